This design comes from an exercise in tuning for a short achievable clock period and few clock cycles per item on the open sky130 flow, not from production work.
Where RTL was checked, it was by simulation tests only, not by an equivalence proof against the original.
Order is by start time. A run may have started before the one above it ended, and the first run may already hold edits.
Not every run is shown, and edits may drop behaviour that the tests do not exercise.
Function not checked in runs 2 to 7 and 10: the RTL went through the layout flow alone.
No activity file was given, so power comes from the tool's default toggle rates.

==> flow/design.v <==
module chk_unit (
    input  wire        clk,
    input  wire        rst,         
    input  wire        wr_ctrl,
    input  wire        wr_state,
    input  wire        wr_aux,
    input  wire        wr_count,
    input  wire        wr_feed,
    input  wire [2:0]  feed_bytes,  
    input  wire [31:0] wdata,
    output wire        busy,
    output wire        bad_alg,     
    output wire [31:0] rd_ctrl,
    output wire [31:0] rd_state,
    output wire [31:0] rd_aux,
    output wire [31:0] rd_result,
    output wire [31:0] rd_count
);
    localparam [2:0] ALG_CRC8   = 3'd0;
    localparam [2:0] ALG_CRC16  = 3'd1;
    localparam [2:0] ALG_CRC32  = 3'd2;
    localparam [2:0] ALG_CRC32C = 3'd3;
    localparam [2:0] ALG_FLETCH = 3'd4;
    reg  [2:0]  alg;
    reg  [31:0] state;
    reg         pending;
    reg  [7:0]  aux_byte;
    reg  [31:0] count;
    reg  [23:0] feed_buf;
    reg  [1:0]  feed_left;
    assign busy = (feed_left != 2'd0);
    function [15:0] add_mod65535;
        input [15:0] a;
        input [15:0] b;
        reg   [16:0] s;
        reg   [15:0] t;
        begin
            s = {1'b0, a} + {1'b0, b};
            t = s[15:0] + {15'd0, s[16]};
            add_mod65535 = (t == 16'hFFFF) ? 16'h0000 : t;
        end
    endfunction
    function [31:0] fletcher_word;
        input [31:0] st;
        input [15:0] w;
        reg   [15:0] s1;
        reg   [15:0] s2;
        begin
            s1 = add_mod65535(st[15:0], w);
            s2 = add_mod65535(st[31:16], s1);
            fletcher_word = {s2, s1};
        end
    endfunction
    function [7:0] crc8_byte;
        input [7:0] crc;
        input [7:0] d;
        integer i;
        reg [7:0] c;
        begin
            c = crc ^ d;
            for (i = 0; i < 8; i = i + 1)
                c = c[7] ? ((c << 1) ^ 8'h07) : (c << 1);
            crc8_byte = c;
        end
    endfunction
    function [15:0] crc16_byte;
        input [15:0] crc;
        input [7:0]  d;
        integer i;
        reg [15:0] c;
        begin
            c = crc ^ {d, 8'h00};
            for (i = 0; i < 8; i = i + 1)
                c = c[15] ? ((c << 1) ^ 16'h1021) : (c << 1);
            crc16_byte = c;
        end
    endfunction
    function [31:0] crc32r_byte;
        input [31:0] crc;
        input [7:0]  d;
        input [31:0] rpoly;
        integer i;
        reg [31:0] c;
        begin
            c = crc ^ {24'd0, d};
            for (i = 0; i < 8; i = i + 1)
                c = c[0] ? ((c >> 1) ^ rpoly) : (c >> 1);
            crc32r_byte = c;
        end
    endfunction
    wire [7:0] cur_byte = busy ? feed_buf[7:0] : wdata[7:0];
    reg [31:0] step_state;
    reg        step_pending;
    always @(*) begin
        step_state   = state;
        step_pending = pending;
        case (alg)
            ALG_CRC8:   step_state = {state[31:8],  crc8_byte(state[7:0], cur_byte)};
            ALG_CRC16:  step_state = {state[31:16], crc16_byte(state[15:0], cur_byte)};
            ALG_CRC32:  step_state = crc32r_byte(state, cur_byte, 32'hEDB8_8320);
            ALG_CRC32C: step_state = crc32r_byte(state, cur_byte, 32'h82F6_3B78);
            ALG_FLETCH: begin
                if (pending) begin
                    step_state   = fletcher_word(state, {cur_byte, aux_byte});
                    step_pending = 1'b0;
                end else begin
                    step_pending = 1'b1;
                end
            end
            default: ;
        endcase
    end
    wire fletch_hold = (alg == ALG_FLETCH) && !pending;
    wire       ctrl_init   = wdata[31];
    wire       alg_ok      = (wdata[2:0] <= 3'd4);
    wire [2:0] alg_next    = alg_ok ? wdata[2:0] : alg;
    assign     bad_alg     = wr_ctrl && !alg_ok;
    reg [31:0] init_value;
    always @(*) begin
        case (alg_next)
            ALG_CRC8:   init_value = 32'h0000_0000;
            ALG_CRC16:  init_value = 32'h0000_FFFF;
            ALG_CRC32:  init_value = 32'hFFFF_FFFF;
            ALG_CRC32C: init_value = 32'hFFFF_FFFF;
            default:    init_value = 32'h0000_0000;
        endcase
    end
    reg [31:0] width_mask;
    always @(*) begin
        case (alg)
            ALG_CRC8:  width_mask = 32'h0000_00FF;
            ALG_CRC16: width_mask = 32'h0000_FFFF;
            default:   width_mask = 32'hFFFF_FFFF;
        endcase
    end
    always @(posedge clk) begin
        if (rst) begin
            alg       <= ALG_CRC32;
            state     <= 32'hFFFF_FFFF;
            pending   <= 1'b0;
            aux_byte  <= 8'h00;
            count     <= 32'd0;
            feed_buf  <= 24'd0;
            feed_left <= 2'd0;
        end else if (busy) begin
            state     <= step_state;
            pending   <= step_pending;
            if (fletch_hold)
                aux_byte <= feed_buf[7:0];
            count     <= count + 32'd1;
            feed_buf  <= {8'h00, feed_buf[23:8]};
            feed_left <= feed_left - 2'd1;
        end else if (wr_feed) begin
            state     <= step_state;
            pending   <= step_pending;
            if (fletch_hold)
                aux_byte <= wdata[7:0];
            count     <= count + 32'd1;
            feed_buf  <= wdata[31:8];
            feed_left <= feed_bytes[1:0] - 2'd1;  
        end else begin
            if (wr_ctrl) begin
                alg <= alg_next;
                if (ctrl_init) begin
                    state    <= init_value;
                    pending  <= 1'b0;
                    aux_byte <= 8'h00;
                    count    <= 32'd0;
                end
            end
            if (wr_state)
                state <= (state & ~width_mask) | (wdata & width_mask);
            if (wr_aux) begin
                pending  <= wdata[8];
                aux_byte <= wdata[7:0];
            end
            if (wr_count)
                count <= wdata;
        end
    end
    reg [31:0] result;
    always @(*) begin
        case (alg)
            ALG_CRC8:   result = state & 32'h0000_00FF;
            ALG_CRC16:  result = state & 32'h0000_FFFF;
            ALG_CRC32:  result = ~state;
            ALG_CRC32C: result = ~state;
            ALG_FLETCH: result = pending ? fletcher_word(state, {8'h00, aux_byte}) : state;
            default:    result = state;
        endcase
    end
    assign rd_ctrl   = {29'd0, alg};
    assign rd_state  = state & width_mask;
    assign rd_aux    = {23'd0, pending, aux_byte};
    assign rd_result = result;
    assign rd_count  = count;
endmodule
module chk_block (
    input  wire        clk,
    input  wire        rst,          
    input  wire        flr,          
    input  wire        req_valid,
    output wire        req_ready,
    input  wire        req_write,
    input  wire        req_host,     
    input  wire [7:0]  req_addr,
    input  wire [31:0] req_wdata,
    output reg         rsp_valid,
    output reg  [31:0] rsp_rdata
);
    wire       is_status = (req_addr == 8'h00);
    wire       is_unit   = (req_addr[7:6] == 2'b01 || req_addr[7:6] == 2'b10)
                           && (req_addr[3] == 1'b0);
    wire [2:0] unit_sel  = {req_addr[7], req_addr[5:4]};
    wire [2:0] reg_sel   = req_addr[2:0];
    wire [7:0] unit_busy;
    wire       target_busy = is_unit && unit_busy[unit_sel];
    assign req_ready = !flr && !target_busy;
    wire accept   = req_valid && req_ready;
    wire do_write = accept && req_write;
    wire do_read  = accept && !req_write;
    wire owned_drop = do_write && is_unit && req_host && !unit_sel[2];
    wire unit_wr    = do_write && is_unit && !owned_drop;
    wire [7:0]  unit_bad_alg;
    wire [31:0] rd_ctrl   [0:7];
    wire [31:0] rd_state  [0:7];
    wire [31:0] rd_aux    [0:7];
    wire [31:0] rd_result [0:7];
    wire [31:0] rd_count  [0:7];
    genvar g;
    generate
        for (g = 0; g < 8; g = g + 1) begin : u
            wire sel = unit_wr && (unit_sel == g);
            wire [2:0] nbytes = (reg_sel == 3'd1) ? 3'd1 :
                                (reg_sel == 3'd2) ? 3'd2 : 3'd4;
            chk_unit unit (
                .clk        (clk),
                .rst        (rst || (flr && (g >= 4))),
                .wr_ctrl    (sel && reg_sel == 3'd0),
                .wr_state   (sel && reg_sel == 3'd4),
                .wr_aux     (sel && reg_sel == 3'd5),
                .wr_count   (sel && reg_sel == 3'd7),
                .wr_feed    (sel && (reg_sel == 3'd1 || reg_sel == 3'd2 ||
                                     reg_sel == 3'd3)),
                .feed_bytes (nbytes),
                .wdata      (req_wdata),
                .busy       (unit_busy[g]),
                .bad_alg    (unit_bad_alg[g]),
                .rd_ctrl    (rd_ctrl[g]),
                .rd_state   (rd_state[g]),
                .rd_aux     (rd_aux[g]),
                .rd_result  (rd_result[g]),
                .rd_count   (rd_count[g])
            );
        end
    endgenerate
    reg bad_alg_flag;
    reg unit_owned_flag;
    wire status_clr = do_write && is_status;
    always @(posedge clk) begin
        if (rst) begin
            bad_alg_flag    <= 1'b0;
            unit_owned_flag <= 1'b0;
        end else begin
            if (|unit_bad_alg)
                bad_alg_flag <= 1'b1;
            else if (status_clr && req_wdata[1])
                bad_alg_flag <= 1'b0;
            if (owned_drop)
                unit_owned_flag <= 1'b1;
            else if (status_clr && req_wdata[0])
                unit_owned_flag <= 1'b0;
        end
    end
    reg [31:0] rd_value;
    always @(*) begin
        rd_value = 32'd0;
        if (is_status)
            rd_value = {30'd0, bad_alg_flag, unit_owned_flag};
        else if (is_unit) begin
            case (reg_sel)
                3'd0: rd_value = rd_ctrl[unit_sel];
                3'd4: rd_value = rd_state[unit_sel];
                3'd5: rd_value = rd_aux[unit_sel];
                3'd6: rd_value = rd_result[unit_sel];
                3'd7: rd_value = rd_count[unit_sel];
                default: rd_value = 32'd0;    
            endcase
        end
    end
    always @(posedge clk) begin
        if (rst) begin
            rsp_valid <= 1'b0;
            rsp_rdata <= 32'd0;
        end else begin
            rsp_valid <= do_read;
            rsp_rdata <= do_read ? rd_value : 32'd0;
        end
    end
endmodule
==> flow/run.sh <==
#!/bin/bash
# synth_recipe.tcl (not shown) runs the flow's synth.tcl, then flattens the netlist and writes it again
# the make line also repeats each setting of config.mk as NAME=value (left out here)
make -C /OpenROAD-flow-scripts/flow DESIGN_CONFIG=/design/flow/config.mk WORK_HOME=/design/flow/orfs CLKGATE_MAP_FILE= SYNTH_SCRIPT=/design/flow/synth_recipe.tcl finish
==> flow/config.mk <==
export PLATFORM = sky130hd
export DESIGN_NAME = chk_block
export DESIGN_NICKNAME = chk_block
export VERILOG_FILES = /design/flow/design.v
export SDC_FILE = /design/flow/constraint.sdc
export NUM_CORES = 8
export LEC_CHECK = 0
export CAP_MARGIN = 20
export CORE_MARGIN = 2
export CORE_UTILIZATION = 30
export PLACE_DENSITY = 0.5
export SLEW_MARGIN = 20
==> flow/constraint.sdc <==
create_clock -name core_clock -period 13.0 [get_ports {clk}]
set_input_delay 2.6000 -clock core_clock [delete_from_list [all_inputs] [get_ports {clk}]]
set_output_delay 2.6000 -clock core_clock [all_outputs]
set_load 0.01 [all_outputs]
==> results.tsv, run 1 <==
stage	metric	value	unit
status	status	finished clean	
sta	Fin. Hold Viols	0	
grt	grt met3 use	0.107	
route	drt wl/cell	37.1	um
route	Post-DRT Antenna Nets	0	
route	drt via density	6.48	
setup_path	Reg2Reg Depth	49	
flow_run	max cap viols	0	
cts	post-cts sizing count	0	
sta	Worst-Margin Slew	1.39	ns
yosys	Mapped Avg Cell Area	6.96	sq um
min_path	hold depth	2	
sta	hold slack	0.455	ns
finish	Register Area	17000	sq um
sta	fin crit share	0.957	
sta	RSZ-0062 raised after global routing	false	
pwr	Net Sw Power	4.14	mW
place	Post-DP HPWL	593000	um
place	Cell Count Post-Placement	20300	
min_path	HP Start	u[3].unit.feed_buf[18]	
cts	Clk Latency, worst-skew pair	0.97	ns
yosys	Syn Inst Count	15600	
yosys	ranking of synthesized cells by area	dfxtp_1, xnor2_1, a21oi_1	
yosys	Main synth FF type	dfxtp_1	
cts	CTS Sinks	851	
yosys	most frequent cells after synthesis	nand2_1, nor2_1, a21oi_1	
yosys	Seq/Total Area, Yosys	0.157	
finish	Non-Filler Instances	20600	
route	DRC viols	0	
route	final WL	765000	um
floorplanning	die height	605	um
yosys	Synth area leader	dfxtp_1	
yosys	most frequent cell after synthesis	nand2_1	
yosys	Post-synth EDFFs	0	
yosys	Yosys top cell area share	0.157	
pwr	pwr/cell area	84.0	nW/um^2
cts	H-tree lvl count	3	
pwr	leak pwr	46.3	nW
setup_path	WP data arrival	13.10	ns
grt	GRT busiest layer	met2	
setup_path	FF-to-FF setup slack	0.56	ns
finish	share of layout cells above drive strength 1	0.108	
floorplanning	CORE AREA	359000	sq um
setup_path	Critical Path Fanout Max	8	
finish	Area Growth Syn to Fin	14.0	%
place	count of input and output buffers	79	
finish	Multi-input gate area	85700	sq um
pwr	Peak VDD IR	0.119	mV
place	pre-CTS setup slack	-0.372	ns
setup_path	RR Endpoint	rsp_rdata[16]	
cts	postcts setup bufs	0	
setup_path	Worst setup SP type	flip-flop	
yosys	post-synth cell types	137	
sta	Final Worst Setup Slack	0.555	ns
min_path	WHS Endpoint	u[3].unit.feed_buf[18]	
route	Initial DRC Count	22000	
floorplanning	die footprint	366000	sq um
setup_path	slowest CP cell	a311oi_1	
cts	TritonCTS clock tree	done	
finish	NumNets Final	16100	
setup_path	WP buf/inv	5	
grt	largest net degree at the start of global routing	81	
cts	TritonCTS buffer count	120	
grt	first-pass GRT wire length	1030000	um
place	Placed Area	119000	sq um
yosys	asr flop ratio synth	0	
sta	Final Setup Violations	0	
cts	Clock Pin Slew Worst Setup and Hold Paths	0.06	ns
pwr	Reg power frac	0.252	
setup_path	kind of end point of the critical path	flip-flop	
pwr	Sw Ratio	0.399	
setup_path	delay-heaviest family, CP	simple AND/OR/NAND/NOR gates	
pwr	Comb pwr share	0.392	
finish	Final Instance Area	124000	sq um
setup_path	RR Startpoint	u[3].unit.aux_byte[0]	
sta	Max-slew headroom	0.0705	
finish	Finished Core Util	0.344	
min_path	Hold WC Path Type	reg -> reg	
pwr	Clock power frac	0.356	
grt	grt met1 use	0.518	
grt	gr ovfl total	0	
setup_path	WS Path Type	reg -> reg	
floorplanning	Die X	605	um
grt	number of global-route vias before repair	119000	
sta	Achievable Freq	80.4	MHz
sta	Slew Viols, Final	0	
pwr	Int Power	6.24	mW
yosys	area of the mapped netlist	108000	sq um
sta	post-layout min period	12.44	ns
grt	initial antenna violation count	125	
sta	clock skew	0.119	ns
yosys	#FFs+latches synth	851	
floorplanning	placement row count	220	
grt	met2 Use GR	0.557	
setup_path	CP max stage delay	0.97	ns
sta	Final TNS setup	0	ns
pwr	Power Total	10.4	mW
cts	CTS Hold Bufs	0	
yosys	Synth warnings	2	
place	routability-driven placement congestion ratio	1.10	
floorplanning	Top Ports	80	
grt	Overall Global Routing Usage	0.398	
setup_path	most frequent CP cell	ha_1	
finish	filler instances	39200	
setup_path	Crit path required time	13.66	ns
floorplanning	Starting Density	0.302	
route	Vias	134000	
cts	clk buf depth	4	
yosys	Mapped Nets	16100	
cts	clk root buf	clkbuf_16	
route	DRT Pass-1 Iters	10	
## power by group through the flow
stage               registers, mW  logic, mW  clock network, mW
floorplan                    2.67       2.51                  0
global placement             2.67       3.93                  0
detailed placement           2.67       3.90                  0
CTS                          2.61       3.92               3.70
global route                 2.61       4.25               3.80
finish                       2.61       4.07               3.70
## worst register-to-register path, delay by kind of cell, from the launching register on
kind / cells / cell delay [ns]
compound gates: 15 / 3.73
xor+xnor: 2 / 0.60
fa+ha+maj: 7 / 2.29
buf+inv: 5 / 0.75
flops: 1 / 0.60
simple gates: 20 / 4.15
## cell usage in the layout, fill, tap and decap left out, drive strengths merged, types with 199 or more instances in the layout
master / n
nand2: 1674
nor2: 1569
a21oi: 1518
xnor2: 1456
buf: 1105
dfxtp: 851
o21ai: 829
xor2: 625
ha: 419
nor3: 410
inv: 409
nand3: 390
and3: 263
a221oi: 230
o22ai: 213
a22oi: 208
a211oi: 208
a311oi: 199
## cell families after synthesis
logic type / Yosys count / synth area share
XOR/XNOR: 2091 / 0.171
flip-flops: 851 / 0.157
buffers and inverters: 1635 / 0.0576
adder cells (fa/ha/maj): 483 / 0.0565
AND/OR/NAND/NOR: 5325 / 0.230
multiplexers: 218 / 0.0238
AO/OA/AOI/OAI: 4969 / 0.304
## area by class of cell
type	instances	share of cell area
well taps	4773	0.0483
diodes	124	0.00251
flip-flops and latches	851	0.138
clock inverters	63	0.00651
repair buffers	1148	0.0716
inverters	420	0.0128
clock buffers	153	0.0273
multi-input cells	13100	0.693
## metal layers
| layer | part of all wire | vias to the layer above | routed length [um] |
|---|---|---|---|
| li1 | - | 57000 | - |
| met2 | 0.40 | 9295 | 307000 |
| met5 | 0.00047 | - | 359 |
| met1 | 0.40 | 65200 | 307000 |
| met4 | 0.083 | 41 | 63600 |
| met3 | 0.11 | 2064 | 87200 |
## worst max path at each step
stage,endpoint,start,cells past startpoint,slack [ns]
finish,rsp_rdata[16],u[3].unit.aux_byte[0],49,0.56
global route,flip-flop,req_wdata[0],56,0.01
CTS,flip-flop,req_wdata[1],53,0.52
detailed placement,flip-flop,req_wdata[1],53,-0.37
global placement,flip-flop,req_wdata[1],53,-0.38
floorplan,flip-flop,req_wdata[0],57,0.21
Testbench counts, summed over its fixed seeds: cycles 9,006, bytes 12,977.
==> run 2: changes to the inputs <==
==> flow/design.v (replaced) <==
module chk_unit (
    input  wire        clk,
    input  wire        rst,         
    input  wire        we,          
    input  wire [2:0]  n_alg,
    input  wire [31:0] n_state,
    input  wire        n_pend,
    input  wire [7:0]  n_aux,
    input  wire [31:0] n_cnt,
    output reg  [2:0]  alg,
    output reg  [31:0] state,
    output reg         pend,
    output reg  [7:0]  aux,
    output reg  [31:0] cnt
);
    always @(posedge clk) begin
        if (rst) begin
            alg   <= 3'd2;
            state <= 32'hFFFF_FFFF;
            pend  <= 1'b0;
            aux   <= 8'h00;
            cnt   <= 32'd0;
        end else if (we) begin
            alg   <= n_alg;
            state <= n_state;
            pend  <= n_pend;
            aux   <= n_aux;
            cnt   <= n_cnt;
        end
    end
endmodule
module chk_feedpre (
    input  wire [31:0] d,
    input  wire        n1,          
    input  wire        n2,          
    input  wire        n4,          
    output wire [7:0]  d8,          
    output wire [15:0] d16,
    output wire [31:0] d32,
    output wire [31:0] d32c,
    output wire [15:0] x1p0,        
    output wire [15:0] x2p0,
    output wire [15:0] x1p1,        
    output wire [15:0] x2p1,
    output wire [7:0]  hb0,         
    output wire [7:0]  hb1          
);
    function [7:0] crc8_b;
        input [7:0] crc;
        input [7:0] dv;
        integer i;
        reg [7:0] c;
        begin
            c = crc ^ dv;
            for (i = 0; i < 8; i = i + 1)
                c = c[7] ? ((c << 1) ^ 8'h07) : (c << 1);
            crc8_b = c;
        end
    endfunction
    function [15:0] crc16_b;
        input [15:0] crc;
        input [7:0]  dv;
        integer i;
        reg [15:0] c;
        begin
            c = crc ^ {dv, 8'h00};
            for (i = 0; i < 8; i = i + 1)
                c = c[15] ? ((c << 1) ^ 16'h1021) : (c << 1);
            crc16_b = c;
        end
    endfunction
    function [31:0] crc32_b;
        input [31:0] crc;
        input [7:0]  dv;
        integer i;
        reg [31:0] c;
        begin
            c = crc ^ {24'd0, dv};
            for (i = 0; i < 8; i = i + 1)
                c = c[0] ? ((c >> 1) ^ 32'hEDB8_8320) : (c >> 1);
            crc32_b = c;
        end
    endfunction
    function [31:0] crc32c_b;
        input [31:0] crc;
        input [7:0]  dv;
        integer i;
        reg [31:0] c;
        begin
            c = crc ^ {24'd0, dv};
            for (i = 0; i < 8; i = i + 1)
                c = c[0] ? ((c >> 1) ^ 32'h82F6_3B78) : (c >> 1);
            crc32c_b = c;
        end
    endfunction
    function [15:0] rotl1;
        input [15:0] a;
        rotl1 = {a[14:0], a[15]};
    endfunction
    function [15:0] madd;
        input [15:0] a;
        input [15:0] b;
        reg [16:0] t0;
        reg [16:0] t1;
        begin
            t0 = {1'b0, a} + {1'b0, b};
            t1 = {1'b0, a} + {1'b0, b} + 17'd1;
            madd = t1[16] ? t1[15:0] : t0[15:0];
        end
    endfunction
    wire [7:0] b0 = d[7:0];
    wire [7:0] b1 = d[15:8];
    wire [7:0] b2 = d[23:16];
    wire [7:0] b3 = d[31:24];
    assign d8  = n1 ? crc8_b(8'h00, b0) :
                 n2 ? crc8_b(crc8_b(8'h00, b0), b1) :
                      crc8_b(crc8_b(crc8_b(crc8_b(8'h00, b0), b1), b2), b3);
    assign d16 = n1 ? crc16_b(16'h0000, b0) :
                 n2 ? crc16_b(crc16_b(16'h0000, b0), b1) :
                      crc16_b(crc16_b(crc16_b(crc16_b(16'h0000, b0), b1), b2), b3);
    assign d32 = n1 ? crc32_b(32'd0, b0) :
                 n2 ? crc32_b(crc32_b(32'd0, b0), b1) :
                      crc32_b(crc32_b(crc32_b(crc32_b(32'd0, b0), b1), b2), b3);
    assign d32c = n1 ? crc32c_b(32'd0, b0) :
                  n2 ? crc32c_b(crc32c_b(32'd0, b0), b1) :
                       crc32c_b(crc32c_b(crc32c_b(crc32c_b(32'd0, b0), b1), b2), b3);
    wire [15:0] w0 = {b1, b0};
    wire [15:0] w1 = {b3, b2};
    assign x1p0 = n1 ? 16'd0 : n2 ? w0 : madd(w0, w1);
    assign x2p0 = n1 ? 16'd0 : n2 ? w0 : madd(rotl1(w0), w1);
    wire [15:0] v0 = {b0, 8'h00};
    wire [15:0] v1 = {b2, b1};
    assign x1p1 = n4 ? madd(v0, v1) : v0;
    assign x2p1 = n4 ? madd(rotl1(v0), v1) : v0;
    assign hb0 = n4 ? b2 : b0;
    assign hb1 = n2 ? b1 : b3;
endmodule
module chk_engine (
    input  wire [2:0]  alg,
    input  wire [31:0] state,
    input  wire        pend,
    input  wire [7:0]  aux,
    input  wire [31:0] cnt,
    input  wire        k_ctrl,
    input  wire        k_feed,
    input  wire        k_state,
    input  wire        k_aux,
    input  wire        k_count,
    input  wire [31:0] wd,
    input  wire        n1,
    input  wire        n2,
    input  wire        n4,
    input  wire [7:0]  d8,
    input  wire [15:0] d16,
    input  wire [31:0] d32,
    input  wire [31:0] d32c,
    input  wire [15:0] x1p0,
    input  wire [15:0] x2p0,
    input  wire [15:0] x1p1,
    input  wire [15:0] x2p1,
    input  wire [7:0]  hb0,
    input  wire [7:0]  hb1,
    output reg  [2:0]  n_alg,
    output reg  [31:0] n_state,
    output reg         n_pend,
    output reg  [7:0]  n_aux,
    output reg  [31:0] n_cnt,
    output wire        bad_alg      
);
    function [7:0] crc8_b;
        input [7:0] crc;
        input [7:0] dv;
        integer i;
        reg [7:0] c;
        begin
            c = crc ^ dv;
            for (i = 0; i < 8; i = i + 1)
                c = c[7] ? ((c << 1) ^ 8'h07) : (c << 1);
            crc8_b = c;
        end
    endfunction
    function [15:0] crc16_b;
        input [15:0] crc;
        input [7:0]  dv;
        integer i;
        reg [15:0] c;
        begin
            c = crc ^ {dv, 8'h00};
            for (i = 0; i < 8; i = i + 1)
                c = c[15] ? ((c << 1) ^ 16'h1021) : (c << 1);
            crc16_b = c;
        end
    endfunction
    function [31:0] crc32_b;
        input [31:0] crc;
        input [7:0]  dv;
        integer i;
        reg [31:0] c;
        begin
            c = crc ^ {24'd0, dv};
            for (i = 0; i < 8; i = i + 1)
                c = c[0] ? ((c >> 1) ^ 32'hEDB8_8320) : (c >> 1);
            crc32_b = c;
        end
    endfunction
    function [31:0] crc32c_b;
        input [31:0] crc;
        input [7:0]  dv;
        integer i;
        reg [31:0] c;
        begin
            c = crc ^ {24'd0, dv};
            for (i = 0; i < 8; i = i + 1)
                c = c[0] ? ((c >> 1) ^ 32'h82F6_3B78) : (c >> 1);
            crc32c_b = c;
        end
    endfunction
    function [15:0] rotl1;
        input [15:0] a;
        rotl1 = {a[14:0], a[15]};
    endfunction
    function [15:0] madd;
        input [15:0] a;
        input [15:0] b;
        reg [16:0] t0;
        reg [16:0] t1;
        begin
            t0 = {1'b0, a} + {1'b0, b};
            t1 = {1'b0, a} + {1'b0, b} + 17'd1;
            madd = t1[16] ? t1[15:0] : t0[15:0];
        end
    endfunction
    wire [7:0]  c8_1  = crc8_b(state[7:0], 8'h00);
    wire [7:0]  c8_2  = crc8_b(c8_1, 8'h00);
    wire [7:0]  c8_4  = crc8_b(crc8_b(c8_2, 8'h00), 8'h00);
    wire [15:0] c16_1 = crc16_b(state[15:0], 8'h00);
    wire [15:0] c16_2 = crc16_b(c16_1, 8'h00);
    wire [15:0] c16_4 = crc16_b(crc16_b(c16_2, 8'h00), 8'h00);
    wire [31:0] c32_1 = crc32_b(state, 8'h00);
    wire [31:0] c32_2 = crc32_b(c32_1, 8'h00);
    wire [31:0] c32_4 = crc32_b(crc32_b(c32_2, 8'h00), 8'h00);
    wire [31:0] cc_1  = crc32c_b(state, 8'h00);
    wire [31:0] cc_2  = crc32c_b(cc_1, 8'h00);
    wire [31:0] cc_4  = crc32c_b(crc32c_b(cc_2, 8'h00), 8'h00);
    wire [7:0]  crc8  = (n1 ? c8_1  : n2 ? c8_2  : c8_4)  ^ d8;
    wire [15:0] crc16 = (n1 ? c16_1 : n2 ? c16_2 : c16_4) ^ d16;
    wire [31:0] crc32 = (n1 ? c32_1 : n2 ? c32_2 : c32_4) ^ d32;
    wire [31:0] crc32c = (n1 ? cc_1 : n2 ? cc_2 : cc_4) ^ d32c;
    wire [15:0] s1 = state[15:0];
    wire [15:0] s2 = state[31:16];
    wire [15:0] x1 = pend ? x1p1 : x1p0;
    wire [15:0] x2 = pend ? x2p1 : x2p0;
    wire [15:0] at1 = pend ? {8'h00, aux} : 16'h0000;
    wire [15:0] at2 = !pend ? 16'h0000 : n4 ? {7'h00, aux, 1'b0} : {8'h00, aux};
    wire [15:0] ks1 = n4 ? rotl1(s1) : s1;
    wire [15:0] a_s, a_c, b_s, b_c, e_s, e_c;
    assign a_s = s1 ^ x1 ^ at1;
    assign a_c = rotl1((s1 & x1) | (s1 & at1) | (x1 & at1));
    assign b_s = s2 ^ x2 ^ at2;
    assign b_c = rotl1((s2 & x2) | (s2 & at2) | (x2 & at2));
    assign e_s = b_s ^ b_c ^ ks1;
    assign e_c = rotl1((b_s & b_c) | (b_s & ks1) | (b_c & ks1));
    wire [15:0] f1 = madd(a_s, a_c);
    wire [15:0] f2 = madd(e_s, e_c);
    wire        f_keep = !pend && n1;      
    wire        f_hold = !pend || !n1;
    wire [7:0]  f_hb   = pend ? hb1 : hb0;
    wire       alg_ok   = (wd[2:0] <= 3'd4);
    wire [2:0] alg_next = alg_ok ? wd[2:0] : alg;
    wire       init     = k_ctrl && wd[31];
    assign     bad_alg  = k_ctrl && !alg_ok;
    reg [31:0] init_value;
    always @(*) begin
        case (alg_next)
            3'd1:    init_value = 32'h0000_FFFF;
            3'd2:    init_value = 32'hFFFF_FFFF;
            3'd3:    init_value = 32'hFFFF_FFFF;
            default: init_value = 32'h0000_0000;
        endcase
    end
    wire [31:0] width_mask = (alg == 3'd0) ? 32'h0000_00FF :
                             (alg == 3'd1) ? 32'h0000_FFFF : 32'hFFFF_FFFF;
    reg [31:0] feed_state;
    always @(*) begin
        case (alg)
            3'd0:    feed_state = {state[31:8], crc8};
            3'd1:    feed_state = {state[31:16], crc16};
            3'd2:    feed_state = crc32;
            3'd3:    feed_state = crc32c;
            3'd4:    feed_state = f_keep ? state : {f2, f1};
            default: feed_state = state;
        endcase
    end
    wire is_fl = (alg == 3'd4);
    always @(*) begin
        n_alg   = k_ctrl ? alg_next : alg;
        n_state = state;
        n_pend  = pend;
        n_aux   = aux;
        n_cnt   = cnt;
        if (init) begin
            n_state = init_value;
            n_pend  = 1'b0;
            n_aux   = 8'h00;
            n_cnt   = 32'd0;
        end
        if (k_feed) begin
            n_state = feed_state;
            if (is_fl) begin
                n_pend = pend ^ n1;
                if (f_hold)
                    n_aux = f_hb;
            end
            n_cnt = cnt + {29'd0, n4, n2, n1};
        end
        if (k_state)
            n_state = (state & ~width_mask) | (wd & width_mask);
        if (k_aux) begin
            n_pend = wd[8];
            n_aux  = wd[7:0];
        end
        if (k_count)
            n_cnt = wd;
    end
endmodule
module chk_block (
    input  wire        clk,
    input  wire        rst,          
    input  wire        flr,          
    input  wire        req_valid,
    output wire        req_ready,
    input  wire        req_write,
    input  wire        req_host,     
    input  wire [7:0]  req_addr,
    input  wire [31:0] req_wdata,
    output reg         rsp_valid,
    output reg  [31:0] rsp_rdata
);
    function [15:0] madd;
        input [15:0] a;
        input [15:0] b;
        reg [16:0] t0;
        reg [16:0] t1;
        begin
            t0 = {1'b0, a} + {1'b0, b};
            t1 = {1'b0, a} + {1'b0, b} + 17'd1;
            madd = t1[16] ? t1[15:0] : t0[15:0];
        end
    endfunction
    reg rst_q;                       
    reg ready_q;
    always @(posedge clk) begin
        rst_q <= rst;
        if (rst)
            ready_q <= 1'b1;
    end
    assign req_ready = ready_q;
    reg        v0, f0, w0, h0;
    reg [7:0]  a0;
    reg [31:0] d0;
    always @(posedge clk) begin
        v0 <= req_valid && !rst;
        f0 <= flr && !rst;
        w0 <= req_write;
        h0 <= req_host;
        a0 <= req_addr;
        d0 <= req_wdata;
    end
    wire       is_status = (a0 == 8'h00);
    wire       is_unit   = (a0[7:6] == 2'b01 || a0[7:6] == 2'b10) && !a0[3];
    wire [2:0] usel      = {a0[7], a0[5:4]};
    wire [2:0] rsel      = a0[2:0];
    wire owned_drop = v0 && w0 && is_unit && h0 && !usel[2];
    wire uwr        = v0 && w0 && is_unit && !owned_drop;
    reg        v1, f1;               
    reg        u1_op;                
    reg [2:0]  u1;
    reg [7:0]  we1;                  
    reg        k_ctrl1, k_feed1, k_state1, k_aux1, k_count1;
    reg        n1_1, n2_1, n4_1;
    reg [31:0] wd1;
    reg        own1, clr1;
    reg        rd1, rd_unit1, rd_status1;
    reg [2:0]  rreg1;
    reg        fwd1;                 
    reg [2:0]  op_alg;
    reg [31:0] op_state;
    reg        op_pend;
    reg [7:0]  op_aux;
    reg [31:0] op_cnt;
    wire [2:0]  u_alg   [0:7];
    wire [31:0] u_state [0:7];
    wire        u_pend  [0:7];
    wire [7:0]  u_aux   [0:7];
    wire [31:0] u_cnt   [0:7];
    wire [7:0]  pd8;
    wire [15:0] pd16;
    wire [31:0] pd32, pd32c;
    wire [15:0] px1p0, px2p0, px1p1, px2p1;
    wire [7:0]  phb0, phb1;
    chk_feedpre pre (
        .d(d0), .n1(rsel == 3'd1), .n2(rsel == 3'd2), .n4(rsel == 3'd3),
        .d8(pd8), .d16(pd16), .d32(pd32), .d32c(pd32c),
        .x1p0(px1p0), .x2p0(px2p0), .x1p1(px1p1), .x2p1(px2p1),
        .hb0(phb0), .hb1(phb1)
    );
    reg [7:0]  d8_1;
    reg [15:0] d16_1;
    reg [31:0] d32_1, d32c_1;
    reg [15:0] x1p0_1, x2p0_1, x1p1_1, x2p1_1;
    reg [7:0]  hb0_1, hb1_1;
    wire zap = f1 && usel[2];        
    integer j;
    always @(posedge clk) begin
        if (rst_q) begin
            v1 <= 1'b0; f1 <= 1'b0; u1_op <= 1'b0; we1 <= 8'd0;
            k_ctrl1 <= 1'b0; k_feed1 <= 1'b0; k_state1 <= 1'b0;
            k_aux1 <= 1'b0; k_count1 <= 1'b0;
            own1 <= 1'b0; clr1 <= 1'b0;
            rd1 <= 1'b0; rd_unit1 <= 1'b0; rd_status1 <= 1'b0;
            fwd1 <= 1'b0;
        end else begin
            v1 <= v0;
            f1 <= f0;
            u1_op <= v0 && is_unit;
            for (j = 0; j < 8; j = j + 1)
                we1[j] <= uwr && (usel == j);
            k_ctrl1  <= uwr && (rsel == 3'd0);
            k_feed1  <= uwr && (rsel == 3'd1 || rsel == 3'd2 || rsel == 3'd3);
            k_state1 <= uwr && (rsel == 3'd4);
            k_aux1   <= uwr && (rsel == 3'd5);
            k_count1 <= uwr && (rsel == 3'd7);
            own1 <= owned_drop;
            clr1 <= v0 && w0 && is_status;
            rd1        <= v0 && !w0;
            rd_unit1   <= v0 && !w0 && is_unit;
            rd_status1 <= v0 && !w0 && is_status;
            fwd1 <= u1_op && v0 && is_unit && (u1 == usel);
        end
        u1    <= usel;
        rreg1 <= rsel;
        n1_1  <= (rsel == 3'd1);
        n2_1  <= (rsel == 3'd2);
        n4_1  <= (rsel == 3'd3);
        wd1   <= d0;
        d8_1 <= pd8; d16_1 <= pd16; d32_1 <= pd32; d32c_1 <= pd32c;
        x1p0_1 <= px1p0; x2p0_1 <= px2p0; x1p1_1 <= px1p1; x2p1_1 <= px2p1;
        hb0_1 <= phb0; hb1_1 <= phb1;
        if (zap) begin
            op_alg   <= 3'd2;
            op_state <= 32'hFFFF_FFFF;
            op_pend  <= 1'b0;
            op_aux   <= 8'h00;
            op_cnt   <= 32'd0;
        end else begin
            op_alg   <= u_alg[usel];
            op_state <= u_state[usel];
            op_pend  <= u_pend[usel];
            op_aux   <= u_aux[usel];
            op_cnt   <= u_cnt[usel];
        end
    end
    reg [2:0]  l_alg;                
    reg [31:0] l_state;
    reg        l_pend;
    reg [7:0]  l_aux;
    reg [31:0] l_cnt;
    wire [2:0]  c_alg   = fwd1 ? l_alg   : op_alg;
    wire [31:0] c_state = fwd1 ? l_state : op_state;
    wire        c_pend  = fwd1 ? l_pend  : op_pend;
    wire [7:0]  c_aux   = fwd1 ? l_aux   : op_aux;
    wire [31:0] c_cnt   = fwd1 ? l_cnt   : op_cnt;
    wire [2:0]  e_alg;
    wire [31:0] e_state;
    wire        e_pend;
    wire [7:0]  e_aux;
    wire [31:0] e_cnt;
    wire        e_bad;
    chk_engine eng (
        .alg(c_alg), .state(c_state), .pend(c_pend), .aux(c_aux), .cnt(c_cnt),
        .k_ctrl(k_ctrl1), .k_feed(k_feed1), .k_state(k_state1),
        .k_aux(k_aux1), .k_count(k_count1), .wd(wd1),
        .n1(n1_1), .n2(n2_1), .n4(n4_1),
        .d8(d8_1), .d16(d16_1), .d32(d32_1), .d32c(d32c_1),
        .x1p0(x1p0_1), .x2p0(x2p0_1), .x1p1(x1p1_1), .x2p1(x2p1_1),
        .hb0(hb0_1), .hb1(hb1_1),
        .n_alg(e_alg), .n_state(e_state), .n_pend(e_pend), .n_aux(e_aux),
        .n_cnt(e_cnt), .bad_alg(e_bad)
    );
    always @(posedge clk) begin
        l_alg   <= e_alg;
        l_state <= e_state;
        l_pend  <= e_pend;
        l_aux   <= e_aux;
        l_cnt   <= e_cnt;
    end
    genvar g;
    generate
        for (g = 0; g < 8; g = g + 1) begin : u
            chk_unit unit (
                .clk(clk),
                .rst(rst_q || (f1 && (g >= 4))),
                .we(we1[g]),
                .n_alg(e_alg), .n_state(e_state), .n_pend(e_pend),
                .n_aux(e_aux), .n_cnt(e_cnt),
                .alg(u_alg[g]), .state(u_state[g]), .pend(u_pend[g]),
                .aux(u_aux[g]), .cnt(u_cnt[g])
            );
        end
    endgenerate
    reg bad_alg_flag;
    reg unit_owned_flag;
    always @(posedge clk) begin
        if (rst_q) begin
            bad_alg_flag    <= 1'b0;
            unit_owned_flag <= 1'b0;
        end else begin
            if (e_bad)
                bad_alg_flag <= 1'b1;
            else if (clr1 && wd1[1])
                bad_alg_flag <= 1'b0;
            if (own1)
                unit_owned_flag <= 1'b1;
            else if (clr1 && wd1[0])
                unit_owned_flag <= 1'b0;
        end
    end
    reg        rv2, rs2, ru2;
    reg [2:0]  rr2;
    reg [2:0]  q_alg;
    reg [31:0] q_state;
    reg        q_pend;
    reg [7:0]  q_aux;
    reg [31:0] q_cnt;
    reg [1:0]  q_flags;
    always @(posedge clk) begin
        if (rst_q) begin
            rv2 <= 1'b0;
        end else begin
            rv2 <= rd1;
        end
        rs2     <= rd_status1;
        ru2     <= rd_unit1;
        rr2     <= rreg1;
        q_alg   <= c_alg;
        q_state <= c_state;
        q_pend  <= c_pend;
        q_aux   <= c_aux;
        q_cnt   <= c_cnt;
        q_flags <= {bad_alg_flag, unit_owned_flag};
    end
    wire [31:0] q_mask = (q_alg == 3'd0) ? 32'h0000_00FF :
                         (q_alg == 3'd1) ? 32'h0000_FFFF : 32'hFFFF_FFFF;
    wire [15:0] q_s1 = q_state[15:0];
    wire [15:0] q_s2 = q_state[31:16];
    wire [15:0] q_b  = {8'h00, q_aux};
    wire [15:0] r_cs = q_s2 ^ q_s1 ^ q_b;
    wire [15:0] r_cc = (q_s2 & q_s1) | (q_s2 & q_b) | (q_s1 & q_b);
    wire [15:0] fl_s1 = madd(q_s1, q_b);
    wire [15:0] fl_s2 = madd(r_cs, {r_cc[14:0], r_cc[15]});
    reg [31:0] result;
    always @(*) begin
        case (q_alg)
            3'd0:    result = q_state & 32'h0000_00FF;
            3'd1:    result = q_state & 32'h0000_FFFF;
            3'd2:    result = ~q_state;
            3'd3:    result = ~q_state;
            3'd4:    result = q_pend ? {fl_s2, fl_s1} : q_state;
            default: result = q_state;
        endcase
    end
    reg [31:0] rd_value;
    always @(*) begin
        rd_value = 32'd0;
        if (rs2)
            rd_value = {30'd0, q_flags};
        else if (ru2) begin
            case (rr2)
                3'd0: rd_value = {29'd0, q_alg};
                3'd4: rd_value = q_state & q_mask;
                3'd5: rd_value = {23'd0, q_pend, q_aux};
                3'd6: rd_value = result;
                3'd7: rd_value = q_cnt;
                default: rd_value = 32'd0;    
            endcase
        end
    end
    always @(posedge clk) begin
        if (rst_q)
            rsp_valid <= 1'b0;
        else
            rsp_valid <= rv2;
        rsp_rdata <= rd_value;
    end
endmodule
--- a/flow/config.mk
+++ b/flow/config.mk
@@ -5,8 +5,10 @@
 export SDC_FILE = /design/flow/constraint.sdc
 export NUM_CORES = 8
 export LEC_CHECK = 0
+export ABC_CLOCK_PERIOD_IN_PS = 3000
 export CAP_MARGIN = 20
 export CORE_MARGIN = 2
 export CORE_UTILIZATION = 30
 export PLACE_DENSITY = 0.5
+export SETUP_SLACK_MARGIN = 5
 export SLEW_MARGIN = 20
==> run 2 against run 1 <==
Setup slack better by 4.5 ns. Critical path depth shrank 32. Via count down 53%. Maximum frequency rose by 56%. Register-to-register slack improved by 4.5 ns. Core utilization down 0.48 points. Global-route usage down 15 points. Synthesized cell count down 47%. Highest routed layer unchanged.
==> results.tsv, run 2 <==
stage	metric	value	unit	change
floorplanning	die footprint	251000	sq um	was 366,000 sq um
finish	Area Growth Syn to Fin	12.4	%	was 14.0%
route	final WL	324000	um	was 765,000 um
finish	Regs by FF count	u.unit.cnt: 256 flops, u.unit.state: 256 flops, u.unit.aux: 64 flops		
route	Post-DRT Antenna Nets	0		unchanged
yosys	Synth area leader	dfxtp_1		unchanged
yosys	ranking of synthesized cells by area	dfxtp_1, xnor2_1, mux2i_1		was dfxtp_1, xnor2_1, a21oi_1
place	pre-CTS setup slack	4.91	ns	was -0.372 ns
floorplanning	Starting Density	0.302		about the same
floorplanning	die height	501	um	was 605 um
yosys	Main synth FF type	dfxtp_1		unchanged
yosys	Mapped Nets	8528		was 16,100
floorplanning	Top Ports	80		unchanged
finish	Non-Filler Instances	11500		was 20,600
min_path	hold depth	0		was 2
grt	largest net degree at the start of global routing	181		was 81
finish	most common cell after layout, fill and taps aside	dfxtp_1		was nand2_1
setup_path	kind of end point of the critical path	flip-flop		unchanged
sta	Final Worst Setup Slack	5.02	ns	was 0.555 ns
grt	number of global-route vias before repair	60800		was 119,000
yosys	Post-synth EDFFs	0		unchanged
yosys	most frequent cells after synthesis	dfxtp_1, xnor2_1, nor2_1		was nand2_1, nor2_1, a21oi_1
setup_path	Worst setup SP type	flip-flop		unchanged
cts	clk buf depth	3		was 4
grt	Overall Global Routing Usage	0.250		was 0.398
grt	first-pass GRT wire length	457000	um	was 1,030,000 um
setup_path	Reg2Reg Depth	17		was 49
route	Initial DRC Count	6714		was 22,000
route	DRC viols	0		unchanged
finish	NumNets Final	8389		was 16,100
yosys	Seq/Total Area, Yosys	0.311		was 0.157
min_path	Hold WC Path Type	reg -> reg		unchanged
place	count of input and output buffers	78		was 79
setup_path	WS Path Type	reg -> reg		unchanged
cts	H-tree lvl count	4		was 3
route	Vias	63100		was 134,000
yosys	most frequent cell after synthesis	dfxtp_1		was nand2_1
sta	Max-slew headroom	0.126		was 0.0705
place	Post-DP HPWL	230000	um	was 593,000 um
yosys	asr flop ratio synth	0		unchanged
sta	Slew Viols, Final	0		unchanged
yosys	Syn Inst Count	8307		was 15,600
route	DRT Pass-1 Iters	8		was 10
place	routability-driven placement congestion ratio	0.981		was 1.10
place	Cell Count Post-Placement	11200		was 20,300
yosys	post-synth cell types	106		was 137
setup_path	WP data arrival	8.72	ns	was 13.10 ns
sta	Final TNS setup	0	ns	unchanged
sta	Worst-Margin Slew	1.27	ns	was 1.39 ns
yosys	Synth warnings	4		was 2
yosys	Mapped Avg Cell Area	8.93	sq um	was 6.96 sq um
cts	TritonCTS clock tree	done		unchanged
cts	Clk Latency, worst-skew pair	0.80	ns	was 0.97 ns
finish	most frequent cells in the layout	dfxtp_1, xnor2_1, nor2_1, a21oi_1, nand2_1		was nand2_1, nor2_1, a21oi_1, xnor2_1, buf_4
yosys	Yosys top cell area share	0.311		was 0.157
sta	RSZ-0062 raised after global routing	false		unchanged
cts	TritonCTS buffer count	134		was 120
cts	Clock Pin Slew Worst Setup and Hold Paths	0.06	ns	about the same
floorplanning	Die X	501	um	was 605 um
sta	Achievable Freq	125	MHz	was 80.4 MHz
grt	gr ovfl total	0		unchanged
route	drt wl/cell	28.2	um	was 37.1 um
sta	Final Setup Violations	0		unchanged
status	status	finished clean		unchanged
sta	post-layout min period	7.98	ns	was 12.44 ns
flow_run	max cap viols	0		unchanged
setup_path	Crit path required time	13.73	ns	was 13.66 ns
yosys	#FFs+latches synth	1154		was 851
grt	initial antenna violation count	34		was 125
yosys	area of the mapped netlist	74200	sq um	was 108,000 sq um
finish	share of layout cells above drive strength 1	0.104		was 0.108
setup_path	Critical Path Fanout Max	13		was 8
floorplanning	placement row count	182		was 220
sta	clock skew	0.0597	ns	was 0.119 ns
sta	Fin. Hold Viols	0		unchanged
sta	fin crit share	0.614		was 0.957
cts	CTS Sinks	1154		was 851
floorplanning	CORE AREA	246000	sq um	was 359,000 sq um
cts	clk root buf	clkbuf_16		unchanged
route	drt via density	5.49		was 6.48
==> run 2: cell types whose count changed after synthesis, moves of 319 or more <==
cell	change
nand2_1	-1070
nor2_1	-747
a21oi_1	-885
xnor2_1	-354
nor3_1	-319
o21ai_0	-376
clkbuf_1	-612
mux2i_1	+337
==> run 2: what timing repair did <==
| action | in CTS | in global routing |
|---|---|---|
| setup buffers | 1 | 6 |
| endpoints found under the setup margin | 44 | 254 |
| hold buffers | 0 | 0 |
| pin swaps | 0 | 0 |
| gates cloned | 1 | 0 |
| resized for setup | 3 | 12 |
==> run 2: per-stage QoR <==
step | hold slack [ns] | utilization | cell area (sq um)
after floorplan | 0.310 | - | 74500
after global placement | 0.314 | 0.319 | 78500
after detailed placement | 0.312 | 0.319 | 78500
after CTS | 0.295 | 0.338 | 83200
after global routing | 0.302 | 0.339 | 83400
final | 0.305 | 0.339 | 83400
==> run 2: cells by family (layout without fill, tap and decap cells) <==
family | count (synthesis) | in the layout | synth area share
buffers and inverters | 760 | 727 | 0.0412
AO/OA/AOI/OAI | 1998 | 1998 | 0.173
XOR/XNOR | 1732 | 1732 | 0.238
AND/OR/NAND/NOR | 1851 | 1851 | 0.107
other | 1 | 3 | 0.0000505
multiplexers | 636 | 636 | 0.0953
adder cells (fa/ha/maj) | 175 | 175 | 0.0344
flip-flops | 1154 | 1154 | 0.311
==> run 2: routing by layer <==
layer | GRT usage | vias up | share of wire
met5 | 0 | - | 0.00041
met4 | 0.100 | 12 | 0.043
met3 | 0.0422 | 546 | 0.080
met2 | 0.390 | 2818 | 0.44
met1 | 0.340 | 31300 | 0.43
li1 | - | 28500 | -
==> run 2: cell type report <==
| type | instances | area (sq um) |
|---|---|---|
| repair buffers | 280 | 2400 |
| clock buffers | 193 | 3940 |
| diodes | 2 | 5.00 |
| fillers | 25400 | 163000 |
| flip-flops and latches | 1154 | 23200 |
| well taps | 3220 | 4030 |
| clock inverters | 49 | 711 |
| multi-input cells | 6393 | 48400 |
| inverters | 205 | 774 |
==> run 2: final timing paths <==
check	from	end	slack [ns]
max	op_state[2]	u[4].unit.state[18]	5.02
max reg2reg	op_state[2]	u[4].unit.state[18]	5.02
min	rd_status1	rs2	0.31
min reg2reg	rd_status1	rs2	0.31
==> run 2: worst max-delay path: stages (launching register included) <==
cell,delay [ns]
dfxtp_1,1.02
xor3_1,0.51
xnor2_1,0.17
mux2i_4,0.57
xnor2_1,0.23
xnor2_1,0.91
xnor2_2,0.29
xnor2_4,0.49
xor3_1,0.59
xnor3_2,0.48
xnor2_1,0.18
xnor3_1,0.28
o21a_1,0.20
xnor2_1,0.12
mux2i_1,0.79
a221oi_1,0.23
a22oi_2,0.66
a21o_1,0.20
Power of run 2 is not shown: default switching activity piles up to over one toggle a cycle in this logic, so the estimate is an artifact.
==> run 3: changes to the inputs <==
==> flow/design.v (replaced) <==
module chk_unit (
    input  wire        clk,
    input  wire        rst,         
    input  wire        we,          
    input  wire [2:0]  n_alg,
    input  wire [31:0] n_state,
    input  wire        n_pend,
    input  wire [7:0]  n_aux,
    input  wire [31:0] n_cnt,
    output reg  [2:0]  alg,
    output reg  [31:0] state,
    output reg         pend,
    output reg  [7:0]  aux,
    output reg  [31:0] cnt
);
    always @(posedge clk) begin
        if (rst) begin
            alg   <= 3'd2;
            state <= 32'hFFFF_FFFF;
            pend  <= 1'b0;
            aux   <= 8'h00;
            cnt   <= 32'd0;
        end else if (we) begin
            alg   <= n_alg;
            state <= n_state;
            pend  <= n_pend;
            aux   <= n_aux;
            cnt   <= n_cnt;
        end
    end
endmodule
module chk_feedpre (
    input  wire [31:0] d,
    input  wire        n1,          
    input  wire        n2,          
    input  wire        n4,          
    output wire [7:0]  d8,          
    output wire [15:0] d16,
    output wire [31:0] d32,
    output wire [31:0] d32c,
    output wire [15:0] y1p0,        
    output wire [15:0] y2p0,        
    output wire [7:0]  hb0,         
    output wire [7:0]  hb1          
);
    function [7:0] crc8_b;
        input [7:0] crc;
        input [7:0] dv;
        integer i;
        reg [7:0] c;
        begin
            c = crc ^ dv;
            for (i = 0; i < 8; i = i + 1)
                c = c[7] ? ((c << 1) ^ 8'h07) : (c << 1);
            crc8_b = c;
        end
    endfunction
    function [15:0] crc16_b;
        input [15:0] crc;
        input [7:0]  dv;
        integer i;
        reg [15:0] c;
        begin
            c = crc ^ {dv, 8'h00};
            for (i = 0; i < 8; i = i + 1)
                c = c[15] ? ((c << 1) ^ 16'h1021) : (c << 1);
            crc16_b = c;
        end
    endfunction
    function [31:0] crc32_b;
        input [31:0] crc;
        input [7:0]  dv;
        integer i;
        reg [31:0] c;
        begin
            c = crc ^ {24'd0, dv};
            for (i = 0; i < 8; i = i + 1)
                c = c[0] ? ((c >> 1) ^ 32'hEDB8_8320) : (c >> 1);
            crc32_b = c;
        end
    endfunction
    function [31:0] crc32c_b;
        input [31:0] crc;
        input [7:0]  dv;
        integer i;
        reg [31:0] c;
        begin
            c = crc ^ {24'd0, dv};
            for (i = 0; i < 8; i = i + 1)
                c = c[0] ? ((c >> 1) ^ 32'h82F6_3B78) : (c >> 1);
            crc32c_b = c;
        end
    endfunction
    function [15:0] rotl1;
        input [15:0] a;
        rotl1 = {a[14:0], a[15]};
    endfunction
    function [15:0] madd;
        input [15:0] a;
        input [15:0] b;
        reg [16:0] t0;
        reg [16:0] t1;
        begin
            t0 = {1'b0, a} + {1'b0, b};
            t1 = {1'b0, a} + {1'b0, b} + 17'd1;
            madd = t1[16] ? t1[15:0] : t0[15:0];
        end
    endfunction
    function [15:0] maj;
        input [15:0] a;
        input [15:0] b;
        input [15:0] e;
        maj = (a & b) | (a & e) | (b & e);
    endfunction
    wire [7:0] b0 = d[7:0];
    wire [7:0] b1 = d[15:8];
    wire [7:0] b2 = d[23:16];
    wire [7:0] b3 = d[31:24];
    assign d8  = n1 ? crc8_b(8'h00, b0) :
                 n2 ? crc8_b(crc8_b(8'h00, b0), b1) :
                      crc8_b(crc8_b(crc8_b(crc8_b(8'h00, b0), b1), b2), b3);
    assign d16 = n1 ? crc16_b(16'h0000, b0) :
                 n2 ? crc16_b(crc16_b(16'h0000, b0), b1) :
                      crc16_b(crc16_b(crc16_b(crc16_b(16'h0000, b0), b1), b2), b3);
    assign d32 = n1 ? crc32_b(32'd0, b0) :
                 n2 ? crc32_b(crc32_b(32'd0, b0), b1) :
                      crc32_b(crc32_b(crc32_b(crc32_b(32'd0, b0), b1), b2), b3);
    assign d32c = n1 ? crc32c_b(32'd0, b0) :
                  n2 ? crc32c_b(crc32c_b(32'd0, b0), b1) :
                       crc32c_b(crc32c_b(crc32c_b(crc32c_b(32'd0, b0), b1), b2), b3);
    wire [15:0] w0 = {b1, b0};
    wire [15:0] w1 = {b3, b2};
    assign y1p0 = n2 ? w0 : madd(w0, w1);
    assign y2p0 = n2 ? w0 : madd(rotl1(w0), w1);
    assign hb0 = n4 ? b2 : b0;
    assign hb1 = n2 ? b1 : b3;
endmodule
module chk_engine (
    input  wire [31:0] v,           
    input  wire [31:0] c,
    input  wire [31:0] kv,          
    input  wire        kc,          
    input  wire [31:0] kx,          
    input  wire [2:0]  s8,          
    input  wire [2:0]  s16,         
    input  wire [2:0]  s32,         
    input  wire [2:0]  s32c,        
    input  wire        s_fl,        
    input  wire        s_red,       
    input  wire        k2,          
    input  wire [15:0] y1,
    input  wire [15:0] y2,
    output wire [31:0] n_v,
    output wire [31:0] n_c
);
    function [7:0] crc8_b;
        input [7:0] crc;
        input [7:0] dv;
        integer i;
        reg [7:0] c;
        begin
            c = crc ^ dv;
            for (i = 0; i < 8; i = i + 1)
                c = c[7] ? ((c << 1) ^ 8'h07) : (c << 1);
            crc8_b = c;
        end
    endfunction
    function [15:0] crc16_b;
        input [15:0] crc;
        input [7:0]  dv;
        integer i;
        reg [15:0] c;
        begin
            c = crc ^ {dv, 8'h00};
            for (i = 0; i < 8; i = i + 1)
                c = c[15] ? ((c << 1) ^ 16'h1021) : (c << 1);
            crc16_b = c;
        end
    endfunction
    function [31:0] crc32_b;
        input [31:0] crc;
        input [7:0]  dv;
        integer i;
        reg [31:0] c;
        begin
            c = crc ^ {24'd0, dv};
            for (i = 0; i < 8; i = i + 1)
                c = c[0] ? ((c >> 1) ^ 32'hEDB8_8320) : (c >> 1);
            crc32_b = c;
        end
    endfunction
    function [31:0] crc32c_b;
        input [31:0] crc;
        input [7:0]  dv;
        integer i;
        reg [31:0] c;
        begin
            c = crc ^ {24'd0, dv};
            for (i = 0; i < 8; i = i + 1)
                c = c[0] ? ((c >> 1) ^ 32'h82F6_3B78) : (c >> 1);
            crc32c_b = c;
        end
    endfunction
    function [15:0] rotl1;
        input [15:0] a;
        rotl1 = {a[14:0], a[15]};
    endfunction
    function [15:0] madd;
        input [15:0] a;
        input [15:0] b;
        reg [16:0] t0;
        reg [16:0] t1;
        begin
            t0 = {1'b0, a} + {1'b0, b};
            t1 = {1'b0, a} + {1'b0, b} + 17'd1;
            madd = t1[16] ? t1[15:0] : t0[15:0];
        end
    endfunction
    function [15:0] maj;
        input [15:0] a;
        input [15:0] b;
        input [15:0] e;
        maj = (a & b) | (a & e) | (b & e);
    endfunction
    wire [7:0]  c8_1  = crc8_b(v[7:0], 8'h00);
    wire [7:0]  c8_2  = crc8_b(c8_1, 8'h00);
    wire [7:0]  c8_4  = crc8_b(crc8_b(c8_2, 8'h00), 8'h00);
    wire [15:0] c16_1 = crc16_b(v[15:0], 8'h00);
    wire [15:0] c16_2 = crc16_b(c16_1, 8'h00);
    wire [15:0] c16_4 = crc16_b(crc16_b(c16_2, 8'h00), 8'h00);
    wire [31:0] c32_1 = crc32_b(v, 8'h00);
    wire [31:0] c32_2 = crc32_b(c32_1, 8'h00);
    wire [31:0] c32_4 = crc32_b(crc32_b(c32_2, 8'h00), 8'h00);
    wire [31:0] cc_1  = crc32c_b(v, 8'h00);
    wire [31:0] cc_2  = crc32c_b(cc_1, 8'h00);
    wire [31:0] cc_4  = crc32c_b(crc32c_b(cc_2, 8'h00), 8'h00);
    wire [31:0] crc_t =
        ({32{s8[0]}}   & {24'd0, c8_1})  | ({32{s8[1]}}   & {24'd0, c8_2})  |
        ({32{s8[2]}}   & {24'd0, c8_4})  |
        ({32{s16[0]}}  & {16'd0, c16_1}) | ({32{s16[1]}}  & {16'd0, c16_2}) |
        ({32{s16[2]}}  & {16'd0, c16_4}) |
        ({32{s32[0]}}  & c32_1) | ({32{s32[1]}}  & c32_2) | ({32{s32[2]}}  & c32_4) |
        ({32{s32c[0]}} & cc_1)  | ({32{s32c[1]}} & cc_2)  | ({32{s32c[2]}} & cc_4);
    wire [15:0] v1 = v[15:0];
    wire [15:0] c1 = c[15:0];
    wire [15:0] v2 = v[31:16];
    wire [15:0] c2 = c[31:16];
    wire [15:0] f1v = v1 ^ c1 ^ y1;
    wire [15:0] f1c = rotl1(maj(v1, c1, y1));
    wire [15:0] kv1 = k2 ? rotl1(v1) : v1;
    wire [15:0] kc1 = k2 ? rotl1(c1) : c1;
    wire [15:0] ga  = v2 ^ c2 ^ y2;
    wire [15:0] gb  = rotl1(maj(v2, c2, y2));
    wire [15:0] ha  = ga ^ gb ^ kv1;
    wire [15:0] hb  = rotl1(maj(ga, gb, kv1));
    wire [15:0] f2v = ha ^ hb ^ kc1;
    wire [15:0] f2c = rotl1(maj(ha, hb, kc1));
    wire [31:0] red = {madd(v2, c2), madd(v1, c1)};
    assign n_v = (kv & v) | ({32{s_fl}} & {f2v, f1v}) | ({32{s_red}} & red) |
                 (crc_t ^ kx);
    assign n_c = ({32{kc}} & c) | ({32{s_fl}} & {f2c, f1c});
endmodule
module chk_block (
    input  wire        clk,
    input  wire        rst,          
    input  wire        flr,          
    input  wire        req_valid,
    output wire        req_ready,
    input  wire        req_write,
    input  wire        req_host,     
    input  wire [7:0]  req_addr,
    input  wire [31:0] req_wdata,
    output reg         rsp_valid,
    output reg  [31:0] rsp_rdata
);
    function [15:0] rotl1;
        input [15:0] a;
        rotl1 = {a[14:0], a[15]};
    endfunction
    function [15:0] madd;
        input [15:0] a;
        input [15:0] b;
        reg [16:0] t0;
        reg [16:0] t1;
        begin
            t0 = {1'b0, a} + {1'b0, b};
            t1 = {1'b0, a} + {1'b0, b} + 17'd1;
            madd = t1[16] ? t1[15:0] : t0[15:0];
        end
    endfunction
    function [15:0] maj;
        input [15:0] a;
        input [15:0] b;
        input [15:0] e;
        maj = (a & b) | (a & e) | (b & e);
    endfunction
    function [31:0] width_mask;
        input [2:0] alg;
        width_mask = (alg == 3'd0) ? 32'h0000_00FF :
                     (alg == 3'd1) ? 32'h0000_FFFF : 32'hFFFF_FFFF;
    endfunction
    reg rst_q;                       
    reg ready_q;
    always @(posedge clk) begin
        rst_q <= rst;
        if (rst)
            ready_q <= 1'b1;
    end
    assign req_ready = ready_q;
    reg        v0, f0, w0, h0;
    reg [7:0]  a0;
    reg [31:0] d0;
    always @(posedge clk) begin
        v0 <= req_valid && !rst;
        f0 <= flr && !rst;
        w0 <= req_write;
        h0 <= req_host;
        a0 <= req_addr;
        d0 <= req_wdata;
    end
    reg        f2, uop2, wr2, own2, clr2, bad2, rd2, rdu2, rds2;
    reg [2:0]  u2, rr2;
    reg [1:0]  wd2;                  
    reg [2:0]  a_alg2;               
    reg        a_pend2, a_red2;
    reg [7:0]  a_aux2;
    reg [31:0] a_cnt2;
    reg [31:0] cv2, cc2;             
    reg [31:0] kv2, kx2;             
    reg        kc2, sfl2, sred2, k2_2;
    reg [2:0]  s8_2, s16_2, s32_2, s32c_2;
    reg [15:0] y1_2, y2_2;
    reg        luop, lwe, rv3, rs3, ru3;
    reg [2:0]  lu, rr3;
    reg [2:0]  l_alg;
    reg        l_pend, l_red;
    reg [7:0]  l_aux;
    reg [31:0] l_cnt, l_v, l_c;
    reg [1:0]  flags3;
    wire [2:0]  u_alg   [0:7];
    wire [31:0] u_state [0:7];
    wire        u_pend  [0:7];
    wire [7:0]  u_aux   [0:7];
    wire [31:0] u_cnt   [0:7];
    wire       is_status = (a0 == 8'h00);
    wire       is_unit   = (a0[7:6] == 2'b01 || a0[7:6] == 2'b10) && !a0[3];
    wire [2:0] usel      = {a0[7], a0[5:4]};
    wire [2:0] rsel      = a0[2:0];
    wire owned_drop = v0 && w0 && is_unit && h0 && !usel[2];
    wire uwr        = v0 && w0 && is_unit && !owned_drop;
    wire k_ctrl     = uwr && (rsel == 3'd0);
    wire k_feed     = uwr && (rsel == 3'd1 || rsel == 3'd2 || rsel == 3'd3);
    wire k_state    = uwr && (rsel == 3'd4);
    wire k_aux      = uwr && (rsel == 3'd5);
    wire k_count    = uwr && (rsel == 3'd7);
    wire n1 = (rsel == 3'd1);
    wire n2 = (rsel == 3'd2);
    wire n4 = (rsel == 3'd3);
    wire zap  = f2 && usel[2];                   
    wire fwd1 = uop2 && (u2 == usel);            
    wire fwd2 = luop && (lu == usel);            
    reg [2:0]  s_alg;
    reg        s_pend, s_red;
    reg [7:0]  s_aux;
    reg [31:0] s_cnt;
    reg [31:0] o_v, o_c;             
    always @(*) begin
        if (zap) begin
            s_alg = 3'd2; s_pend = 1'b0; s_aux = 8'h00; s_cnt = 32'd0;
            s_red = 1'b0;
        end else if (fwd1) begin
            s_alg = a_alg2; s_pend = a_pend2; s_aux = a_aux2; s_cnt = a_cnt2;
            s_red = a_red2;
        end else if (fwd2) begin
            s_alg = l_alg; s_pend = l_pend; s_aux = l_aux; s_cnt = l_cnt;
            s_red = l_red;
        end else begin
            s_alg = u_alg[usel]; s_pend = u_pend[usel]; s_aux = u_aux[usel];
            s_cnt = u_cnt[usel]; s_red = 1'b0;
        end
        if (zap) begin
            o_v = 32'hFFFF_FFFF; o_c = 32'd0;
        end else if (fwd2) begin
            o_v = l_v; o_c = l_c;
        end else begin
            o_v = u_state[usel]; o_c = 32'd0;
        end
    end
    wire [7:0]  pd8;
    wire [15:0] pd16;
    wire [31:0] pd32, pd32c;
    wire [15:0] py1p0, py2p0;
    wire [7:0]  phb0, phb1;
    chk_feedpre pre (
        .d(d0), .n1(n1), .n2(n2), .n4(n4),
        .d8(pd8), .d16(pd16), .d32(pd32), .d32c(pd32c),
        .y1p0(py1p0), .y2p0(py2p0), .hb0(phb0), .hb1(phb1)
    );
    wire [15:0] pu  = {d0[7:0], s_aux};
    wire [15:0] pw  = d0[23:8];
    wire [15:0] py1 = !s_pend ? py1p0 : n4 ? madd(pu, pw) : pu;
    wire [15:0] py2 = !s_pend ? py2p0 : n4 ? madd(rotl1(pu), pw) : pu;
    wire       alg_ok  = (d0[2:0] <= 3'd4);
    wire [2:0] alg_new = alg_ok ? d0[2:0] : s_alg;
    wire       init    = k_ctrl && d0[31];
    wire       is_c8   = (s_alg == 3'd0);
    wire       is_c16  = (s_alg == 3'd1);
    wire       is_c32  = (s_alg == 3'd2);
    wire       is_c32c = (s_alg == 3'd3);
    wire       is_fl   = (s_alg == 3'd4);
    wire       fl_upd  = k_feed && is_fl && (s_pend || !n1);
    wire [31:0] mask   = width_mask(s_alg);
    reg [31:0] init_value;
    always @(*) begin
        case (alg_new)
            3'd1:    init_value = 32'h0000_FFFF;
            3'd2:    init_value = 32'hFFFF_FFFF;
            3'd3:    init_value = 32'hFFFF_FFFF;
            default: init_value = 32'h0000_0000;
        endcase
    end
    reg [31:0] p_kv, p_kx;
    always @(*) begin
        p_kv = 32'hFFFF_FFFF;
        p_kx = 32'd0;
        if (k_feed) begin
            if (is_c8) begin
                p_kv = 32'hFFFF_FF00; p_kx = {24'd0, pd8};
            end else if (is_c16) begin
                p_kv = 32'hFFFF_0000; p_kx = {16'd0, pd16};
            end else if (is_c32) begin
                p_kv = 32'd0; p_kx = pd32;
            end else if (is_c32c) begin
                p_kv = 32'd0; p_kx = pd32c;
            end else if (fl_upd) begin
                p_kv = 32'd0;
            end
        end
        if (k_ctrl && (init || s_red))
            p_kv = 32'd0;
        if (init)
            p_kx = init_value;
        if (k_state) begin
            p_kv = ~mask;
            p_kx = d0 & mask;
        end
    end
    wire p_kc = !(init || (k_ctrl && s_red) || k_state || fl_upd);
    wire [2:0] nsz = {n4, n2, n1};
    always @(posedge clk) begin
        if (rst_q) begin
            f2 <= 1'b0; uop2 <= 1'b0; wr2 <= 1'b0; own2 <= 1'b0; clr2 <= 1'b0;
            bad2 <= 1'b0; rd2 <= 1'b0; rdu2 <= 1'b0; rds2 <= 1'b0;
        end else begin
            f2   <= f0;
            uop2 <= v0 && is_unit;
            wr2  <= uwr;
            own2 <= owned_drop;
            clr2 <= v0 && w0 && is_status;
            bad2 <= k_ctrl && !alg_ok;
            rd2  <= v0 && !w0;
            rdu2 <= v0 && !w0 && is_unit;
            rds2 <= v0 && !w0 && is_status;
        end
        u2  <= usel;
        rr2 <= rsel;
        wd2 <= d0[1:0];
        a_alg2  <= k_ctrl ? alg_new : s_alg;
        a_pend2 <= init ? 1'b0 :
                   (k_feed && is_fl) ? (s_pend ^ n1) :
                   k_aux ? d0[8] : s_pend;
        a_aux2  <= init ? 8'h00 :
                   (k_feed && is_fl && (!s_pend || !n1)) ? (s_pend ? phb1 : phb0) :
                   k_aux ? d0[7:0] : s_aux;
        a_cnt2  <= init ? 32'd0 :
                   k_feed ? s_cnt + {29'd0, nsz} :
                   k_count ? d0 : s_cnt;
        a_red2  <= (init || k_ctrl || k_state) ? 1'b0 :
                   fl_upd ? 1'b1 : s_red;
        kv2    <= p_kv;
        kx2    <= p_kx;
        kc2    <= p_kc;
        s8_2   <= (k_feed && is_c8)   ? nsz : 3'd0;
        s16_2  <= (k_feed && is_c16)  ? nsz : 3'd0;
        s32_2  <= (k_feed && is_c32)  ? nsz : 3'd0;
        s32c_2 <= (k_feed && is_c32c) ? nsz : 3'd0;
        sfl2   <= fl_upd;
        sred2  <= k_ctrl && !init && s_red;
        k2_2   <= n4;
        y1_2   <= py1;
        y2_2   <= py2;
    end
    wire [31:0] e_v, e_c;
    chk_engine eng (
        .v(cv2), .c(cc2), .kv(kv2), .kc(kc2), .kx(kx2),
        .s8(s8_2), .s16(s16_2), .s32(s32_2), .s32c(s32c_2),
        .s_fl(sfl2), .s_red(sred2), .k2(k2_2), .y1(y1_2), .y2(y2_2),
        .n_v(e_v), .n_c(e_c)
    );
    always @(posedge clk) begin
        cv2 <= fwd1 ? e_v : o_v;
        cc2 <= fwd1 ? e_c : o_c;
    end
    reg bad_alg_flag;
    reg unit_owned_flag;
    always @(posedge clk) begin
        if (rst_q) begin
            bad_alg_flag    <= 1'b0;
            unit_owned_flag <= 1'b0;
        end else begin
            if (bad2)
                bad_alg_flag <= 1'b1;
            else if (clr2 && wd2[1])
                bad_alg_flag <= 1'b0;
            if (own2)
                unit_owned_flag <= 1'b1;
            else if (clr2 && wd2[0])
                unit_owned_flag <= 1'b0;
        end
    end
    always @(posedge clk) begin
        if (rst_q) begin
            luop <= 1'b0; lwe <= 1'b0; rv3 <= 1'b0;
        end else begin
            luop <= uop2;
            lwe  <= wr2;
            rv3  <= rd2;
        end
        lu     <= u2;
        rs3    <= rds2;
        ru3    <= rdu2;
        rr3    <= rr2;
        l_alg  <= a_alg2;
        l_pend <= a_pend2;
        l_red  <= a_red2;
        l_aux  <= a_aux2;
        l_cnt  <= a_cnt2;
        l_v    <= e_v;
        l_c    <= e_c;
        flags3 <= {bad_alg_flag, unit_owned_flag};
    end
    wire [15:0] lv1 = l_v[15:0];
    wire [15:0] lc1 = l_c[15:0];
    wire [15:0] lv2 = l_v[31:16];
    wire [15:0] lc2 = l_c[31:16];
    wire [31:0] plain = l_red ? {madd(lv2, lc2), madd(lv1, lc1)} : l_v;
    genvar g;
    generate
        for (g = 0; g < 8; g = g + 1) begin : u
            chk_unit unit (
                .clk(clk),
                .rst(rst_q || (f2 && (g >= 4))),
                .we(lwe && (lu == g)),
                .n_alg(l_alg), .n_state(plain), .n_pend(l_pend),
                .n_aux(l_aux), .n_cnt(l_cnt),
                .alg(u_alg[g]), .state(u_state[g]), .pend(u_pend[g]),
                .aux(u_aux[g]), .cnt(u_cnt[g])
            );
        end
    endgenerate
    wire [15:0] lb  = {8'h00, l_aux};
    wire [15:0] r1v = lv1 ^ lc1 ^ lb;
    wire [15:0] r1c = rotl1(maj(lv1, lc1, lb));
    wire [15:0] ta  = lv2 ^ lc2 ^ lv1;
    wire [15:0] tb  = rotl1(maj(lv2, lc2, lv1));
    wire [15:0] tc  = ta ^ tb ^ lc1;
    wire [15:0] td  = rotl1(maj(ta, tb, lc1));
    wire [15:0] r2v = tc ^ td ^ lb;
    wire [15:0] r2c = rotl1(maj(tc, td, lb));
    reg        rv4, rs4, ru4;
    reg [2:0]  rr4, q_alg;
    reg        q_pend;
    reg [7:0]  q_aux;
    reg [31:0] q_cnt, q_plain, q_fl;
    reg [1:0]  q_flags;
    always @(posedge clk) begin
        if (rst_q)
            rv4 <= 1'b0;
        else
            rv4 <= rv3;
        rs4     <= rs3;
        ru4     <= ru3;
        rr4     <= rr3;
        q_alg   <= l_alg;
        q_pend  <= l_pend;
        q_aux   <= l_aux;
        q_cnt   <= l_cnt;
        q_plain <= plain;
        q_fl    <= {madd(r2v, r2c), madd(r1v, r1c)};
        q_flags <= flags3;
    end
    reg [31:0] result;
    always @(*) begin
        case (q_alg)
            3'd0:    result = q_plain & 32'h0000_00FF;
            3'd1:    result = q_plain & 32'h0000_FFFF;
            3'd2:    result = ~q_plain;
            3'd3:    result = ~q_plain;
            3'd4:    result = q_pend ? q_fl : q_plain;
            default: result = q_plain;
        endcase
    end
    reg [31:0] rd_value;
    always @(*) begin
        rd_value = 32'd0;
        if (rs4)
            rd_value = {30'd0, q_flags};
        else if (ru4) begin
            case (rr4)
                3'd0: rd_value = {29'd0, q_alg};
                3'd4: rd_value = q_plain & width_mask(q_alg);
                3'd5: rd_value = {23'd0, q_pend, q_aux};
                3'd6: rd_value = result;
                3'd7: rd_value = q_cnt;
                default: rd_value = 32'd0;    
            endcase
        end
    end
    always @(posedge clk) begin
        if (rst_q)
            rsp_valid <= 1'b0;
        else
            rsp_valid <= rv4;
        rsp_rdata <= rd_value;
    end
endmodule
==> run 3 against run 2 <==
Still clean on timing, DRC and antenna. Global-route usage up 0.76 points. Sequential share of layout area decreased by 0.60 points. Maximum frequency up 4.5%. Critical path depth grew 1. Core utilization decreased by 0.25 points. Final cell count up 6.0%. Area after synthesis rose by 1.1%. Non-clock buffer count unchanged. Worst hold slack got worse by 0.012 ns. Die area is 1.1% higher. Flip-flop and latch count is 19 lower. Routed wire length up 5.5%.
==> results.tsv, run 3 <==
stage	metric	value	unit	change
sta	Slew Viols, Final	0		unchanged
cts	clk root buf	clkbuf_16		unchanged
setup_path	RR Startpoint	d0[1]		was op_state[2]
sta	Fin. Hold Viols	0		unchanged
setup_path	Critical Path Fanout Max	18		was 13
finish	most common cell after layout, fill and taps aside	nand2_1		was dfxtp_1
setup_path	RR Endpoint	kx2[8]		was u[4].unit.state[18]
yosys	Synth area leader	dfxtp_1		unchanged
route	DRC viols	0		unchanged
route	drt via density	5.56		was 5.49
route	drt wl/cell	28.0	um	was 28.2 um
yosys	Main synth FF type	dfxtp_1		unchanged
place	count of input and output buffers	78		unchanged
finish	most frequent cells in the layout	nand2_1, xnor2_1, dfxtp_1, a21oi_1, o21ai_0		was dfxtp_1, xnor2_1, nor2_1, a21oi_1, nand2_1
sta	post-layout min period	7.64	ns	was 7.98 ns
yosys	Synth warnings	4		unchanged
sta	RSZ-0062 raised after global routing	false		unchanged
route	DRT Pass-1 Iters	7		was 8
status	status	finished clean		unchanged
finish	Area Growth Syn to Fin	11.6	%	was 12.4%
yosys	Seq/Total Area, Yosys	0.303		was 0.311
route	final WL	342000	um	was 324,000 um
setup_path	CP Launch Point	d0[1]		was op_state[2]
grt	gr ovfl total	0		unchanged
grt	largest net degree at the start of global routing	136		was 181
floorplanning	Starting Density	0.302		about the same
setup_path	Worst setup SP type	flip-flop		unchanged
floorplanning	placement row count	183		was 182
grt	first-pass GRT wire length	484000	um	was 457,000 um
yosys	area of the mapped netlist	75000	sq um	was 74,200 sq um
sta	Final TNS setup	0	ns	unchanged
finish	share of layout cells above drive strength 1	0.0765		was 0.104
yosys	most frequent cells after synthesis	nand2_1, xnor2_1, dfxtp_1		was dfxtp_1, xnor2_1, nor2_1
sta	Max-slew headroom	0.197		was 0.126
setup_path	kind of end point of the critical path	flip-flop		unchanged
route	Post-DRT Antenna Nets	0		unchanged
cts	Clock Pin Slew Worst Setup and Hold Paths	0.07	ns	was 0.06 ns
yosys	post-synth cell types	94		was 106
sta	Final Setup Violations	0		unchanged
cts	TritonCTS buffer count	121		was 134
cts	CTS Hold Bufs	0		unchanged
yosys	Syn Inst Count	8985		was 8,307
setup_path	Reg2Reg Depth	18		was 17
yosys	Yosys top cell area share	0.303		was 0.311
grt	number of global-route vias before repair	64300		was 60,800
setup_path	critical path, cell by cell	buf_4 -> clkinv_1 -> ha_1 -> xnor2_1 -> xnor2_1 -> xnor2_1 -> xnor2_1 -> xnor2_1 -> xor2_1 -> xnor2_1 -> xnor2_1 -> xor2_1 -> xnor2_1 -> nor2_1 -> o311ai_0 -> a21oi_1 -> a311oi_1 -> a211oi_1		was xor3_1 -> xnor2_1 -> mux2i_4 -> xnor2_1 -> xnor2_1 -> xnor2_2 -> xnor2_4 -> xor3_1 -> xnor3_2 -> xnor2_1 -> xnor3_1 -> o21a_1 -> xnor2_1 -> mux2i_1 -> a221oi_1 -> a22oi_2 -> a21o_1
cts	TritonCTS clock tree	done		unchanged
route	Vias	67800		was 63,100
yosys	#FFs+latches synth	1135		was 1,154
finish	Regs by FF count	u.unit.cnt: 256 flops, u.unit.state: 256 flops, u.unit.aux: 64 flops		unchanged
floorplanning	Die X	504	um	was 501 um
yosys	most frequent cell after synthesis	nand2_1		was dfxtp_1
setup_path	WP data arrival	8.28	ns	was 8.72 ns
sta	Achievable Freq	131	MHz	was 125 MHz
cts	clk buf depth	3		unchanged
floorplanning	die footprint	254000	sq um	was 251,000 sq um
cts	CTS Sinks	1135		was 1,154
place	routability-driven placement congestion ratio	0.973		was 0.981
yosys	Mapped Avg Cell Area	8.35	sq um	was 8.93 sq um
grt	initial antenna violation count	19		was 34
yosys	Post-synth EDFFs	0		unchanged
finish	filler instances	26000		was 25,400
floorplanning	die height	504	um	was 501 um
cts	H-tree lvl count	3		was 4
cts	Clk Latency, worst-skew pair	0.81	ns	was 0.80 ns
place	Post-DP HPWL	248000	um	was 230,000 um
setup_path	FF-to-FF setup slack	5.36	ns	was 5.02 ns
sta	clock skew	0.0750	ns	was 0.0597 ns
yosys	ranking of synthesized cells by area	dfxtp_1, xnor2_1, nand2_1		was dfxtp_1, xnor2_1, mux2i_1
setup_path	WS Path Type	reg -> reg		unchanged
setup_path	slowest CP cell	xnor2_1		was dfxtp_1
sta	fin crit share	0.588		was 0.614
min_path	Hold WC Path Type	reg -> reg		unchanged
flow_run	max cap viols	0		unchanged
setup_path	CP endpoint	kx2[8]		was u[4].unit.state[18]
floorplanning	CORE AREA	249000	sq um	was 246,000 sq um
setup_path	CP max stage delay	0.71	ns	was 1.02 ns
setup_path	Crit path required time	13.64	ns	was 13.73 ns
grt	Overall Global Routing Usage	0.257		was 0.250
yosys	asr flop ratio synth	0		unchanged
floorplanning	Top Ports	80		unchanged
sta	Worst-Margin Slew	1.18	ns	was 1.27 ns
route	Initial DRC Count	8374		was 6,714
yosys	Mapped Nets	9331		was 8,528
setup_path	most frequent CP cell	xnor2_1		unchanged
finish	NumNets Final	9096		was 8,389
-- run 3: worst min path at each step --
stage | from | endpoint | slack (ns) | cells after the start
6_report | a_cnt2[4] | l_cnt[4] | 0.29 | 0
5_1_grt | a_cnt2[5] | l_cnt[5] | 0.30 | 0
4_1_cts | a_cnt2[15] | l_cnt[15] | 0.29 | 0
3_5_place_dp | rr3[0] | rr4[0] | 0.31 | 0
3_3_place_gp | rr2[1] | rr3[1] | 0.31 | 0
2_1_floorplan | flags3[0] | q_flags[0] | 0.31 | 0
-- run 3: kinds of logic after synthesis --
group / Yosys count / share of synthesized area
AO/OA/AOI/OAI: 2448 / 0.205
multiplexers: 235 / 0.0378
other: 1 / 0.0000500
buffers and inverters: 926 / 0.0475
AND/OR/NAND/NOR: 2170 / 0.122
adder cells (fa/ha/maj): 300 / 0.0631
flip-flops: 1135 / 0.303
XOR/XNOR: 1770 / 0.222
-- run 3: per-stage QoR --
step	worst slack (ns)	hold WS [ns]	std cells	cell area (sq um)	util
CTS	5.06	0.290	12200	83600	0.336
global placement	5.10	0.310	12000	79300	0.319
floorplan	5.00	0.310	8985	75000	-
global route	5.03	0.297	12200	83700	0.336
detailed placement	5.10	0.312	12000	79300	0.319
finish	5.36	0.293	12200	83700	0.336
-- run 3: critical path, delay by kind of cell (launching register included) --
kind	cells	cell delay (ns)
flops	1	0.30
simple gates	1	0.06
compound gates	4	1.22
xor+xnor	10	4.46
buf+inv	2	0.72
fa+ha+maj	1	0.68
-- run 3: area by class of cell --
class / count / area [sq um] / area share
inverters: 287 / 1080 / 0.0129
multi-input cells: 6925 / 49000 / 0.586
repair buffers: 280 / 2330 / 0.0279
clock buffers: 162 / 3420 / 0.0409
flip-flops and latches: 1135 / 22700 / 0.272
diodes: 8 / 20.0 / 0.000239
well taps: 3330 / 4170 / 0.0498
clock inverters: 63 / 883 / 0.0106
-- run 3: per-layer routing --
metal / global-route usage / vias to the layer above / part of all wire
met5: 0 / - / 0.00019
met4: 0.103 / 8 / 0.044
met3: 0.0339 / 578 / 0.075
met2: 0.403 / 3143 / 0.45
met1: 0.356 / 33500 / 0.43
li1: - / 30600 / -
-- run 3: what timing repair did --
action,in CTS,in global routing
resized for setup,0,13
setup endpoints to repair,0,31
setup buffers,0,2
Power of run 3 is left out for the same reason.
==> run 4: changes to the inputs <==
==> flow/flow/run.sh (new file) <==
#!/bin/bash
# Standard synthesis, then the standard layout with timing repair aiming
# well below the clock period (the SDC is unchanged).
set -e
bash standard.sh synth > synth.log 2>&1
bash standard.sh SETUP_SLACK_MARGIN=9.5 finish > layout.log 2>&1
==> flow/standard.sh (new file) <==
#!/bin/bash
# synth_recipe.tcl (not shown) runs the flow's synth.tcl, then flattens the netlist and writes it again
# the make line also repeats each setting of config.mk as NAME=value (left out here)
make -C /OpenROAD-flow-scripts/flow DESIGN_CONFIG=/design/flow/config.mk WORK_HOME=/design/flow/orfs CLKGATE_MAP_FILE= SYNTH_SCRIPT=/design/flow/synth_recipe.tcl "${@:-finish}"
--- a/flow/config.mk
+++ b/flow/config.mk
@@ -10,5 +10,4 @@
 export CORE_MARGIN = 2
 export CORE_UTILIZATION = 30
 export PLACE_DENSITY = 0.5
-export SETUP_SLACK_MARGIN = 5
 export SLEW_MARGIN = 20
removed: flow/run.sh
==> run 4 against run 3 <==
First-iteration DRC count up 5.9%. Still clean. Via count up 8.9%. Synthesized cell count unchanged. Area after synthesis unchanged. Global-route usage increased by 2.2 points. Flip-flop and latch count did not move. Design area is 25% higher. Worst hold slack worse by 0.0018 ns. Final cell count grew 7.5%. Critical endpoint is now y2_2[13]. Die area is the same. Sequential share of layout area is 5.3 points lower.
==> results.tsv, run 4 <==
stage	metric	value	unit	change
finish	Finished Core Util	0.419		was 0.336
finish	filler instances	24100		was 26,000
setup_path	Crit path required time	13.65	ns	was 13.64 ns
sta	Worst-Margin Slew	1.13	ns	was 1.18 ns
yosys	#FFs+latches synth	1135		unchanged
finish	most common cell after layout, fill and taps aside	nand2_1		unchanged
status	status	finished clean		unchanged
cts	TritonCTS buffer count	133		was 121
setup_path	FF-to-FF setup slack	7.16	ns	was 5.36 ns
route	Vias	73800		was 67,800
route	DRC viols	0		unchanged
yosys	Mapped Nets	9331		unchanged
route	Post-DRT Antenna Nets	0		unchanged
setup_path	kind of end point of the critical path	flip-flop		unchanged
finish	share of layout cells above drive strength 1	0.284		was 0.0765
sta	Final Setup Violations	0		unchanged
floorplanning	die footprint	254000	sq um	unchanged
yosys	most frequent cell after synthesis	nand2_1		unchanged
floorplanning	Top Ports	80		unchanged
setup_path	RR Endpoint	y2_2[13]		was kx2[8]
setup_path	Worst setup SP type	flip-flop		unchanged
yosys	Seq/Total Area, Yosys	0.303		unchanged
finish	Regs by FF count	u.unit.cnt: 256 flops, u.unit.state: 256 flops, u.unit.aux: 64 flops		unchanged
floorplanning	CORE AREA	249000	sq um	unchanged
min_path	Hold WC Path Type	reg -> reg		unchanged
cts	TritonCTS clock tree	done		unchanged
floorplanning	placement row count	183		unchanged
place	count of input and output buffers	78		unchanged
place	routability-driven placement congestion ratio	0.976		was 0.973
setup_path	slowest CP cell	or3_4		was xnor2_1
setup_path	CP Launch Point	a0[7]		was d0[1]
yosys	Synth warnings	4		unchanged
yosys	area of the mapped netlist	75000	sq um	unchanged
grt	largest net degree at the start of global routing	219		was 136
route	Initial DRC Count	8866		was 8,374
sta	Final TNS setup	0	ns	unchanged
sta	Slew Viols, Final	0		unchanged
grt	Overall Global Routing Usage	0.279		was 0.257
sta	Achievable Freq	171	MHz	was 131 MHz
sta	clock skew	0.0925	ns	was 0.0750 ns
cts	H-tree lvl count	4		was 3
yosys	Post-synth EDFFs	0		unchanged
setup_path	Reg2Reg Depth	31		was 18
grt	initial antenna violation count	18		was 19
route	drt via density	5.64		was 5.56
route	drt wl/cell	28.7	um	was 28.0 um
sta	Max-slew headroom	0.236		was 0.197
min_path	hold depth	0		unchanged
sta	post-layout min period	5.84	ns	was 7.64 ns
setup_path	RR Startpoint	a0[7]		was d0[1]
setup_path	Critical Path Fanout Max	6		was 18
setup_path	most frequent CP cell	a21oi_2		was xnor2_1
yosys	Synth area leader	dfxtp_1		unchanged
flow_run	max cap viols	0		unchanged
min_path	WHS Endpoint	l_cnt[16]		was l_cnt[4]
route	final WL	376000	um	was 342,000 um
cts	clk buf depth	3		unchanged
finish	NumNets Final	10000		was 9,096
grt	number of global-route vias before repair	70000		was 64,300
floorplanning	die height	504	um	unchanged
place	Post-DP HPWL	249000	um	was 248,000 um
cts	clk root buf	clkbuf_16		unchanged
cts	CTS Hold Bufs	0		unchanged
route	DRT Pass-1 Iters	9		was 7
sta	fin crit share	0.449		was 0.588
grt	first-pass GRT wire length	522000	um	was 484,000 um
setup_path	CP max stage delay	0.46	ns	was 0.71 ns
setup_path	WP data arrival	6.49	ns	was 8.28 ns
finish	most frequent cells in the layout	nand2_1, dfxtp_1, xnor2_1, a21oi_1, buf_4		was nand2_1, xnor2_1, dfxtp_1, a21oi_1, o21ai_0
floorplanning	Starting Density	0.302		unchanged
cts	Clock Pin Slew Worst Setup and Hold Paths	0.06	ns	was 0.07 ns
cts	Clk Latency, worst-skew pair	0.85	ns	was 0.81 ns
sta	RSZ-0062 raised after global routing	true		was false
sta	Fin. Hold Viols	0		unchanged
grt	gr ovfl total	0		unchanged
setup_path	WS Path Type	reg -> reg		unchanged
cts	CTS Sinks	1135		unchanged
yosys	Syn Inst Count	8985		unchanged
yosys	asr flop ratio synth	0		unchanged
min_path	HP Start	a_cnt2[16]		was a_cnt2[4]
floorplanning	Die X	504	um	unchanged
finish	Area Growth Syn to Fin	39.1	%	was 11.6%
yosys	Main synth FF type	dfxtp_1		unchanged
yosys	most frequent cells after synthesis	nand2_1, xnor2_1, dfxtp_1		unchanged
yosys	ranking of synthesized cells by area	dfxtp_1, xnor2_1, nand2_1		unchanged
yosys	Yosys top cell area share	0.303		unchanged
yosys	Mapped Avg Cell Area	8.35	sq um	unchanged
yosys	post-synth cell types	94		unchanged
-- run 4: logic make-up (layout without fill, tap and decap cells) --
family | count (synthesis) | after routing | synth area share
other | 1 | 9 | 0.0000500
buffers and inverters | 926 | 1696 | 0.0475
and+or+nand+nor | 2170 | 2175 | 0.122
muxes | 235 | 235 | 0.0378
AOI/OAI and AO/OA | 2448 | 2451 | 0.205
adders and majority gates | 300 | 300 | 0.0631
xor gates and xnor gates | 1770 | 1771 | 0.222
DFF | 1135 | 1135 | 0.303
-- run 4: cell type report --
| cell class | instances | area (sq um) | share of cell area |
|---|---|---|---|
| diodes | 8 | 20.0 | 0.000192 |
| clock buffers | 198 | 3860 | 0.0370 |
| multi-input cells | 6933 | 59700 | 0.572 |
| clock inverters | 43 | 701 | 0.00672 |
| flip-flops and latches | 1135 | 22900 | 0.219 |
| well taps | 3330 | 4170 | 0.0399 |
| inverters | 287 | 1150 | 0.0110 |
| repair buffers | 1168 | 11900 | 0.114 |
-- run 4: metrics by stage --
stage	hold WS, ns	area, sq um	cells	worst slack [ns]
floorplan	0.310	78700	8985	7.38
CTS	0.303	99500	12900	7.24
global route	0.314	104000	13100	6.98
finish	0.292	104000	13100	7.16
detailed placement	0.314	82200	11900	5.47
global placement	0.314	82200	11900	5.46
-- run 4: what timing repair did --
action	CTS	global route
cloned	26	10
setup buffers	656	224
pin swaps	475	421
setup endpoints to repair	635	535
resized for setup	1197	505
-- run 4: how the worst max path moves through the flow --
| stage | endpoint | slack [ns] |
|---|---|---|
| 6_report | y2_2[13] | 7.16 |
| 5_1_grt | y2_2[3] | 6.98 |
| 4_1_cts | y1_2[14] | 7.24 |
| 3_5_place_dp | y1_2[15] | 5.47 |
| 3_3_place_gp | y1_2[15] | 5.46 |
| 2_1_floorplan | y1_2[12] | 7.38 |
-- run 4: worst max-delay path, delay by kind of cell (launching register included) --
family	cells	cell delay, ns
flip-flops	1	0.39
adder cells (fa/ha/maj)	1	0.20
buffers and inverters	5	0.66
XOR/XNOR	1	0.16
AND/OR/NAND/NOR	4	0.84
multiplexers	1	0.30
AO/OA/AOI/OAI	19	3.10
-- run 4: layer usage --
metal | GRT usage | part of all wire | vias to the layer above | wire length (um)
met5 | 0 | 0.00018 | - | 69
met4 | 0.132 | 0.059 | 10 | 22100
li1 | - | - | 32400 | -
met1 | 0.378 | 0.41 | 36700 | 155000
met3 | 0.0495 | 0.092 | 862 | 34500
met2 | 0.428 | 0.44 | 3902 | 164000
Power of run 4 is left out for the same reason.
## Run 5: large edit since run 4, in outline
flow/design.v: 626 -> 1088 lines; modules unchanged: 1
  chk_feedpre: edited, 106 -> 332 lines, shown in part
  chk_engine: edited, 125 -> 358 lines, not shown
  chk_block: edited, 364 -> 367 lines
==> module chk_feedpre as of run 5, first 50 of 332 lines <==
module chk_feedpre (
    input  wire [31:0] d,
    input  wire        n1,          
    input  wire        n2,          
    input  wire        n4,          
    output wire [7:0]  d8,          
    output wire [15:0] d16,
    output wire [31:0] d32,
    output wire [31:0] d32c,
    output wire [15:0] y1p0,        
    output wire [15:0] y2p0,        
    output wire [15:0] y1p1,        
    output wire [15:0] y2p1,
    output wire [7:0]  hb0,         
    output wire [7:0]  hb1          
);
    function [15:0] rotl1;
        input [15:0] a;
        rotl1 = {a[14:0], a[15]};
    endfunction
    function [15:0] madd;
        input [15:0] a;
        input [15:0] b;
        reg [16:0] t0;
        reg [16:0] t1;
        begin
            t0 = {1'b0, a} + {1'b0, b};
            t1 = {1'b0, a} + {1'b0, b} + 17'd1;
            madd = t1[16] ? t1[15:0] : t0[15:0];
        end
    endfunction
    function [15:0] maj;
        input [15:0] a;
        input [15:0] b;
        input [15:0] e;
        maj = (a & b) | (a & e) | (b & e);
    endfunction
    wire [7:0] bc8_1;    
    assign bc8_1[0] = ((d[0] ^ d[6]) ^ d[7]);
    assign bc8_1[1] = ((d[0] ^ d[1]) ^ d[6]);
    assign bc8_1[2] = ((d[0] ^ d[1]) ^ (d[2] ^ d[6]));
    assign bc8_1[3] = ((d[1] ^ d[2]) ^ (d[3] ^ d[7]));
    assign bc8_1[4] = ((d[2] ^ d[3]) ^ d[4]);
    assign bc8_1[5] = ((d[3] ^ d[4]) ^ d[5]);
    assign bc8_1[6] = ((d[4] ^ d[5]) ^ d[6]);
    assign bc8_1[7] = ((d[5] ^ d[6]) ^ d[7]);
    wire [7:0] bc8_2;    
    assign bc8_2[0] = (((d[0] ^ d[4]) ^ (d[6] ^ d[8])) ^ (d[14] ^ d[15]));
    assign bc8_2[1] = (((d[1] ^ d[4]) ^ (d[5] ^ d[6])) ^ ((d[7] ^ d[8]) ^ (d[9] ^ d[14])));
    assign bc8_2[2] = ((((d[0] ^ d[2]) ^ (d[4] ^ d[5])) ^ ((d[7] ^ d[8]) ^ (d[9] ^ d[10]))) ^ d[14]);
==> module chk_block, changes in run 5 <==
@@ -67,7 +67,10 @@
     reg [31:0] kv2, kx2;             
     reg        kc2, sfl2, sred2, k2_2;
     reg [2:0]  s8_2, s16_2, s32_2, s32c_2;
-    reg [15:0] y1_2, y2_2;
+    reg [15:0] y1_2, y2_2, at1_2, at2_2;
+    reg [7:0]  d8_2;
+    reg [15:0] d16_2;
+    reg [31:0] d32_2, d32c_2;
     reg        luop, lwe, rv3, rs3, ru3;
     reg [2:0]  lu, rr3;
     reg [2:0]  l_alg;
@@ -127,17 +130,14 @@
     wire [7:0]  pd8;
     wire [15:0] pd16;
     wire [31:0] pd32, pd32c;
-    wire [15:0] py1p0, py2p0;
+    wire [15:0] py1p0, py2p0, py1p1, py2p1;
     wire [7:0]  phb0, phb1;
     chk_feedpre pre (
         .d(d0), .n1(n1), .n2(n2), .n4(n4),
         .d8(pd8), .d16(pd16), .d32(pd32), .d32c(pd32c),
-        .y1p0(py1p0), .y2p0(py2p0), .hb0(phb0), .hb1(phb1)
+        .y1p0(py1p0), .y2p0(py2p0), .y1p1(py1p1), .y2p1(py2p1),
+        .hb0(phb0), .hb1(phb1)
     );
-    wire [15:0] pu  = {d0[7:0], s_aux};
-    wire [15:0] pw  = d0[23:8];
-    wire [15:0] py1 = !s_pend ? py1p0 : n4 ? madd(pu, pw) : pu;
-    wire [15:0] py2 = !s_pend ? py2p0 : n4 ? madd(rotl1(pu), pw) : pu;
     wire       alg_ok  = (d0[2:0] <= 3'd4);
     wire [2:0] alg_new = alg_ok ? d0[2:0] : s_alg;
     wire       init    = k_ctrl && d0[31];
@@ -162,17 +162,12 @@
         p_kv = 32'hFFFF_FFFF;
         p_kx = 32'd0;
         if (k_feed) begin
-            if (is_c8) begin
-                p_kv = 32'hFFFF_FF00; p_kx = {24'd0, pd8};
-            end else if (is_c16) begin
-                p_kv = 32'hFFFF_0000; p_kx = {16'd0, pd16};
-            end else if (is_c32) begin
-                p_kv = 32'd0; p_kx = pd32;
-            end else if (is_c32c) begin
-                p_kv = 32'd0; p_kx = pd32c;
-            end else if (fl_upd) begin
+            if (is_c8)
+                p_kv = 32'hFFFF_FF00;
+            else if (is_c16)
+                p_kv = 32'hFFFF_0000;
+            else if (is_c32 || is_c32c || fl_upd)
                 p_kv = 32'd0;
-            end
         end
         if (k_ctrl && (init || s_red))
             p_kv = 32'd0;
@@ -225,14 +220,22 @@
         sfl2   <= fl_upd;
         sred2  <= k_ctrl && !init && s_red;
         k2_2   <= n4;
-        y1_2   <= py1;
-        y2_2   <= py2;
+        y1_2   <= s_pend ? py1p1 : py1p0;
+        y2_2   <= s_pend ? py2p1 : py2p0;
+        at1_2  <= s_pend ? {8'h00, s_aux} : 16'h0000;
+        at2_2  <= !s_pend ? 16'h0000 : n4 ? {7'h00, s_aux, 1'b0} : {8'h00, s_aux};
+        d8_2   <= pd8;
+        d16_2  <= pd16;
+        d32_2  <= pd32;
+        d32c_2 <= pd32c;
     end
     wire [31:0] e_v, e_c;
     chk_engine eng (
         .v(cv2), .c(cc2), .kv(kv2), .kc(kc2), .kx(kx2),
         .s8(s8_2), .s16(s16_2), .s32(s32_2), .s32c(s32c_2),
+        .d8(d8_2), .d16(d16_2), .d32(d32_2), .d32c(d32c_2),
         .s_fl(sfl2), .s_red(sred2), .k2(k2_2), .y1(y1_2), .y2(y2_2),
+        .at1(at1_2), .at2(at2_2),
         .n_v(e_v), .n_c(e_c)
     );
     always @(posedge clk) begin
--- a/flow/config.mk
+++ b/flow/config.mk
@@ -5,7 +5,7 @@
 export SDC_FILE = /design/flow/constraint.sdc
 export NUM_CORES = 8
 export LEC_CHECK = 0
-export ABC_CLOCK_PERIOD_IN_PS = 3000
+export ABC_CLOCK_PERIOD_IN_PS = 2000
 export CAP_MARGIN = 20
 export CORE_MARGIN = 2
 export CORE_UTILIZATION = 30
==> run 5 against run 4 <==
Final cell count increased by 5.3%. Sequential share of layout area increased by 1.5 points. Worst hold slack improved by 0.0077 ns. Area after synthesis increased by 8.2%. Global-route usage increased by 1.9 points. Maximum frequency increased by 6.7%. Flip-flop and latch count increased by 105.
==> results.tsv, run 5 <==
stage	metric	value	unit	change
sta	RSZ-0062 raised after global routing	true		unchanged
pwr	Peak VDD IR	0.134	mV	
yosys	Synth area leader	dfxtp_1		unchanged
setup_path	WS Path Type	reg -> reg		unchanged
floorplanning	Top Ports	80		unchanged
yosys	Syn Inst Count	9695		was 8,985
route	DRT Pass-1 Iters	10		was 9
min_path	Hold WC Path Type	reg -> reg		unchanged
route	DRC viols	0		unchanged
setup_path	RR Endpoint	q_fl[17]		was y2_2[13]
pwr	pwr/cell area	131	nW/um^2	
finish	most common cell after layout, fill and taps aside	xnor2_1		was nand2_1
yosys	Mapped Avg Cell Area	8.37	sq um	was 8.35 sq um
floorplanning	placement row count	190		was 183
yosys	Main synth FF type	dfxtp_1		unchanged
grt	Overall Global Routing Usage	0.298		was 0.279
yosys	largest family of logic cells by synthesized area	compound AO/OA/AOI/OAI gates		was XOR/XNOR gates
yosys	Seq/Total Area, Yosys	0.306		was 0.303
yosys	compound-gate portion of the synthesized area	0.208		was 0.205
place	pre-CTS setup slack	7.20	ns	was 5.47 ns
cts	Clk Latency, worst-skew pair	0.83	ns	was 0.85 ns
sta	Final TNS setup	0	ns	unchanged
finish	Final Instance Area	107000	sq um	was 104,000 sq um
yosys	ranking of synthesized cells by area	dfxtp_1, xnor2_1, nand2_1		unchanged
yosys	Yosys top cell area share	0.306		was 0.303
route	Vias	80500		was 73,800
grt	gr ovfl total	0		unchanged
route	drt via density	5.84		was 5.64
setup_path	Critical Path Fanout Max	6		unchanged
setup_path	slowest CP cell	or4b_4		was or3_4
pwr	Reg power frac	0.305		
yosys	simple-gate share of the synthesized area	0.135		was 0.122
setup_path	critical path, cell by cell	fa_1 -> fa_1 -> fa_1 -> ha_1 -> a21o_1 -> a21o_4 -> a2111oi_4 -> o21ai_2 -> a2111oi_4 -> nand4_1 -> or4b_4 -> or4_4 -> o21a_4 -> mux2_4		
status	status	finished clean		unchanged
setup_path	kind of end point of the critical path	flip-flop		unchanged
floorplanning	Starting Density	0.302		about the same
floorplanning	Die X	524	um	was 504 um
route	drt wl/cell	31.2	um	was 28.7 um
sta	Fin. Hold Viols	0		unchanged
setup_path	WP buf/inv	0		was 5
sta	Final Setup Violations	0		unchanged
pwr	leak pwr	39.0	nW	
setup_path	CP max stage delay	0.60	ns	was 0.46 ns
yosys	Post-synth EDFFs	0		unchanged
finish	Finished Core Util	0.399		was 0.419
place	Placed Area	86800	sq um	was 82,200 sq um
sta	Achievable Freq	183	MHz	was 171 MHz
cts	H-tree lvl count	4		unchanged
cts	TritonCTS buffer count	142		was 133
place	routability-driven placement congestion ratio	0.997		was 0.976
grt	first-pass GRT wire length	588000	um	was 522,000 um
sta	Max-slew headroom	0.0948		was 0.236
finish	Area Growth Syn to Fin	32.0	%	was 39.1%
min_path	hold depth	0		unchanged
cts	clk buf depth	3		unchanged
grt	initial antenna violation count	22		was 18
flow_run	max cap viols	0		unchanged
yosys	most frequent cell after synthesis	xnor2_1		was nand2_1
yosys	xor and xnor area share after synthesis	0.202		was 0.222
finish	share of layout cells above drive strength 1	0.241		was 0.284
yosys	area of the mapped netlist	81100	sq um	was 75,000 sq um
yosys	#FFs+latches synth	1240		was 1,135
route	Initial DRC Count	10600		was 8,866
finish	most frequent cells in the layout	xnor2_1, nand2_1, dfxtp_1, a21oi_1, buf_4		was nand2_1, dfxtp_1, xnor2_1, a21oi_1, buf_4
pwr	Comb pwr share	0.394		
floorplanning	CORE AREA	268000	sq um	was 249,000 sq um
route	final WL	430000	um	was 376,000 um
route	Post-DRT Antenna Nets	0		unchanged
setup_path	WP data arrival	6.17	ns	was 6.49 ns
setup_path	Reg2Reg Depth	14		was 31
setup_path	most frequent CP cell	fa_1		was a21oi_2
sta	clock skew	0.0629	ns	was 0.0925 ns
setup_path	RR Startpoint	l_c[17]		was a0[7]
place	Post-DP HPWL	277000	um	was 249,000 um
cts	Clock Pin Slew Worst Setup and Hold Paths	0.07	ns	was 0.06 ns
setup_path	FF-to-FF setup slack	7.53	ns	was 7.16 ns
min_path	WHS Endpoint	rr3[2]		was l_cnt[16]
pwr	Clock power frac	0.302		
yosys	most frequent cells after synthesis	xnor2_1, nand2_1, dfxtp_1		was nand2_1, xnor2_1, dfxtp_1
yosys	Synth warnings	4		unchanged
sta	Slew Viols, Final	0		unchanged
yosys	Mapped Nets	10100		was 9,331
yosys	asr flop ratio synth	0		unchanged
sta	fin crit share	0.421		was 0.449
yosys	area share of fa/ha/maj cells after synthesis	0.0629		was 0.0631
pwr	Sw Ratio	0.374		
place	count of input and output buffers	78		unchanged
grt	number of global-route vias before repair	75300		was 70,000
sta	Final Worst Setup Slack	7.53	ns	was 7.16 ns
grt	largest net degree at the start of global routing	182		was 219
min_path	HP Start	rr2[2]		was a_cnt2[16]
yosys	mux share of post-synthesis cell area	0.0374		was 0.0378
sta	post-layout min period	5.47	ns	was 5.84 ns
floorplanning	die height	524	um	was 504 um
sta	Worst-Margin Slew	1.35	ns	was 1.13 ns
setup_path	Worst setup SP type	flip-flop		unchanged
pwr	Int Power	8.81	mW	
setup_path	delay-heaviest family, CP	adder cells		was compound AO/OA/AOI/OAI gates
yosys	post-synth cell types	104		was 94
cts	CTS Hold Bufs	0		unchanged
cts	clk root buf	clkbuf_16		unchanged
setup_path	Crit path required time	13.70	ns	was 13.65 ns
floorplanning	die footprint	275000	sq um	was 254,000 sq um
finish	NumNets Final	10500		was 10,000
cts	CTS Sinks	1240		was 1,135
cts	TritonCTS clock tree	done		unchanged
finish	Regs by FF count	u.unit.cnt: 256 flops, u.unit.state: 256 flops, u.unit.aux: 64 flops		unchanged
pwr	Net Sw Power	5.26	mW	
run 5: changes by cell type in the layout (fill, tap and decap cells not counted), moves of 51 or more:
| cell | before | now |
|---|---|---|
| xnor2_2 | 233 | 114 |
| o21bai_1 | 69 | 7 |
| a21oi_2 | 96 | 31 |
| nor2_1 | 395 | 446 |
| o21ai_1 | 176 | 70 |
| xnor2_4 | 167 | 47 |
| xnor2_1 | 868 | 1235 |
| o21ai_0 | 259 | 322 |
| buf_6 | 221 | 139 |
| buf_4 | 732 | 623 |
| dfxtp_1 | 1069 | 1135 |
| xor2_1 | 300 | 362 |
| xor2_4 | 89 | 16 |
run 5: routing by layer:
metal	part of all wire	global-route usage
met2	0.42	0.443
met3	0.10	0.0615
met5	0.00016	0
met1	0.41	0.406
met4	0.060	0.147
run 5: cells by family (layout without fill, tap and decap cells):
family	after synthesis	in the layout
AOI/OAI and AO/OA	2566	2573
xor gates and xnor gates	1835	1835
DFF	1240	1240
buffers and inverters	1014	1544
muxes	247	247
and+or+nand+nor	2471	2477
other	1	8
adders and majority gates	321	321
run 5: power by group through the flow:
stage / clock, mW / combinational, mW / sequential [mW]
2_1_floorplan: 0 / 3.17 / 4.23
3_3_place_gp: 0 / 4.59 / 4.35
3_5_place_dp: 0 / 4.56 / 4.36
4_1_cts: 4.29 / 5.13 / 4.28
5_1_grt: 4.44 / 5.75 / 4.30
6_report: 4.25 / 5.54 / 4.29
run 5: area by class of cell:
class,count,area [sq um]
antenna,7,17.5
clock buffer,192,4060
clock inverter,55,838
fill,26300,161000
inverter,266,1100
multi-input combinational,7454,60300
sequential,1240,25000
tap,3552,4440
timing repair buffer,1029,11300
timing repair inverter,2,12.5
run 5: through the flow:
stage | power, mW | hold WS (ns) | instances
floorplan | 7.40 | 0.310 | 9695
CTS | 13.7 | 0.305 | 13600
global placement | 8.94 | 0.312 | 12800
detailed placement | 8.92 | 0.314 | 12800
global route | 14.5 | 0.314 | 13800
finish | 14.1 | 0.299 | 13800
run 5: worst max path at each step:
stage                  from  endpoint  slack [ns]  cells past startpoint
floorplan           l_c[16]  q_fl[17]        7.64                     17
global placement     l_v[4]  q_fl[17]        7.22                     16
detailed placement  l_v[18]  q_fl[17]        7.20                     16
CTS                 l_c[17]  q_fl[17]        7.54                     14
global route        l_v[16]  q_fl[22]        7.33                     17
finish              l_c[17]  q_fl[17]        7.53                     14
run 5: what timing repair did:
action | CTS | global route
endpoints found under the setup margin | 642 | 536
pin swaps | 314 | 316
gates resized for setup | 1285 | 620
cloned | 45 | 17
endpoints found under the hold margin | 0 | 0
setup buffers | 430 | 209
==> run 6: changes to the inputs <==
--- a/flow/design.v
+++ b/flow/design.v
@@ -3,29 +3,37 @@
     input  wire        rst,         
     input  wire        we,          
     input  wire [2:0]  n_alg,
-    input  wire [31:0] n_state,
+    input  wire [31:0] n_v,
+    input  wire [31:0] n_c,
+    input  wire        n_red,
     input  wire        n_pend,
     input  wire [7:0]  n_aux,
     input  wire [31:0] n_cnt,
     output reg  [2:0]  alg,
-    output reg  [31:0] state,
+    output reg  [31:0] v,
+    output reg  [31:0] c,
+    output reg         red,
     output reg         pend,
     output reg  [7:0]  aux,
     output reg  [31:0] cnt
 );
     always @(posedge clk) begin
         if (rst) begin
-            alg   <= 3'd2;
-            state <= 32'hFFFF_FFFF;
-            pend  <= 1'b0;
-            aux   <= 8'h00;
-            cnt   <= 32'd0;
+            alg  <= 3'd2;
+            v    <= 32'hFFFF_FFFF;
+            c    <= 32'd0;
+            red  <= 1'b0;
+            pend <= 1'b0;
+            aux  <= 8'h00;
+            cnt  <= 32'd0;
         end else if (we) begin
-            alg   <= n_alg;
-            state <= n_state;
-            pend  <= n_pend;
-            aux   <= n_aux;
-            cnt   <= n_cnt;
+            alg  <= n_alg;
+            v    <= n_v;
+            c    <= n_c;
+            red  <= n_red;
+            pend <= n_pend;
+            aux  <= n_aux;
+            cnt  <= n_cnt;
         end
     end
 endmodule
@@ -371,10 +379,6 @@
     input  wire [2:0]  s16,         
     input  wire [2:0]  s32,         
     input  wire [2:0]  s32c,        
-    input  wire [7:0]  d8,          
-    input  wire [15:0] d16,
-    input  wire [31:0] d32,
-    input  wire [31:0] d32c,
     input  wire        s_fl,        
     input  wire        s_red,       
     input  wire        k2,          
@@ -682,13 +686,6 @@
     assign cc_4[29] = (((((v[1] ^ v[2]) ^ (v[3] ^ v[4])) ^ ((v[6] ^ v[8]) ^ (v[11] ^ v[12]))) ^ (((v[13] ^ v[17]) ^ (v[20] ^ v[21])) ^ ((v[22] ^ v[23]) ^ (v[24] ^ v[25])))) ^ v[29]);
     assign cc_4[30] = (((((v[0] ^ v[2]) ^ (v[3] ^ v[4])) ^ ((v[5] ^ v[7]) ^ (v[9] ^ v[12]))) ^ (((v[13] ^ v[14]) ^ (v[18] ^ v[21])) ^ ((v[22] ^ v[23]) ^ (v[24] ^ v[25])))) ^ (v[26] ^ v[30]));
     assign cc_4[31] = (((((v[0] ^ v[1]) ^ (v[3] ^ v[4])) ^ ((v[5] ^ v[6]) ^ (v[8] ^ v[10]))) ^ (((v[13] ^ v[14]) ^ (v[15] ^ v[19])) ^ ((v[22] ^ v[23]) ^ (v[24] ^ v[25])))) ^ ((v[26] ^ v[27]) ^ v[31]));
-    wire t8  = |s8;
-    wire t16 = |s16;
-    wire t32 = |s32;
-    wire t32c = |s32c;
-    wire [31:0] crc_d =
-        ({32{t8}} & {24'd0, d8}) | ({32{t16}} & {16'd0, d16}) |
-        ({32{t32}} & d32) | ({32{t32c}} & d32c);
     wire [31:0] crc_t =
         ({32{s8[0]}}   & {24'd0, c8_1})  | ({32{s8[1]}}   & {24'd0, c8_2})  |
         ({32{s8[2]}}   & {24'd0, c8_4})  |
@@ -716,7 +713,7 @@
     wire [15:0] f2c = rotl1(maj(ha, hb, gd));
     wire [31:0] red = {madd(v2, c2), madd(v1, c1)};
     assign n_v = (kv & v) | ({32{s_fl}} & {f2v, f1v}) | ({32{s_red}} & red) |
-                 (crc_t ^ crc_d) | kx;
+                 (crc_t ^ kx);
     assign n_c = ({32{kc}} & c) | ({32{s_fl}} & {f2c, f1c});
 endmodule
 module chk_block (
@@ -777,6 +774,71 @@
         a0 <= req_addr;
         d0 <= req_wdata;
     end
+    wire       is_status = (a0 == 8'h00);
+    wire       is_unit   = (a0[7:6] == 2'b01 || a0[7:6] == 2'b10) && !a0[3];
+    wire [2:0] usel      = {a0[7], a0[5:4]};
+    wire [2:0] rsel      = a0[2:0];
+    wire owned_drop = v0 && w0 && is_unit && h0 && !usel[2];
+    wire uwr        = v0 && w0 && is_unit && !owned_drop;
+    wire [7:0]  pd8;
+    wire [15:0] pd16;
+    wire [31:0] pd32, pd32c;
+    wire [15:0] py1p0, py2p0, py1p1, py2p1;
+    wire [7:0]  phb0, phb1;
+    chk_feedpre pre (
+        .d(d0), .n1(rsel == 3'd1), .n2(rsel == 3'd2), .n4(rsel == 3'd3),
+        .d8(pd8), .d16(pd16), .d32(pd32), .d32c(pd32c),
+        .y1p0(py1p0), .y2p0(py2p0), .y1p1(py1p1), .y2p1(py2p1),
+        .hb0(phb0), .hb1(phb1)
+    );
+    reg        f1, uop1, uwr1, own1, clr1, rd1, rdu1, rds1;
+    reg        k_ctrl1, k_feed1, k_state1, k_aux1, k_count1;
+    reg        n1_1, n2_1, n4_1;
+    reg [2:0]  u1, rr1;
+    reg [31:0] wd1;
+    reg [7:0]  d8_1;
+    reg [15:0] d16_1;
+    reg [31:0] d32_1, d32c_1;
+    reg [15:0] y1p0_1, y2p0_1, y1p1_1, y2p1_1;
+    reg [7:0]  hb0_1, hb1_1;
+    always @(posedge clk) begin
+        if (rst_q) begin
+            f1 <= 1'b0; uop1 <= 1'b0; uwr1 <= 1'b0; own1 <= 1'b0;
+            clr1 <= 1'b0; rd1 <= 1'b0; rdu1 <= 1'b0; rds1 <= 1'b0;
+            k_ctrl1 <= 1'b0; k_feed1 <= 1'b0; k_state1 <= 1'b0;
+            k_aux1 <= 1'b0; k_count1 <= 1'b0;
+        end else begin
+            f1       <= f0;
+            uop1     <= v0 && is_unit;
+            uwr1     <= uwr;
+            own1     <= owned_drop;
+            clr1     <= v0 && w0 && is_status;
+            rd1      <= v0 && !w0;
+            rdu1     <= v0 && !w0 && is_unit;
+            rds1     <= v0 && !w0 && is_status;
+            k_ctrl1  <= uwr && (rsel == 3'd0);
+            k_feed1  <= uwr && (rsel == 3'd1 || rsel == 3'd2 || rsel == 3'd3);
+            k_state1 <= uwr && (rsel == 3'd4);
+            k_aux1   <= uwr && (rsel == 3'd5);
+            k_count1 <= uwr && (rsel == 3'd7);
+        end
+        n1_1   <= (rsel == 3'd1);
+        n2_1   <= (rsel == 3'd2);
+        n4_1   <= (rsel == 3'd3);
+        u1     <= usel;
+        rr1    <= rsel;
+        wd1    <= d0;
+        d8_1   <= pd8;
+        d16_1  <= pd16;
+        d32_1  <= pd32;
+        d32c_1 <= pd32c;
+        y1p0_1 <= py1p0;
+        y2p0_1 <= py2p0;
+        y1p1_1 <= py1p1;
+        y2p1_1 <= py2p1;
+        hb0_1  <= phb0;
+        hb1_1  <= phb1;
+    end
     reg        f2, uop2, wr2, own2, clr2, bad2, rd2, rdu2, rds2;
     reg [2:0]  u2, rr2;
     reg [1:0]  wd2;                  
@@ -789,9 +851,6 @@
     reg        kc2, sfl2, sred2, k2_2;
     reg [2:0]  s8_2, s16_2, s32_2, s32c_2;
     reg [15:0] y1_2, y2_2, at1_2, at2_2;
-    reg [7:0]  d8_2;
-    reg [15:0] d16_2;
-    reg [31:0] d32_2, d32c_2;
     reg        luop, lwe, rv3, rs3, ru3;
     reg [2:0]  lu, rr3;
     reg [2:0]  l_alg;
@@ -799,28 +858,17 @@
     reg [7:0]  l_aux;
     reg [31:0] l_cnt, l_v, l_c;
     reg [1:0]  flags3;
-    wire [2:0]  u_alg   [0:7];
-    wire [31:0] u_state [0:7];
-    wire        u_pend  [0:7];
-    wire [7:0]  u_aux   [0:7];
-    wire [31:0] u_cnt   [0:7];
-    wire       is_status = (a0 == 8'h00);
-    wire       is_unit   = (a0[7:6] == 2'b01 || a0[7:6] == 2'b10) && !a0[3];
-    wire [2:0] usel      = {a0[7], a0[5:4]};
-    wire [2:0] rsel      = a0[2:0];
-    wire owned_drop = v0 && w0 && is_unit && h0 && !usel[2];
-    wire uwr        = v0 && w0 && is_unit && !owned_drop;
-    wire k_ctrl     = uwr && (rsel == 3'd0);
-    wire k_feed     = uwr && (rsel == 3'd1 || rsel == 3'd2 || rsel == 3'd3);
-    wire k_state    = uwr && (rsel == 3'd4);
-    wire k_aux      = uwr && (rsel == 3'd5);
-    wire k_count    = uwr && (rsel == 3'd7);
-    wire n1 = (rsel == 3'd1);
-    wire n2 = (rsel == 3'd2);
-    wire n4 = (rsel == 3'd3);
-    wire zap  = f2 && usel[2];                   
-    wire fwd1 = uop2 && (u2 == usel);            
-    wire fwd2 = luop && (lu == usel);            
+    reg [15:0] l_r1v, l_r1c, l_r2v, l_r2c;
+    wire [2:0]  u_alg  [0:7];
+    wire [31:0] u_v    [0:7];
+    wire [31:0] u_c    [0:7];
+    wire        u_red  [0:7];
+    wire        u_pend [0:7];
+    wire [7:0]  u_aux  [0:7];
+    wire [31:0] u_cnt  [0:7];
+    wire zap  = f2 && u1[2];                     
+    wire fwd1 = uop2 && (u2 == u1);              
+    wire fwd2 = luop && (lu == u1);              
     reg [2:0]  s_alg;
     reg        s_pend, s_red;
     reg [7:0]  s_aux;
@@ -837,37 +885,26 @@
             s_alg = l_alg; s_pend = l_pend; s_aux = l_aux; s_cnt = l_cnt;
             s_red = l_red;
         end else begin
-            s_alg = u_alg[usel]; s_pend = u_pend[usel]; s_aux = u_aux[usel];
-            s_cnt = u_cnt[usel]; s_red = 1'b0;
+            s_alg = u_alg[u1]; s_pend = u_pend[u1]; s_aux = u_aux[u1];
+            s_cnt = u_cnt[u1]; s_red = u_red[u1];
         end
         if (zap) begin
             o_v = 32'hFFFF_FFFF; o_c = 32'd0;
         end else if (fwd2) begin
             o_v = l_v; o_c = l_c;
         end else begin
-            o_v = u_state[usel]; o_c = 32'd0;
+            o_v = u_v[u1]; o_c = u_c[u1];
         end
     end
-    wire [7:0]  pd8;
-    wire [15:0] pd16;
-    wire [31:0] pd32, pd32c;
-    wire [15:0] py1p0, py2p0, py1p1, py2p1;
-    wire [7:0]  phb0, phb1;
-    chk_feedpre pre (
-        .d(d0), .n1(n1), .n2(n2), .n4(n4),
-        .d8(pd8), .d16(pd16), .d32(pd32), .d32c(pd32c),
-        .y1p0(py1p0), .y2p0(py2p0), .y1p1(py1p1), .y2p1(py2p1),
-        .hb0(phb0), .hb1(phb1)
-    );
-    wire       alg_ok  = (d0[2:0] <= 3'd4);
-    wire [2:0] alg_new = alg_ok ? d0[2:0] : s_alg;
-    wire       init    = k_ctrl && d0[31];
+    wire       alg_ok  = (wd1[2:0] <= 3'd4);
+    wire [2:0] alg_new = alg_ok ? wd1[2:0] : s_alg;
+    wire       init    = k_ctrl1 && wd1[31];
     wire       is_c8   = (s_alg == 3'd0);
     wire       is_c16  = (s_alg == 3'd1);
     wire       is_c32  = (s_alg == 3'd2);
     wire       is_c32c = (s_alg == 3'd3);
     wire       is_fl   = (s_alg == 3'd4);
-    wire       fl_upd  = k_feed && is_fl && (s_pend || !n1);
+    wire       fl_upd  = k_feed1 && is_fl && (s_pend || !n1_1);
     wire [31:0] mask   = width_mask(s_alg);
     reg [31:0] init_value;
     always @(*) begin
@@ -882,79 +919,79 @@
     always @(*) begin
         p_kv = 32'hFFFF_FFFF;
         p_kx = 32'd0;
-        if (k_feed) begin
-            if (is_c8)
-                p_kv = 32'hFFFF_FF00;
-            else if (is_c16)
-                p_kv = 32'hFFFF_0000;
-            else if (is_c32 || is_c32c || fl_upd)
+        if (k_feed1) begin
+            if (is_c8) begin
+                p_kv = 32'hFFFF_FF00; p_kx = {24'd0, d8_1};
+            end else if (is_c16) begin
+                p_kv = 32'hFFFF_0000; p_kx = {16'd0, d16_1};
+            end else if (is_c32) begin
+                p_kv = 32'd0; p_kx = d32_1;
+            end else if (is_c32c) begin
+                p_kv = 32'd0; p_kx = d32c_1;
+            end else if (fl_upd) begin
                 p_kv = 32'd0;
+            end
         end
-        if (k_ctrl && (init || s_red))
+        if (k_ctrl1 && (init || s_red))
             p_kv = 32'd0;
         if (init)
             p_kx = init_value;
-        if (k_state) begin
+        if (k_state1) begin
             p_kv = ~mask;
-            p_kx = d0 & mask;
+            p_kx = wd1 & mask;
         end
     end
-    wire p_kc = !(init || (k_ctrl && s_red) || k_state || fl_upd);
-    wire [2:0] nsz = {n4, n2, n1};
+    wire p_kc = !(init || (k_ctrl1 && s_red) || k_state1 || fl_upd);
+    wire [2:0] nsz = {n4_1, n2_1, n1_1};
     always @(posedge clk) begin
         if (rst_q) begin
             f2 <= 1'b0; uop2 <= 1'b0; wr2 <= 1'b0; own2 <= 1'b0; clr2 <= 1'b0;
             bad2 <= 1'b0; rd2 <= 1'b0; rdu2 <= 1'b0; rds2 <= 1'b0;
         end else begin
-            f2   <= f0;
-            uop2 <= v0 && is_unit;
-            wr2  <= uwr;
-            own2 <= owned_drop;
-            clr2 <= v0 && w0 && is_status;
-            bad2 <= k_ctrl && !alg_ok;
-            rd2  <= v0 && !w0;
-            rdu2 <= v0 && !w0 && is_unit;
-            rds2 <= v0 && !w0 && is_status;
+            f2   <= f1;
+            uop2 <= uop1;
+            wr2  <= uwr1;
+            own2 <= own1;
+            clr2 <= clr1;
+            bad2 <= k_ctrl1 && !alg_ok;
+            rd2  <= rd1;
+            rdu2 <= rdu1;
+            rds2 <= rds1;
         end
-        u2  <= usel;
-        rr2 <= rsel;
-        wd2 <= d0[1:0];
-        a_alg2  <= k_ctrl ? alg_new : s_alg;
+        u2  <= u1;
+        rr2 <= rr1;
+        wd2 <= wd1[1:0];
+        a_alg2  <= k_ctrl1 ? alg_new : s_alg;
         a_pend2 <= init ? 1'b0 :
-                   (k_feed && is_fl) ? (s_pend ^ n1) :
-                   k_aux ? d0[8] : s_pend;
+                   (k_feed1 && is_fl) ? (s_pend ^ n1_1) :
+                   k_aux1 ? wd1[8] : s_pend;
         a_aux2  <= init ? 8'h00 :
-                   (k_feed && is_fl && (!s_pend || !n1)) ? (s_pend ? phb1 : phb0) :
-                   k_aux ? d0[7:0] : s_aux;
+                   (k_feed1 && is_fl && (!s_pend || !n1_1)) ? (s_pend ? hb1_1 : hb0_1) :
+                   k_aux1 ? wd1[7:0] : s_aux;
         a_cnt2  <= init ? 32'd0 :
-                   k_feed ? s_cnt + {29'd0, nsz} :
-                   k_count ? d0 : s_cnt;
-        a_red2  <= (init || k_ctrl || k_state) ? 1'b0 :
+                   k_feed1 ? s_cnt + {29'd0, nsz} :
+                   k_count1 ? wd1 : s_cnt;
+        a_red2  <= (init || k_ctrl1 || k_state1) ? 1'b0 :
                    fl_upd ? 1'b1 : s_red;
         kv2    <= p_kv;
         kx2    <= p_kx;
         kc2    <= p_kc;
-        s8_2   <= (k_feed && is_c8)   ? nsz : 3'd0;
-        s16_2  <= (k_feed && is_c16)  ? nsz : 3'd0;
-        s32_2  <= (k_feed && is_c32)  ? nsz : 3'd0;
-        s32c_2 <= (k_feed && is_c32c) ? nsz : 3'd0;
+        s8_2   <= (k_feed1 && is_c8)   ? nsz : 3'd0;
+        s16_2  <= (k_feed1 && is_c16)  ? nsz : 3'd0;
+        s32_2  <= (k_feed1 && is_c32)  ? nsz : 3'd0;
+        s32c_2 <= (k_feed1 && is_c32c) ? nsz : 3'd0;
         sfl2   <= fl_upd;
-        sred2  <= k_ctrl && !init && s_red;
-        k2_2   <= n4;
-        y1_2   <= s_pend ? py1p1 : py1p0;
-        y2_2   <= s_pend ? py2p1 : py2p0;
+        sred2  <= k_ctrl1 && !init && s_red;
+        k2_2   <= n4_1;
+        y1_2   <= s_pend ? y1p1_1 : y1p0_1;
+        y2_2   <= s_pend ? y2p1_1 : y2p0_1;
         at1_2  <= s_pend ? {8'h00, s_aux} : 16'h0000;
-        at2_2  <= !s_pend ? 16'h0000 : n4 ? {7'h00, s_aux, 1'b0} : {8'h00, s_aux};
-        d8_2   <= pd8;
-        d16_2  <= pd16;
-        d32_2  <= pd32;
-        d32c_2 <= pd32c;
+        at2_2  <= !s_pend ? 16'h0000 : n4_1 ? {7'h00, s_aux, 1'b0} : {8'h00, s_aux};
     end
     wire [31:0] e_v, e_c;
     chk_engine eng (
         .v(cv2), .c(cc2), .kv(kv2), .kc(kc2), .kx(kx2),
         .s8(s8_2), .s16(s16_2), .s32(s32_2), .s32c(s32c_2),
-        .d8(d8_2), .d16(d16_2), .d32(d32_2), .d32c(d32c_2),
         .s_fl(sfl2), .s_red(sred2), .k2(k2_2), .y1(y1_2), .y2(y2_2),
         .at1(at1_2), .at2(at2_2),
         .n_v(e_v), .n_c(e_c)
@@ -963,6 +1000,19 @@
         cv2 <= fwd1 ? e_v : o_v;
         cc2 <= fwd1 ? e_c : o_c;
     end
+    wire [15:0] cv2a = cv2[15:0];
+    wire [15:0] cc2a = cc2[15:0];
+    wire [15:0] cv2b = cv2[31:16];
+    wire [15:0] cc2b = cc2[31:16];
+    wire [15:0] rb   = {8'h00, a_aux2};
+    wire [15:0] r1v  = cv2a ^ cc2a ^ rb;
+    wire [15:0] r1c  = rotl1(maj(cv2a, cc2a, rb));
+    wire [15:0] ta   = cv2b ^ cc2b ^ cv2a;
+    wire [15:0] tb   = rotl1(maj(cv2b, cc2b, cv2a));
+    wire [15:0] tc   = cc2a ^ rb ^ ta;
+    wire [15:0] td   = rotl1(maj(cc2a, rb, ta));
+    wire [15:0] r2v  = tb ^ tc ^ td;
+    wire [15:0] r2c  = rotl1(maj(tb, tc, td));
     reg bad_alg_flag;
     reg unit_owned_flag;
     always @(posedge clk) begin
@@ -1000,12 +1050,11 @@
         l_v    <= e_v;
         l_c    <= e_c;
         flags3 <= {bad_alg_flag, unit_owned_flag};
+        l_r1v  <= r1v;
+        l_r1c  <= r1c;
+        l_r2v  <= r2v;
+        l_r2c  <= r2c;
     end
-    wire [15:0] lv1 = l_v[15:0];
-    wire [15:0] lc1 = l_c[15:0];
-    wire [15:0] lv2 = l_v[31:16];
-    wire [15:0] lc2 = l_c[31:16];
-    wire [31:0] plain = l_red ? {madd(lv2, lc2), madd(lv1, lc1)} : l_v;
     genvar g;
     generate
         for (g = 0; g < 8; g = g + 1) begin : u
@@ -1013,67 +1062,39 @@
                 .clk(clk),
                 .rst(rst_q || (f2 && (g >= 4))),
                 .we(lwe && (lu == g)),
-                .n_alg(l_alg), .n_state(plain), .n_pend(l_pend),
-                .n_aux(l_aux), .n_cnt(l_cnt),
-                .alg(u_alg[g]), .state(u_state[g]), .pend(u_pend[g]),
-                .aux(u_aux[g]), .cnt(u_cnt[g])
+                .n_alg(l_alg), .n_v(l_v), .n_c(l_c), .n_red(l_red),
+                .n_pend(l_pend), .n_aux(l_aux), .n_cnt(l_cnt),
+                .alg(u_alg[g]), .v(u_v[g]), .c(u_c[g]), .red(u_red[g]),
+                .pend(u_pend[g]), .aux(u_aux[g]), .cnt(u_cnt[g])
             );
         end
     endgenerate
-    wire [15:0] lb  = {8'h00, l_aux};
-    wire [15:0] r1v = lv1 ^ lc1 ^ lb;
-    wire [15:0] r1c = rotl1(maj(lv1, lc1, lb));
-    wire [15:0] ta  = lv2 ^ lc2 ^ lv1;
-    wire [15:0] tb  = rotl1(maj(lv2, lc2, lv1));
-    wire [15:0] tc  = ta ^ tb ^ lc1;
-    wire [15:0] td  = rotl1(maj(ta, tb, lc1));
-    wire [15:0] r2v = tc ^ td ^ lb;
-    wire [15:0] r2c = rotl1(maj(tc, td, lb));
-    reg        rv4, rs4, ru4;
-    reg [2:0]  rr4, q_alg;
-    reg        q_pend;
-    reg [7:0]  q_aux;
-    reg [31:0] q_cnt, q_plain, q_fl;
-    reg [1:0]  q_flags;
-    always @(posedge clk) begin
-        if (rst_q)
-            rv4 <= 1'b0;
-        else
-            rv4 <= rv3;
-        rs4     <= rs3;
-        ru4     <= ru3;
-        rr4     <= rr3;
-        q_alg   <= l_alg;
-        q_pend  <= l_pend;
-        q_aux   <= l_aux;
-        q_cnt   <= l_cnt;
-        q_plain <= plain;
-        q_fl    <= {madd(r2v, r2c), madd(r1v, r1c)};
-        q_flags <= flags3;
-    end
+    wire [31:0] plain = l_red ? {madd(l_v[31:16], l_c[31:16]),
+                                 madd(l_v[15:0], l_c[15:0])} : l_v;
+    wire [31:0] q_fl  = {madd(l_r2v, l_r2c), madd(l_r1v, l_r1c)};
     reg [31:0] result;
     always @(*) begin
-        case (q_alg)
-            3'd0:    result = q_plain & 32'h0000_00FF;
-            3'd1:    result = q_plain & 32'h0000_FFFF;
-            3'd2:    result = ~q_plain;
-            3'd3:    result = ~q_plain;
-            3'd4:    result = q_pend ? q_fl : q_plain;
-            default: result = q_plain;
+        case (l_alg)
+            3'd0:    result = plain & 32'h0000_00FF;
+            3'd1:    result = plain & 32'h0000_FFFF;
+            3'd2:    result = ~plain;
+            3'd3:    result = ~plain;
+            3'd4:    result = l_pend ? q_fl : plain;
+            default: result = plain;
         endcase
     end
     reg [31:0] rd_value;
     always @(*) begin
         rd_value = 32'd0;
-        if (rs4)
-            rd_value = {30'd0, q_flags};
-        else if (ru4) begin
-            case (rr4)
-                3'd0: rd_value = {29'd0, q_alg};
-                3'd4: rd_value = q_plain & width_mask(q_alg);
-                3'd5: rd_value = {23'd0, q_pend, q_aux};
+        if (rs3)
+            rd_value = {30'd0, flags3};
+        else if (ru3) begin
+            case (rr3)
+                3'd0: rd_value = {29'd0, l_alg};
+                3'd4: rd_value = plain & width_mask(l_alg);
+                3'd5: rd_value = {23'd0, l_pend, l_aux};
                 3'd6: rd_value = result;
-                3'd7: rd_value = q_cnt;
+                3'd7: rd_value = l_cnt;
                 default: rd_value = 32'd0;    
             endcase
         end
@@ -1082,7 +1103,7 @@
         if (rst_q)
             rsp_valid <= 1'b0;
         else
-            rsp_valid <= rv4;
+            rsp_valid <= rv3;
         rsp_rdata <= rd_value;
     end
 endmodule
==> run 6 against run 5 <==
Sequential share of layout area increased by 3.6 points. Die area increased by 16%. Worst hold slack got worse by 0.0076 ns. Setup slack improved by 1.1 ns. Combinational power increased by 8.1%. Sequential power increased by 27%. Core utilization decreased by 1.7 points. Via count increased by 11%. Largest cell class unchanged. Synthesized cell count increased by 19%. Critical path depth increased by 1.
==> results.tsv, run 6 <==
stage	metric	value	unit	change
status	status	finished clean		unchanged
setup_path	RR Startpoint	l_v[1]		was l_c[17]
setup_path	Reg2Reg Depth	15		was 14
sta	Final TNS setup	0	ns	unchanged
yosys	simple-gate share of the synthesized area	0.175		was 0.135
finish	NumNets Final	12200		was 10,500
finish	Area Growth Syn to Fin	26.7	%	was 32.0%
sta	Max-slew headroom	0.167		was 0.0948
setup_path	Worst setup SP type	flip-flop		unchanged
route	final WL	464000	um	was 430,000 um
cts	Clk Latency, worst-skew pair	0.92	ns	was 0.83 ns
setup_path	WP data arrival	5.11	ns	was 6.17 ns
sta	RSZ-0062 raised after global routing	true		unchanged
finish	share of layout cells above drive strength 1	0.204		was 0.241
yosys	Post-synth EDFFs	0		unchanged
route	Initial DRC Count	11800		was 10,600
floorplanning	CORE AREA	312000	sq um	was 268,000 sq um
route	DRT Pass-1 Iters	10		unchanged
setup_path	CP endpoint	rsp_rdata[6]		was q_fl[17]
yosys	compound-gate portion of the synthesized area	0.160		was 0.208
yosys	area share of fa/ha/maj cells after synthesis	0.0535		was 0.0629
finish	most common cell after layout, fill and taps aside	nand2_1		was xnor2_1
sta	Final Setup Violations	0		unchanged
grt	grt met3 use	0.0585		was 0.0615
yosys	Mapped Avg Cell Area	8.16	sq um	was 8.37 sq um
sta	fin crit share	0.336		was 0.421
finish	Regs by FF count	u.unit.c: 256 flops, u.unit.cnt: 256 flops, u.unit.v: 256 flops		was u.unit.cnt: 256 flops, u.unit.state: 256 flops, u.unit.aux: 64 flops
finish	Finished Core Util	0.382		was 0.399
grt	gr ovfl total	0		unchanged
min_path	Hold WC Path Type	reg -> reg		unchanged
route	drt wl/cell	28.8	um	was 31.2 um
floorplanning	placement row count	205		was 190
route	DRC viols	0		unchanged
yosys	largest family of logic cells by synthesized area	XOR/XNOR gates		was compound AO/OA/AOI/OAI gates
floorplanning	die height	564	um	was 524 um
setup_path	Crit path required time	13.75	ns	was 13.70 ns
route	drt via density	5.56		was 5.84
place	count of input and output buffers	78		unchanged
floorplanning	Top Ports	80		unchanged
cts	clk root buf	clkbuf_16		unchanged
grt	GRT busiest layer	met2		unchanged
yosys	mux share of post-synthesis cell area	0.0454		was 0.0374
yosys	Synth area leader	dfxtp_1		unchanged
yosys	Mapped Nets	11900		was 10,100
setup_path	critical path, cell by cell	inv_4 -> fa_2 -> nor2b_2 -> o31a_1 -> buf_6 -> nor3_4 -> nor3_2 -> nand4_1 -> or4_4 -> or2_4 -> xnor2_4 -> or4_4 -> a31oi_4 -> mux2i_1 -> o211ai_1		was fa_1 -> fa_1 -> fa_1 -> ha_1 -> a21o_1 -> a21o_4 -> a2111oi_4 -> o21ai_2 -> a2111oi_4 -> nand4_1 -> or4b_4 -> or4_4 -> o21a_4 -> mux2_4
floorplanning	Starting Density	0.301		was 0.302
setup_path	slowest CP cell	or4_4		was or4b_4
pwr	Clock power frac	0.322		was 0.302
yosys	Main synth FF type	dfxtp_1		unchanged
cts	CTS Hold Bufs	0		unchanged
floorplanning	die footprint	318000	sq um	was 275,000 sq um
sta	Achievable Freq	229	MHz	was 183 MHz
setup_path	kind of end point of the critical path	flip-flop		unchanged
yosys	#FFs+latches synth	1586		was 1,240
route	Vias	89400		was 80,500
grt	number of global-route vias before repair	83700		was 75,300
sta	Worst-Margin Slew	1.24	ns	was 1.35 ns
sta	clock skew	0.128	ns	was 0.0629 ns
yosys	most frequent cell after synthesis	nand2_1		was xnor2_1
sta	post-layout min period	4.37	ns	was 5.47 ns
setup_path	most frequent CP cell	or4_4		was fa_1
grt	Overall Global Routing Usage	0.279		was 0.298
setup_path	Critical Path Fanout Max	7		was 6
pwr	Net Sw Power	5.99	mW	was 5.26 mW
cts	H-tree lvl count	4		unchanged
cts	TritonCTS buffer count	186		was 142
floorplanning	Die X	564	um	was 524 um
setup_path	CP Launch Point	l_v[1]		was l_c[17]
yosys	Yosys top cell area share	0.338		was 0.306
setup_path	CP max stage delay	0.56	ns	was 0.60 ns
cts	CTS Sinks	1586		was 1,240
pwr	pwr/cell area	142	nW/um^2	was 131 nW/um^2
yosys	Seq/Total Area, Yosys	0.338		was 0.306
route	Post-DRT Antenna Nets	0		unchanged
pwr	leak pwr	44.3	nW	was 39.0 nW
yosys	Syn Inst Count	11500		was 9,695
grt	largest net degree at the start of global routing	155		was 182
sta	Fin. Hold Viols	0		unchanged
pwr	Peak VDD IR	0.101	mV	was 0.134 mV
pwr	Sw Ratio	0.355		was 0.374
grt	grt met1 use	0.361		was 0.406
place	Post-DP HPWL	295000	um	was 277,000 um
yosys	asr flop ratio synth	0		unchanged
setup_path	WS Path Type	reg -> reg		unchanged
yosys	area of the mapped netlist	94000	sq um	was 81,100 sq um
grt	first-pass GRT wire length	643000	um	was 588,000 um
yosys	ranking of synthesized cells by area	dfxtp_1, xnor2_1, nand2_1		unchanged
cts	Clock Pin Slew Worst Setup and Hold Paths	0.07	ns	about the same
grt	initial antenna violation count	24		was 22
pwr	Comb pwr share	0.355		was 0.394
finish	most frequent cells in the layout	nand2_1, dfxtp_1, xnor2_1, a21oi_1, buf_4		was xnor2_1, nand2_1, dfxtp_1, a21oi_1, buf_4
yosys	xor and xnor area share after synthesis	0.179		was 0.202
cts	clk buf depth	4		was 3
yosys	most frequent cells after synthesis	nand2_1, dfxtp_1, xnor2_1		was xnor2_1, nand2_1, dfxtp_1
pwr	Reg power frac	0.322		was 0.305
flow_run	max cap viols	0		unchanged
grt	met2 Use GR	0.415		was 0.443
setup_path	FF-to-FF setup slack	8.63	ns	was 7.53 ns
yosys	Synth warnings	4		unchanged
sta	Slew Viols, Final	0		unchanged
cts	TritonCTS clock tree	done		unchanged
pwr	Int Power	10.9	mW	was 8.81 mW
place	routability-driven placement congestion ratio	1.02		was 0.997
setup_path	RR Endpoint	rsp_rdata[6]		was q_fl[17]
yosys	post-synth cell types	122		was 104
==> run 6: per-layer routing <==
| layer | up-vias | part of all wire | wire length, um |
|---|---|---|---|
| li1 | 39400 | - | - |
| met1 | 43400 | 0.40 | 184000 |
| met2 | 5226 | 0.42 | 195000 |
| met3 | 1329 | 0.10 | 46800 |
| met4 | 8 | 0.081 | 37400 |
| met5 | - | 0.00012 | 57 |
==> run 6: critical path, delay by kind of cell (launching register included) <==
| family | cells | cell delay (ns) |
|---|---|---|
| flops | 1 | 0.45 |
| compound gates | 3 | 0.97 |
| xor+xnor | 1 | 0.17 |
| buf+inv | 2 | 0.26 |
| fa+ha+maj | 1 | 0.40 |
| mux | 1 | 0.11 |
| simple gates | 7 | 1.85 |
==> run 6: layout make-up <==
class | count | area, sq um
timing repair buffer | 992 | 10400
multi-input combinational | 8745 | 64000
sequential | 1586 | 32100
tap | 4140 | 5180
clock inverter | 50 | 728
inverter | 273 | 1110
fill | 31500 | 193000
clock buffer | 275 | 5470
antenna | 7 | 17.5
timing repair inverter | 4 | 38.8
==> run 6: metrics by stage <==
stage / area, sq um / power (mW) / hold slack [ns] / setup WS [ns] / cells
CTS: 116000 / 16.5 / 0.288 / 8.85 / 15900
global route: 119000 / 17.4 / 0.291 / 8.55 / 16100
detailed placement: 99400 / 10.4 / 0.313 / 7.25 / 15100
global placement: 99300 / 10.4 / 0.314 / 7.26 / 15100
floorplan: 94500 / 8.77 / 0.310 / 8.77 / 11500
finish: 119000 / 16.9 / 0.292 / 8.63 / 16100
==> run 6: worst min-delay path by stage <==
stage          startpoint        end  slack, ns  depth (start not counted)
2_1_floorplan      rr1[0]     rr2[0]       0.31                          0
3_3_place_gp         rds2        rs3       0.31                          0
3_5_place_dp         rdu2        ru3       0.31                          0
4_1_cts        a_cnt2[15]  l_cnt[15]       0.29                          0
5_1_grt        a_cnt2[15]  l_cnt[15]       0.29                          0
6_report       a_cnt2[15]  l_cnt[15]       0.29                          0
==> run 6: power groups by stage <==
stage                     clock network (mW)  registers, mW  logic [mW]
final                                   5.44           5.43        5.99
after global routing                    5.68           5.44        6.26
after CTS                               5.49           5.42        5.60
after detailed placement                   0           5.54        4.82
after global placement                     0           5.54        4.84
after floorplan                            0           5.34        3.43
==> run 6: what timing repair did <==
action                                  4_1_cts  5_1_grt
endpoints found under the setup margin      572      306
endpoints found under the hold margin         0        0
gates cloned                                 42        6
pin swaps                                   372      231
resized for setup                          1393      354
setup buffers                               463      119
==> run 6: cells by family after synthesis <==
group,Yosys count
buf+inv,1189
xor+xnor,1897
fa+ha+maj,319
compound gates,2410
mux,332
simple gates,3775
other cells,1
flops,1586
==> run 7: changes to the inputs <==
--- a/flow/config.mk
+++ b/flow/config.mk
@@ -8,6 +8,6 @@
 export ABC_CLOCK_PERIOD_IN_PS = 2000
 export CAP_MARGIN = 20
 export CORE_MARGIN = 2
-export CORE_UTILIZATION = 30
-export PLACE_DENSITY = 0.5
+export CORE_UTILIZATION = 55
+export PLACE_DENSITY = 0.65
 export SLEW_MARGIN = 20
==> run 7 against run 6 <==
Still clean. Die area shrank 45%. Maximum frequency grew 4.1%. Power up 1.7%. Area after synthesis unchanged. Combinational power is 11% higher. First-iteration DRC count increased by 43%. Global-route usage up 23 points. Synthesized cell count did not move.
==> results.tsv, run 7 <==
stage	metric	value	unit	change
sta	Max-slew headroom	0.139		was 0.167
grt	largest net degree at the start of global routing	218		was 155
setup_path	Worst setup SP type	flip-flop		unchanged
grt	first-pass GRT wire length	637000	um	was 643,000 um
yosys	Synth area leader	dfxtp_1		unchanged
sta	post-layout min period	4.19	ns	was 4.37 ns
route	Post-DRT Antenna Nets	0		unchanged
place	count of input and output buffers	78		unchanged
sta	fin crit share	0.322		was 0.336
route	final WL	467000	um	was 464,000 um
flow_run	max cap viols	0		unchanged
floorplanning	Starting Density	0.554		was 0.301
setup_path	kind of end point of the critical path	flip-flop		unchanged
route	Vias	95500		was 89,400
place	Post-DP HPWL	293000	um	was 295,000 um
cts	Clk Latency, worst-skew pair	0.88	ns	was 0.92 ns
sta	clock skew	0.0993	ns	was 0.128 ns
cts	clk root buf	clkbuf_16		unchanged
pwr	Clock power frac	0.295		was 0.322
cts	CTS Sinks	1586		unchanged
floorplanning	Die X	417	um	was 564 um
yosys	Mapped Avg Cell Area	8.16	sq um	unchanged
setup_path	Crit path required time	13.72	ns	was 13.75 ns
route	drt via density	6.73		was 5.56
cts	clk buf depth	3		was 4
yosys	most frequent cell after synthesis	nand2_1		unchanged
route	DRC viols	0		unchanged
setup_path	WS Path Type	reg -> reg		unchanged
finish	Multi-input gate area	64700	sq um	was 64,000 sq um
yosys	Synth warnings	4		unchanged
sta	RSZ-0062 raised after global routing	true		unchanged
sta	Fin. Hold Viols	0		unchanged
finish	Finished Core Util	0.694		was 0.382
cts	TritonCTS clock tree	done		unchanged
yosys	ranking of synthesized cells by area	dfxtp_1, xnor2_1, nand2_1		unchanged
yosys	most frequent cells after synthesis	nand2_1, dfxtp_1, xnor2_1		unchanged
grt	initial antenna violation count	34		was 24
floorplanning	CORE AREA	169000	sq um	was 312,000 sq um
pwr	leak pwr	44.6	nW	was 44.3 nW
setup_path	Critical Path Fanout Max	13		was 7
yosys	Yosys top cell area share	0.338		unchanged
finish	Area Growth Syn to Fin	25.1	%	was 26.7%
pwr	Comb pwr share	0.387		was 0.355
finish	Non-Filler Instances	14200		was 16,100
setup_path	Reg2Reg Depth	17		was 15
status	status	finished clean		unchanged
pwr	Sw Ratio	0.374		was 0.355
pwr	Power Total	17.1	mW	was 16.9 mW
place	routability-driven placement congestion ratio	1.06		was 1.02
yosys	area of the mapped netlist	94000	sq um	unchanged
finish	Register Area	32100	sq um	about the same
floorplanning	placement row count	151		was 205
finish	filler instances	13100		was 31,500
finish	most frequent cells in the layout	nand2_1, dfxtp_1, xnor2_1, a21oi_1, buf_4		unchanged
yosys	Main synth FF type	dfxtp_1		unchanged
route	Initial DRC Count	16800		was 11,800
yosys	Mapped Nets	11900		unchanged
finish	most common cell after layout, fill and taps aside	nand2_1		unchanged
yosys	Post-synth EDFFs	0		unchanged
floorplanning	Top Ports	80		unchanged
yosys	asr flop ratio synth	0		unchanged
sta	Slew Viols, Final	0		unchanged
finish	Regs by FF count	u.unit.c: 256 flops, u.unit.cnt: 256 flops, u.unit.v: 256 flops		unchanged
cts	TritonCTS buffer count	166		was 186
pwr	Net Sw Power	6.41	mW	was 5.99 mW
setup_path	WP data arrival	4.91	ns	was 5.11 ns
floorplanning	die footprint	174000	sq um	was 318,000 sq um
route	drt wl/cell	32.9	um	was 28.8 um
pwr	pwr/cell area	146	nW/um^2	was 142 nW/um^2
pwr	Peak VDD IR	0.154	mV	was 0.101 mV
yosys	Syn Inst Count	11500		unchanged
cts	Clock Pin Slew Worst Setup and Hold Paths	0.06	ns	was 0.07 ns
min_path	hold depth	0		unchanged
yosys	#FFs+latches synth	1586		unchanged
grt	number of global-route vias before repair	87500		was 83,700
floorplanning	die height	417	um	was 564 um
grt	Overall Global Routing Usage	0.504		was 0.279
min_path	Hold WC Path Type	reg -> reg		unchanged
grt	gr ovfl total	0		unchanged
place	pre-CTS setup slack	6.81	ns	was 7.25 ns
pwr	Int Power	10.7	mW	was 10.9 mW
sta	Achievable Freq	239	MHz	was 229 MHz
pwr	Reg power frac	0.318		was 0.322
finish	NumNets Final	12200		about the same
sta	Final Worst Setup Slack	8.81	ns	was 8.63 ns
sta	Final TNS setup	0	ns	unchanged
yosys	Seq/Total Area, Yosys	0.338		unchanged
route	DRT Pass-1 Iters	10		unchanged
sta	Final Setup Violations	0		unchanged
finish	share of layout cells above drive strength 1	0.215		was 0.204
yosys	post-synth cell types	122		unchanged
place	Cell Count Post-Placement	13200		was 15,100
cts	H-tree lvl count	4		unchanged
sta	Worst-Margin Slew	1.29	ns	was 1.24 ns
## run 7: cell counts after synthesis
No cell type changed its count.
## run 7: routing by layer
metal | vias up | global-route usage | part of all wire
li1 | 39400 | - | -
met5 | - | 0 | 0.00036
met2 | 8086 | 0.702 | 0.40
met4 | 28 | 0.358 | 0.094
met3 | 2271 | 0.189 | 0.16
met1 | 45700 | 0.639 | 0.35
## run 7: layout make-up
class / count / area share
inverters: 273 / 0.00975
clock buffers: 240 / 0.0409
multi-input cells: 8746 / 0.551
repair inverters: 3 / 0.000213
clock inverters: 64 / 0.00829
well taps: 2218 / 0.0236
diodes: 12 / 0.000255
repair buffers: 1055 / 0.0933
flip-flops and latches: 1586 / 0.273
## run 7: stage by stage
| stage | instance area, sq um | hold WS, ns |
|---|---|---|
| floorplan | 94500 | 0.310 |
| CTS | 113000 | 0.326 |
| finish | 118000 | 0.327 |
| global route | 118000 | 0.333 |
| detailed placement | 96900 | 0.312 |
| global placement | 96900 | 0.311 |
## run 7: critical path, cell delays in order, from the launching register on
cell and delay [ns]:
dfxtp_2 0.40, buf_12 0.26, ha_4 0.30, a21oi_1 0.25, inv_1 0.11, a311oi_4 0.37
buf_4 0.18, o211ai_1 0.13, xnor2_1 0.54, nor2_1 0.07, nor4bb_2 0.19, nand3_1 0.20
xnor2_4 0.16, buf_6 0.14, buf_12 0.13, nand4_1 0.15, xor2_2 0.30, o21ai_0 0.14
## run 7: final timing paths
path                            startpoint          to  slack [ns]
worst max-delay path                 d0[3]  y2p0_1[10]        8.81
worst min-delay path                rr2[1]      rr3[1]        0.33
worst max register to register       d0[3]  y2p0_1[10]        8.81
worst min register to register      rr2[1]      rr3[1]        0.33
## run 7: timing repair
item | 4_1_cts | 5_1_grt
gates cloned | 43 | 11
setup endpoints to repair | 544 | 306
pin swaps | 377 | 308
gates resized for setup | 1339 | 489
setup buffers | 418 | 233
hold buffers | 0 | 0
## run 7: power by group through the flow
stage / logic [mW] / registers, mW / clock network, mW
floorplan: 3.43 / 5.34 / 0
global placement: 4.88 / 5.54 / 0
detailed placement: 4.90 / 5.54 / 0
CTS: 5.81 / 5.42 / 5.03
global route: 6.80 / 5.45 / 5.24
finish: 6.63 / 5.45 / 5.07
## run 7: cell families (layout without fill, tap and decap cells)
kind of cell / count (synthesis) / count (layout) / share of synthesized area
adders and majority gates: 319 / 319 / 0.0535
AOI/OAI and AO/OA: 2410 / 2412 / 0.160
and+or+nand+nor: 3775 / 3782 / 0.175
other: 1 / 13 / 0.0000399
muxes: 332 / 332 / 0.0454
buffers and inverters: 1189 / 1635 / 0.0500
DFF: 1586 / 1586 / 0.338
xor gates and xnor gates: 1897 / 1900 / 0.179
==> run 8: changes to the inputs <==
--- a/flow/design.v
+++ b/flow/design.v
@@ -60,14 +60,35 @@
     function [15:0] madd;
         input [15:0] a;
         input [15:0] b;
-        reg [16:0] t0;
-        reg [16:0] t1;
+        reg [15:0] g, p, gg, pp, gn, pn;
+        reg        cin;
+        integer i, d;
         begin
-            t0 = {1'b0, a} + {1'b0, b};
-            t1 = {1'b0, a} + {1'b0, b} + 17'd1;
-            madd = t1[16] ? t1[15:0] : t0[15:0];
+            g = a & b;
+            p = a ^ b;
+            gg = g;
+            pp = p;
+            for (d = 1; d < 16; d = d * 2) begin
+                gn = gg;
+                pn = pp;
+                for (i = d; i < 16; i = i + 1) begin
+                    gn[i] = gg[i] | (pp[i] & gg[i - d]);
+                    pn[i] = pp[i] & pp[i - d];
+                end
+                gg = gn;
+                pp = pn;
+            end
+            cin = gg[15] | pp[15];
+            madd[0] = p[0] ^ cin;
+            for (i = 1; i < 16; i = i + 1)
+                madd[i] = p[i] ^ (gg[i - 1] | (pp[i - 1] & cin));
         end
     endfunction
+    function [15:0] madd_c;
+        input [15:0] a;
+        input [15:0] b;
+        madd_c = madd(a, b) & {16{~&(a & b)}};
+    endfunction
     function [15:0] maj;
         input [15:0] a;
         input [15:0] b;
@@ -396,14 +417,35 @@
     function [15:0] madd;
         input [15:0] a;
         input [15:0] b;
-        reg [16:0] t0;
-        reg [16:0] t1;
+        reg [15:0] g, p, gg, pp, gn, pn;
+        reg        cin;
+        integer i, d;
         begin
-            t0 = {1'b0, a} + {1'b0, b};
-            t1 = {1'b0, a} + {1'b0, b} + 17'd1;
-            madd = t1[16] ? t1[15:0] : t0[15:0];
+            g = a & b;
+            p = a ^ b;
+            gg = g;
+            pp = p;
+            for (d = 1; d < 16; d = d * 2) begin
+                gn = gg;
+                pn = pp;
+                for (i = d; i < 16; i = i + 1) begin
+                    gn[i] = gg[i] | (pp[i] & gg[i - d]);
+                    pn[i] = pp[i] & pp[i - d];
+                end
+                gg = gn;
+                pp = pn;
+            end
+            cin = gg[15] | pp[15];
+            madd[0] = p[0] ^ cin;
+            for (i = 1; i < 16; i = i + 1)
+                madd[i] = p[i] ^ (gg[i - 1] | (pp[i - 1] & cin));
         end
     endfunction
+    function [15:0] madd_c;
+        input [15:0] a;
+        input [15:0] b;
+        madd_c = madd(a, b) & {16{~&(a & b)}};
+    endfunction
     function [15:0] maj;
         input [15:0] a;
         input [15:0] b;
@@ -711,7 +753,7 @@
     wire [15:0] hb  = rotl1(maj(ga, gb, gc));
     wire [15:0] f2v = ha ^ hb ^ gd;
     wire [15:0] f2c = rotl1(maj(ha, hb, gd));
-    wire [31:0] red = {madd(v2, c2), madd(v1, c1)};
+    wire [31:0] red = {madd_c(v2, c2), madd_c(v1, c1)};
     assign n_v = (kv & v) | ({32{s_fl}} & {f2v, f1v}) | ({32{s_red}} & red) |
                  (crc_t ^ kx);
     assign n_c = ({32{kc}} & c) | ({32{s_fl}} & {f2c, f1c});
@@ -736,14 +778,35 @@
     function [15:0] madd;
         input [15:0] a;
         input [15:0] b;
-        reg [16:0] t0;
-        reg [16:0] t1;
+        reg [15:0] g, p, gg, pp, gn, pn;
+        reg        cin;
+        integer i, d;
         begin
-            t0 = {1'b0, a} + {1'b0, b};
-            t1 = {1'b0, a} + {1'b0, b} + 17'd1;
-            madd = t1[16] ? t1[15:0] : t0[15:0];
+            g = a & b;
+            p = a ^ b;
+            gg = g;
+            pp = p;
+            for (d = 1; d < 16; d = d * 2) begin
+                gn = gg;
+                pn = pp;
+                for (i = d; i < 16; i = i + 1) begin
+                    gn[i] = gg[i] | (pp[i] & gg[i - d]);
+                    pn[i] = pp[i] & pp[i - d];
+                end
+                gg = gn;
+                pp = pn;
+            end
+            cin = gg[15] | pp[15];
+            madd[0] = p[0] ^ cin;
+            for (i = 1; i < 16; i = i + 1)
+                madd[i] = p[i] ^ (gg[i - 1] | (pp[i - 1] & cin));
         end
     endfunction
+    function [15:0] madd_c;
+        input [15:0] a;
+        input [15:0] b;
+        madd_c = madd(a, b) & {16{~&(a & b)}};
+    endfunction
     function [15:0] maj;
         input [15:0] a;
         input [15:0] b;
@@ -845,7 +908,10 @@
     reg [2:0]  a_alg2;               
     reg        a_pend2, a_red2;
     reg [7:0]  a_aux2;
-    reg [31:0] a_cnt2;
+    reg [31:0] cnt2;                 
+    reg        ci2, cf2, cw2;        
+    reg [2:0]  cn2;                  
+    reg [31:0] cwd2;                 
     reg [31:0] cv2, cc2;             
     reg [31:0] kv2, kx2;             
     reg        kc2, sfl2, sred2, k2_2;
@@ -872,28 +938,25 @@
     reg [2:0]  s_alg;
     reg        s_pend, s_red;
     reg [7:0]  s_aux;
-    reg [31:0] s_cnt;
     reg [31:0] o_v, o_c;             
+    reg [31:0] o_cnt;                
     always @(*) begin
         if (zap) begin
-            s_alg = 3'd2; s_pend = 1'b0; s_aux = 8'h00; s_cnt = 32'd0;
-            s_red = 1'b0;
+            s_alg = 3'd2; s_pend = 1'b0; s_aux = 8'h00; s_red = 1'b0;
         end else if (fwd1) begin
-            s_alg = a_alg2; s_pend = a_pend2; s_aux = a_aux2; s_cnt = a_cnt2;
-            s_red = a_red2;
+            s_alg = a_alg2; s_pend = a_pend2; s_aux = a_aux2; s_red = a_red2;
         end else if (fwd2) begin
-            s_alg = l_alg; s_pend = l_pend; s_aux = l_aux; s_cnt = l_cnt;
-            s_red = l_red;
+            s_alg = l_alg; s_pend = l_pend; s_aux = l_aux; s_red = l_red;
         end else begin
             s_alg = u_alg[u1]; s_pend = u_pend[u1]; s_aux = u_aux[u1];
-            s_cnt = u_cnt[u1]; s_red = u_red[u1];
+            s_red = u_red[u1];
         end
         if (zap) begin
-            o_v = 32'hFFFF_FFFF; o_c = 32'd0;
+            o_v = 32'hFFFF_FFFF; o_c = 32'd0; o_cnt = 32'd0;
         end else if (fwd2) begin
-            o_v = l_v; o_c = l_c;
+            o_v = l_v; o_c = l_c; o_cnt = l_cnt;
         end else begin
-            o_v = u_v[u1]; o_c = u_c[u1];
+            o_v = u_v[u1]; o_c = u_c[u1]; o_cnt = u_cnt[u1];
         end
     end
     wire       alg_ok  = (wd1[2:0] <= 3'd4);
@@ -968,9 +1031,11 @@
         a_aux2  <= init ? 8'h00 :
                    (k_feed1 && is_fl && (!s_pend || !n1_1)) ? (s_pend ? hb1_1 : hb0_1) :
                    k_aux1 ? wd1[7:0] : s_aux;
-        a_cnt2  <= init ? 32'd0 :
-                   k_feed1 ? s_cnt + {29'd0, nsz} :
-                   k_count1 ? wd1 : s_cnt;
+        ci2     <= init;
+        cf2     <= k_feed1;
+        cw2     <= k_count1;
+        cn2     <= nsz;
+        cwd2    <= wd1;
         a_red2  <= (init || k_ctrl1 || k_state1) ? 1'b0 :
                    fl_upd ? 1'b1 : s_red;
         kv2    <= p_kv;
@@ -996,9 +1061,13 @@
         .at1(at1_2), .at2(at2_2),
         .n_v(e_v), .n_c(e_c)
     );
+    wire [31:0] e_cnt = ci2 ? 32'd0 :
+                        cf2 ? cnt2 + {29'd0, cn2} :
+                        cw2 ? cwd2 : cnt2;
     always @(posedge clk) begin
-        cv2 <= fwd1 ? e_v : o_v;
-        cc2 <= fwd1 ? e_c : o_c;
+        cv2  <= fwd1 ? e_v : o_v;
+        cc2  <= fwd1 ? e_c : o_c;
+        cnt2 <= fwd1 ? e_cnt : o_cnt;
     end
     wire [15:0] cv2a = cv2[15:0];
     wire [15:0] cc2a = cc2[15:0];
@@ -1046,7 +1115,7 @@
         l_pend <= a_pend2;
         l_red  <= a_red2;
         l_aux  <= a_aux2;
-        l_cnt  <= a_cnt2;
+        l_cnt  <= e_cnt;
         l_v    <= e_v;
         l_c    <= e_c;
         flags3 <= {bad_alg_flag, unit_owned_flag};
@@ -1069,9 +1138,9 @@
             );
         end
     endgenerate
-    wire [31:0] plain = l_red ? {madd(l_v[31:16], l_c[31:16]),
-                                 madd(l_v[15:0], l_c[15:0])} : l_v;
-    wire [31:0] q_fl  = {madd(l_r2v, l_r2c), madd(l_r1v, l_r1c)};
+    wire [31:0] plain = l_red ? {madd_c(l_v[31:16], l_c[31:16]),
+                                 madd_c(l_v[15:0], l_c[15:0])} : l_v;
+    wire [31:0] q_fl  = {madd_c(l_r2v, l_r2c), madd_c(l_r1v, l_r1c)};
     reg [31:0] result;
     always @(*) begin
         case (l_alg)
==> run 8 against run 7 <==
Largest power group is now registers. Via count is 11% lower. Critical path depth is 16 lower. Highest routed layer unchanged. Final cell count is 9.7% lower. Die area is 4.0% lower. Largest cell class unchanged. Still clean on timing, DRC and antenna.
==> results.tsv, run 8 <==
stage	metric	value	unit	change
status	status	finished clean		unchanged
yosys	compound-gate portion of the synthesized area	0.176		was 0.160
yosys	area of the mapped netlist	90100	sq um	was 94,000 sq um
setup_path	WS Path Type	reg -> out		was reg -> reg
sta	clock skew	0.0687	ns	was 0.0993 ns
floorplanning	Die X	409	um	was 417 um
finish	most frequent cells in the layout	nand2_1, dfxtp_1, xnor2_1, a21oi_1, nor2_1		was nand2_1, dfxtp_1, xnor2_1, a21oi_1, buf_4
yosys	simple-gate share of the synthesized area	0.142		was 0.175
pwr	Peak VDD IR	0.163	mV	was 0.154 mV
finish	filler instances	13600		was 13,100
sta	RSZ-0062 raised after global routing	true		unchanged
setup_path	CP Launch Point	rsp_rdata[30]		was d0[3]
route	final WL	415000	um	was 467,000 um
setup_path	CP max stage delay	0.39	ns	was 0.54 ns
yosys	xor and xnor area share after synthesis	0.177		was 0.179
yosys	Yosys top cell area share	0.360		was 0.338
place	Post-DP HPWL	282000	um	was 293,000 um
yosys	most frequent cell after synthesis	nand2_1		unchanged
finish	NumNets Final	10900		was 12,200
yosys	Main synth FF type	dfxtp_1		unchanged
setup_path	WP data arrival	1.36	ns	was 4.91 ns
sta	Worst-Margin Slew	1.27	ns	was 1.29 ns
yosys	Post-synth EDFFs	0		unchanged
yosys	largest family of logic cells by synthesized area	XOR/XNOR gates		unchanged
setup_path	kind of end point of the critical path	output pin		was flip-flop
place	routability-driven placement congestion ratio	1.07		was 1.06
sta	Slew Viols, Final	0		unchanged
yosys	area share of fa/ha/maj cells after synthesis	0.0547		was 0.0535
grt	largest net degree at the start of global routing	81		was 218
sta	Final TNS setup	0	ns	unchanged
place	Placed Area	92600	sq um	was 96,900 sq um
grt	number of global-route vias before repair	79400		was 87,500
finish	most common cell after layout, fill and taps aside	nand2_1		unchanged
finish	Register Area	32700	sq um	was 32,100 sq um
setup_path	FF-to-FF setup slack	9.37	ns	was 8.81 ns
setup_path	Critical Path Fanout Max	1		was 13
sta	Final Setup Violations	0		unchanged
flow_run	max cap viols	0		unchanged
grt	first-pass GRT wire length	579000	um	was 637,000 um
route	Vias	85200		was 95,500
setup_path	slowest CP cell	dfxtp_4		was xnor2_1
grt	initial antenna violation count	19		was 34
place	Cell Count Post-Placement	12400		was 13,200
min_path	Hold WC Path Type	reg -> reg		unchanged
min_path	HP Start	a_alg2[1]		was rr2[1]
cts	clk root buf	clkbuf_16		unchanged
floorplanning	die height	409	um	was 417 um
yosys	Syn Inst Count	10700		was 11,500
floorplanning	CORE AREA	163000	sq um	was 169,000 sq um
setup_path	RR Startpoint	cv2[24]		was d0[3]
finish	Area Growth Syn to Fin	14.0	%	was 25.1%
cts	TritonCTS clock tree	done		unchanged
sta	Achievable Freq	252	MHz	was 239 MHz
route	drt wl/cell	32.3	um	was 32.9 um
cts	CTS Sinks	1621		was 1,586
route	met2 WL	167000	um	was 185,000 um
finish	Final Instance Area	103000	sq um	was 118,000 sq um
yosys	Mapped Avg Cell Area	8.40	sq um	was 8.16 sq um
floorplanning	die footprint	167000	sq um	was 174,000 sq um
grt	gr ovfl total	0		unchanged
sta	post-layout min period	3.96	ns	was 4.19 ns
yosys	#FFs+latches synth	1621		was 1,586
yosys	Synth warnings	4		unchanged
sta	fin crit share	0.305		was 0.322
route	Initial DRC Count	14600		was 16,800
cts	Clock Pin Slew Worst Setup and Hold Paths	0.07	ns	was 0.06 ns
finish	Non-Filler Instances	12800		was 14,200
yosys	Mapped Nets	11100		was 11,900
cts	TritonCTS buffer count	166		unchanged
route	DRC viols	0		unchanged
route	DRT Pass-1 Iters	17		was 10
floorplanning	Starting Density	0.554		about the same
grt	Overall Global Routing Usage	0.475		was 0.504
floorplanning	placement row count	148		was 151
finish	Multi-input gate area	55700	sq um	was 64,700 sq um
sta	Fin. Hold Viols	0		unchanged
sta	Max-slew headroom	0.150		was 0.139
finish	share of layout cells above drive strength 1	0.128		was 0.215
setup_path	delay-heaviest family, CP	flip-flops		was XOR/XNOR gates
cts	H-tree lvl count	4		unchanged
pwr	pwr/cell area	157	nW/um^2	was 146 nW/um^2
cts	CTS Hold Bufs	0		unchanged
floorplanning	Top Ports	80		unchanged
yosys	ranking of synthesized cells by area	dfxtp_1, xnor2_1, nand2_1		unchanged
setup_path	critical path, cell by cell	buf_6		was buf_12 -> ha_4 -> a21oi_1 -> inv_1 -> a311oi_4 -> buf_4 -> o211ai_1 -> xnor2_1 -> nor2_1 -> nor4bb_2 -> nand3_1 -> xnor2_4 -> buf_6 -> buf_12 -> nand4_1 -> xor2_2 -> o21ai_0
yosys	Seq/Total Area, Yosys	0.360		was 0.338
yosys	asr flop ratio synth	0		unchanged
route	drt via density	6.65		was 6.73
yosys	post-synth cell types	94		was 122
place	count of input and output buffers	78		unchanged
setup_path	WP buf/inv	1		was 5
cts	clk buf depth	3		unchanged
route	WL met1	155000	um	was 165,000 um
route	Top Layer Used	met5		unchanged
setup_path	Worst setup SP type	flip-flop		unchanged
route	Post-DRT Antenna Nets	0		unchanged
finish	Regs by FF count	u.unit.c: 256 flops, u.unit.cnt: 256 flops, u.unit.v: 256 flops		unchanged
yosys	most frequent cells after synthesis	nand2_1, dfxtp_1, xnor2_1		unchanged
yosys	mux share of post-synthesis cell area	0.0412		was 0.0454
cts	Clk Latency, worst-skew pair	0.86	ns	was 0.88 ns
setup_path	Crit path required time	10.40	ns	was 13.72 ns
pwr	leak pwr	38.1	nW	was 44.6 nW
route	wire length on met3	62600	um	was 73,000 um
pwr	Power Total	16.1	mW	was 17.1 mW
yosys	Synth area leader	dfxtp_1		unchanged
[run 8: path summary, 6_finish.rpt]
kind                        end  cells after the start
hold reg to reg        l_alg[1]                      0
setup / recovery  rsp_rdata[30]                      1
setup reg to reg         cv2[2]                     10
hold / removal         l_alg[1]                      0
[run 8: logic make-up (layout without fill, tap and decap cells)]
kind of cell / Yosys count / count (layout)
fa+ha+maj: 311 / 311
buf+inv: 1127 / 1038
flops: 1621 / 1621
compound gates: 2544 / 2544
mux: 288 / 288
other cells: 1 / 9
xor+xnor: 1751 / 1751
simple gates: 3085 / 3088
[run 8: report_power, final]
group	internal, mW	switching (mW)
registers	5.28	0.295
clock network	2.81	2.16
logic	2.16	3.39
[run 8: metal layers]
layer | track usage | vias to the layer above
li1 | - | 36000
met1 | 0.618 | 40900
met3 | 0.181 | 1564
met2 | 0.665 | 6815
met4 | 0.278 | 14
met5 | 0 | -
[run 8: layout make-up]
class | instances | area share
timing repair inverter | 1 | 0.0000852
clock inverter | 65 | 0.00834
timing repair buffer | 452 | 0.0467
sequential | 1621 | 0.318
tap | 2175 | 0.0265
clock buffer | 234 | 0.0469
inverter | 286 | 0.0112
multi-input combinational | 7983 | 0.542
antenna | 8 | 0.000195
[run 8: what timing repair did]
action,4_1_cts,5_1_grt
setup buffers,53,62
endpoints found under the setup margin,533,331
cloned,10,7
pin swaps,32,51
gates resized for setup,563,266
[run 8: metrics by stage]
step           hold WS [ns]   util  setup slack, ns
6_report              0.317  0.631             9.04
5_1_grt               0.331  0.631             9.05
3_5_place_dp          0.314  0.569             7.51
2_1_floorplan         0.310      -             9.51
3_3_place_gp          0.311  0.569             7.45
4_1_cts               0.314  0.619             9.03
Testbench counts for the RTL of run 8, summed over its fixed seeds: cycles 4,740, bytes 12,977.
==> run 9: changes to the inputs <==
--- a/flow/design.v
+++ b/flow/design.v
@@ -3,37 +3,29 @@
     input  wire        rst,         
     input  wire        we,          
     input  wire [2:0]  n_alg,
-    input  wire [31:0] n_v,
-    input  wire [31:0] n_c,
-    input  wire        n_red,
+    input  wire [31:0] n_state,
     input  wire        n_pend,
     input  wire [7:0]  n_aux,
     input  wire [31:0] n_cnt,
     output reg  [2:0]  alg,
-    output reg  [31:0] v,
-    output reg  [31:0] c,
-    output reg         red,
+    output reg  [31:0] state,
     output reg         pend,
     output reg  [7:0]  aux,
     output reg  [31:0] cnt
 );
     always @(posedge clk) begin
         if (rst) begin
-            alg  <= 3'd2;
-            v    <= 32'hFFFF_FFFF;
-            c    <= 32'd0;
-            red  <= 1'b0;
-            pend <= 1'b0;
-            aux  <= 8'h00;
-            cnt  <= 32'd0;
+            alg   <= 3'd2;
+            state <= 32'hFFFF_FFFF;
+            pend  <= 1'b0;
+            aux   <= 8'h00;
+            cnt   <= 32'd0;
         end else if (we) begin
-            alg  <= n_alg;
-            v    <= n_v;
-            c    <= n_c;
-            red  <= n_red;
-            pend <= n_pend;
-            aux  <= n_aux;
-            cnt  <= n_cnt;
+            alg   <= n_alg;
+            state <= n_state;
+            pend  <= n_pend;
+            aux   <= n_aux;
+            cnt   <= n_cnt;
         end
     end
 endmodule
@@ -927,8 +919,6 @@
     reg [15:0] l_r1v, l_r1c, l_r2v, l_r2c;
     wire [2:0]  u_alg  [0:7];
     wire [31:0] u_v    [0:7];
-    wire [31:0] u_c    [0:7];
-    wire        u_red  [0:7];
     wire        u_pend [0:7];
     wire [7:0]  u_aux  [0:7];
     wire [31:0] u_cnt  [0:7];
@@ -949,14 +939,14 @@
             s_alg = l_alg; s_pend = l_pend; s_aux = l_aux; s_red = l_red;
         end else begin
             s_alg = u_alg[u1]; s_pend = u_pend[u1]; s_aux = u_aux[u1];
-            s_red = u_red[u1];
+            s_red = 1'b0;
         end
         if (zap) begin
             o_v = 32'hFFFF_FFFF; o_c = 32'd0; o_cnt = 32'd0;
         end else if (fwd2) begin
             o_v = l_v; o_c = l_c; o_cnt = l_cnt;
         end else begin
-            o_v = u_v[u1]; o_c = u_c[u1]; o_cnt = u_cnt[u1];
+            o_v = u_v[u1]; o_c = 32'd0; o_cnt = u_cnt[u1];
         end
     end
     wire       alg_ok  = (wd1[2:0] <= 3'd4);
@@ -1124,6 +1114,8 @@
         l_r2v  <= r2v;
         l_r2c  <= r2c;
     end
+    wire [31:0] plain = l_red ? {madd_c(l_v[31:16], l_c[31:16]),
+                                 madd_c(l_v[15:0], l_c[15:0])} : l_v;
     genvar g;
     generate
         for (g = 0; g < 8; g = g + 1) begin : u
@@ -1131,15 +1123,13 @@
                 .clk(clk),
                 .rst(rst_q || (f2 && (g >= 4))),
                 .we(lwe && (lu == g)),
-                .n_alg(l_alg), .n_v(l_v), .n_c(l_c), .n_red(l_red),
-                .n_pend(l_pend), .n_aux(l_aux), .n_cnt(l_cnt),
-                .alg(u_alg[g]), .v(u_v[g]), .c(u_c[g]), .red(u_red[g]),
-                .pend(u_pend[g]), .aux(u_aux[g]), .cnt(u_cnt[g])
+                .n_alg(l_alg), .n_state(plain), .n_pend(l_pend),
+                .n_aux(l_aux), .n_cnt(l_cnt),
+                .alg(u_alg[g]), .state(u_v[g]), .pend(u_pend[g]),
+                .aux(u_aux[g]), .cnt(u_cnt[g])
             );
         end
     endgenerate
-    wire [31:0] plain = l_red ? {madd_c(l_v[31:16], l_c[31:16]),
-                                 madd_c(l_v[15:0], l_c[15:0])} : l_v;
     wire [31:0] q_fl  = {madd_c(l_r2v, l_r2c), madd_c(l_r1v, l_r1c)};
     reg [31:0] result;
     always @(*) begin
--- a/flow/config.mk
+++ b/flow/config.mk
@@ -9,5 +9,7 @@
 export CAP_MARGIN = 20
 export CORE_MARGIN = 2
 export CORE_UTILIZATION = 55
+export CTS_CLUSTER_DIAMETER = 80
+export CTS_CLUSTER_SIZE = 30
 export PLACE_DENSITY = 0.65
 export SLEW_MARGIN = 20
==> run 9 against run 8 <==
Clock power is 42% lower. Critical path type unchanged. Die area is 12% lower. Power fell by 22%. Area after synthesis down 12%. Worst hold slack better by 0.015 ns. Final cell count down 14%. Register-to-register slack is essentially flat.
==> results.tsv, run 9 <==
stage	metric	value	unit	change
setup_path	delay-heaviest family, CP	flip-flops		unchanged
route	Vias	72600		was 85,200
finish	Final Instance Area	88700	sq um	was 103,000 sq um
flow_run	max cap viols	0		unchanged
sta	Final Setup Violations	0		unchanged
sta	Worst-Margin Slew	1.21	ns	was 1.27 ns
route	final WL	344000	um	was 415,000 um
cts	clk root buf	clkbuf_16		unchanged
finish	most common cell after layout, fill and taps aside	nand2_1		unchanged
route	drt via density	6.55		was 6.65
grt	initial antenna violation count	15		was 19
setup_path	Crit path required time	10.40	ns	about the same
cts	H-tree lvl count	3		was 4
pwr	leak pwr	34.3	nW	was 38.1 nW
yosys	ranking of synthesized cells by area	dfxtp_1, xnor2_1, nand2_1		unchanged
finish	most frequent cells in the layout	nand2_1, dfxtp_1, xnor2_1, a21oi_1, nor2_1		unchanged
floorplanning	CORE AREA	143000	sq um	was 163,000 sq um
grt	first-pass GRT wire length	484000	um	was 579,000 um
sta	Final TNS setup	0	ns	unchanged
pwr	Int Power	7.75	mW	was 10.2 mW
sta	Fin. Hold Viols	0		unchanged
finish	Non-Filler Instances	11100		was 12,800
finish	share of layout cells above drive strength 1	0.113		was 0.128
setup_path	critical path, cell by cell	buf_6		unchanged
floorplanning	die height	384	um	was 409 um
grt	number of global-route vias before repair	66900		was 79,400
grt	Overall Global Routing Usage	0.449		was 0.475
cts	CTS Hold Bufs	0		unchanged
floorplanning	Top Ports	80		unchanged
yosys	Seq/Total Area, Yosys	0.343		was 0.360
grt	largest net degree at the start of global routing	97		was 81
yosys	Yosys top cell area share	0.343		was 0.360
finish	Multi-input gate area	50300	sq um	was 55,700 sq um
finish	Finished Core Util	0.619		was 0.631
sta	Slew Viols, Final	0		unchanged
route	DRC viols	0		unchanged
setup_path	RR Startpoint	cv2[2]		was cv2[24]
status	status	finished clean		unchanged
yosys	Synth area leader	dfxtp_1		unchanged
finish	Regs by FF count	u.unit.cnt: 256 flops, u.unit.state: 256 flops, u.unit.aux: 64 flops		was u.unit.c: 256 flops, u.unit.cnt: 256 flops, u.unit.v: 256 flops
floorplanning	die footprint	147000	sq um	was 167,000 sq um
setup_path	kind of end point of the critical path	output pin		unchanged
floorplanning	placement row count	139		was 148
place	count of input and output buffers	78		unchanged
pwr	Peak VDD IR	0.159	mV	was 0.163 mV
min_path	Hold WC Path Type	reg -> reg		unchanged
setup_path	WP buf/inv	1		unchanged
setup_path	slowest CP cell	dfxtp_4		unchanged
cts	CTS Sinks	1357		was 1,621
yosys	Mapped Avg Cell Area	8.55	sq um	was 8.40 sq um
pwr	Clock power frac	0.231		was 0.309
cts	Clk Latency, worst-skew pair	0.74	ns	was 0.86 ns
yosys	Syn Inst Count	9272		was 10,700
finish	Area Growth Syn to Fin	11.9	%	was 14.0%
sta	fin crit share	0.295		was 0.305
yosys	asr flop ratio synth	0		unchanged
cts	clk buf depth	3		unchanged
yosys	Synth warnings	4		unchanged
yosys	most frequent cells after synthesis	nand2_1, dfxtp_1, xnor2_1		unchanged
pwr	Reg power frac	0.371		was 0.346
sta	Achievable Freq	261	MHz	was 252 MHz
route	Post-DRT Antenna Nets	0		unchanged
floorplanning	Die X	384	um	was 409 um
sta	Max-slew headroom	0.190		was 0.150
setup_path	Worst setup SP type	flip-flop		unchanged
pwr	Net Sw Power	4.84	mW	was 5.84 mW
yosys	Main synth FF type	dfxtp_1		unchanged
place	Cell Count Post-Placement	10800		was 12,400
cts	TritonCTS buffer count	75		was 166
route	Initial DRC Count	10900		was 14,600
setup_path	WS Path Type	reg -> out		unchanged
place	routability-driven placement congestion ratio	1.05		was 1.07
pwr	Comb pwr share	0.397		was 0.345
grt	gr ovfl total	0		unchanged
cts	Clock Pin Slew Worst Setup and Hold Paths	0.12	ns	was 0.07 ns
pwr	Sw Ratio	0.385		was 0.363
finish	Register Area	27300	sq um	was 32,700 sq um
finish	NumNets Final	9482		was 10,900
floorplanning	Starting Density	0.553		was 0.554
cts	TritonCTS clock tree	done		unchanged
setup_path	CP Launch Point	rsp_rdata[1]		was rsp_rdata[30]
sta	clock skew	0.0673	ns	was 0.0687 ns
yosys	most frequent cell after synthesis	nand2_1		unchanged
place	Placed Area	81700	sq um	was 92,600 sq um
yosys	post-synth cell types	98		was 94
pwr	Power Total	12.6	mW	was 16.1 mW
pwr	pwr/cell area	142	nW/um^2	was 157 nW/um^2
route	DRT Pass-1 Iters	10		was 17
route	drt wl/cell	31.0	um	was 32.3 um
yosys	Post-synth EDFFs	0		unchanged
setup_path	WP data arrival	1.24	ns	was 1.36 ns
setup_path	CP max stage delay	0.38	ns	was 0.39 ns
yosys	#FFs+latches synth	1357		was 1,621
sta	post-layout min period	3.84	ns	was 3.96 ns
place	Post-DP HPWL	240000	um	was 282,000 um
yosys	area of the mapped netlist	79300	sq um	was 90,100 sq um
setup_path	Critical Path Fanout Max	1		unchanged
sta	RSZ-0062 raised after global routing	true		unchanged
min_path	HP Start	rr2[2]		was a_alg2[1]
finish	filler instances	12500		was 13,600
yosys	Mapped Nets	9629		was 11,100
run 9: cell count changes after synthesis, moves of 38 or more:
| cell | delta |
|---|---|
| nor2_1 | -91 |
| a211o_1 | -68 |
| buf_1 | -39 |
| mux2_2 | -38 |
| o211ai_1 | +107 |
| dfxtp_1 | -264 |
| a21oi_1 | -359 |
| clkbuf_1 | -96 |
| xor2_1 | -45 |
| xnor2_1 | -69 |
| nand3b_1 | -53 |
| o21ai_0 | -58 |
| nand2_1 | -472 |
run 9: layout make-up:
class	count	share of cell area
repair buffers	476	0.0546
flip-flops and latches	1357	0.307
clock buffers	82	0.0222
diodes	6	0.000169
inverters	281	0.0126
clock inverters	46	0.00908
multi-input cells	6934	0.567
well taps	1903	0.0268
run 9: logic make-up after synthesis:
group | count (synthesis) | share of synthesized area
other cells | 1 | 0.0000473
buf+inv | 982 | 0.0485
simple gates | 2512 | 0.134
compound gates | 2256 | 0.187
fa+ha+maj | 311 | 0.0622
mux | 187 | 0.0288
flops | 1357 | 0.343
xor+xnor | 1666 | 0.197
run 9: final timing paths:
| path | cells past startpoint | slack (ns) | endpoint |
|---|---|---|---|
| max | 1 | 9.16 | rsp_rdata[1] |
| min reg2reg | 0 | 0.33 | rr3[2] |
| max reg2reg | 11 | 9.38 | cv2[3] |
| min | 0 | 0.33 | rr3[2] |
run 9: what timing repair did:
item,4_1_cts,5_1_grt
endpoints found under the setup margin,476,321
setup buffers,71,95
endpoints found under the hold margin,0,0
resized for setup,428,236
cloned,3,8
pin swaps,37,59
run 9: power groups by stage:
stage                     clock (mW)  sequential [mW]  combinational (mW)
after floorplan                    0             4.61                3.17
after global placement             0             4.75                4.47
after detailed placement           0             4.75                4.48
after CTS                       2.93             4.65                4.65
after global routing            3.07             4.68                5.18
final                           2.91             4.67                5.00
run 9: through the flow:
| step | hold slack (ns) | worst slack (ns) |
|---|---|---|
| floorplan | 0.310 | 9.46 |
| global placement | 0.311 | 7.94 |
| detailed placement | 0.312 | 8.00 |
| CTS | 0.326 | 9.13 |
| global route | 0.333 | 9.13 |
| finish | 0.332 | 9.16 |
run 9: per-layer routing:
metal	wire length [um]	vias up	GRT usage	share of wire
li1	-	31500	-	-
met1	132000	34800	0.602	0.39
met2	142000	5206	0.653	0.41
met3	42900	1121	0.104	0.12
met4	26500	12	0.277	0.077
met5	65	-	0	0.00019
Testbench counts for the RTL of run 9, summed over its fixed seeds: cycles 4,740, bytes 12,977.
==> run 10: changes to the inputs <==
--- a/flow/design.v
+++ b/flow/design.v
@@ -87,286 +87,103 @@
         input [15:0] e;
         maj = (a & b) | (a & e) | (b & e);
     endfunction
-    wire [7:0] bc8_1;    
-    assign bc8_1[0] = ((d[0] ^ d[6]) ^ d[7]);
-    assign bc8_1[1] = ((d[0] ^ d[1]) ^ d[6]);
-    assign bc8_1[2] = ((d[0] ^ d[1]) ^ (d[2] ^ d[6]));
-    assign bc8_1[3] = ((d[1] ^ d[2]) ^ (d[3] ^ d[7]));
-    assign bc8_1[4] = ((d[2] ^ d[3]) ^ d[4]);
-    assign bc8_1[5] = ((d[3] ^ d[4]) ^ d[5]);
-    assign bc8_1[6] = ((d[4] ^ d[5]) ^ d[6]);
-    assign bc8_1[7] = ((d[5] ^ d[6]) ^ d[7]);
-    wire [7:0] bc8_2;    
-    assign bc8_2[0] = (((d[0] ^ d[4]) ^ (d[6] ^ d[8])) ^ (d[14] ^ d[15]));
-    assign bc8_2[1] = (((d[1] ^ d[4]) ^ (d[5] ^ d[6])) ^ ((d[7] ^ d[8]) ^ (d[9] ^ d[14])));
-    assign bc8_2[2] = ((((d[0] ^ d[2]) ^ (d[4] ^ d[5])) ^ ((d[7] ^ d[8]) ^ (d[9] ^ d[10]))) ^ d[14]);
-    assign bc8_2[3] = (((d[1] ^ d[3]) ^ (d[5] ^ d[6])) ^ ((d[9] ^ d[10]) ^ (d[11] ^ d[15])));
-    assign bc8_2[4] = (((d[0] ^ d[2]) ^ (d[4] ^ d[6])) ^ ((d[7] ^ d[10]) ^ (d[11] ^ d[12])));
-    assign bc8_2[5] = (((d[1] ^ d[3]) ^ (d[5] ^ d[7])) ^ ((d[11] ^ d[12]) ^ d[13]));
-    assign bc8_2[6] = (((d[2] ^ d[4]) ^ (d[6] ^ d[12])) ^ (d[13] ^ d[14]));
-    assign bc8_2[7] = (((d[3] ^ d[5]) ^ (d[7] ^ d[13])) ^ (d[14] ^ d[15]));
-    wire [7:0] bc8_4;    
-    assign bc8_4[0] = ((((d[4] ^ d[6]) ^ (d[7] ^ d[8])) ^ ((d[10] ^ d[11]) ^ (d[13] ^ d[15]))) ^ (((d[16] ^ d[20]) ^ (d[22] ^ d[24])) ^ (d[30] ^ d[31])));
-    assign bc8_4[1] = (((((d[0] ^ d[4]) ^ (d[5] ^ d[6])) ^ ((d[8] ^ d[9]) ^ (d[10] ^ d[12]))) ^ (((d[13] ^ d[14]) ^ (d[15] ^ d[17])) ^ ((d[20] ^ d[21]) ^ (d[22] ^ d[23])))) ^ ((d[24] ^ d[25]) ^ d[30]));
-    assign bc8_4[2] = ((((d[0] ^ d[1]) ^ (d[4] ^ d[5])) ^ ((d[9] ^ d[14]) ^ (d[16] ^ d[18]))) ^ (((d[20] ^ d[21]) ^ (d[23] ^ d[24])) ^ ((d[25] ^ d[26]) ^ d[30])));
-    assign bc8_4[3] = ((((d[1] ^ d[2]) ^ (d[5] ^ d[6])) ^ ((d[8] ^ d[10]) ^ (d[15] ^ d[17]))) ^ (((d[19] ^ d[21]) ^ (d[22] ^ d[25])) ^ ((d[26] ^ d[27]) ^ d[31])));
-    assign bc8_4[4] = ((((d[0] ^ d[2]) ^ (d[3] ^ d[6])) ^ ((d[7] ^ d[9]) ^ (d[11] ^ d[16]))) ^ (((d[18] ^ d[20]) ^ (d[22] ^ d[23])) ^ ((d[26] ^ d[27]) ^ d[28])));
-    assign bc8_4[5] = ((((d[1] ^ d[3]) ^ (d[4] ^ d[7])) ^ ((d[8] ^ d[10]) ^ (d[12] ^ d[17]))) ^ (((d[19] ^ d[21]) ^ (d[23] ^ d[27])) ^ (d[28] ^ d[29])));
-    assign bc8_4[6] = ((((d[2] ^ d[4]) ^ (d[5] ^ d[8])) ^ ((d[9] ^ d[11]) ^ (d[13] ^ d[18]))) ^ (((d[20] ^ d[22]) ^ (d[28] ^ d[29])) ^ d[30]));
-    assign bc8_4[7] = ((((d[3] ^ d[5]) ^ (d[6] ^ d[9])) ^ ((d[10] ^ d[12]) ^ (d[14] ^ d[19]))) ^ (((d[21] ^ d[23]) ^ (d[29] ^ d[30])) ^ d[31]));
-    wire [15:0] bc16_1;    
-    assign bc16_1[0] = (d[0] ^ d[4]);
-    assign bc16_1[1] = (d[1] ^ d[5]);
-    assign bc16_1[2] = (d[2] ^ d[6]);
-    assign bc16_1[3] = (d[3] ^ d[7]);
-    assign bc16_1[4] = d[4];
-    assign bc16_1[5] = ((d[0] ^ d[4]) ^ d[5]);
-    assign bc16_1[6] = ((d[1] ^ d[5]) ^ d[6]);
-    assign bc16_1[7] = ((d[2] ^ d[6]) ^ d[7]);
-    assign bc16_1[8] = (d[3] ^ d[7]);
-    assign bc16_1[9] = d[4];
-    assign bc16_1[10] = d[5];
-    assign bc16_1[11] = d[6];
-    assign bc16_1[12] = ((d[0] ^ d[4]) ^ d[7]);
-    assign bc16_1[13] = (d[1] ^ d[5]);
-    assign bc16_1[14] = (d[2] ^ d[6]);
-    assign bc16_1[15] = (d[3] ^ d[7]);
-    wire [15:0] bc16_2;    
-    assign bc16_2[0] = (((d[0] ^ d[3]) ^ (d[4] ^ d[8])) ^ d[12]);
-    assign bc16_2[1] = (((d[1] ^ d[4]) ^ (d[5] ^ d[9])) ^ d[13]);
-    assign bc16_2[2] = (((d[2] ^ d[5]) ^ (d[6] ^ d[10])) ^ d[14]);
-    assign bc16_2[3] = (((d[3] ^ d[6]) ^ (d[7] ^ d[11])) ^ d[15]);
-    assign bc16_2[4] = ((d[0] ^ d[4]) ^ (d[7] ^ d[12]));
-    assign bc16_2[5] = (((d[0] ^ d[1]) ^ (d[3] ^ d[4])) ^ ((d[5] ^ d[8]) ^ (d[12] ^ d[13])));
-    assign bc16_2[6] = (((d[1] ^ d[2]) ^ (d[4] ^ d[5])) ^ ((d[6] ^ d[9]) ^ (d[13] ^ d[14])));
-    assign bc16_2[7] = (((d[2] ^ d[3]) ^ (d[5] ^ d[6])) ^ ((d[7] ^ d[10]) ^ (d[14] ^ d[15])));
-    assign bc16_2[8] = (((d[0] ^ d[3]) ^ (d[4] ^ d[6])) ^ ((d[7] ^ d[11]) ^ d[15]));
-    assign bc16_2[9] = (((d[0] ^ d[1]) ^ (d[4] ^ d[5])) ^ (d[7] ^ d[12]));
-    assign bc16_2[10] = (((d[1] ^ d[2]) ^ (d[5] ^ d[6])) ^ d[13]);
-    assign bc16_2[11] = (((d[2] ^ d[3]) ^ (d[6] ^ d[7])) ^ d[14]);
-    assign bc16_2[12] = (((d[0] ^ d[7]) ^ (d[8] ^ d[12])) ^ d[15]);
-    assign bc16_2[13] = ((d[0] ^ d[1]) ^ (d[9] ^ d[13]));
-    assign bc16_2[14] = ((d[1] ^ d[2]) ^ (d[10] ^ d[14]));
-    assign bc16_2[15] = ((d[2] ^ d[3]) ^ (d[11] ^ d[15]));
-    wire [15:0] bc16_4;    
-    assign bc16_4[0] = ((((d[2] ^ d[3]) ^ (d[4] ^ d[11])) ^ ((d[12] ^ d[14]) ^ (d[16] ^ d[19]))) ^ ((d[20] ^ d[24]) ^ d[28]));
-    assign bc16_4[1] = ((((d[3] ^ d[4]) ^ (d[5] ^ d[12])) ^ ((d[13] ^ d[15]) ^ (d[17] ^ d[20]))) ^ ((d[21] ^ d[25]) ^ d[29]));
-    assign bc16_4[2] = ((((d[0] ^ d[4]) ^ (d[5] ^ d[6])) ^ ((d[13] ^ d[14]) ^ (d[18] ^ d[21]))) ^ ((d[22] ^ d[26]) ^ d[30]));
-    assign bc16_4[3] = ((((d[1] ^ d[5]) ^ (d[6] ^ d[7])) ^ ((d[14] ^ d[15]) ^ (d[19] ^ d[22]))) ^ ((d[23] ^ d[27]) ^ d[31]));
-    assign bc16_4[4] = ((((d[0] ^ d[2]) ^ (d[6] ^ d[7])) ^ ((d[8] ^ d[15]) ^ (d[16] ^ d[20]))) ^ (d[23] ^ d[28]));
-    assign bc16_4[5] = (((((d[0] ^ d[1]) ^ (d[2] ^ d[4])) ^ ((d[7] ^ d[8]) ^ (d[9] ^ d[11]))) ^ (((d[12] ^ d[14]) ^ (d[16] ^ d[17])) ^ ((d[19] ^ d[20]) ^ (d[21] ^ d[24])))) ^ (d[28] ^ d[29]));
-    assign bc16_4[6] = (((((d[1] ^ d[2]) ^ (d[3] ^ d[5])) ^ ((d[9] ^ d[10]) ^ (d[12] ^ d[13]))) ^ (((d[15] ^ d[17]) ^ (d[18] ^ d[20])) ^ ((d[21] ^ d[22]) ^ (d[25] ^ d[29])))) ^ d[30]);
-    assign bc16_4[7] = (((((d[0] ^ d[2]) ^ (d[3] ^ d[4])) ^ ((d[6] ^ d[10]) ^ (d[11] ^ d[13]))) ^ (((d[14] ^ d[18]) ^ (d[19] ^ d[21])) ^ ((d[22] ^ d[23]) ^ (d[26] ^ d[30])))) ^ d[31]);
-    assign bc16_4[8] = (((((d[1] ^ d[3]) ^ (d[4] ^ d[5])) ^ ((d[7] ^ d[8]) ^ (d[11] ^ d[12]))) ^ (((d[14] ^ d[15]) ^ (d[16] ^ d[19])) ^ ((d[20] ^ d[22]) ^ (d[23] ^ d[27])))) ^ d[31]);
-    assign bc16_4[9] = ((((d[0] ^ d[2]) ^ (d[4] ^ d[5])) ^ ((d[6] ^ d[8]) ^ (d[9] ^ d[12]))) ^ (((d[13] ^ d[15]) ^ (d[16] ^ d[17])) ^ ((d[20] ^ d[21]) ^ (d[23] ^ d[28]))));
-    assign bc16_4[10] = ((((d[0] ^ d[1]) ^ (d[3] ^ d[5])) ^ ((d[6] ^ d[7]) ^ (d[8] ^ d[9]))) ^ (((d[10] ^ d[13]) ^ (d[14] ^ d[17])) ^ ((d[18] ^ d[21]) ^ (d[22] ^ d[29]))));
-    assign bc16_4[11] = ((((d[1] ^ d[2]) ^ (d[4] ^ d[6])) ^ ((d[7] ^ d[9]) ^ (d[10] ^ d[11]))) ^ (((d[14] ^ d[15]) ^ (d[18] ^ d[19])) ^ ((d[22] ^ d[23]) ^ d[30])));
-    assign bc16_4[12] = ((((d[0] ^ d[4]) ^ (d[5] ^ d[7])) ^ ((d[8] ^ d[10]) ^ (d[14] ^ d[15]))) ^ (((d[16] ^ d[23]) ^ (d[24] ^ d[28])) ^ d[31]));
-    assign bc16_4[13] = ((((d[0] ^ d[1]) ^ (d[5] ^ d[6])) ^ ((d[8] ^ d[9]) ^ (d[11] ^ d[15]))) ^ ((d[16] ^ d[17]) ^ (d[25] ^ d[29])));
-    assign bc16_4[14] = ((((d[0] ^ d[1]) ^ (d[2] ^ d[6])) ^ ((d[7] ^ d[9]) ^ (d[10] ^ d[12]))) ^ ((d[17] ^ d[18]) ^ (d[26] ^ d[30])));
-    assign bc16_4[15] = ((((d[1] ^ d[2]) ^ (d[3] ^ d[7])) ^ ((d[10] ^ d[11]) ^ (d[13] ^ d[18]))) ^ ((d[19] ^ d[27]) ^ d[31]));
-    wire [31:0] bc32_1;    
-    assign bc32_1[0] = d[2];
-    assign bc32_1[1] = (d[0] ^ d[3]);
-    assign bc32_1[2] = ((d[0] ^ d[1]) ^ d[4]);
-    assign bc32_1[3] = ((d[1] ^ d[2]) ^ d[5]);
-    assign bc32_1[4] = ((d[0] ^ d[2]) ^ (d[3] ^ d[6]));
-    assign bc32_1[5] = ((d[1] ^ d[3]) ^ (d[4] ^ d[7]));
-    assign bc32_1[6] = (d[4] ^ d[5]);
-    assign bc32_1[7] = ((d[0] ^ d[5]) ^ d[6]);
-    assign bc32_1[8] = ((d[1] ^ d[6]) ^ d[7]);
-    assign bc32_1[9] = d[7];
-    assign bc32_1[10] = d[2];
-    assign bc32_1[11] = d[3];
-    assign bc32_1[12] = (d[0] ^ d[4]);
-    assign bc32_1[13] = ((d[0] ^ d[1]) ^ d[5]);
-    assign bc32_1[14] = ((d[1] ^ d[2]) ^ d[6]);
-    assign bc32_1[15] = ((d[2] ^ d[3]) ^ d[7]);
-    assign bc32_1[16] = ((d[0] ^ d[2]) ^ (d[3] ^ d[4]));
-    assign bc32_1[17] = (((d[0] ^ d[1]) ^ (d[3] ^ d[4])) ^ d[5]);
-    assign bc32_1[18] = (((d[0] ^ d[1]) ^ (d[2] ^ d[4])) ^ (d[5] ^ d[6]));
-    assign bc32_1[19] = (((d[1] ^ d[2]) ^ (d[3] ^ d[5])) ^ (d[6] ^ d[7]));
-    assign bc32_1[20] = ((d[3] ^ d[4]) ^ (d[6] ^ d[7]));
-    assign bc32_1[21] = ((d[2] ^ d[4]) ^ (d[5] ^ d[7]));
-    assign bc32_1[22] = ((d[2] ^ d[3]) ^ (d[5] ^ d[6]));
-    assign bc32_1[23] = ((d[3] ^ d[4]) ^ (d[6] ^ d[7]));
-    assign bc32_1[24] = (((d[0] ^ d[2]) ^ (d[4] ^ d[5])) ^ d[7]);
-    assign bc32_1[25] = (((d[0] ^ d[1]) ^ (d[2] ^ d[3])) ^ (d[5] ^ d[6]));
-    assign bc32_1[26] = (((d[0] ^ d[1]) ^ (d[2] ^ d[3])) ^ ((d[4] ^ d[6]) ^ d[7]));
-    assign bc32_1[27] = (((d[1] ^ d[3]) ^ (d[4] ^ d[5])) ^ d[7]);
-    assign bc32_1[28] = ((d[0] ^ d[4]) ^ (d[5] ^ d[6]));
-    assign bc32_1[29] = (((d[0] ^ d[1]) ^ (d[5] ^ d[6])) ^ d[7]);
-    assign bc32_1[30] = ((d[0] ^ d[1]) ^ (d[6] ^ d[7]));
-    assign bc32_1[31] = (d[1] ^ d[7]);
-    wire [31:0] bc32_2;    
-    assign bc32_2[0] = (((d[0] ^ d[4]) ^ (d[6] ^ d[7])) ^ d[10]);
-    assign bc32_2[1] = (((d[1] ^ d[5]) ^ (d[7] ^ d[8])) ^ d[11]);
-    assign bc32_2[2] = (((d[2] ^ d[6]) ^ (d[8] ^ d[9])) ^ d[12]);
-    assign bc32_2[3] = (((d[3] ^ d[7]) ^ (d[9] ^ d[10])) ^ d[13]);
-    assign bc32_2[4] = (((d[4] ^ d[8]) ^ (d[10] ^ d[11])) ^ d[14]);
-    assign bc32_2[5] = (((d[5] ^ d[9]) ^ (d[11] ^ d[12])) ^ d[15]);
-    assign bc32_2[6] = (((d[0] ^ d[4]) ^ (d[7] ^ d[12])) ^ d[13]);
-    assign bc32_2[7] = (((d[1] ^ d[5]) ^ (d[8] ^ d[13])) ^ d[14]);
-    assign bc32_2[8] = (((d[0] ^ d[2]) ^ (d[6] ^ d[9])) ^ (d[14] ^ d[15]));
-    assign bc32_2[9] = (((d[1] ^ d[3]) ^ (d[4] ^ d[6])) ^ d[15]);
-    assign bc32_2[10] = ((d[2] ^ d[5]) ^ (d[6] ^ d[10]));
-    assign bc32_2[11] = ((d[3] ^ d[6]) ^ (d[7] ^ d[11]));
-    assign bc32_2[12] = (((d[0] ^ d[4]) ^ (d[7] ^ d[8])) ^ d[12]);
-    assign bc32_2[13] = (((d[0] ^ d[1]) ^ (d[5] ^ d[8])) ^ (d[9] ^ d[13]));
-    assign bc32_2[14] = (((d[1] ^ d[2]) ^ (d[6] ^ d[9])) ^ (d[10] ^ d[14]));
-    assign bc32_2[15] = (((d[2] ^ d[3]) ^ (d[7] ^ d[10])) ^ (d[11] ^ d[15]));
-    assign bc32_2[16] = (((d[0] ^ d[3]) ^ (d[6] ^ d[7])) ^ ((d[8] ^ d[10]) ^ (d[11] ^ d[12])));
-    assign bc32_2[17] = ((((d[0] ^ d[1]) ^ (d[4] ^ d[7])) ^ ((d[8] ^ d[9]) ^ (d[11] ^ d[12]))) ^ d[13]);
-    assign bc32_2[18] = ((((d[1] ^ d[2]) ^ (d[5] ^ d[8])) ^ ((d[9] ^ d[10]) ^ (d[12] ^ d[13]))) ^ d[14]);
-    assign bc32_2[19] = ((((d[0] ^ d[2]) ^ (d[3] ^ d[6])) ^ ((d[9] ^ d[10]) ^ (d[11] ^ d[13]))) ^ (d[14] ^ d[15]));
-    assign bc32_2[20] = (((d[0] ^ d[1]) ^ (d[3] ^ d[6])) ^ ((d[11] ^ d[12]) ^ (d[14] ^ d[15])));
-    assign bc32_2[21] = (((d[1] ^ d[2]) ^ (d[6] ^ d[10])) ^ ((d[12] ^ d[13]) ^ d[15]));
-    assign bc32_2[22] = (((d[2] ^ d[3]) ^ (d[4] ^ d[6])) ^ ((d[10] ^ d[11]) ^ (d[13] ^ d[14])));
-    assign bc32_2[23] = (((d[3] ^ d[4]) ^ (d[5] ^ d[7])) ^ ((d[11] ^ d[12]) ^ (d[14] ^ d[15])));
-    assign bc32_2[24] = (((d[0] ^ d[5]) ^ (d[7] ^ d[8])) ^ ((d[10] ^ d[12]) ^ (d[13] ^ d[15])));
-    assign bc32_2[25] = ((((d[1] ^ d[4]) ^ (d[7] ^ d[8])) ^ ((d[9] ^ d[10]) ^ (d[11] ^ d[13]))) ^ d[14]);
-    assign bc32_2[26] = ((((d[2] ^ d[5]) ^ (d[8] ^ d[9])) ^ ((d[10] ^ d[11]) ^ (d[12] ^ d[14]))) ^ d[15]);
-    assign bc32_2[27] = ((((d[0] ^ d[3]) ^ (d[4] ^ d[7])) ^ ((d[9] ^ d[11]) ^ (d[12] ^ d[13]))) ^ d[15]);
-    assign bc32_2[28] = ((((d[0] ^ d[1]) ^ (d[5] ^ d[6])) ^ ((d[7] ^ d[8]) ^ (d[12] ^ d[13]))) ^ d[14]);
-    assign bc32_2[29] = ((((d[1] ^ d[2]) ^ (d[6] ^ d[7])) ^ ((d[8] ^ d[9]) ^ (d[13] ^ d[14]))) ^ d[15]);
-    assign bc32_2[30] = (((d[2] ^ d[3]) ^ (d[4] ^ d[6])) ^ ((d[8] ^ d[9]) ^ (d[14] ^ d[15])));
-    assign bc32_2[31] = (((d[3] ^ d[5]) ^ (d[6] ^ d[9])) ^ d[15]);
-    wire [31:0] bc32_4;    
-    assign bc32_4[0] = ((((d[0] ^ d[1]) ^ (d[2] ^ d[3])) ^ ((d[4] ^ d[6]) ^ (d[7] ^ d[8]))) ^ (((d[16] ^ d[20]) ^ (d[22] ^ d[23])) ^ d[26]));
-    assign bc32_4[1] = ((((d[1] ^ d[2]) ^ (d[3] ^ d[4])) ^ ((d[5] ^ d[7]) ^ (d[8] ^ d[9]))) ^ (((d[17] ^ d[21]) ^ (d[23] ^ d[24])) ^ d[27]));
-    assign bc32_4[2] = ((((d[0] ^ d[2]) ^ (d[3] ^ d[4])) ^ ((d[5] ^ d[6]) ^ (d[8] ^ d[9]))) ^ (((d[10] ^ d[18]) ^ (d[22] ^ d[24])) ^ (d[25] ^ d[28])));
-    assign bc32_4[3] = ((((d[1] ^ d[3]) ^ (d[4] ^ d[5])) ^ ((d[6] ^ d[7]) ^ (d[9] ^ d[10]))) ^ (((d[11] ^ d[19]) ^ (d[23] ^ d[25])) ^ (d[26] ^ d[29])));
-    assign bc32_4[4] = ((((d[2] ^ d[4]) ^ (d[5] ^ d[6])) ^ ((d[7] ^ d[8]) ^ (d[10] ^ d[11]))) ^ (((d[12] ^ d[20]) ^ (d[24] ^ d[26])) ^ (d[27] ^ d[30])));
-    assign bc32_4[5] = ((((d[0] ^ d[3]) ^ (d[5] ^ d[6])) ^ ((d[7] ^ d[8]) ^ (d[9] ^ d[11]))) ^ (((d[12] ^ d[13]) ^ (d[21] ^ d[25])) ^ ((d[27] ^ d[28]) ^ d[31])));
-    assign bc32_4[6] = ((((d[0] ^ d[2]) ^ (d[3] ^ d[9])) ^ ((d[10] ^ d[12]) ^ (d[13] ^ d[14]))) ^ (((d[16] ^ d[20]) ^ (d[23] ^ d[28])) ^ d[29]));
-    assign bc32_4[7] = ((((d[1] ^ d[3]) ^ (d[4] ^ d[10])) ^ ((d[11] ^ d[13]) ^ (d[14] ^ d[15]))) ^ (((d[17] ^ d[21]) ^ (d[24] ^ d[29])) ^ d[30]));
-    assign bc32_4[8] = ((((d[0] ^ d[2]) ^ (d[4] ^ d[5])) ^ ((d[11] ^ d[12]) ^ (d[14] ^ d[15]))) ^ (((d[16] ^ d[18]) ^ (d[22] ^ d[25])) ^ (d[30] ^ d[31])));
-    assign bc32_4[9] = ((((d[0] ^ d[2]) ^ (d[4] ^ d[5])) ^ ((d[7] ^ d[8]) ^ (d[12] ^ d[13]))) ^ (((d[15] ^ d[17]) ^ (d[19] ^ d[20])) ^ (d[22] ^ d[31])));
-    assign bc32_4[10] = ((((d[0] ^ d[2]) ^ (d[4] ^ d[5])) ^ ((d[7] ^ d[9]) ^ (d[13] ^ d[14]))) ^ ((d[18] ^ d[21]) ^ (d[22] ^ d[26])));
-    assign bc32_4[11] = ((((d[1] ^ d[3]) ^ (d[5] ^ d[6])) ^ ((d[8] ^ d[10]) ^ (d[14] ^ d[15]))) ^ ((d[19] ^ d[22]) ^ (d[23] ^ d[27])));
-    assign bc32_4[12] = ((((d[2] ^ d[4]) ^ (d[6] ^ d[7])) ^ ((d[9] ^ d[11]) ^ (d[15] ^ d[16]))) ^ ((d[20] ^ d[23]) ^ (d[24] ^ d[28])));
-    assign bc32_4[13] = ((((d[0] ^ d[3]) ^ (d[5] ^ d[7])) ^ ((d[8] ^ d[10]) ^ (d[12] ^ d[16]))) ^ (((d[17] ^ d[21]) ^ (d[24] ^ d[25])) ^ d[29]));
-    assign bc32_4[14] = ((((d[0] ^ d[1]) ^ (d[4] ^ d[6])) ^ ((d[8] ^ d[9]) ^ (d[11] ^ d[13]))) ^ (((d[17] ^ d[18]) ^ (d[22] ^ d[25])) ^ (d[26] ^ d[30])));
-    assign bc32_4[15] = ((((d[1] ^ d[2]) ^ (d[5] ^ d[7])) ^ ((d[9] ^ d[10]) ^ (d[12] ^ d[14]))) ^ (((d[18] ^ d[19]) ^ (d[23] ^ d[26])) ^ (d[27] ^ d[31])));
-    assign bc32_4[16] = ((((d[1] ^ d[4]) ^ (d[7] ^ d[10])) ^ ((d[11] ^ d[13]) ^ (d[15] ^ d[16]))) ^ (((d[19] ^ d[22]) ^ (d[23] ^ d[24])) ^ ((d[26] ^ d[27]) ^ d[28])));
-    assign bc32_4[17] = ((((d[2] ^ d[5]) ^ (d[8] ^ d[11])) ^ ((d[12] ^ d[14]) ^ (d[16] ^ d[17]))) ^ (((d[20] ^ d[23]) ^ (d[24] ^ d[25])) ^ ((d[27] ^ d[28]) ^ d[29])));
-    assign bc32_4[18] = ((((d[0] ^ d[3]) ^ (d[6] ^ d[9])) ^ ((d[12] ^ d[13]) ^ (d[15] ^ d[17]))) ^ (((d[18] ^ d[21]) ^ (d[24] ^ d[25])) ^ ((d[26] ^ d[28]) ^ (d[29] ^ d[30]))));
-    assign bc32_4[19] = (((((d[0] ^ d[1]) ^ (d[4] ^ d[7])) ^ ((d[10] ^ d[13]) ^ (d[14] ^ d[16]))) ^ (((d[18] ^ d[19]) ^ (d[22] ^ d[25])) ^ ((d[26] ^ d[27]) ^ (d[29] ^ d[30])))) ^ d[31]);
-    assign bc32_4[20] = (((((d[0] ^ d[3]) ^ (d[4] ^ d[5])) ^ ((d[6] ^ d[7]) ^ (d[11] ^ d[14]))) ^ (((d[15] ^ d[16]) ^ (d[17] ^ d[19])) ^ ((d[22] ^ d[27]) ^ (d[28] ^ d[30])))) ^ d[31]);
-    assign bc32_4[21] = ((((d[0] ^ d[2]) ^ (d[3] ^ d[5])) ^ ((d[12] ^ d[15]) ^ (d[17] ^ d[18]))) ^ (((d[22] ^ d[26]) ^ (d[28] ^ d[29])) ^ d[31]));
-    assign bc32_4[22] = ((((d[2] ^ d[7]) ^ (d[8] ^ d[13])) ^ ((d[18] ^ d[19]) ^ (d[20] ^ d[22]))) ^ ((d[26] ^ d[27]) ^ (d[29] ^ d[30])));
-    assign bc32_4[23] = ((((d[0] ^ d[3]) ^ (d[8] ^ d[9])) ^ ((d[14] ^ d[19]) ^ (d[20] ^ d[21]))) ^ (((d[23] ^ d[27]) ^ (d[28] ^ d[30])) ^ d[31]));
-    assign bc32_4[24] = ((((d[2] ^ d[3]) ^ (d[6] ^ d[7])) ^ ((d[8] ^ d[9]) ^ (d[10] ^ d[15]))) ^ (((d[16] ^ d[21]) ^ (d[23] ^ d[24])) ^ ((d[26] ^ d[28]) ^ (d[29] ^ d[31]))));
-    assign bc32_4[25] = ((((d[1] ^ d[2]) ^ (d[6] ^ d[9])) ^ ((d[10] ^ d[11]) ^ (d[17] ^ d[20]))) ^ (((d[23] ^ d[24]) ^ (d[25] ^ d[26])) ^ ((d[27] ^ d[29]) ^ d[30])));
-    assign bc32_4[26] = ((((d[2] ^ d[3]) ^ (d[7] ^ d[10])) ^ ((d[11] ^ d[12]) ^ (d[18] ^ d[21]))) ^ (((d[24] ^ d[25]) ^ (d[26] ^ d[27])) ^ ((d[28] ^ d[30]) ^ d[31])));
-    assign bc32_4[27] = (((((d[0] ^ d[1]) ^ (d[2] ^ d[6])) ^ ((d[7] ^ d[11]) ^ (d[12] ^ d[13]))) ^ (((d[16] ^ d[19]) ^ (d[20] ^ d[23])) ^ ((d[25] ^ d[27]) ^ (d[28] ^ d[29])))) ^ d[31]);
-    assign bc32_4[28] = ((((d[0] ^ d[4]) ^ (d[6] ^ d[12])) ^ ((d[13] ^ d[14]) ^ (d[16] ^ d[17]))) ^ (((d[21] ^ d[22]) ^ (d[23] ^ d[24])) ^ ((d[28] ^ d[29]) ^ d[30])));
-    assign bc32_4[29] = ((((d[0] ^ d[1]) ^ (d[5] ^ d[7])) ^ ((d[13] ^ d[14]) ^ (d[15] ^ d[17]))) ^ (((d[18] ^ d[22]) ^ (d[23] ^ d[24])) ^ ((d[25] ^ d[29]) ^ (d[30] ^ d[31]))));
-    assign bc32_4[30] = ((((d[3] ^ d[4]) ^ (d[7] ^ d[14])) ^ ((d[15] ^ d[18]) ^ (d[19] ^ d[20]))) ^ (((d[22] ^ d[24]) ^ (d[25] ^ d[30])) ^ d[31]));
-    assign bc32_4[31] = ((((d[0] ^ d[1]) ^ (d[2] ^ d[3])) ^ ((d[5] ^ d[6]) ^ (d[7] ^ d[15]))) ^ (((d[19] ^ d[21]) ^ (d[22] ^ d[25])) ^ d[31]));
-    wire [31:0] bcc_1;    
-    assign bcc_1[0] = (((d[0] ^ d[1]) ^ (d[2] ^ d[3])) ^ d[4]);
-    assign bcc_1[1] = (((d[0] ^ d[1]) ^ (d[2] ^ d[3])) ^ (d[4] ^ d[5]));
-    assign bcc_1[2] = (((d[1] ^ d[2]) ^ (d[3] ^ d[4])) ^ (d[5] ^ d[6]));
-    assign bcc_1[3] = (((d[2] ^ d[3]) ^ (d[4] ^ d[5])) ^ (d[6] ^ d[7]));
-    assign bcc_1[4] = (((d[1] ^ d[2]) ^ (d[5] ^ d[6])) ^ d[7]);
-    assign bcc_1[5] = ((d[1] ^ d[4]) ^ (d[6] ^ d[7]));
-    assign bcc_1[6] = (((d[1] ^ d[3]) ^ (d[4] ^ d[5])) ^ d[7]);
-    assign bcc_1[7] = ((d[1] ^ d[3]) ^ (d[5] ^ d[6]));
-    assign bcc_1[8] = (((d[0] ^ d[2]) ^ (d[4] ^ d[6])) ^ d[7]);
-    assign bcc_1[9] = (((d[0] ^ d[2]) ^ (d[4] ^ d[5])) ^ d[7]);
-    assign bcc_1[10] = ((d[2] ^ d[4]) ^ (d[5] ^ d[6]));
-    assign bcc_1[11] = ((d[3] ^ d[5]) ^ (d[6] ^ d[7]));
-    assign bcc_1[12] = (((d[1] ^ d[2]) ^ (d[3] ^ d[6])) ^ d[7]);
-    assign bcc_1[13] = (d[1] ^ d[7]);
-    assign bcc_1[14] = ((d[1] ^ d[3]) ^ d[4]);
-    assign bcc_1[15] = ((d[0] ^ d[2]) ^ (d[4] ^ d[5]));
-    assign bcc_1[16] = (((d[0] ^ d[1]) ^ (d[3] ^ d[5])) ^ d[6]);
-    assign bcc_1[17] = (((d[0] ^ d[1]) ^ (d[2] ^ d[4])) ^ (d[6] ^ d[7]));
-    assign bcc_1[18] = ((d[4] ^ d[5]) ^ d[7]);
-    assign bcc_1[19] = (((d[0] ^ d[1]) ^ (d[2] ^ d[3])) ^ ((d[4] ^ d[5]) ^ d[6]));
-    assign bcc_1[20] = (((d[1] ^ d[2]) ^ (d[3] ^ d[4])) ^ ((d[5] ^ d[6]) ^ d[7]));
-    assign bcc_1[21] = (((d[0] ^ d[1]) ^ (d[5] ^ d[6])) ^ d[7]);
-    assign bcc_1[22] = (((d[0] ^ d[3]) ^ (d[4] ^ d[6])) ^ d[7]);
-    assign bcc_1[23] = ((d[2] ^ d[3]) ^ (d[5] ^ d[7]));
-    assign bcc_1[24] = ((d[1] ^ d[2]) ^ d[6]);
-    assign bcc_1[25] = ((d[0] ^ d[2]) ^ (d[3] ^ d[7]));
-    assign bcc_1[26] = d[2];
-    assign bcc_1[27] = d[3];
-    assign bcc_1[28] = (d[0] ^ d[4]);
-    assign bcc_1[29] = ((d[0] ^ d[1]) ^ d[5]);
-    assign bcc_1[30] = ((d[0] ^ d[1]) ^ (d[2] ^ d[6]));
-    assign bcc_1[31] = (((d[0] ^ d[1]) ^ (d[2] ^ d[3])) ^ d[7]);
-    wire [31:0] bcc_2;    
-    assign bcc_2[0] = (((d[0] ^ d[4]) ^ (d[7] ^ d[8])) ^ ((d[9] ^ d[10]) ^ (d[11] ^ d[12])));
-    assign bcc_2[1] = ((((d[0] ^ d[1]) ^ (d[5] ^ d[8])) ^ ((d[9] ^ d[10]) ^ (d[11] ^ d[12]))) ^ d[13]);
-    assign bcc_2[2] = ((((d[0] ^ d[1]) ^ (d[2] ^ d[6])) ^ ((d[9] ^ d[10]) ^ (d[11] ^ d[12]))) ^ (d[13] ^ d[14]));
-    assign bcc_2[3] = ((((d[1] ^ d[2]) ^ (d[3] ^ d[7])) ^ ((d[10] ^ d[11]) ^ (d[12] ^ d[13]))) ^ (d[14] ^ d[15]));
-    assign bcc_2[4] = ((((d[0] ^ d[2]) ^ (d[3] ^ d[7])) ^ ((d[9] ^ d[10]) ^ (d[13] ^ d[14]))) ^ d[15]);
-    assign bcc_2[5] = (((d[0] ^ d[1]) ^ (d[3] ^ d[7])) ^ ((d[9] ^ d[12]) ^ (d[14] ^ d[15])));
-    assign bcc_2[6] = ((((d[0] ^ d[1]) ^ (d[2] ^ d[7])) ^ ((d[9] ^ d[11]) ^ (d[12] ^ d[13]))) ^ d[15]);
-    assign bcc_2[7] = ((((d[1] ^ d[2]) ^ (d[3] ^ d[4])) ^ ((d[7] ^ d[9]) ^ (d[11] ^ d[13]))) ^ d[14]);
-    assign bcc_2[8] = ((((d[2] ^ d[3]) ^ (d[4] ^ d[5])) ^ ((d[8] ^ d[10]) ^ (d[12] ^ d[14]))) ^ d[15]);
-    assign bcc_2[9] = ((((d[3] ^ d[5]) ^ (d[6] ^ d[7])) ^ ((d[8] ^ d[10]) ^ (d[12] ^ d[13]))) ^ d[15]);
-    assign bcc_2[10] = (((d[6] ^ d[10]) ^ (d[12] ^ d[13])) ^ d[14]);
-    assign bcc_2[11] = (((d[0] ^ d[7]) ^ (d[11] ^ d[13])) ^ (d[14] ^ d[15]));
-    assign bcc_2[12] = ((((d[0] ^ d[1]) ^ (d[4] ^ d[7])) ^ ((d[9] ^ d[10]) ^ (d[11] ^ d[14]))) ^ d[15]);
-    assign bcc_2[13] = (((d[1] ^ d[2]) ^ (d[4] ^ d[5])) ^ ((d[7] ^ d[9]) ^ d[15]));
-    assign bcc_2[14] = ((((d[2] ^ d[3]) ^ (d[4] ^ d[5])) ^ ((d[6] ^ d[7]) ^ (d[9] ^ d[11]))) ^ d[12]);
-    assign bcc_2[15] = ((((d[0] ^ d[3]) ^ (d[4] ^ d[5])) ^ ((d[6] ^ d[7]) ^ (d[8] ^ d[10]))) ^ (d[12] ^ d[13]));
-    assign bcc_2[16] = ((((d[1] ^ d[4]) ^ (d[5] ^ d[6])) ^ ((d[7] ^ d[8]) ^ (d[9] ^ d[11]))) ^ (d[13] ^ d[14]));
-    assign bcc_2[17] = ((((d[0] ^ d[2]) ^ (d[5] ^ d[6])) ^ ((d[7] ^ d[8]) ^ (d[9] ^ d[10]))) ^ ((d[12] ^ d[14]) ^ d[15]));
-    assign bcc_2[18] = (((d[1] ^ d[3]) ^ (d[4] ^ d[6])) ^ ((d[12] ^ d[13]) ^ d[15]));
-    assign bcc_2[19] = ((((d[2] ^ d[5]) ^ (d[8] ^ d[9])) ^ ((d[10] ^ d[11]) ^ (d[12] ^ d[13]))) ^ d[14]);
-    assign bcc_2[20] = ((((d[3] ^ d[6]) ^ (d[9] ^ d[10])) ^ ((d[11] ^ d[12]) ^ (d[13] ^ d[14]))) ^ d[15]);
-    assign bcc_2[21] = (((d[0] ^ d[8]) ^ (d[9] ^ d[13])) ^ (d[14] ^ d[15]));
-    assign bcc_2[22] = (((d[1] ^ d[4]) ^ (d[7] ^ d[8])) ^ ((d[11] ^ d[12]) ^ (d[14] ^ d[15])));
-    assign bcc_2[23] = ((((d[0] ^ d[2]) ^ (d[4] ^ d[5])) ^ ((d[7] ^ d[10]) ^ (d[11] ^ d[13]))) ^ d[15]);
-    assign bcc_2[24] = ((((d[0] ^ d[1]) ^ (d[3] ^ d[4])) ^ ((d[5] ^ d[6]) ^ (d[7] ^ d[9]))) ^ (d[10] ^ d[14]));
-    assign bcc_2[25] = ((((d[0] ^ d[1]) ^ (d[2] ^ d[4])) ^ ((d[5] ^ d[6]) ^ (d[7] ^ d[8]))) ^ ((d[10] ^ d[11]) ^ d[15]));
-    assign bcc_2[26] = (((d[1] ^ d[2]) ^ (d[3] ^ d[4])) ^ ((d[5] ^ d[6]) ^ d[10]));
-    assign bcc_2[27] = (((d[2] ^ d[3]) ^ (d[4] ^ d[5])) ^ ((d[6] ^ d[7]) ^ d[11]));
-    assign bcc_2[28] = (((d[0] ^ d[3]) ^ (d[4] ^ d[5])) ^ ((d[6] ^ d[7]) ^ (d[8] ^ d[12])));
-    assign bcc_2[29] = (((d[1] ^ d[4]) ^ (d[5] ^ d[6])) ^ ((d[7] ^ d[8]) ^ (d[9] ^ d[13])));
-    assign bcc_2[30] = (((d[2] ^ d[5]) ^ (d[6] ^ d[7])) ^ ((d[8] ^ d[9]) ^ (d[10] ^ d[14])));
-    assign bcc_2[31] = (((d[3] ^ d[6]) ^ (d[7] ^ d[8])) ^ ((d[9] ^ d[10]) ^ (d[11] ^ d[15])));
-    wire [31:0] bcc_4;    
-    assign bcc_4[0] = (((((d[1] ^ d[2]) ^ (d[4] ^ d[5])) ^ ((d[6] ^ d[7]) ^ (d[9] ^ d[11]))) ^ (((d[14] ^ d[15]) ^ (d[16] ^ d[20])) ^ ((d[23] ^ d[24]) ^ (d[25] ^ d[26])))) ^ (d[27] ^ d[28]));
-    assign bcc_4[1] = (((((d[2] ^ d[3]) ^ (d[5] ^ d[6])) ^ ((d[7] ^ d[8]) ^ (d[10] ^ d[12]))) ^ (((d[15] ^ d[16]) ^ (d[17] ^ d[21])) ^ ((d[24] ^ d[25]) ^ (d[26] ^ d[27])))) ^ (d[28] ^ d[29]));
-    assign bcc_4[2] = (((((d[3] ^ d[4]) ^ (d[6] ^ d[7])) ^ ((d[8] ^ d[9]) ^ (d[11] ^ d[13]))) ^ (((d[16] ^ d[17]) ^ (d[18] ^ d[22])) ^ ((d[25] ^ d[26]) ^ (d[27] ^ d[28])))) ^ (d[29] ^ d[30]));
-    assign bcc_4[3] = (((((d[0] ^ d[4]) ^ (d[5] ^ d[7])) ^ ((d[8] ^ d[9]) ^ (d[10] ^ d[12]))) ^ (((d[14] ^ d[17]) ^ (d[18] ^ d[19])) ^ ((d[23] ^ d[26]) ^ (d[27] ^ d[28])))) ^ ((d[29] ^ d[30]) ^ d[31]));
-    assign bcc_4[4] = (((((d[0] ^ d[2]) ^ (d[4] ^ d[7])) ^ ((d[8] ^ d[10]) ^ (d[13] ^ d[14]))) ^ (((d[16] ^ d[18]) ^ (d[19] ^ d[23])) ^ ((d[25] ^ d[26]) ^ (d[29] ^ d[30])))) ^ d[31]);
-    assign bcc_4[5] = ((((d[0] ^ d[2]) ^ (d[3] ^ d[4])) ^ ((d[6] ^ d[7]) ^ (d[8] ^ d[16]))) ^ (((d[17] ^ d[19]) ^ (d[23] ^ d[25])) ^ ((d[28] ^ d[30]) ^ d[31])));
-    assign bcc_4[6] = ((((d[2] ^ d[3]) ^ (d[6] ^ d[8])) ^ ((d[11] ^ d[14]) ^ (d[15] ^ d[16]))) ^ (((d[17] ^ d[18]) ^ (d[23] ^ d[25])) ^ ((d[27] ^ d[28]) ^ (d[29] ^ d[31]))));
-    assign bcc_4[7] = (((((d[0] ^ d[1]) ^ (d[2] ^ d[3])) ^ ((d[5] ^ d[6]) ^ (d[11] ^ d[12]))) ^ (((d[14] ^ d[17]) ^ (d[18] ^ d[19])) ^ ((d[20] ^ d[23]) ^ (d[25] ^ d[27])))) ^ (d[29] ^ d[30]));
-    assign bcc_4[8] = (((((d[1] ^ d[2]) ^ (d[3] ^ d[4])) ^ ((d[6] ^ d[7]) ^ (d[12] ^ d[13]))) ^ (((d[15] ^ d[18]) ^ (d[19] ^ d[20])) ^ ((d[21] ^ d[24]) ^ (d[26] ^ d[28])))) ^ (d[30] ^ d[31]));
-    assign bcc_4[9] = (((((d[0] ^ d[1]) ^ (d[3] ^ d[6])) ^ ((d[8] ^ d[9]) ^ (d[11] ^ d[13]))) ^ (((d[15] ^ d[19]) ^ (d[21] ^ d[22])) ^ ((d[23] ^ d[24]) ^ (d[26] ^ d[28])))) ^ (d[29] ^ d[31]));
-    assign bcc_4[10] = ((((d[5] ^ d[6]) ^ (d[10] ^ d[11])) ^ ((d[12] ^ d[15]) ^ (d[22] ^ d[26]))) ^ ((d[28] ^ d[29]) ^ d[30]));
-    assign bcc_4[11] = ((((d[0] ^ d[6]) ^ (d[7] ^ d[11])) ^ ((d[12] ^ d[13]) ^ (d[16] ^ d[23]))) ^ ((d[27] ^ d[29]) ^ (d[30] ^ d[31])));
-    assign bcc_4[12] = (((((d[2] ^ d[4]) ^ (d[5] ^ d[6])) ^ ((d[8] ^ d[9]) ^ (d[11] ^ d[12]))) ^ (((d[13] ^ d[15]) ^ (d[16] ^ d[17])) ^ ((d[20] ^ d[23]) ^ (d[25] ^ d[26])))) ^ ((d[27] ^ d[30]) ^ d[31]));
-    assign bcc_4[13] = (((((d[0] ^ d[1]) ^ (d[2] ^ d[3])) ^ ((d[4] ^ d[10]) ^ (d[11] ^ d[12]))) ^ (((d[13] ^ d[15]) ^ (d[17] ^ d[18])) ^ ((d[20] ^ d[21]) ^ (d[23] ^ d[25])))) ^ d[31]);
-    assign bcc_4[14] = ((((d[3] ^ d[6]) ^ (d[7] ^ d[9])) ^ ((d[12] ^ d[13]) ^ (d[15] ^ d[18]))) ^ (((d[19] ^ d[20]) ^ (d[21] ^ d[22])) ^ ((d[23] ^ d[25]) ^ (d[27] ^ d[28]))));
-    assign bcc_4[15] = (((((d[0] ^ d[4]) ^ (d[7] ^ d[8])) ^ ((d[10] ^ d[13]) ^ (d[14] ^ d[16]))) ^ (((d[19] ^ d[20]) ^ (d[21] ^ d[22])) ^ ((d[23] ^ d[24]) ^ (d[26] ^ d[28])))) ^ d[29]);
-    assign bcc_4[16] = (((((d[0] ^ d[1]) ^ (d[5] ^ d[8])) ^ ((d[9] ^ d[11]) ^ (d[14] ^ d[15]))) ^ (((d[17] ^ d[20]) ^ (d[21] ^ d[22])) ^ ((d[23] ^ d[24]) ^ (d[25] ^ d[27])))) ^ (d[29] ^ d[30]));
-    assign bcc_4[17] = (((((d[1] ^ d[2]) ^ (d[6] ^ d[9])) ^ ((d[10] ^ d[12]) ^ (d[15] ^ d[16]))) ^ (((d[18] ^ d[21]) ^ (d[22] ^ d[23])) ^ ((d[24] ^ d[25]) ^ (d[26] ^ d[28])))) ^ (d[30] ^ d[31]));
-    assign bcc_4[18] = (((((d[0] ^ d[1]) ^ (d[3] ^ d[4])) ^ ((d[5] ^ d[6]) ^ (d[9] ^ d[10]))) ^ (((d[13] ^ d[14]) ^ (d[15] ^ d[17])) ^ ((d[19] ^ d[20]) ^ (d[22] ^ d[28])))) ^ (d[29] ^ d[31]));
-    assign bcc_4[19] = ((((d[9] ^ d[10]) ^ (d[18] ^ d[21])) ^ ((d[24] ^ d[25]) ^ (d[26] ^ d[27]))) ^ ((d[28] ^ d[29]) ^ d[30]));
-    assign bcc_4[20] = ((((d[10] ^ d[11]) ^ (d[19] ^ d[22])) ^ ((d[25] ^ d[26]) ^ (d[27] ^ d[28]))) ^ ((d[29] ^ d[30]) ^ d[31]));
-    assign bcc_4[21] = ((((d[1] ^ d[2]) ^ (d[4] ^ d[5])) ^ ((d[6] ^ d[7]) ^ (d[9] ^ d[12]))) ^ (((d[14] ^ d[15]) ^ (d[16] ^ d[24])) ^ ((d[25] ^ d[29]) ^ (d[30] ^ d[31]))));
-    assign bcc_4[22] = (((((d[0] ^ d[1]) ^ (d[3] ^ d[4])) ^ ((d[8] ^ d[9]) ^ (d[10] ^ d[11]))) ^ (((d[13] ^ d[14]) ^ (d[17] ^ d[20])) ^ ((d[23] ^ d[24]) ^ (d[27] ^ d[28])))) ^ (d[30] ^ d[31]));
-    assign bcc_4[23] = ((((d[6] ^ d[7]) ^ (d[10] ^ d[12])) ^ ((d[16] ^ d[18]) ^ (d[20] ^ d[21]))) ^ (((d[23] ^ d[26]) ^ (d[27] ^ d[29])) ^ d[31]));
-    assign bcc_4[24] = (((((d[0] ^ d[1]) ^ (d[2] ^ d[4])) ^ ((d[5] ^ d[6]) ^ (d[8] ^ d[9]))) ^ (((d[13] ^ d[14]) ^ (d[15] ^ d[16])) ^ ((d[17] ^ d[19]) ^ (d[20] ^ d[21])))) ^ (((d[22] ^ d[23]) ^ (d[25] ^ d[26])) ^ d[30]));
-    assign bcc_4[25] = (((((d[1] ^ d[2]) ^ (d[3] ^ d[5])) ^ ((d[6] ^ d[7]) ^ (d[9] ^ d[10]))) ^ (((d[14] ^ d[15]) ^ (d[16] ^ d[17])) ^ ((d[18] ^ d[20]) ^ (d[21] ^ d[22])))) ^ (((d[23] ^ d[24]) ^ (d[26] ^ d[27])) ^ d[31]));
-    assign bcc_4[26] = ((((d[0] ^ d[1]) ^ (d[3] ^ d[5])) ^ ((d[8] ^ d[9]) ^ (d[10] ^ d[14]))) ^ (((d[17] ^ d[18]) ^ (d[19] ^ d[20])) ^ ((d[21] ^ d[22]) ^ d[26])));
-    assign bcc_4[27] = ((((d[0] ^ d[1]) ^ (d[2] ^ d[4])) ^ ((d[6] ^ d[9]) ^ (d[10] ^ d[11]))) ^ (((d[15] ^ d[18]) ^ (d[19] ^ d[20])) ^ ((d[21] ^ d[22]) ^ (d[23] ^ d[27]))));
-    assign bcc_4[28] = (((((d[0] ^ d[1]) ^ (d[2] ^ d[3])) ^ ((d[5] ^ d[7]) ^ (d[10] ^ d[11]))) ^ (((d[12] ^ d[16]) ^ (d[19] ^ d[20])) ^ ((d[21] ^ d[22]) ^ (d[23] ^ d[24])))) ^ d[28]);
-    assign bcc_4[29] = (((((d[1] ^ d[2]) ^ (d[3] ^ d[4])) ^ ((d[6] ^ d[8]) ^ (d[11] ^ d[12]))) ^ (((d[13] ^ d[17]) ^ (d[20] ^ d[21])) ^ ((d[22] ^ d[23]) ^ (d[24] ^ d[25])))) ^ d[29]);
-    assign bcc_4[30] = (((((d[0] ^ d[2]) ^ (d[3] ^ d[4])) ^ ((d[5] ^ d[7]) ^ (d[9] ^ d[12]))) ^ (((d[13] ^ d[14]) ^ (d[18] ^ d[21])) ^ ((d[22] ^ d[23]) ^ (d[24] ^ d[25])))) ^ (d[26] ^ d[30]));
-    assign bcc_4[31] = (((((d[0] ^ d[1]) ^ (d[3] ^ d[4])) ^ ((d[5] ^ d[6]) ^ (d[8] ^ d[10]))) ^ (((d[13] ^ d[14]) ^ (d[15] ^ d[19])) ^ ((d[22] ^ d[23]) ^ (d[24] ^ d[25])))) ^ ((d[26] ^ d[27]) ^ d[31]));
-    assign d8   = n1 ? bc8_1  : n2 ? bc8_2  : bc8_4;
-    assign d16  = n1 ? bc16_1 : n2 ? bc16_2 : bc16_4;
-    assign d32  = n1 ? bc32_1 : n2 ? bc32_2 : bc32_4;
-    assign d32c = n1 ? bcc_1  : n2 ? bcc_2  : bcc_4;
+    wire [31:0] dd = n4 ? d : n2 ? {d[15:0], 16'h0000} : {d[7:0], 24'h000000};
+    wire [7:0] bc8;    
+    assign bc8[0] = ((((dd[4] ^ dd[6]) ^ (dd[7] ^ dd[8])) ^ ((dd[10] ^ dd[11]) ^ (dd[13] ^ dd[15]))) ^ (((dd[16] ^ dd[20]) ^ (dd[22] ^ dd[24])) ^ (dd[30] ^ dd[31])));
+    assign bc8[1] = (((((dd[0] ^ dd[4]) ^ (dd[5] ^ dd[6])) ^ ((dd[8] ^ dd[9]) ^ (dd[10] ^ dd[12]))) ^ (((dd[13] ^ dd[14]) ^ (dd[15] ^ dd[17])) ^ ((dd[20] ^ dd[21]) ^ (dd[22] ^ dd[23])))) ^ ((dd[24] ^ dd[25]) ^ dd[30]));
+    assign bc8[2] = ((((dd[0] ^ dd[1]) ^ (dd[4] ^ dd[5])) ^ ((dd[9] ^ dd[14]) ^ (dd[16] ^ dd[18]))) ^ (((dd[20] ^ dd[21]) ^ (dd[23] ^ dd[24])) ^ ((dd[25] ^ dd[26]) ^ dd[30])));
+    assign bc8[3] = ((((dd[1] ^ dd[2]) ^ (dd[5] ^ dd[6])) ^ ((dd[8] ^ dd[10]) ^ (dd[15] ^ dd[17]))) ^ (((dd[19] ^ dd[21]) ^ (dd[22] ^ dd[25])) ^ ((dd[26] ^ dd[27]) ^ dd[31])));
+    assign bc8[4] = ((((dd[0] ^ dd[2]) ^ (dd[3] ^ dd[6])) ^ ((dd[7] ^ dd[9]) ^ (dd[11] ^ dd[16]))) ^ (((dd[18] ^ dd[20]) ^ (dd[22] ^ dd[23])) ^ ((dd[26] ^ dd[27]) ^ dd[28])));
+    assign bc8[5] = ((((dd[1] ^ dd[3]) ^ (dd[4] ^ dd[7])) ^ ((dd[8] ^ dd[10]) ^ (dd[12] ^ dd[17]))) ^ (((dd[19] ^ dd[21]) ^ (dd[23] ^ dd[27])) ^ (dd[28] ^ dd[29])));
+    assign bc8[6] = ((((dd[2] ^ dd[4]) ^ (dd[5] ^ dd[8])) ^ ((dd[9] ^ dd[11]) ^ (dd[13] ^ dd[18]))) ^ (((dd[20] ^ dd[22]) ^ (dd[28] ^ dd[29])) ^ dd[30]));
+    assign bc8[7] = ((((dd[3] ^ dd[5]) ^ (dd[6] ^ dd[9])) ^ ((dd[10] ^ dd[12]) ^ (dd[14] ^ dd[19]))) ^ (((dd[21] ^ dd[23]) ^ (dd[29] ^ dd[30])) ^ dd[31]));
+    wire [15:0] bc16;    
+    assign bc16[0] = ((((dd[2] ^ dd[3]) ^ (dd[4] ^ dd[11])) ^ ((dd[12] ^ dd[14]) ^ (dd[16] ^ dd[19]))) ^ ((dd[20] ^ dd[24]) ^ dd[28]));
+    assign bc16[1] = ((((dd[3] ^ dd[4]) ^ (dd[5] ^ dd[12])) ^ ((dd[13] ^ dd[15]) ^ (dd[17] ^ dd[20]))) ^ ((dd[21] ^ dd[25]) ^ dd[29]));
+    assign bc16[2] = ((((dd[0] ^ dd[4]) ^ (dd[5] ^ dd[6])) ^ ((dd[13] ^ dd[14]) ^ (dd[18] ^ dd[21]))) ^ ((dd[22] ^ dd[26]) ^ dd[30]));
+    assign bc16[3] = ((((dd[1] ^ dd[5]) ^ (dd[6] ^ dd[7])) ^ ((dd[14] ^ dd[15]) ^ (dd[19] ^ dd[22]))) ^ ((dd[23] ^ dd[27]) ^ dd[31]));
+    assign bc16[4] = ((((dd[0] ^ dd[2]) ^ (dd[6] ^ dd[7])) ^ ((dd[8] ^ dd[15]) ^ (dd[16] ^ dd[20]))) ^ (dd[23] ^ dd[28]));
+    assign bc16[5] = (((((dd[0] ^ dd[1]) ^ (dd[2] ^ dd[4])) ^ ((dd[7] ^ dd[8]) ^ (dd[9] ^ dd[11]))) ^ (((dd[12] ^ dd[14]) ^ (dd[16] ^ dd[17])) ^ ((dd[19] ^ dd[20]) ^ (dd[21] ^ dd[24])))) ^ (dd[28] ^ dd[29]));
+    assign bc16[6] = (((((dd[1] ^ dd[2]) ^ (dd[3] ^ dd[5])) ^ ((dd[9] ^ dd[10]) ^ (dd[12] ^ dd[13]))) ^ (((dd[15] ^ dd[17]) ^ (dd[18] ^ dd[20])) ^ ((dd[21] ^ dd[22]) ^ (dd[25] ^ dd[29])))) ^ dd[30]);
+    assign bc16[7] = (((((dd[0] ^ dd[2]) ^ (dd[3] ^ dd[4])) ^ ((dd[6] ^ dd[10]) ^ (dd[11] ^ dd[13]))) ^ (((dd[14] ^ dd[18]) ^ (dd[19] ^ dd[21])) ^ ((dd[22] ^ dd[23]) ^ (dd[26] ^ dd[30])))) ^ dd[31]);
+    assign bc16[8] = (((((dd[1] ^ dd[3]) ^ (dd[4] ^ dd[5])) ^ ((dd[7] ^ dd[8]) ^ (dd[11] ^ dd[12]))) ^ (((dd[14] ^ dd[15]) ^ (dd[16] ^ dd[19])) ^ ((dd[20] ^ dd[22]) ^ (dd[23] ^ dd[27])))) ^ dd[31]);
+    assign bc16[9] = ((((dd[0] ^ dd[2]) ^ (dd[4] ^ dd[5])) ^ ((dd[6] ^ dd[8]) ^ (dd[9] ^ dd[12]))) ^ (((dd[13] ^ dd[15]) ^ (dd[16] ^ dd[17])) ^ ((dd[20] ^ dd[21]) ^ (dd[23] ^ dd[28]))));
+    assign bc16[10] = ((((dd[0] ^ dd[1]) ^ (dd[3] ^ dd[5])) ^ ((dd[6] ^ dd[7]) ^ (dd[8] ^ dd[9]))) ^ (((dd[10] ^ dd[13]) ^ (dd[14] ^ dd[17])) ^ ((dd[18] ^ dd[21]) ^ (dd[22] ^ dd[29]))));
+    assign bc16[11] = ((((dd[1] ^ dd[2]) ^ (dd[4] ^ dd[6])) ^ ((dd[7] ^ dd[9]) ^ (dd[10] ^ dd[11]))) ^ (((dd[14] ^ dd[15]) ^ (dd[18] ^ dd[19])) ^ ((dd[22] ^ dd[23]) ^ dd[30])));
+    assign bc16[12] = ((((dd[0] ^ dd[4]) ^ (dd[5] ^ dd[7])) ^ ((dd[8] ^ dd[10]) ^ (dd[14] ^ dd[15]))) ^ (((dd[16] ^ dd[23]) ^ (dd[24] ^ dd[28])) ^ dd[31]));
+    assign bc16[13] = ((((dd[0] ^ dd[1]) ^ (dd[5] ^ dd[6])) ^ ((dd[8] ^ dd[9]) ^ (dd[11] ^ dd[15]))) ^ ((dd[16] ^ dd[17]) ^ (dd[25] ^ dd[29])));
+    assign bc16[14] = ((((dd[0] ^ dd[1]) ^ (dd[2] ^ dd[6])) ^ ((dd[7] ^ dd[9]) ^ (dd[10] ^ dd[12]))) ^ ((dd[17] ^ dd[18]) ^ (dd[26] ^ dd[30])));
+    assign bc16[15] = ((((dd[1] ^ dd[2]) ^ (dd[3] ^ dd[7])) ^ ((dd[10] ^ dd[11]) ^ (dd[13] ^ dd[18]))) ^ ((dd[19] ^ dd[27]) ^ dd[31]));
+    wire [31:0] bc32;    
+    assign bc32[0] = ((((dd[0] ^ dd[1]) ^ (dd[2] ^ dd[3])) ^ ((dd[4] ^ dd[6]) ^ (dd[7] ^ dd[8]))) ^ (((dd[16] ^ dd[20]) ^ (dd[22] ^ dd[23])) ^ dd[26]));
+    assign bc32[1] = ((((dd[1] ^ dd[2]) ^ (dd[3] ^ dd[4])) ^ ((dd[5] ^ dd[7]) ^ (dd[8] ^ dd[9]))) ^ (((dd[17] ^ dd[21]) ^ (dd[23] ^ dd[24])) ^ dd[27]));
+    assign bc32[2] = ((((dd[0] ^ dd[2]) ^ (dd[3] ^ dd[4])) ^ ((dd[5] ^ dd[6]) ^ (dd[8] ^ dd[9]))) ^ (((dd[10] ^ dd[18]) ^ (dd[22] ^ dd[24])) ^ (dd[25] ^ dd[28])));
+    assign bc32[3] = ((((dd[1] ^ dd[3]) ^ (dd[4] ^ dd[5])) ^ ((dd[6] ^ dd[7]) ^ (dd[9] ^ dd[10]))) ^ (((dd[11] ^ dd[19]) ^ (dd[23] ^ dd[25])) ^ (dd[26] ^ dd[29])));
+    assign bc32[4] = ((((dd[2] ^ dd[4]) ^ (dd[5] ^ dd[6])) ^ ((dd[7] ^ dd[8]) ^ (dd[10] ^ dd[11]))) ^ (((dd[12] ^ dd[20]) ^ (dd[24] ^ dd[26])) ^ (dd[27] ^ dd[30])));
+    assign bc32[5] = ((((dd[0] ^ dd[3]) ^ (dd[5] ^ dd[6])) ^ ((dd[7] ^ dd[8]) ^ (dd[9] ^ dd[11]))) ^ (((dd[12] ^ dd[13]) ^ (dd[21] ^ dd[25])) ^ ((dd[27] ^ dd[28]) ^ dd[31])));
+    assign bc32[6] = ((((dd[0] ^ dd[2]) ^ (dd[3] ^ dd[9])) ^ ((dd[10] ^ dd[12]) ^ (dd[13] ^ dd[14]))) ^ (((dd[16] ^ dd[20]) ^ (dd[23] ^ dd[28])) ^ dd[29]));
+    assign bc32[7] = ((((dd[1] ^ dd[3]) ^ (dd[4] ^ dd[10])) ^ ((dd[11] ^ dd[13]) ^ (dd[14] ^ dd[15]))) ^ (((dd[17] ^ dd[21]) ^ (dd[24] ^ dd[29])) ^ dd[30]));
+    assign bc32[8] = ((((dd[0] ^ dd[2]) ^ (dd[4] ^ dd[5])) ^ ((dd[11] ^ dd[12]) ^ (dd[14] ^ dd[15]))) ^ (((dd[16] ^ dd[18]) ^ (dd[22] ^ dd[25])) ^ (dd[30] ^ dd[31])));
+    assign bc32[9] = ((((dd[0] ^ dd[2]) ^ (dd[4] ^ dd[5])) ^ ((dd[7] ^ dd[8]) ^ (dd[12] ^ dd[13]))) ^ (((dd[15] ^ dd[17]) ^ (dd[19] ^ dd[20])) ^ (dd[22] ^ dd[31])));
+    assign bc32[10] = ((((dd[0] ^ dd[2]) ^ (dd[4] ^ dd[5])) ^ ((dd[7] ^ dd[9]) ^ (dd[13] ^ dd[14]))) ^ ((dd[18] ^ dd[21]) ^ (dd[22] ^ dd[26])));
+    assign bc32[11] = ((((dd[1] ^ dd[3]) ^ (dd[5] ^ dd[6])) ^ ((dd[8] ^ dd[10]) ^ (dd[14] ^ dd[15]))) ^ ((dd[19] ^ dd[22]) ^ (dd[23] ^ dd[27])));
+    assign bc32[12] = ((((dd[2] ^ dd[4]) ^ (dd[6] ^ dd[7])) ^ ((dd[9] ^ dd[11]) ^ (dd[15] ^ dd[16]))) ^ ((dd[20] ^ dd[23]) ^ (dd[24] ^ dd[28])));
+    assign bc32[13] = ((((dd[0] ^ dd[3]) ^ (dd[5] ^ dd[7])) ^ ((dd[8] ^ dd[10]) ^ (dd[12] ^ dd[16]))) ^ (((dd[17] ^ dd[21]) ^ (dd[24] ^ dd[25])) ^ dd[29]));
+    assign bc32[14] = ((((dd[0] ^ dd[1]) ^ (dd[4] ^ dd[6])) ^ ((dd[8] ^ dd[9]) ^ (dd[11] ^ dd[13]))) ^ (((dd[17] ^ dd[18]) ^ (dd[22] ^ dd[25])) ^ (dd[26] ^ dd[30])));
+    assign bc32[15] = ((((dd[1] ^ dd[2]) ^ (dd[5] ^ dd[7])) ^ ((dd[9] ^ dd[10]) ^ (dd[12] ^ dd[14]))) ^ (((dd[18] ^ dd[19]) ^ (dd[23] ^ dd[26])) ^ (dd[27] ^ dd[31])));
+    assign bc32[16] = ((((dd[1] ^ dd[4]) ^ (dd[7] ^ dd[10])) ^ ((dd[11] ^ dd[13]) ^ (dd[15] ^ dd[16]))) ^ (((dd[19] ^ dd[22]) ^ (dd[23] ^ dd[24])) ^ ((dd[26] ^ dd[27]) ^ dd[28])));
+    assign bc32[17] = ((((dd[2] ^ dd[5]) ^ (dd[8] ^ dd[11])) ^ ((dd[12] ^ dd[14]) ^ (dd[16] ^ dd[17]))) ^ (((dd[20] ^ dd[23]) ^ (dd[24] ^ dd[25])) ^ ((dd[27] ^ dd[28]) ^ dd[29])));
+    assign bc32[18] = ((((dd[0] ^ dd[3]) ^ (dd[6] ^ dd[9])) ^ ((dd[12] ^ dd[13]) ^ (dd[15] ^ dd[17]))) ^ (((dd[18] ^ dd[21]) ^ (dd[24] ^ dd[25])) ^ ((dd[26] ^ dd[28]) ^ (dd[29] ^ dd[30]))));
+    assign bc32[19] = (((((dd[0] ^ dd[1]) ^ (dd[4] ^ dd[7])) ^ ((dd[10] ^ dd[13]) ^ (dd[14] ^ dd[16]))) ^ (((dd[18] ^ dd[19]) ^ (dd[22] ^ dd[25])) ^ ((dd[26] ^ dd[27]) ^ (dd[29] ^ dd[30])))) ^ dd[31]);
+    assign bc32[20] = (((((dd[0] ^ dd[3]) ^ (dd[4] ^ dd[5])) ^ ((dd[6] ^ dd[7]) ^ (dd[11] ^ dd[14]))) ^ (((dd[15] ^ dd[16]) ^ (dd[17] ^ dd[19])) ^ ((dd[22] ^ dd[27]) ^ (dd[28] ^ dd[30])))) ^ dd[31]);
+    assign bc32[21] = ((((dd[0] ^ dd[2]) ^ (dd[3] ^ dd[5])) ^ ((dd[12] ^ dd[15]) ^ (dd[17] ^ dd[18]))) ^ (((dd[22] ^ dd[26]) ^ (dd[28] ^ dd[29])) ^ dd[31]));
+    assign bc32[22] = ((((dd[2] ^ dd[7]) ^ (dd[8] ^ dd[13])) ^ ((dd[18] ^ dd[19]) ^ (dd[20] ^ dd[22]))) ^ ((dd[26] ^ dd[27]) ^ (dd[29] ^ dd[30])));
+    assign bc32[23] = ((((dd[0] ^ dd[3]) ^ (dd[8] ^ dd[9])) ^ ((dd[14] ^ dd[19]) ^ (dd[20] ^ dd[21]))) ^ (((dd[23] ^ dd[27]) ^ (dd[28] ^ dd[30])) ^ dd[31]));
+    assign bc32[24] = ((((dd[2] ^ dd[3]) ^ (dd[6] ^ dd[7])) ^ ((dd[8] ^ dd[9]) ^ (dd[10] ^ dd[15]))) ^ (((dd[16] ^ dd[21]) ^ (dd[23] ^ dd[24])) ^ ((dd[26] ^ dd[28]) ^ (dd[29] ^ dd[31]))));
+    assign bc32[25] = ((((dd[1] ^ dd[2]) ^ (dd[6] ^ dd[9])) ^ ((dd[10] ^ dd[11]) ^ (dd[17] ^ dd[20]))) ^ (((dd[23] ^ dd[24]) ^ (dd[25] ^ dd[26])) ^ ((dd[27] ^ dd[29]) ^ dd[30])));
+    assign bc32[26] = ((((dd[2] ^ dd[3]) ^ (dd[7] ^ dd[10])) ^ ((dd[11] ^ dd[12]) ^ (dd[18] ^ dd[21]))) ^ (((dd[24] ^ dd[25]) ^ (dd[26] ^ dd[27])) ^ ((dd[28] ^ dd[30]) ^ dd[31])));
+    assign bc32[27] = (((((dd[0] ^ dd[1]) ^ (dd[2] ^ dd[6])) ^ ((dd[7] ^ dd[11]) ^ (dd[12] ^ dd[13]))) ^ (((dd[16] ^ dd[19]) ^ (dd[20] ^ dd[23])) ^ ((dd[25] ^ dd[27]) ^ (dd[28] ^ dd[29])))) ^ dd[31]);
+    assign bc32[28] = ((((dd[0] ^ dd[4]) ^ (dd[6] ^ dd[12])) ^ ((dd[13] ^ dd[14]) ^ (dd[16] ^ dd[17]))) ^ (((dd[21] ^ dd[22]) ^ (dd[23] ^ dd[24])) ^ ((dd[28] ^ dd[29]) ^ dd[30])));
+    assign bc32[29] = ((((dd[0] ^ dd[1]) ^ (dd[5] ^ dd[7])) ^ ((dd[13] ^ dd[14]) ^ (dd[15] ^ dd[17]))) ^ (((dd[18] ^ dd[22]) ^ (dd[23] ^ dd[24])) ^ ((dd[25] ^ dd[29]) ^ (dd[30] ^ dd[31]))));
+    assign bc32[30] = ((((dd[3] ^ dd[4]) ^ (dd[7] ^ dd[14])) ^ ((dd[15] ^ dd[18]) ^ (dd[19] ^ dd[20]))) ^ (((dd[22] ^ dd[24]) ^ (dd[25] ^ dd[30])) ^ dd[31]));
+    assign bc32[31] = ((((dd[0] ^ dd[1]) ^ (dd[2] ^ dd[3])) ^ ((dd[5] ^ dd[6]) ^ (dd[7] ^ dd[15]))) ^ (((dd[19] ^ dd[21]) ^ (dd[22] ^ dd[25])) ^ dd[31]));
+    wire [31:0] bcc;    
+    assign bcc[0] = (((((dd[1] ^ dd[2]) ^ (dd[4] ^ dd[5])) ^ ((dd[6] ^ dd[7]) ^ (dd[9] ^ dd[11]))) ^ (((dd[14] ^ dd[15]) ^ (dd[16] ^ dd[20])) ^ ((dd[23] ^ dd[24]) ^ (dd[25] ^ dd[26])))) ^ (dd[27] ^ dd[28]));
+    assign bcc[1] = (((((dd[2] ^ dd[3]) ^ (dd[5] ^ dd[6])) ^ ((dd[7] ^ dd[8]) ^ (dd[10] ^ dd[12]))) ^ (((dd[15] ^ dd[16]) ^ (dd[17] ^ dd[21])) ^ ((dd[24] ^ dd[25]) ^ (dd[26] ^ dd[27])))) ^ (dd[28] ^ dd[29]));
+    assign bcc[2] = (((((dd[3] ^ dd[4]) ^ (dd[6] ^ dd[7])) ^ ((dd[8] ^ dd[9]) ^ (dd[11] ^ dd[13]))) ^ (((dd[16] ^ dd[17]) ^ (dd[18] ^ dd[22])) ^ ((dd[25] ^ dd[26]) ^ (dd[27] ^ dd[28])))) ^ (dd[29] ^ dd[30]));
+    assign bcc[3] = (((((dd[0] ^ dd[4]) ^ (dd[5] ^ dd[7])) ^ ((dd[8] ^ dd[9]) ^ (dd[10] ^ dd[12]))) ^ (((dd[14] ^ dd[17]) ^ (dd[18] ^ dd[19])) ^ ((dd[23] ^ dd[26]) ^ (dd[27] ^ dd[28])))) ^ ((dd[29] ^ dd[30]) ^ dd[31]));
+    assign bcc[4] = (((((dd[0] ^ dd[2]) ^ (dd[4] ^ dd[7])) ^ ((dd[8] ^ dd[10]) ^ (dd[13] ^ dd[14]))) ^ (((dd[16] ^ dd[18]) ^ (dd[19] ^ dd[23])) ^ ((dd[25] ^ dd[26]) ^ (dd[29] ^ dd[30])))) ^ dd[31]);
+    assign bcc[5] = ((((dd[0] ^ dd[2]) ^ (dd[3] ^ dd[4])) ^ ((dd[6] ^ dd[7]) ^ (dd[8] ^ dd[16]))) ^ (((dd[17] ^ dd[19]) ^ (dd[23] ^ dd[25])) ^ ((dd[28] ^ dd[30]) ^ dd[31])));
+    assign bcc[6] = ((((dd[2] ^ dd[3]) ^ (dd[6] ^ dd[8])) ^ ((dd[11] ^ dd[14]) ^ (dd[15] ^ dd[16]))) ^ (((dd[17] ^ dd[18]) ^ (dd[23] ^ dd[25])) ^ ((dd[27] ^ dd[28]) ^ (dd[29] ^ dd[31]))));
+    assign bcc[7] = (((((dd[0] ^ dd[1]) ^ (dd[2] ^ dd[3])) ^ ((dd[5] ^ dd[6]) ^ (dd[11] ^ dd[12]))) ^ (((dd[14] ^ dd[17]) ^ (dd[18] ^ dd[19])) ^ ((dd[20] ^ dd[23]) ^ (dd[25] ^ dd[27])))) ^ (dd[29] ^ dd[30]));
+    assign bcc[8] = (((((dd[1] ^ dd[2]) ^ (dd[3] ^ dd[4])) ^ ((dd[6] ^ dd[7]) ^ (dd[12] ^ dd[13]))) ^ (((dd[15] ^ dd[18]) ^ (dd[19] ^ dd[20])) ^ ((dd[21] ^ dd[24]) ^ (dd[26] ^ dd[28])))) ^ (dd[30] ^ dd[31]));
+    assign bcc[9] = (((((dd[0] ^ dd[1]) ^ (dd[3] ^ dd[6])) ^ ((dd[8] ^ dd[9]) ^ (dd[11] ^ dd[13]))) ^ (((dd[15] ^ dd[19]) ^ (dd[21] ^ dd[22])) ^ ((dd[23] ^ dd[24]) ^ (dd[26] ^ dd[28])))) ^ (dd[29] ^ dd[31]));
+    assign bcc[10] = ((((dd[5] ^ dd[6]) ^ (dd[10] ^ dd[11])) ^ ((dd[12] ^ dd[15]) ^ (dd[22] ^ dd[26]))) ^ ((dd[28] ^ dd[29]) ^ dd[30]));
+    assign bcc[11] = ((((dd[0] ^ dd[6]) ^ (dd[7] ^ dd[11])) ^ ((dd[12] ^ dd[13]) ^ (dd[16] ^ dd[23]))) ^ ((dd[27] ^ dd[29]) ^ (dd[30] ^ dd[31])));
+    assign bcc[12] = (((((dd[2] ^ dd[4]) ^ (dd[5] ^ dd[6])) ^ ((dd[8] ^ dd[9]) ^ (dd[11] ^ dd[12]))) ^ (((dd[13] ^ dd[15]) ^ (dd[16] ^ dd[17])) ^ ((dd[20] ^ dd[23]) ^ (dd[25] ^ dd[26])))) ^ ((dd[27] ^ dd[30]) ^ dd[31]));
+    assign bcc[13] = (((((dd[0] ^ dd[1]) ^ (dd[2] ^ dd[3])) ^ ((dd[4] ^ dd[10]) ^ (dd[11] ^ dd[12]))) ^ (((dd[13] ^ dd[15]) ^ (dd[17] ^ dd[18])) ^ ((dd[20] ^ dd[21]) ^ (dd[23] ^ dd[25])))) ^ dd[31]);
+    assign bcc[14] = ((((dd[3] ^ dd[6]) ^ (dd[7] ^ dd[9])) ^ ((dd[12] ^ dd[13]) ^ (dd[15] ^ dd[18]))) ^ (((dd[19] ^ dd[20]) ^ (dd[21] ^ dd[22])) ^ ((dd[23] ^ dd[25]) ^ (dd[27] ^ dd[28]))));
+    assign bcc[15] = (((((dd[0] ^ dd[4]) ^ (dd[7] ^ dd[8])) ^ ((dd[10] ^ dd[13]) ^ (dd[14] ^ dd[16]))) ^ (((dd[19] ^ dd[20]) ^ (dd[21] ^ dd[22])) ^ ((dd[23] ^ dd[24]) ^ (dd[26] ^ dd[28])))) ^ dd[29]);
+    assign bcc[16] = (((((dd[0] ^ dd[1]) ^ (dd[5] ^ dd[8])) ^ ((dd[9] ^ dd[11]) ^ (dd[14] ^ dd[15]))) ^ (((dd[17] ^ dd[20]) ^ (dd[21] ^ dd[22])) ^ ((dd[23] ^ dd[24]) ^ (dd[25] ^ dd[27])))) ^ (dd[29] ^ dd[30]));
+    assign bcc[17] = (((((dd[1] ^ dd[2]) ^ (dd[6] ^ dd[9])) ^ ((dd[10] ^ dd[12]) ^ (dd[15] ^ dd[16]))) ^ (((dd[18] ^ dd[21]) ^ (dd[22] ^ dd[23])) ^ ((dd[24] ^ dd[25]) ^ (dd[26] ^ dd[28])))) ^ (dd[30] ^ dd[31]));
+    assign bcc[18] = (((((dd[0] ^ dd[1]) ^ (dd[3] ^ dd[4])) ^ ((dd[5] ^ dd[6]) ^ (dd[9] ^ dd[10]))) ^ (((dd[13] ^ dd[14]) ^ (dd[15] ^ dd[17])) ^ ((dd[19] ^ dd[20]) ^ (dd[22] ^ dd[28])))) ^ (dd[29] ^ dd[31]));
+    assign bcc[19] = ((((dd[9] ^ dd[10]) ^ (dd[18] ^ dd[21])) ^ ((dd[24] ^ dd[25]) ^ (dd[26] ^ dd[27]))) ^ ((dd[28] ^ dd[29]) ^ dd[30]));
+    assign bcc[20] = ((((dd[10] ^ dd[11]) ^ (dd[19] ^ dd[22])) ^ ((dd[25] ^ dd[26]) ^ (dd[27] ^ dd[28]))) ^ ((dd[29] ^ dd[30]) ^ dd[31]));
+    assign bcc[21] = ((((dd[1] ^ dd[2]) ^ (dd[4] ^ dd[5])) ^ ((dd[6] ^ dd[7]) ^ (dd[9] ^ dd[12]))) ^ (((dd[14] ^ dd[15]) ^ (dd[16] ^ dd[24])) ^ ((dd[25] ^ dd[29]) ^ (dd[30] ^ dd[31]))));
+    assign bcc[22] = (((((dd[0] ^ dd[1]) ^ (dd[3] ^ dd[4])) ^ ((dd[8] ^ dd[9]) ^ (dd[10] ^ dd[11]))) ^ (((dd[13] ^ dd[14]) ^ (dd[17] ^ dd[20])) ^ ((dd[23] ^ dd[24]) ^ (dd[27] ^ dd[28])))) ^ (dd[30] ^ dd[31]));
+    assign bcc[23] = ((((dd[6] ^ dd[7]) ^ (dd[10] ^ dd[12])) ^ ((dd[16] ^ dd[18]) ^ (dd[20] ^ dd[21]))) ^ (((dd[23] ^ dd[26]) ^ (dd[27] ^ dd[29])) ^ dd[31]));
+    assign bcc[24] = (((((dd[0] ^ dd[1]) ^ (dd[2] ^ dd[4])) ^ ((dd[5] ^ dd[6]) ^ (dd[8] ^ dd[9]))) ^ (((dd[13] ^ dd[14]) ^ (dd[15] ^ dd[16])) ^ ((dd[17] ^ dd[19]) ^ (dd[20] ^ dd[21])))) ^ (((dd[22] ^ dd[23]) ^ (dd[25] ^ dd[26])) ^ dd[30]));
+    assign bcc[25] = (((((dd[1] ^ dd[2]) ^ (dd[3] ^ dd[5])) ^ ((dd[6] ^ dd[7]) ^ (dd[9] ^ dd[10]))) ^ (((dd[14] ^ dd[15]) ^ (dd[16] ^ dd[17])) ^ ((dd[18] ^ dd[20]) ^ (dd[21] ^ dd[22])))) ^ (((dd[23] ^ dd[24]) ^ (dd[26] ^ dd[27])) ^ dd[31]));
+    assign bcc[26] = ((((dd[0] ^ dd[1]) ^ (dd[3] ^ dd[5])) ^ ((dd[8] ^ dd[9]) ^ (dd[10] ^ dd[14]))) ^ (((dd[17] ^ dd[18]) ^ (dd[19] ^ dd[20])) ^ ((dd[21] ^ dd[22]) ^ dd[26])));
+    assign bcc[27] = ((((dd[0] ^ dd[1]) ^ (dd[2] ^ dd[4])) ^ ((dd[6] ^ dd[9]) ^ (dd[10] ^ dd[11]))) ^ (((dd[15] ^ dd[18]) ^ (dd[19] ^ dd[20])) ^ ((dd[21] ^ dd[22]) ^ (dd[23] ^ dd[27]))));
+    assign bcc[28] = (((((dd[0] ^ dd[1]) ^ (dd[2] ^ dd[3])) ^ ((dd[5] ^ dd[7]) ^ (dd[10] ^ dd[11]))) ^ (((dd[12] ^ dd[16]) ^ (dd[19] ^ dd[20])) ^ ((dd[21] ^ dd[22]) ^ (dd[23] ^ dd[24])))) ^ dd[28]);
+    assign bcc[29] = (((((dd[1] ^ dd[2]) ^ (dd[3] ^ dd[4])) ^ ((dd[6] ^ dd[8]) ^ (dd[11] ^ dd[12]))) ^ (((dd[13] ^ dd[17]) ^ (dd[20] ^ dd[21])) ^ ((dd[22] ^ dd[23]) ^ (dd[24] ^ dd[25])))) ^ dd[29]);
+    assign bcc[30] = (((((dd[0] ^ dd[2]) ^ (dd[3] ^ dd[4])) ^ ((dd[5] ^ dd[7]) ^ (dd[9] ^ dd[12]))) ^ (((dd[13] ^ dd[14]) ^ (dd[18] ^ dd[21])) ^ ((dd[22] ^ dd[23]) ^ (dd[24] ^ dd[25])))) ^ (dd[26] ^ dd[30]));
+    assign bcc[31] = (((((dd[0] ^ dd[1]) ^ (dd[3] ^ dd[4])) ^ ((dd[5] ^ dd[6]) ^ (dd[8] ^ dd[10]))) ^ (((dd[13] ^ dd[14]) ^ (dd[15] ^ dd[19])) ^ ((dd[22] ^ dd[23]) ^ (dd[24] ^ dd[25])))) ^ ((dd[26] ^ dd[27]) ^ dd[31]));
+    assign d8   = bc8;
+    assign d16  = bc16;
+    assign d32  = bc32;
+    assign d32c = bcc;
     wire [7:0] b0 = d[7:0];
     wire [7:0] b1 = d[15:8];
     wire [7:0] b2 = d[23:16];
==> run 10 against run 9 <==
Combinational power down 25%. Maximum frequency up 0.68%. Sequential power about the same. Via count down 7.1%. Clock power down 2%. Critical endpoint is now rsp_rdata[4]. Setup slack better by 0.026 ns. Global-route usage down 1.3 points. Critical path type unchanged. Register-to-register slack worse by 0.14 ns. Largest cell class unchanged. Design area down 5.6%.
==> results.tsv, run 10 <==
stage	metric	value	unit	change
cts	CTS Sinks	1357		unchanged
place	Placed Area	77800	sq um	was 81,700 sq um
setup_path	Reg2Reg Depth	12		was 11
grt	number of global-route vias before repair	62300		was 66,900
yosys	Syn Inst Count	8655		was 9,272
sta	Worst-Margin Slew	1.14	ns	was 1.21 ns
sta	post-layout min period	3.81	ns	was 3.84 ns
yosys	Main synth FF type	dfxtp_1		unchanged
min_path	hold depth	0		unchanged
yosys	ranking of synthesized cells by area	dfxtp_1, xnor2_1, nand2_1		unchanged
grt	first-pass GRT wire length	448000	um	was 484,000 um
finish	most common cell after layout, fill and taps aside	nand2_1		unchanged
finish	filler instances	11900		was 12,500
setup_path	Worst path depth	1		unchanged
setup_path	RR Startpoint	cv2[7]		was cv2[2]
setup_path	WS Path Type	reg -> out		unchanged
cts	Clock Pin Slew Worst Setup and Hold Paths	0.11	ns	was 0.12 ns
setup_path	Critical Path Fanout Max	1		unchanged
grt	Overall Global Routing Usage	0.436		was 0.449
grt	initial antenna violation count	16		was 15
finish	most frequent cells in the layout	nand2_1, dfxtp_1, xnor2_1, a21oi_1, nor2_1		unchanged
setup_path	critical path, cell by cell	buf_6		unchanged
yosys	Synth area leader	dfxtp_1		unchanged
floorplanning	die footprint	140000	sq um	was 147,000 sq um
finish	Regs by FF count	u.unit.cnt: 256 flops, u.unit.state: 256 flops, u.unit.aux: 64 flops		unchanged
flow_run	max cap viols	0		unchanged
sta	Fin. Hold Viols	0		unchanged
floorplanning	Die X	374	um	was 384 um
setup_path	kind of end point of the critical path	output pin		unchanged
place	routability-driven placement congestion ratio	1.05		about the same
floorplanning	CORE AREA	136000	sq um	was 143,000 sq um
route	DRC viols	0		unchanged
setup_path	CP endpoint	rsp_rdata[4]		was rsp_rdata[1]
route	final WL	318000	um	was 344,000 um
route	drt via density	6.53		was 6.55
setup_path	delay-heaviest family, CP	flip-flops		unchanged
setup_path	RR Endpoint	cv2[25]		was cv2[3]
grt	largest net degree at the start of global routing	147		was 97
setup_path	CP Launch Point	rsp_rdata[4]		was rsp_rdata[1]
place	Post-DP HPWL	222000	um	was 240,000 um
setup_path	CP max stage delay	0.34	ns	was 0.38 ns
cts	clk buf depth	3		unchanged
place	count of input and output buffers	78		unchanged
yosys	Seq/Total Area, Yosys	0.360		was 0.343
floorplanning	die height	374	um	was 384 um
grt	gr ovfl total	0		unchanged
finish	NumNets Final	8860		was 9,482
yosys	most frequent cells after synthesis	nand2_1, dfxtp_1, xnor2_1		unchanged
finish	Area Growth Syn to Fin	11.0	%	was 11.9%
pwr	Peak VDD IR	0.138	mV	was 0.159 mV
yosys	area of the mapped netlist	75500	sq um	was 79,300 sq um
cts	H-tree lvl count	3		unchanged
setup_path	slowest CP cell	dfxtp_2		was dfxtp_4
sta	RSZ-0062 raised after global routing	true		unchanged
route	DRT Pass-1 Iters	12		was 10
yosys	Post-synth EDFFs	0		unchanged
finish	share of layout cells above drive strength 1	0.109		was 0.113
route	Vias	67500		was 72,600
sta	Max-slew headroom	0.237		was 0.190
route	Post-DRT Antenna Nets	0		unchanged
sta	Slew Viols, Final	0		unchanged
setup_path	WP buf/inv	1		unchanged
sta	fin crit share	0.293		was 0.295
route	drt wl/cell	30.7	um	was 31.0 um
yosys	Mapped Nets	9005		was 9,629
cts	clk root buf	clkbuf_16		unchanged
setup_path	FF-to-FF setup slack	9.24	ns	was 9.38 ns
cts	Clk Latency, worst-skew pair	0.76	ns	was 0.74 ns
finish	Final Instance Area	83800	sq um	was 88,700 sq um
yosys	most frequent cell after synthesis	nand2_1		unchanged
pwr	pwr/cell area	135	nW/um^2	was 142 nW/um^2
status	status	finished clean		unchanged
sta	Final Setup Violations	0		unchanged
floorplanning	placement row count	135		was 139
setup_path	Crit path required time	10.40	ns	about the same
yosys	Synth warnings	4		unchanged
yosys	Yosys top cell area share	0.360		was 0.343
yosys	asr flop ratio synth	0		unchanged
setup_path	Worst setup SP type	flip-flop		unchanged
route	Initial DRC Count	10000		was 10,900
setup_path	WP data arrival	1.21	ns	was 1.24 ns
floorplanning	Top Ports	80		unchanged
sta	Final TNS setup	0	ns	unchanged
cts	TritonCTS buffer count	70		was 75
sta	clock skew	0.0596	ns	was 0.0673 ns
sta	Achievable Freq	262	MHz	was 261 MHz
yosys	Mapped Avg Cell Area	8.72	sq um	was 8.55 sq um
yosys	#FFs+latches synth	1357		unchanged
floorplanning	Starting Density	0.556		was 0.553
pwr	leak pwr	32.1	nW	was 34.3 nW
cts	TritonCTS clock tree	done		unchanged
yosys	post-synth cell types	95		was 98
min_path	Hold WC Path Type	reg -> reg		unchanged
-- run 10: how the worst min path moves through the flow --
stage	startpoint	end	slack (ns)
after floorplan	k_count1	cw2	0.31
after global placement	rr2[0]	rr3[0]	0.31
after detailed placement	rdu2	ru3	0.31
after CTS	rr2[1]	rr3[1]	0.34
after global routing	rr2[1]	rr3[1]	0.35
final	rr2[1]	rr3[1]	0.33
-- run 10: what timing repair did --
| action | in CTS | in global routing |
|---|---|---|
| setup buffers | 50 | 71 |
| pin swaps | 32 | 39 |
| endpoints found under the hold margin | 0 | 0 |
| gates resized for setup | 377 | 213 |
| cloned | 4 | 4 |
| hold buffers | 0 | 0 |
| endpoints found under the setup margin | 548 | 361 |
-- run 10: cells by family (layout without fill, tap and decap cells) --
group                      Yosys count  after routing  share of synthesized area
buffers and inverters              880            782                     0.0458
adders and majority gates          304            304                     0.0642
and+or+nand+nor                   2348           2348                      0.131
muxes                              208            208                     0.0363
AOI/OAI and AO/OA                 2044           2045                      0.178
other                                1              8                  0.0000497
DFF                               1357           1357                      0.360
xor gates and xnor gates          1513           1513                      0.185
-- run 10: power breakdown --
group | internal, mW | leakage (nW) | switching [mW]
Combinational | 1.57 | 19.7 | 2.18
Sequential | 4.43 | 11.1 | 0.259
Clock | 1.22 | 1.25 | 1.63
Total | 7.21 | 32.1 | 4.08
-- run 10: area by class of cell --
type	instances	area, sq um	area share
clock inverters	41	803	0.00959
inverters	266	1040	0.0124
clock buffers	79	1850	0.0220
multi-input cells	6419	46600	0.557
well taps	1781	2230	0.0266
repair buffers	396	3940	0.0470
flip-flops and latches	1357	27300	0.326
diodes	7	17.5	0.000209
-- run 10: per-stage QoR --
step / total power [mW] / setup WS, ns / util / hold WS [ns] / cells
3_5_place_dp: 8.13 / 7.92 / 0.573 / 0.312 / 10100
2_1_floorplan: 7.01 / 9.62 / - / 0.310 / 8655
4_1_cts: 11.0 / 9.14 / 0.604 / 0.336 / 10300
3_3_place_gp: 8.13 / 7.99 / 0.572 / 0.312 / 10100
5_1_grt: 11.6 / 9.15 / 0.617 / 0.346 / 10300
6_report: 11.3 / 9.19 / 0.617 / 0.329 / 10300
-- run 10: per-layer routing --
metal	track usage	part of all wire	vias to the layer above
li1	-	-	29400
met1	0.570	0.38	32400
met2	0.637	0.42	4719
met3	0.108	0.12	1042
met4	0.290	0.082	6
met5	0	0.00014	-

==> port drivers added, routing unchanged <==
The flow's constraints put no driver on any port. The routed layouts listed below were extracted and timed again, unchanged, in two steps. Step 1, drivers: a clkbuf_16 drives clk and a buf_2 each remaining input, both assumed. Step 2 adds t to the input delays and takes it off the output delays; t is the mean of the earliest and latest rising clock arrival at the registers after step 1. Input paths then give back, and output paths get back, about the clock's delay inside the block. Three values: no drivers, after step 1, after step 2; two values: the first two.
| run | shift t [ns] | setup WS [ns] | worst setup path at the end | worst register clock-pin slew, ns | worst data-port slew with drivers (ns) |
|---|---|---|---|---|---|
| run 1 | 1.040 | 0.555 / 0.555 / -0.395 | input to register | 0.09 / 0.09 | 0.18 |
| run 2 | 0.869 | 5.015 / 5.015 / 5.015 | register to register | 0.07 / 0.07 | 0.06 |
| run 3 | 0.863 | 5.362 / 5.362 / 5.362 | register to register | 0.07 / 0.07 | 0.07 |
| run 4 | 0.889 | 7.165 / 7.165 / 7.165 | register to register | 0.09 / 0.09 | 0.06 |
| run 5 | 0.897 | 7.530 / 7.530 / 7.530 | register to register | 0.07 / 0.07 | 0.07 |
| run 6 | 0.957 | 8.635 / 8.635 / 8.635 | register to register | 0.07 / 0.07 | 0.03 |
| run 7 | 0.930 | 8.808 / 8.808 / 8.808 | register to register | 0.07 / 0.07 | 0.05 |
| run 8 | 0.910 | 9.039 / 8.953 / 9.368 | register to register | 0.07 / 0.07 | 0.04 |
| run 9 | 0.784 | 9.162 / 9.084 / 9.382 | register to register | 0.12 / 0.12 | 0.09 |
| run 10 | 0.804 | 9.188 / 9.113 / 9.236 | register to register | 0.12 / 0.12 | 0.07 |
Met with ideal ports but missed after step 2: setup timing in run 1. The setup slack of run 1, which loses most, moves by 0.000 ns with the drivers and by -0.950 ns with both steps.
